Context: an optimization exercise on an open-source flow, tuned for small area, a short achievable clock period and few clock cycles per item. The choices shown serve that exercise and are no tape-out recipe.
Function was checked by simulation only, so behaviour that the tests miss may differ from the original.
The runs stand in the order in which they began. Some may have run side by side, so a run need not build on the results above it, and the first need not be the original design.
The series may have gaps, and a smaller design here may also do less where the tests do not look.

$ cat config.mk
export PLATFORM = sky130hd
export DESIGN_NAME = filet_enc
export DESIGN_NICKNAME = filet_enc
export VERILOG_FILES = /design/flow/design.v
export SDC_FILE = /design/flow/constraint.sdc
export NUM_CORES = 4
export LEC_CHECK = 0
export CAP_MARGIN = 20
export CORE_MARGIN = 2
export CORE_UTILIZATION = 40
export SLEW_MARGIN = 20
$ cat constraint.sdc
create_clock -name core_clock -period 65.0 [get_ports {clk}]
set_input_delay 13.0000 -clock core_clock [delete_from_list [all_inputs] [get_ports {clk}]]
set_output_delay 13.0000 -clock core_clock [all_outputs]
set_load 0.01 [all_outputs]
$ cat design.v
module filet_enc (
    input  wire        clk,
    input  wire        rst,           
    input  wire        in_valid,
    output wire        in_ready,
    input  wire [19:0] in_data,       
    input  wire        in_eos,        
    input  wire        in_eol,        
    input  wire [1:0]  cfg_depth,     
    input  wire [5:0]  cfg_e,         
    output reg         out_valid,
    input  wire        out_ready,
    output reg  [31:0] out_data,
    output reg         out_last
);
    localparam S_IN    = 3'd0;
    localparam S_DEC   = 3'd1;
    localparam S_HDR   = 3'd2;
    localparam S_CODE  = 3'd3;
    localparam S_PAD   = 3'd4;
    localparam S_DRAIN = 3'd5;
    localparam ESC = 24;
    reg  [2:0]  state;
    reg         sos;                  
    reg  [19:0] pred;                 
    reg  [19:0] xcur;                 
    reg  [5:0]  n;                    
    reg  [4:0]  blk_b;                
    reg  [5:0]  blk_e;                
    reg         blk_eol;
    reg  [19:0] xbuf [0:31];
    reg  [20:0] ubuf [0:31];
    reg  [11*21-1:0] cost;            
    reg  [4:0]  kbest;
    reg         verb;
    reg  [4:0]  idx;
    reg  [79:0] acc;                  
    reg  [6:0]  cnt;                  
    reg         pad_todo;             
    reg         line_end;             
    assign in_ready = (state == S_IN);
    wire in_fire = in_valid && in_ready;
    wire [4:0]  b_in = (cfg_depth == 2'd0) ? 5'd10 :
                       (cfg_depth == 2'd1) ? 5'd12 : 5'd20;
    wire [20:0] top_in = (21'd1 << b_in) - 21'd1;
    wire [19:0] p = sos ? (20'd1 << (b_in - 5'd1)) : pred;
    wire [6:0]  step = {cfg_e, 1'b1};
    wire        neg = in_data < p;
    wire [19:0] mag = neg ? (p - in_data) : (in_data - p);
    wire [20:0] num = {1'b0, mag} + {15'd0, cfg_e};
    wire [20:0] qm = num / {14'd0, step};
    wire [27:0] prod = qm * step;
    wire [22:0] ysum = neg ? ({3'd0, p} - {1'b0, prod[21:0]})
                           : ({3'd0, p} + {1'b0, prod[21:0]});
    wire [19:0] y = ysum[22]          ? 20'd0 :
                    (ysum > {2'd0, top_in}) ? top_in[19:0] : ysum[19:0];
    wire [20:0] u = (qm == 21'd0) ? 21'd0 :
                    neg ? ({qm[19:0], 1'b0} - 21'd1) : {qm[19:0], 1'b0};
    reg  [11*21-1:0] term;
    integer k;
    always @* begin
        for (k = 0; k <= 20; k = k + 1) begin
            if ((u >> k) < ESC)
                term[11*k +: 11] = (u >> k) + 11'd1 + k;
            else
                term[11*k +: 11] = ESC + 11'd1 + b_in;
        end
    end
    reg  [4:0]  ksel;
    reg  [10:0] best;
    integer j;
    always @* begin
        ksel = 5'd0;
        best = cost[10:0];
        for (j = 1; j <= 20; j = j + 1) begin
            if (j <= blk_b && cost[11*j +: 11] < best) begin
                best = cost[11*j +: 11];
                ksel = j;
            end
        end
    end
    wire [10:0] verb_bits = n * blk_b;
    wire        verb_sel  = verb_bits < best;
    wire [20:0] ucode = ubuf[idx];
    wire [20:0] uk    = ucode >> kbest;
    reg  [44:0] code;
    reg  [5:0]  len;
    always @* begin
        code = 45'd0;
        len  = 6'd0;
        if (state == S_HDR) begin
            code = verb ? {34'd0, 6'd0, 5'd31} : {34'd0, blk_e, kbest};
            len  = 6'd11;
        end else if (verb) begin
            code = {25'd0, xbuf[idx]};
            len  = {1'b0, blk_b};
        end else if (uk < ESC) begin
            code = ((((45'd1 << uk) - 45'd1) << (kbest + 1)) |
                    ({24'd0, ucode} & ((45'd1 << kbest) - 45'd1)));
            len  = uk[5:0] + 6'd1 + kbest;
        end else begin
            code = (45'hFFFFFF << (blk_b + 1)) | {24'd0, ucode};
            len  = 6'd25 + blk_b;
        end
    end
    wire        ext  = (cnt >= 7'd32) && (!pad_todo || cnt > 7'd32) &&
                       (!out_valid || out_ready);
    wire [6:0]  cnt1 = ext ? cnt - 7'd32 : cnt;
    wire        room = cnt1 < 7'd32;
    wire [79:0] word_sh = acc >> (cnt - 7'd32);
    wire        app  = room && (state == S_HDR || state == S_CODE);
    integer m;
    always @(posedge clk) begin
        if (rst) begin
            state     <= S_IN;
            sos       <= 1'b1;
            n         <= 6'd0;
            cnt       <= 7'd0;
            pad_todo  <= 1'b0;
            line_end  <= 1'b0;
            out_valid <= 1'b0;
            out_last  <= 1'b0;
        end else begin
            if (ext) begin
                out_valid <= 1'b1;
                out_data  <= word_sh[31:0];
                out_last  <= line_end && (cnt == 7'd32);
                if (line_end && cnt == 7'd32)
                    line_end <= 1'b0;
            end else if (out_ready) begin
                out_valid <= 1'b0;
            end
            if (app) begin
                acc <= (acc << len) | {35'd0, code};
                cnt <= cnt1 + len;
            end else if (state == S_PAD && cnt <= 7'd32) begin
                acc <= acc << (7'd32 - cnt);
                cnt <= 7'd32;
            end else begin
                cnt <= cnt1;
            end
            case (state)
            S_IN: if (in_fire) begin
                xbuf[n[4:0]] <= in_data;
                ubuf[n[4:0]] <= u;
                for (m = 0; m <= 20; m = m + 1)
                    cost[11*m +: 11] <= (n == 6'd0) ? term[11*m +: 11]
                                       : cost[11*m +: 11] + term[11*m +: 11];
                pred    <= y;
                xcur    <= in_data;
                blk_b   <= b_in;
                blk_e   <= cfg_e;
                blk_eol <= in_eol;
                sos     <= in_eos || in_eol;
                n       <= n + 6'd1;
                if (in_eos || in_eol || n == 6'd31)
                    state <= S_DEC;
            end
            S_DEC: begin
                kbest <= ksel;
                verb  <= verb_sel;
                if (verb_sel)
                    pred <= xcur;        
                state <= S_HDR;
            end
            S_HDR: if (app) begin
                idx   <= 5'd0;
                state <= S_CODE;
            end
            S_CODE: if (app) begin
                idx <= idx + 5'd1;
                if (idx == n[4:0] - 5'd1 || (n == 6'd32 && idx == 5'd31)) begin
                    n <= 6'd0;
                    if (blk_eol) begin
                        pad_todo <= 1'b1;
                        state    <= S_PAD;
                    end else begin
                        state    <= S_IN;
                    end
                end
            end
            S_PAD: if (cnt <= 7'd32) begin
                pad_todo <= 1'b0;
                line_end <= 1'b1;
                state    <= S_DRAIN;
            end
            S_DRAIN: if (!line_end)
                state <= S_IN;
            default: state <= S_IN;
            endcase
        end
    end
endmodule
$ cat run.sh
#!/bin/bash
# synth_recipe.tcl (not shown) runs the flow's synth.tcl, then flattens the netlist and writes it again
# the make line also repeats each setting of config.mk as NAME=value (left out here)
make -C /OpenROAD-flow-scripts/flow DESIGN_CONFIG=/design/flow/config.mk WORK_HOME=/design/flow/orfs CLKGATE_MAP_FILE= SYNTH_SCRIPT=/design/flow/synth_recipe.tcl finish
==> results of run 1 <==
-- cell type report --
type	count	area, um2	share of cell area, %
multi-input combinational	8166	66640	48.79
sequential	1743	52110	38.16
clock buffer	228	4992	3.656
tap	3978	4977	3.645
timing repair buffer	518	4141	3.033
inverter	624	2360	1.728
clock inverter	112	1340	0.9812
antenna	4	10.01	0.007329
-- through the flow --
step	TNS (ns)	setup slack (ns)	util, %	std cells
4_1_cts	0	0.6193	44.71	15320
6_report	0	2.751	45.03	15370
3_3_place_gp	0	0.5523	42.62	14980
2_1_floorplan	0	0.03354	-	11150
5_1_grt	-5.455	-0.3433	45.03	15370
3_5_place_dp	-0.4965	-0.06915	42.62	14980
-- cell usage after synthesis (all sizes together), types with 59 or more instances --
cell / count
a211oi: 101
a21o: 168
a21oi: 735
a31oi: 99
and2: 61
buf: 180
clkbuf: 433
edfxtp: 1717
fa: 119
ha: 692
inv: 612
mux2: 260
mux2i: 556
mux4: 538
nand2: 1231
nand2b: 90
nand3: 178
nand4: 98
nor2: 875
nor2b: 109
nor3: 144
o211ai: 98
o21a: 71
o21ai: 518
o21bai: 139
o22ai: 67
o31ai: 95
or2: 59
xnor2: 404
xor2: 134
-- cell usage in the layout (no fill, tap or decap), drive strengths merged, types with 61 or more instances in the layout --
cell / netlist / routed
a211oi: 101 / 101
a21o: 168 / 168
a21oi: 735 / 735
a31oi: 99 / 99
and2: 61 / 61
buf: 180 / 451
clkbuf: 433 / 228
clkdlybuf4s50: 0 / 62
clkinv: 12 / 73
edfxtp: 1717 / 1717
fa: 119 / 119
ha: 692 / 692
inv: 612 / 625
mux2: 260 / 260
mux2i: 556 / 556
mux4: 538 / 538
nand2: 1231 / 1231
nand2b: 90 / 90
nand3: 178 / 178
nand4: 98 / 98
nor2: 875 / 875
nor2b: 109 / 109
nor3: 144 / 144
o211ai: 98 / 98
o21a: 71 / 71
o21ai: 518 / 518
o21bai: 139 / 139
o22ai: 67 / 67
o31ai: 95 / 95
xnor2: 404 / 404
xor2: 134 / 134
-- routing by layer --
metal  up-vias  share of wire, %  global-route usage [%]  wire length, um
met3       708               7.6                   3.623            31840
met5         -             0.010                       0               42
li1      41870                 -                       -                -
met1     46860                43                   36.59           178300
met4         6               3.4                   8.165            14430
met2      4189                46                   42.81           194400
-- worst paths after layout --
| check | from | end | slack, ns | cells past startpoint |
|---|---|---|---|---|
| worst max-delay path | cfg_depth[1] | pred[14] | 2.75 | 268 |
| worst min-delay path | line_end | line_end | 0.50 | 2 |
| worst max register to register | cost[12] | pred[1] | 13.73 | 223 |
| worst min register to register | line_end | line_end | 0.50 | 2 |
-- what timing repair did --
action                                  in CTS  in global routing
endpoints found under the setup margin       0                188
resized for setup                            0                129
setup buffers                                0                 45
-- kinds of logic (layout without fill, tap and decap cells) --
logic type      count (synthesis)  count (layout)  synth area share [%]
flops                        1743            1743                 42.63
fa+ha+maj                     813             813                 9.054
buf+inv                      1237            1482                 3.880
simple gates                 3064            3064                 11.30
compound gates               2386            2386                 12.38
other cells                     2              14              0.006148
mux                          1354            1354                 16.87
xor+xnor                      539             539                 3.876
-- worst max-delay path, delay by kind of cell --
family          cells  cell delay, ns
buf+inv            26            3.17
mux                 6            1.60
fa+ha+maj          28            9.42
simple gates       89           14.86
xor+xnor           12            1.66
compound gates    107           19.10
==> run notes, run 1 <==
run status=no timing/DRC/antenna violations; Clock transition at path regs=0.06 ns; placeable core region=303300 um2; TritonCTS clock tree=built; number of input and output port buffers inserted=68; biggest area contributors in the synthesized netlist=sky130_fd_sc_hd__edfxtp_1 42%, sky130_fd_sc_hd__mux4_2 9.9%, sky130_fd_sc_hd__ha_1 7.1%; level count of the clock H-tree=4; Maximum Capacitance Violations=0; Yosys top cell area share=between 40% and 50%; maximum fanout count along the critical path=8; Post-synth EDFFs=1717; worst slew margin relative to its limit=19.89%; Period minus WS final=62.25 ns; detail-routed via count per cell=a little over 6; Placed Instance Area=around 130000 um2; category of the worst setup path capture point=register; largest net degree at the start of global routing=157; GRT Resource Usage Total=26.41%; filler cell count in the final layout=roughly 28000; initial antenna violation count=8; number of global-route vias before repair=91260; residual antenna-violating net count after detailed routing=0; area of the die=between 300000 and 400000 um2; transition time of the tightest slew-check pin=1.168 ns; net total in the final layout=12090; Max Buffers Root-to-Sink=4; worst setup skew after layout=0.1003 ns; Mapped Area=122200 um2; Crit Path Category=input port to register; DRC viols=0; starting utilization of the core area=40.28%; flip-flop count of the largest register after layout=~670; synth-to-layout area growth=11.79%; Critical Path Max Stage Delay=0.65 ns; post-route clock period utilization=95.77%; row count=202; mean area per synthesized cell=10.97 um2; Die Width=556.6 um; sequential-to-total area share from yosys stat=42.63%; DRT Pass-1 Iters=6; wire length of the first global-routing pass=615200 um; CTS Hold Bufs=0; # IOs=69; Distinct cells, synth=122; Req. time, crit path=around 66 ns; clock tree root driver cell=sky130_fd_sc_hd__clkbuf_16; worst hold slack=about 0.5 ns; wire length per cell after detailed routing=27.26 um; Min-Delay Path Class=register to register; yosys warns=1; fraction of final layout cells sized beyond drive strength 1=16.60%; insertion delay of the later-clocked pin in the worst-skew pair=0.89 ns; Primary FF master, synth=sky130_fd_sc_hd__edfxtp_1; detailed router's first-iteration violation count=approximately 11000; routability-driven placement congestion ratio=0.9877; count of clock tree sinks=~1700; total number of vias=93630; share of synthesized registers carrying an async set or reset=0%; flip-flop and latch count after synthesis=1743; number of max-slew violations in the final report=0; floorplan die height=556.6 um; detailed placement HPWL=290100 um; Max stage delay cell, worst path=sky130_fd_sc_hd__or4_1; wire length reported by the detailed router=419000 um; Startpoint Class=input port; number of cells produced by synthesis=11140; final setup fails=0; biggest area consumer among synthesized cells=sky130_fd_sc_hd__edfxtp_1; final hold violations=0; total overflow reported by the global router=0; final cell area excluding filler cells=roughly 140000 um2; TritonCTS buffer count=193; Highest Clock Rate=16.06 MHz; data arrival time of the worst path=62.81 ns
Testbench counts, summed over its fixed seeds: cycles 226,689, samples 109,175.
Power of run 1 is left out: the tool's default activity adds up to more than one toggle a clock period on the data nets, which glitch-free logic cannot reach.
==> run 2: changes to the inputs <==
==> design.v (replaced) <==
module filet_enc (
    input  wire        clk,
    input  wire        rst,           
    input  wire        in_valid,
    output reg         in_ready,
    input  wire [19:0] in_data,       
    input  wire        in_eos,        
    input  wire        in_eol,        
    input  wire [1:0]  cfg_depth,     
    input  wire [5:0]  cfg_e,         
    output reg         out_valid,
    input  wire        out_ready,
    output reg  [31:0] out_data,
    output reg         out_last
);
    localparam N    = 34;             
    localparam CAP  = 88;             
    integer i, j, k;
    function [4:0] bits_of;
        input [1:0] d;
        bits_of = (d == 2'd0) ? 5'd10 : (d == 2'd1) ? 5'd12 : 5'd20;
    endfunction
    wire        fire = in_valid & in_ready;
    reg  [5:0]  n_acc;                
    reg         sos_acc;              
    wire        last_in = in_eos | in_eol | (n_acc == 6'd31);
    reg  [21:0] drum [0:N-1];         
    reg         synced;               
    reg  [5:0]  wcnt;                 
    reg  [5:0]  nval;                 
    reg  [5:0]  unp;                  
    wire [21:0] ex = drum[N-1];
    wire        ex_v = ex[21];
    reg  [5:0]  bf_e   [0:3];
    reg  [1:0]  bf_d   [0:3];
    reg         bf_sos [0:3];
    reg         bf_eol [0:3];
    reg  [4:0]  bf_k   [0:3];
    reg         bf_vb  [0:3];
    reg         bf_dec [0:3];
    reg  [2:0]  bf_wp;                
    reg  [1:0]  bf_dp;                
    reg  [2:0]  bf_rp;                
    reg  [2:0]  bf_fp;                
    reg         f0_v, f0_first, f0_last, f0_sos, f0_eos, f0_eol;
    reg  [19:0] f0_x;
    reg  [1:0]  f0_d;
    reg  [5:0]  f0_e;
    reg  [19:0] fx_prev;
    reg         fb_sos;               
    wire [4:0]  f0_b    = bits_of(f0_d);
    wire [20:0] f0_top  = (21'd1 << f0_b) - 21'd1;
    wire [19:0] f0_half = 20'd1 << (f0_b - 5'd1);
    wire [19:0] f0_base = f0_sos ? f0_half : fx_prev;
    wire [20:0] f0_D    = {1'b0, f0_x} - {1'b0, f0_base};
    wire        f0_sg   = f0_D[20];
    wire [19:0] f0_A    = f0_sg ? (20'd0 - f0_D[19:0]) : f0_D[19:0];
    wire [6:0]  f0_step = {f0_e, 1'b1};
    wire [20:0] f0_tx   = f0_top - {1'b0, f0_x};
    wire        f0_xlo  = (f0_x[19:6] == 14'd0);
    wire        f0_xhi  = (f0_tx[20:6] == 15'd0);
    reg  [6:0]  f0_r;
    reg  [6:0]  f0_q;
    reg  [7:0]  dt;
    always @* begin
        f0_r = 7'd0;
        for (j = 19; j >= 13; j = j - 1) begin
            dt = {f0_r, f0_A[j]};
            if (dt >= {1'b0, f0_step}) begin
                f0_r = dt - {1'b0, f0_step};
                f0_q[j-13] = 1'b1;
            end else begin
                f0_r = dt[6:0];
                f0_q[j-13] = 1'b0;
            end
        end
    end
    reg         f1_v, f1_first, f1_last, f1_sos, f1_sg, f1_xlo, f1_xhi;
    reg  [12:0] f1_A;
    reg  [6:0]  f1_r;
    reg  [19:13] f1_q;
    reg  [5:0]  f1_e;
    reg  [1:0]  f1_d;
    reg  [5:0]  f1_x6, f1_t6;
    wire [6:0]  f1_step = {f1_e, 1'b1};
    reg  [6:0]  f1_rn;
    reg  [12:6] f1_qn;
    reg  [7:0]  dt1;
    always @* begin
        f1_rn = f1_r;
        for (j = 12; j >= 6; j = j - 1) begin
            dt1 = {f1_rn, f1_A[j]};
            if (dt1 >= {1'b0, f1_step}) begin
                f1_rn = dt1 - {1'b0, f1_step};
                f1_qn[j] = 1'b1;
            end else begin
                f1_rn = dt1[6:0];
                f1_qn[j] = 1'b0;
            end
        end
    end
    reg         f2_v, f2_first, f2_last, f2_sos, f2_sg, f2_xlo, f2_xhi;
    reg  [5:0]  f2_A;
    reg  [6:0]  f2_r;
    reg  [19:6] f2_q;
    reg  [5:0]  f2_e;
    reg  [1:0]  f2_d;
    reg  [5:0]  f2_x6, f2_t6;
    wire [6:0]  f2_step = {f2_e, 1'b1};
    reg  [6:0]  f2_rn;
    reg  [5:0]  f2_qn;
    reg  [7:0]  dt2;
    always @* begin
        f2_rn = f2_r;
        for (j = 5; j >= 0; j = j - 1) begin
            dt2 = {f2_rn, f2_A[j]};
            if (dt2 >= {1'b0, f2_step}) begin
                f2_rn = dt2 - {1'b0, f2_step};
                f2_qn[j] = 1'b1;
            end else begin
                f2_rn = dt2[6:0];
                f2_qn[j] = 1'b0;
            end
        end
    end
    reg         f3_v, f3_first, f3_last, f3_sos, f3_sg, f3_xlo, f3_xhi;
    reg  [19:0] f3_Q;
    reg  [6:0]  f3_R;
    reg  [5:0]  f3_e;
    reg  [1:0]  f3_d;
    reg  [5:0]  f3_x6, f3_t6;
    reg  signed [7:0] fdxA, fdxB;     
    reg         fpend;                
    wire        dec_vb;               
    reg         dec_now;
    reg         vb_reg;
    wire        vsel = dec_now ? dec_vb : vb_reg;
    function [9:0] qstep;             
        input        sg;
        input [6:0]  R;
        input signed [7:0] dxp;
        input [5:0]  e;
        input        xlo, xhi;
        input [5:0]  x6, t6;
        reg signed [9:0] v, rr, rs, dxn, se, st, xx, tt;
        reg [1:0] adj;
        reg signed [7:0] dxo;
        begin
            rr  = {3'd0, R};
            rs  = sg ? -rr : rr;
            v   = rs + dxp;
            se  = {4'd0, e};
            st  = {3'd0, e, 1'b1};
            xx  = {4'd0, x6};
            tt  = {4'd0, t6};
            if (v > se) begin
                adj = 2'b01; dxn = v - st;
            end else if (v < -se) begin
                adj = 2'b11; dxn = v + st;
            end else begin
                adj = 2'b00; dxn = v;
            end
            if (xlo && dxn > xx)
                dxo = xx[7:0];
            else if (xhi && dxn < -tt)
                dxo = -tt[7:0];
            else
                dxo = dxn[7:0];
            qstep = {adj, dxo};
        end
    endfunction
    wire signed [7:0] f3_dxp = fpend ? (vsel ? fdxB : fdxA) : fdxA;
    wire        f3_new = f3_first & ~f3_sos;     
    wire [9:0]  f3_resA = qstep(f3_sg, f3_R, (f3_sos & f3_first) ? 8'sd0 : f3_dxp,
                                f3_e, f3_xlo, f3_xhi, f3_x6, f3_t6);
    wire [9:0]  f3_resB = qstep(f3_sg, f3_R, 8'sd0,
                                f3_e, f3_xlo, f3_xhi, f3_x6, f3_t6);
    reg         f4_v, f4_first, f4_last, f4_sg, f4_new;
    reg  [19:0] f4_Q;
    reg  [1:0]  f4_aA, f4_aB;
    reg  [1:0]  f4_d;
    wire [1:0]  f4_a = (f4_new & vsel) ? f4_aB : f4_aA;
    wire [20:0] f4_M = {1'b0, f4_Q} + {20'd0, f4_a[0]};    
    wire [20:0] f4_u = (f4_M == 21'd0) ? 21'd0 :
                       f4_sg ? ({f4_M[19:0], 1'b0} - 21'd1) : {f4_M[19:0], 1'b0};
    wire [4:0]  f4_b = bits_of(f4_d);
    reg  [10:0] cost [0:20];
    reg  [5:0]  term [0:20];
    always @* begin
        for (k = 0; k <= 20; k = k + 1) begin
            if ((f4_u >> k) < 24)
                term[k] = (f4_u >> k) + 1 + k;
            else
                term[k] = 6'd25 + {1'b0, f4_b};
        end
    end
    reg  [9:0]  nb;                   
    reg  [4:0]  blk_b;
    reg  [10:0] mv [0:20];
    reg  [4:0]  mi [0:20];
    reg  [20:0] gt;
    always @* begin
        for (k = 0; k <= 20; k = k + 1) begin
            mv[k] = (k <= blk_b) ? cost[k] : 11'h7ff;
            mi[k] = k;
            gt[k] = (k > blk_b) || (cost[k] > {1'b0, nb});
        end
    end
    assign dec_vb = &gt;
    reg  [10:0] t1v [0:10];  reg [4:0] t1i [0:10];
    reg  [10:0] t2v [0:5];   reg [4:0] t2i [0:5];
    reg  [10:0] t3v [0:2];   reg [4:0] t3i [0:2];
    reg  [10:0] t4v [0:1];   reg [4:0] t4i [0:1];
    reg  [4:0]  dec_k;
    always @* begin
        for (k = 0; k < 10; k = k + 1) begin
            if (mv[2*k+1] < mv[2*k]) begin t1v[k] = mv[2*k+1]; t1i[k] = mi[2*k+1]; end
            else                      begin t1v[k] = mv[2*k];   t1i[k] = mi[2*k];   end
        end
        t1v[10] = mv[20]; t1i[10] = mi[20];
        for (k = 0; k < 5; k = k + 1) begin
            if (t1v[2*k+1] < t1v[2*k]) begin t2v[k] = t1v[2*k+1]; t2i[k] = t1i[2*k+1]; end
            else                        begin t2v[k] = t1v[2*k];   t2i[k] = t1i[2*k];   end
        end
        t2v[5] = t1v[10]; t2i[5] = t1i[10];
        for (k = 0; k < 3; k = k + 1) begin
            if (t2v[2*k+1] < t2v[2*k]) begin t3v[k] = t2v[2*k+1]; t3i[k] = t2i[2*k+1]; end
            else                        begin t3v[k] = t2v[2*k];   t3i[k] = t2i[2*k];   end
        end
        if (t3v[1] < t3v[0]) begin t4v[0] = t3v[1]; t4i[0] = t3i[1]; end
        else                 begin t4v[0] = t3v[0]; t4i[0] = t3i[0]; end
        t4v[1] = t3v[2]; t4i[1] = t3i[2];
        dec_k = (t4v[1] < t4v[0]) ? t4i[1] : t4i[0];
    end
    reg         rd_first;             
    wire        adv;                  
    wire        bf_avail = (bf_rp != bf_wp);
    wire        consume = synced & ex_v & adv & (~rd_first | bf_avail);
    wire        mv_up = ~synced & ex_v & ~drum[0][21];
    reg         p1_v, p1_first, p1_last;
    reg  [1:0]  p1_i;
    reg  [19:0] p1_x;
    reg  [19:0] bx_prev;
    wire [5:0]  p1_e    = bf_e[p1_i];
    wire [4:0]  p1_b    = bits_of(bf_d[p1_i]);
    wire [20:0] p1_top  = (21'd1 << p1_b) - 21'd1;
    wire [19:0] p1_half = 20'd1 << (p1_b - 5'd1);
    wire [19:0] p1_base = (p1_first & bf_sos[p1_i]) ? p1_half : bx_prev;
    wire [20:0] p1_D    = {1'b0, p1_x} - {1'b0, p1_base};
    wire        p1_sg   = p1_D[20];
    wire [19:0] p1_A    = p1_sg ? (20'd0 - p1_D[19:0]) : p1_D[19:0];
    wire [6:0]  p1_step = {p1_e, 1'b1};
    wire [20:0] p1_tx   = p1_top - {1'b0, p1_x};
    reg  [6:0]  p1_r;
    reg  [6:0]  p1_q;
    reg  [7:0]  bt;
    always @* begin
        p1_r = 7'd0;
        for (j = 19; j >= 13; j = j - 1) begin
            bt = {p1_r, p1_A[j]};
            if (bt >= {1'b0, p1_step}) begin
                p1_r = bt - {1'b0, p1_step};
                p1_q[j-13] = 1'b1;
            end else begin
                p1_r = bt[6:0];
                p1_q[j-13] = 1'b0;
            end
        end
    end
    reg         p2_v, p2_first, p2_last, p2_sg, p2_xlo, p2_xhi;
    reg  [1:0]  p2_i;
    reg  [19:0] p2_x;
    reg  [12:0] p2_A;
    reg  [6:0]  p2_r;
    reg  [19:13] p2_q;
    reg  [5:0]  p2_t6;
    wire [6:0]  p2_step = {bf_e[p2_i], 1'b1};
    reg  [6:0]  p2_rn;
    reg  [12:6] p2_qn;
    reg  [7:0]  bt2;
    always @* begin
        p2_rn = p2_r;
        for (j = 12; j >= 6; j = j - 1) begin
            bt2 = {p2_rn, p2_A[j]};
            if (bt2 >= {1'b0, p2_step}) begin
                p2_rn = bt2 - {1'b0, p2_step};
                p2_qn[j] = 1'b1;
            end else begin
                p2_rn = bt2[6:0];
                p2_qn[j] = 1'b0;
            end
        end
    end
    reg         p3_v, p3_first, p3_last, p3_sg, p3_xlo, p3_xhi;
    reg  [1:0]  p3_i;
    reg  [19:0] p3_x;
    reg  [5:0]  p3_A;
    reg  [6:0]  p3_r;
    reg  [19:6] p3_q;
    reg  [5:0]  p3_t6;
    wire [6:0]  p3_step = {bf_e[p3_i], 1'b1};
    reg  [6:0]  p3_rn;
    reg  [5:0]  p3_qn;
    reg  [7:0]  bt3;
    always @* begin
        p3_rn = p3_r;
        for (j = 5; j >= 0; j = j - 1) begin
            bt3 = {p3_rn, p3_A[j]};
            if (bt3 >= {1'b0, p3_step}) begin
                p3_rn = bt3 - {1'b0, p3_step};
                p3_qn[j] = 1'b1;
            end else begin
                p3_rn = bt3[6:0];
                p3_qn[j] = 1'b0;
            end
        end
    end
    reg         p4_v, p4_first, p4_last, p4_sg, p4_xlo, p4_xhi;
    reg  [1:0]  p4_i;
    reg  [19:0] p4_x;
    reg  [19:0] p4_Q;
    reg  [6:0]  p4_R;
    reg  [5:0]  p4_t6;
    reg  signed [7:0] bdx;            
    reg         pv_reg;               
    reg         p5_v, p5_first, p5_last;
    reg  [1:0]  p5_i;
    reg  [19:0] p5_x;
    reg  [20:0] p5_u;
    wire        p5_vb   = bf_vb[p5_i];
    wire        prevvb  = (p5_v & p5_last) ? p5_vb : pv_reg;
    wire        p4_rst  = p4_first & (bf_sos[p4_i] | prevvb);
    wire [9:0]  p4_res  = qstep(p4_sg, p4_R, p4_rst ? 8'sd0 : bdx, bf_e[p4_i],
                                p4_xlo, p4_xhi, p4_x[5:0], p4_t6);
    wire [20:0] p4_M = {1'b0, p4_Q} + {20'd0, p4_res[8]};
    wire [20:0] p4_u = (p4_M == 21'd0) ? 21'd0 :
                       p4_sg ? ({p4_M[19:0], 1'b0} - 21'd1) : {p4_M[19:0], 1'b0};
    wire [4:0]  p5_k  = bf_k[p5_i];
    wire [4:0]  p5_b  = bits_of(bf_d[p5_i]);
    wire [20:0] p5_m  = p5_u >> p5_k;
    wire        p5_esc = (p5_m >= 21'd24);
    reg  [5:0]  p5_F, p5_ZF, p5_len;
    reg  [20:0] p5_val;
    always @* begin
        if (p5_vb) begin
            p5_F = {1'b0, p5_b}; p5_ZF = {1'b0, p5_b}; p5_len = {1'b0, p5_b};
            p5_val = {1'b0, p5_x};
        end else if (p5_esc) begin
            p5_F = {1'b0, p5_b} + 6'd1; p5_ZF = {1'b0, p5_b} + 6'd1;
            p5_len = {1'b0, p5_b} + 6'd25;
            p5_val = p5_u;
        end else begin
            p5_F = {1'b0, p5_k}; p5_ZF = {1'b0, p5_k} + 6'd1;
            p5_len = p5_m[5:0] + 6'd1 + {1'b0, p5_k};
            p5_val = p5_u;
        end
    end
    wire [44:0] p5_code = (((45'd1 << p5_len) - 45'd1) & ~((45'd1 << p5_ZF) - 45'd1)) |
                          ({24'd0, p5_val} & ((45'd1 << p5_F) - 45'd1));
    wire [10:0] p5_hdr = p5_vb ? 11'd31 : {bf_e[p5_i], p5_k};
    reg         p6_v, p6_hf, p6_eol;
    reg  [10:0] p6_hdr;
    reg  [44:0] p6_code;
    reg  [5:0]  p6_len;
    reg  [CAP-1:0] acc;
    reg  [6:0]  cnt;
    reg  [4:0]  lbits;                
    reg         pad_pend;
    reg         mark_v;               
    reg  [6:0]  mark;                 
    reg         sk_v, sk_last;
    reg  [31:0] sk_data;
    wire        out_room = ~(out_valid & sk_v);
    wire [4:0]  padn     = 5'd0 - lbits;
    wire        do_pad   = pad_pend & ~mark_v & ({1'b0, cnt} + {3'd0, padn} <= CAP);
    wire        ext      = (cnt >= 7'd32) & out_room & ~do_pad;
    wire [6:0]  cnt_x    = ext ? cnt - 7'd32 : cnt;
    wire [CAP-1:0] word_sh = acc >> (cnt - 7'd32);
    wire        w_last   = mark_v & (cnt - 7'd32 == mark);
    wire [7:0]  need     = {1'b0, cnt_x} + (p6_hf ? 8'd11 : 8'd0) + {2'd0, p6_len};
    wire        pk_ok    = ~p6_v | (~pad_pend & (need <= CAP));
    wire        dec_ok   = ~p5_v | bf_dec[p5_i];
    assign      adv      = pk_ok & dec_ok;
    wire        app      = p6_v & adv;
    wire [CAP-1:0] acc1 = (app & p6_hf) ? {acc[CAP-12:0], p6_hdr} : acc;
    wire [5:0]  sh      = app ? p6_len : (do_pad ? {1'b0, padn} : 6'd0);
    wire [CAP-1:0] acc2 = (acc1 << sh) | (app ? {{(CAP-45){1'b0}}, p6_code} : {CAP{1'b0}});
    wire [6:0]  added   = (app ? ((p6_hf ? 7'd11 : 7'd0) + {1'b0, p6_len}) : 7'd0) +
                          (do_pad ? {2'd0, padn} : 7'd0);
    always @(posedge clk) begin
        for (i = N-1; i >= 2; i = i - 1)
            drum[i] <= drum[i-1];
        drum[1] <= fire ? {1'b1, last_in, in_data} : mv_up ? ex : drum[0];
        drum[0] <= {ex_v & ~consume & ~mv_up, ex[20:0]};
        f0_x   <= in_data;
        f0_d   <= cfg_depth;
        f0_e   <= cfg_e;
        f0_eol <= in_eol;
        f0_first <= (n_acc == 6'd0);
        f0_last  <= last_in;
        f0_sos   <= sos_acc;
        f1_A <= f0_A[12:0];
        f1_r <= f0_r;
        f1_q <= f0_q;
        f1_sg <= f0_sg;
        f1_e <= f0_e; f1_d <= f0_d;
        f1_first <= f0_first; f1_last <= f0_last; f1_sos <= f0_sos;
        f1_xlo <= f0_xlo; f1_xhi <= f0_xhi;
        f1_x6 <= f0_x[5:0]; f1_t6 <= f0_tx[5:0];
        if (f0_v) begin
            fx_prev <= f0_x;
            if (f0_first) fb_sos <= f0_sos;
        end
        f2_A <= f1_A[5:0];
        f2_r <= f1_rn;
        f2_q <= {f1_q, f1_qn};
        f2_sg <= f1_sg;
        f2_e <= f1_e; f2_d <= f1_d;
        f2_first <= f1_first; f2_last <= f1_last; f2_sos <= f1_sos;
        f2_xlo <= f1_xlo; f2_xhi <= f1_xhi;
        f2_x6 <= f1_x6; f2_t6 <= f1_t6;
        f3_Q <= {f2_q, f2_qn};
        f3_R <= f2_rn;
        f3_sg <= f2_sg;
        f3_e <= f2_e; f3_d <= f2_d;
        f3_first <= f2_first; f3_last <= f2_last; f3_sos <= f2_sos;
        f3_xlo <= f2_xlo; f3_xhi <= f2_xhi;
        f3_x6 <= f2_x6; f3_t6 <= f2_t6;
        f4_Q <= f3_Q;
        f4_sg <= f3_sg;
        f4_d <= f3_d;
        f4_first <= f3_first; f4_last <= f3_last;
        f4_new <= f3_new;
        f4_aA <= f3_resA[9:8];
        f4_aB <= f3_resB[9:8];
        if (f3_v) begin
            fdxA  <= f3_resA[7:0];
            fdxB  <= f3_resB[7:0];
            fpend <= f3_new;
        end else if (fpend & dec_now) begin
            fdxA  <= dec_vb ? fdxB : fdxA;
            fpend <= 1'b0;
        end
        if (f4_v) begin
            for (k = 0; k <= 20; k = k + 1)
                cost[k] <= f4_first ? {5'd0, term[k]} : cost[k] + {5'd0, term[k]};
            nb    <= f4_first ? {5'd0, f4_b} : nb + {5'd0, f4_b};
            blk_b <= f4_b;
        end
        if (dec_now) vb_reg <= dec_vb;
        if (dec_now) begin
            bf_k[bf_dp]   <= dec_k;
            bf_vb[bf_dp]  <= dec_vb;
            bf_dec[bf_dp] <= 1'b1;
        end
        if (f0_v & f0_last) begin
            bf_e[bf_wp[1:0]]   <= f0_e;
            bf_d[bf_wp[1:0]]   <= f0_d;
            bf_sos[bf_wp[1:0]] <= f0_first ? f0_sos : fb_sos;
            bf_eol[bf_wp[1:0]] <= f0_eol;
            bf_dec[bf_wp[1:0]] <= 1'b0;
        end
        if (adv) begin
            p1_v <= consume;
            if (consume) begin
                p1_x     <= ex[19:0];
                p1_last  <= ex[20];
                p1_first <= rd_first;
                p1_i     <= bf_rp[1:0];
            end
            p2_v <= p1_v;
            p2_first <= p1_first; p2_last <= p1_last; p2_i <= p1_i;
            p2_x <= p1_x;
            p2_A <= p1_A[12:0];
            p2_r <= p1_r; p2_q <= p1_q; p2_sg <= p1_sg;
            p2_xlo <= (p1_x[19:6] == 14'd0);
            p2_xhi <= (p1_tx[20:6] == 15'd0);
            p2_t6 <= p1_tx[5:0];
            if (p1_v) bx_prev <= p1_x;
            p3_v <= p2_v;
            p3_first <= p2_first; p3_last <= p2_last; p3_i <= p2_i;
            p3_x <= p2_x;
            p3_A <= p2_A[5:0];
            p3_r <= p2_rn; p3_q <= {p2_q, p2_qn}; p3_sg <= p2_sg;
            p3_xlo <= p2_xlo; p3_xhi <= p2_xhi; p3_t6 <= p2_t6;
            p4_v <= p3_v;
            p4_first <= p3_first; p4_last <= p3_last; p4_i <= p3_i;
            p4_x <= p3_x;
            p4_Q <= {p3_q, p3_qn}; p4_R <= p3_rn; p4_sg <= p3_sg;
            p4_xlo <= p3_xlo; p4_xhi <= p3_xhi; p4_t6 <= p3_t6;
            p5_v <= p4_v;
            p5_first <= p4_first; p5_last <= p4_last; p5_i <= p4_i;
            p5_x <= p4_x;
            p5_u <= p4_u;
            if (p4_v) bdx <= p4_res[7:0];
            if (p5_v & p5_last) pv_reg <= p5_vb;
            p6_v    <= p5_v;
            p6_hf   <= p5_first;
            p6_hdr  <= p5_hdr;
            p6_code <= p5_code;
            p6_len  <= p5_len;
            p6_eol  <= p5_last & bf_eol[p5_i];
        end
        acc <= acc2;
        if (~out_valid | out_ready) begin
            if (sk_v) begin
                out_data <= sk_data; out_last <= sk_last;
                sk_data  <= word_sh[31:0]; sk_last <= w_last;
                sk_v     <= ext;
            end else begin
                out_data <= word_sh[31:0]; out_last <= w_last;
                out_valid <= ext;
            end
        end else if (ext) begin
            sk_data <= word_sh[31:0]; sk_last <= w_last;
            sk_v    <= 1'b1;
        end
        if (rst) begin
            for (i = 0; i < N; i = i + 1)
                drum[i][21] <= 1'b0;
            in_ready  <= 1'b1;
            n_acc     <= 6'd0;
            sos_acc   <= 1'b1;
            synced    <= 1'b1;
            wcnt      <= 6'd0;
            nval      <= 6'd0;
            unp       <= 6'd0;
            f0_v <= 1'b0; f1_v <= 1'b0; f2_v <= 1'b0; f3_v <= 1'b0; f4_v <= 1'b0;
            fpend     <= 1'b0;
            dec_now   <= 1'b0;
            bf_wp <= 3'd0; bf_dp <= 2'd0; bf_rp <= 3'd0; bf_fp <= 3'd0;
            rd_first  <= 1'b1;
            p1_v <= 1'b0; p2_v <= 1'b0; p3_v <= 1'b0; p4_v <= 1'b0;
            p5_v <= 1'b0; p6_v <= 1'b0;
            pv_reg    <= 1'b0;
            cnt       <= 7'd0;
            lbits     <= 5'd0;
            pad_pend  <= 1'b0;
            mark_v    <= 1'b0;
            out_valid <= 1'b0;
            sk_v      <= 1'b0;
        end else begin
            if (fire) begin
                n_acc   <= last_in ? 6'd0 : n_acc + 6'd1;
                sos_acc <= in_eos | in_eol;
            end
            f0_v <= fire;
            f1_v <= f0_v; f2_v <= f1_v; f3_v <= f2_v; f4_v <= f3_v;
            dec_now <= f4_v & f4_last;
            nval <= nval + {5'd0, fire} - {5'd0, consume};
            if (synced) begin
                unp <= nval + {5'd0, fire} - 6'd1;
                in_ready <= (~ex_v | consume) & ~(fire & in_eol) &
                            ({1'b0, bf_wp - bf_fp} + {2'd0, f0_v & f0_last} +
                             {2'd0, fire & last_in} <= 4'd3);
            end else begin
                unp <= unp - {5'd0, ex_v};
                in_ready <= (unp == {5'd0, ex_v}) & (~ex_v | mv_up) & ~(fire & in_eol) &
                            ({1'b0, bf_wp - bf_fp} + {2'd0, f0_v & f0_last} +
                             {2'd0, fire & last_in} <= 4'd3);
            end
            if (consume) begin
                rd_first <= ex[20];
                if (ex[20]) bf_rp <= bf_rp + 3'd1;
            end
            if (synced) begin
                if (ex_v & ~consume) begin
                    synced <= 1'b0;
                    wcnt   <= N - 1;
                end
            end else begin
                wcnt <= wcnt - 6'd1;
                if (wcnt == 6'd1) synced <= 1'b1;
            end
            if (f0_v & f0_last) bf_wp <= bf_wp + 3'd1;
            if (dec_now) bf_dp <= bf_dp + 2'd1;
            if (adv & p5_v & p5_last) bf_fp <= bf_fp + 3'd1;
            cnt   <= cnt_x + added;
            lbits <= lbits + added[4:0];
            if (app & p6_eol) pad_pend <= 1'b1;
            if (do_pad) begin
                pad_pend <= 1'b0;
                mark_v   <= 1'b1;
                mark     <= 7'd0;
                lbits    <= 5'd0;
            end else if (mark_v) begin
                if (ext & w_last) mark_v <= 1'b0;
                mark <= mark + added;
            end
        end
    end
endmodule
==> run 2 against run 1 <==
Net effect: still clean; sequential cell count grew 155; maximum frequency increased to 3.0 times the previous value; design area is 7.2% lower; critical endpoint is now p2_r[6].
==> run notes, run 2 <==
Reg2Reg Setup Slack=44.29 ns (+30.56 ns); wire length of the first global-routing pass=506900 um (-18%); mean area per synthesized cell=9.908 um2 (-9.7%); largest net degree at the start of global routing=98 (-38%); starting utilization of the core area=40.21% (-0.068 points); most frequent cell after synthesis=sky130_fd_sc_hd__dfxtp_1; Max Buffers Root-to-Sink=4 (unchanged); total area of multi-input combinational cells=65300 um2 (-2.0%); TritonCTS buffer count=210 (+8.8%); DRC viols=0 (unchanged); synth-to-layout area growth=10.54%; worst setup skew after layout=0.09420 ns (-0.006086 ns); number of cells produced by synthesis=11580 (+3.9%); detailed router's first-iteration violation count=7086 (-33%); biggest area consumer among synthesized cells=sky130_fd_sc_hd__edfxtp_1; Post-synth EDFFs=760 (-56%); share of synthesized registers carrying an async set or reset=0% (unchanged); routability-driven placement congestion ratio=0.9543 (-3.4%); residual antenna-violating net count after detailed routing=0 (unchanged); worst slew margin relative to its limit=25.78% (+5.9 points); Min-Delay Path Class=register to register; commonest cells after routing, fill and taps aside=1133 x sky130_fd_sc_hd__dfxtp_1, 1095 x sky130_fd_sc_hd__ha_1, 982 x sky130_fd_sc_hd__nor2_1; Distinct cells, synth=103 (-16%); number of cells on the worst hold path=0 (-2); biggest area contributors in the synthesized netlist=sky130_fd_sc_hd__edfxtp_1 20%, sky130_fd_sc_hd__dfxtp_1 20%, sky130_fd_sc_hd__ha_1 12%; most common cell after layout, fill and taps aside=sky130_fd_sc_hd__dfxtp_1; wire length reported by the detailed router=329600 um (-21%); initial antenna violation count=11 (+3); # IOs=69 (unchanged); fraction of final layout cells sized beyond drive strength 1=9.164% (-7.4 points); number of input and output port buffers inserted=68 (unchanged); insertion delay of the later-clocked pin in the worst-skew pair=0.91 ns (+0.02 ns); DRT Pass-1 Iters=6 (unchanged); number of max-slew violations in the final report=0 (unchanged); detailed placement HPWL=250700 um (-14%); level count of the clock H-tree=4 (unchanged); TritonCTS clock tree=built; filler cell count in the final layout=26820 (-4.0%); Endpoint, Worst Hold=drum[30][4]; most instantiated cells after synthesis=1138 x sky130_fd_sc_hd__dfxtp_1, 1095 x sky130_fd_sc_hd__ha_1, 984 x sky130_fd_sc_hd__nor2_1, 960 x sky130_fd_sc_hd__nand2_1, 817 x sky130_fd_sc_hd__a21oi_1; Startpoint Class=register; run status=no timing/DRC/antenna violations; sequential-to-total area share from yosys stat=39.76% (-2.9 points); transition time of the tightest slew-check pin=1.108 ns (-0.06013 ns); flip-flop and latch count after synthesis=1898 (+8.9%); detail-routed via count per cell=5.627 (-7.6%); most frequent cell on the critical path=sky130_fd_sc_hd__a21oi_1; number of global-route vias before repair=85550 (-6.3%); Highest Clock Rate=48.29 MHz (+200%); Worst R2R Path Depth=80 (-64%); net total in the final layout=12760 (+5.5%); Maximum Capacitance Violations=0 (unchanged); maximum fanout count along the critical path=20 (+12); Gates resized, CTS repair=0 (unchanged); flip-flop count of the largest register after layout=748 (+11%); Critical Path Max Stage Delay=0.72 ns (+0.07 ns); category of the worst setup path capture point=register; clock tree root driver cell=sky130_fd_sc_hd__clkbuf_16; floorplan die height=539.5 um (-3.1%); row count=196 (-3.0%); yosys warns=14 (+13); Yosys top cell area share=19.90% (-22 points); placeable core region=285200 um2 (-6.0%); startpoint of the lowest-slack hold path=drum[29][4]; Setup Buffers After CTS=0 (unchanged); final setup fails=0 (unchanged); post-route clock period utilization=31.86% (-64 points); Primary FF master, synth=sky130_fd_sc_hd__dfxtp_1; wire length per cell after detailed routing=21.28 um (-22%); Max stage delay cell, worst path=sky130_fd_sc_hd__nor4b_1; capture instance of the worst register-to-register path=p2_r[6]; count of clock tree sinks=1898 (+8.9%); Sequential Area=45620 um2 (-12%); Clock transition at path regs=0.06 ns (about the same); Crit Path Category=register to register; CTS Hold Bufs=0 (unchanged); Setup Total Neg Slack=0 ns (unchanged); Mapped Area=114700 um2 (-6.1%); total number of vias=87130 (-6.9%); unrepaired setup endpoints after global routing=no; area of the die=291000 um2 (-6.1%); total overflow reported by the global router=0 (unchanged); Req. time, crit path=65.63 ns (+0.07 ns); final hold violations=0 (unchanged); GRT Resource Usage Total=21.99% (-4.4 points); Buf+Inv Stages, Crit Path=5 (-81%); Crit path max-delay family=compound AO/OA/AOI/OAI gates; Die Width=539.5 um (-3.1%); Period minus WS final=20.71 ns (-41.54 ns); data arrival time of the worst path=21.34 ns (-41.47 ns)
[run 2: cell type report]
type	count	area share, %
sequential	1898	35.98
timing repair buffer	188	1.244
inverter	608	1.810
antenna	2	0.003948
multi-input combinational	8641	51.51
clock inverter	119	1.075
tap	3762	3.713
clock buffer	266	4.661
[run 2: worst reg2reg max path, delay by kind of cell, from the launching register on]
| kind | cells | cell delay (ns) |
|---|---|---|
| adders and majority gates | 9 | 3.62 |
| xor gates and xnor gates | 5 | 1.37 |
| and+or+nand+nor | 10 | 2.72 |
| DFF | 1 | 0.71 |
| buffers and inverters | 5 | 0.56 |
| AOI/OAI and AO/OA | 45 | 9.36 |
| muxes | 6 | 2.09 |
[run 2: kinds of logic (layout without fill, tap and decap cells)]
| logic type | count (synthesis) | after routing | synth area share, % |
|---|---|---|---|
| other cells | 1 | 8 | 0.003270 |
| simple gates | 3223 | 3223 | 13.25 |
| buf+inv | 1041 | 1181 | 3.441 |
| compound gates | 2491 | 2491 | 13.59 |
| flops | 1898 | 1898 | 39.76 |
| fa+ha+maj | 1177 | 1177 | 13.38 |
| xor+xnor | 689 | 689 | 5.262 |
| mux | 1055 | 1055 | 11.31 |
[run 2: metrics by stage]
step                      utilization, %  cells  hold slack [ns]  setup WS [ns]  instance area (um2)
after global placement             41.89  15100           0.3098          44.22               119500
after detailed placement           41.89  15100           0.3121          44.32               119500
after floorplan                        -  11580           0.3096          47.01               114700
after CTS                          44.44  15480           0.3048          44.25               126800
after global routing               44.45  15480           0.3155          42.45               126800
final                              44.45  15480           0.3037          44.29               126800
[run 2: worst max-delay path by stage]
stage	end	slack, ns	cells past startpoint
floorplan	p2_r[3]	47.01	84
global placement	p2_r[5]	44.22	80
detailed placement	p2_r[6]	44.32	80
CTS	p2_r[6]	44.25	80
global route	p2_r[6]	42.45	80
finish	p2_r[6]	44.29	80
[run 2: layer usage]
layer | wire length [um] | up-vias | track usage, %
met2 | 147300 | 2667 | 34.99
met1 | 152400 | 42160 | 30.87
li1 | - | 41720 | -
met5 | 0 | - | 0
met3 | 18640 | 578 | 2.612
met4 | 11240 | 0 | 7.268
Testbench counts for the RTL of run 2, summed over its fixed seeds: cycles 109,761, samples 109,175.
Power of run 2 is left out for the same reason.
==> run 3: changes to the inputs <==
==> design.v (replaced) <==
module filet_enc (
    input  wire        clk,
    input  wire        rst,           
    input  wire        in_valid,
    output wire        in_ready,
    input  wire [19:0] in_data,       
    input  wire        in_eos,        
    input  wire        in_eol,        
    input  wire [1:0]  cfg_depth,     
    input  wire [5:0]  cfg_e,         
    output wire        out_valid,
    input  wire        out_ready,
    output wire [31:0] out_data,
    output wire        out_last
);
    localparam N    = 36;             
    localparam CAP  = 88;             
    integer i, k, i1, i2, i3, k1, k2;
    function [4:0] bits_of;
        input [1:0] d;
        bits_of = (d == 2'd0) ? 5'd10 : (d == 2'd1) ? 5'd12 : 5'd20;
    endfunction
    function [26:0] drows;
        input [19:0] aq;
        input [6:0]  r;
        input [6:0]  step;
        reg   [19:0] a;
        reg   [6:0]  rr;
        reg   [8:0]  df;
        integer n;
        begin
            a  = aq;
            rr = r;
            for (n = 0; n < 5; n = n + 1) begin
                df = {1'b0, rr, a[19]} - {2'b0, step};
                a  = {a[18:0], ~df[8]};
                rr = df[8] ? {rr[5:0], aq[19-n]} : df[6:0];
            end
            drows = {a, rr};
        end
    endfunction
    function [44:0] therm;
        input [5:0] n;
        integer t;
        begin
            for (t = 0; t < 45; t = t + 1)
                therm[t] = (t < n);
        end
    endfunction
    function [8:0] qstep;
        input        sg;
        input [6:0]  R;
        input signed [7:0] dxp;
        input [5:0]  e;
        input        xlo, xhi;
        input [5:0]  x6, t6;
        reg signed [9:0] v, rr, rs, dxn, se, st, xx, tt;
        reg adj;
        reg signed [7:0] dxo;
        begin
            rr  = {3'd0, R};
            rs  = sg ? -rr : rr;
            v   = rs + dxp;
            se  = {4'd0, e};
            st  = {3'd0, e, 1'b1};
            xx  = {4'd0, x6};
            tt  = {4'd0, t6};
            adj = 1'b0;
            dxn = v;
            if (!sg && v > se) begin
                adj = 1'b1; dxn = v - st;
            end
            if (sg && v < -se) begin
                adj = 1'b1; dxn = v + st;
            end
            if (xlo && dxn > xx)
                dxo = xx[7:0];
            else if (xhi && dxn < -tt)
                dxo = -tt[7:0];
            else
                dxo = dxn[7:0];
            qstep = {adj, dxo};
        end
    endfunction
    reg         rst_q;                
    always @(posedge clk) rst_q <= rst;
    reg         in_rdy;
    assign      in_ready = in_rdy & ~rst_q;
    wire        fire = in_valid & in_ready;
    reg  [5:0]  n_acc;                
    reg         sos_acc;              
    wire        last_in = in_eos | in_eol | (n_acc == 6'd31);
    reg  [21:0] drum [0:N-1];         
    reg         synced;               
    reg  [5:0]  wcnt;                 
    reg  [5:0]  nval;                 
    reg  [5:0]  unp;                  
    wire [21:0] ex = drum[N-1];
    wire        ex_v = ex[21];
    reg  [5:0]  bf_e   [0:3];
    reg  [1:0]  bf_d   [0:3];
    reg         bf_sos [0:3];
    reg         bf_eol [0:3];
    reg  [4:0]  bf_k   [0:3];
    reg         bf_vb  [0:3];
    reg         bf_dec [0:3];
    reg  [2:0]  bf_wp;                
    reg  [1:0]  bf_dp;                
    reg  [2:0]  bf_rp;                
    reg  [2:0]  bf_fp;                
    reg         f0_v, f0_first, f0_last, f0_sos, f0_eol;
    reg  [19:0] f0_x;
    reg  [1:0]  f0_d;
    reg  [5:0]  f0_e;
    reg  [19:0] fx_prev;
    reg         fb_sos;               
    wire [4:0]  f0_b    = bits_of(f0_d);
    wire [20:0] f0_top  = (21'd1 << f0_b) - 21'd1;
    wire [19:0] f0_half = 20'd1 << (f0_b - 5'd1);
    wire [19:0] f0_base = f0_sos ? f0_half : fx_prev;
    wire [20:0] f0_D1   = {1'b0, f0_x} - {1'b0, f0_base};
    wire [19:0] f0_D2   = f0_base - f0_x;
    wire        f0_sg   = f0_D1[20];
    wire [19:0] f0_A    = f0_sg ? f0_D2 : f0_D1[19:0];
    wire [20:0] f0_tx   = f0_top - {1'b0, f0_x};
    reg         fv  [1:5];
    reg         ffi [1:5];
    reg         fla [1:5];
    reg         fso [1:5];
    reg         fsg [1:5];
    reg         fxl [1:5];
    reg         fxh [1:5];
    reg  [19:0] faq [1:5];
    reg  [6:0]  fr  [1:5];
    reg  [5:0]  fe  [1:5];
    reg  [1:0]  fd  [1:5];
    reg  [5:0]  fx6 [1:5];
    reg  [5:0]  ft6 [1:5];
    reg  [26:0] fdiv [1:4];
    always @* begin
        for (i1 = 1; i1 <= 4; i1 = i1 + 1)
            fdiv[i1] = drows(faq[i1], fr[i1], {fe[i1], 1'b1});
    end
    reg  signed [7:0] fdxA, fdxB;     
    reg         fpend;                
    wire        dec_vb;               
    reg         dec_now;
    reg         vb_reg;
    wire        vsel = dec_now ? dec_vb : vb_reg;
    wire signed [7:0] f5_dxp = fpend ? (vsel ? fdxB : fdxA) : fdxA;
    wire        f5_new = ffi[5] & ~fso[5];    
    wire [8:0]  f5_resA = qstep(fsg[5], fr[5], (fso[5] & ffi[5]) ? 8'sd0 : f5_dxp,
                                fe[5], fxl[5], fxh[5], fx6[5], ft6[5]);
    wire [8:0]  f5_resB = qstep(fsg[5], fr[5], 8'sd0,
                                fe[5], fxl[5], fxh[5], fx6[5], ft6[5]);
    reg         f6_v, f6_first, f6_last, f6_sg, f6_new, f6_aA, f6_aB;
    reg  [19:0] f6_Q;
    reg  [1:0]  f6_d;
    wire [19:0] f6_Qp = f6_Q + 20'd1;
    wire [19:0] f6_Qm = f6_Q - 20'd1;
    wire [20:0] f6_u0 = f6_sg ? ((f6_Q == 20'd0) ? 21'd0 : {f6_Qm, 1'b1}) : {f6_Q, 1'b0};
    wire [20:0] f6_u1 = f6_sg ? {f6_Q, 1'b1} : {f6_Qp, 1'b0};
    wire        f6_a  = (f6_new & vsel) ? f6_aB : f6_aA;
    wire [20:0] f6_u  = f6_a ? f6_u1 : f6_u0;
    wire [4:0]  f6_b  = bits_of(f6_d);
    reg  [10:0] cost [0:20];
    reg  [5:0]  term [0:20];
    reg  [20:0] ush;
    always @* begin
        for (k1 = 0; k1 <= 20; k1 = k1 + 1) begin
            ush = f6_u >> k1;
            if (ush < 24)
                term[k1] = ush[5:0] + 6'd1 + k1;
            else
                term[k1] = 6'd25 + {1'b0, f6_b};
            if (!f6_v) term[k1] = 6'd0;
        end
    end
    reg  [9:0]  nb;                   
    reg  [4:0]  blk_b;
    reg  [10:0] mv [0:20];
    reg  [20:0] gt;
    always @* begin
        for (k2 = 0; k2 <= 20; k2 = k2 + 1) begin
            mv[k2] = (k2 <= blk_b) ? cost[k2] : 11'h7ff;
            gt[k2] = (k2 > blk_b) || (cost[k2] > {1'b0, nb});
        end
    end
    assign dec_vb = &gt;
    reg  [10:0] t1v [0:10];  reg [4:0] t1i [0:10];
    reg  [10:0] t2v [0:5];   reg [4:0] t2i [0:5];
    reg  [10:0] t3v [0:2];   reg [4:0] t3i [0:2];
    reg  [10:0] s3v [0:2];   reg [4:0] s3i [0:2];
    reg  [10:0] t4v;         reg [4:0] t4i;
    reg  [4:0]  dec_k;
    reg         dec2;
    always @* begin
        for (i3 = 0; i3 < 10; i3 = i3 + 1) begin
            if (mv[2*i3+1] < mv[2*i3]) begin t1v[i3] = mv[2*i3+1]; t1i[i3] = 2*i3+1; end
            else                      begin t1v[i3] = mv[2*i3];   t1i[i3] = 2*i3;   end
        end
        t1v[10] = mv[20]; t1i[10] = 5'd20;
        for (i3 = 0; i3 < 5; i3 = i3 + 1) begin
            if (t1v[2*i3+1] < t1v[2*i3]) begin t2v[i3] = t1v[2*i3+1]; t2i[i3] = t1i[2*i3+1]; end
            else                        begin t2v[i3] = t1v[2*i3];   t2i[i3] = t1i[2*i3];   end
        end
        t2v[5] = t1v[10]; t2i[5] = t1i[10];
        for (i3 = 0; i3 < 3; i3 = i3 + 1) begin
            if (t2v[2*i3+1] < t2v[2*i3]) begin t3v[i3] = t2v[2*i3+1]; t3i[i3] = t2i[2*i3+1]; end
            else                        begin t3v[i3] = t2v[2*i3];   t3i[i3] = t2i[2*i3];   end
        end
        if (s3v[1] < s3v[0]) begin t4v = s3v[1]; t4i = s3i[1]; end
        else                 begin t4v = s3v[0]; t4i = s3i[0]; end
        dec_k = (s3v[2] < t4v) ? s3i[2] : t4i;
    end
    reg         rd_first;             
    wire        adv;                  
    wire        bf_avail = (bf_rp != bf_wp);
    wire        consume = synced & ex_v & adv & (~rd_first | bf_avail);
    wire        mv_up = ~synced & ex_v & ~drum[0][21];
    reg         p0_v, p0_first, p0_last, p0_sos;
    reg  [1:0]  p0_i;
    reg  [19:0] p0_x;
    reg  [5:0]  p0_e;
    reg  [1:0]  p0_d;
    reg  [19:0] bx_prev;
    wire [4:0]  p0_b    = bits_of(p0_d);
    wire [19:0] p0_half = 20'd1 << (p0_b - 5'd1);
    wire [19:0] p0_base = (p0_first & p0_sos) ? p0_half : bx_prev;
    wire [20:0] p0_D1   = {1'b0, p0_x} - {1'b0, p0_base};
    wire [19:0] p0_D2   = p0_base - p0_x;
    wire        p0_sg   = p0_D1[20];
    wire [19:0] p0_A    = p0_sg ? p0_D2 : p0_D1[19:0];
    reg         pv  [1:5];
    reg         pfi [1:5];
    reg         pla [1:5];
    reg         pso [1:5];
    reg         psg [1:5];
    reg  [1:0]  pix [1:5];
    reg  [19:0] px  [1:5];
    reg  [19:0] paq [1:5];
    reg  [6:0]  pr  [1:5];
    reg  [5:0]  pe  [1:5];
    reg  [1:0]  pd  [1:5];
    reg  [26:0] pdiv [1:4];
    always @* begin
        for (i2 = 1; i2 <= 4; i2 = i2 + 1)
            pdiv[i2] = drows(paq[i2], pr[i2], {pe[i2], 1'b1});
    end
    reg  signed [7:0] bdx;            
    reg         pv_reg;               
    reg         p6_v, p6_first, p6_last;
    reg  [1:0]  p6_i;
    reg  [19:0] p6_x;
    reg  [20:0] p6_u;
    wire [4:0]  p5_b   = bits_of(pd[5]);
    wire [20:0] p5_top = (21'd1 << p5_b) - 21'd1;
    wire [20:0] p5_tx  = p5_top - {1'b0, px[5]};
    wire        p6_vb  = bf_vb[p6_i];
    wire        prevvb = (p6_v & p6_last) ? p6_vb : pv_reg;
    wire        p5_rst = pfi[5] & (pso[5] | prevvb);
    wire [8:0]  p5_res = qstep(psg[5], pr[5], p5_rst ? 8'sd0 : bdx, pe[5],
                               (px[5][19:6] == 14'd0), (p5_tx[20:6] == 15'd0),
                               px[5][5:0], p5_tx[5:0]);
    wire [19:0] p5_Q   = paq[5];
    wire [20:0] p5_M   = {1'b0, p5_Q} + {20'd0, p5_res[8]};
    wire [20:0] p5_u   = (p5_M == 21'd0) ? 21'd0 :
                         psg[5] ? ({p5_M[19:0], 1'b0} - 21'd1) : {p5_M[19:0], 1'b0};
    wire [4:0]  p6_k   = bf_k[p6_i];
    wire [4:0]  p6_b   = bits_of(bf_d[p6_i]);
    wire [20:0] p6_m   = p6_u >> p6_k;
    wire        p6_esc = (p6_m >= 21'd24);
    reg  [5:0]  p6_F, p6_ZF, p6_len;
    reg  [20:0] p6_val;
    always @* begin
        if (p6_vb) begin
            p6_F = {1'b0, p6_b}; p6_ZF = {1'b0, p6_b}; p6_len = {1'b0, p6_b};
            p6_val = {1'b0, p6_x};
        end else if (p6_esc) begin
            p6_F = {1'b0, p6_b} + 6'd1; p6_ZF = {1'b0, p6_b} + 6'd1;
            p6_len = {1'b0, p6_b} + 6'd25;
            p6_val = p6_u;
        end else begin
            p6_F = {1'b0, p6_k}; p6_ZF = {1'b0, p6_k} + 6'd1;
            p6_len = p6_m[5:0] + 6'd1 + {1'b0, p6_k};
            p6_val = p6_u;
        end
    end
    wire [44:0] p6_code = (therm(p6_len) & ~therm(p6_ZF)) |
                          ({24'd0, p6_val} & therm(p6_F));
    wire [10:0] p6_hdr = p6_vb ? 11'd31 : {bf_e[p6_i], p6_k};
    reg         p7_v, p7_hf, p7_eol;
    reg  [10:0] p7_hdr;
    reg  [44:0] p7_code;
    reg  [5:0]  p7_len;
    reg  [CAP-1:0] acc;
    reg  [6:0]  cnt;
    reg  [4:0]  lbits;                
    reg         pad_pend;
    reg         mark_v;               
    reg  [6:0]  mark;                 
    reg  [32:0] ob [0:1];             
    reg  [1:0]  ob_v;
    reg         ob_w, ob_r;
    assign      out_valid = ob_v[ob_r] & ~rst_q;
    assign      out_data  = ob[ob_r][31:0];
    assign      out_last  = ob[ob_r][32];
    wire        pop = out_valid & out_ready;
    wire [4:0]  padn     = 5'd0 - lbits;
    wire        do_pad   = pad_pend & ~mark_v & ({1'b0, cnt} + {3'd0, padn} <= CAP);
    wire        ext      = (cnt >= 7'd32) & ~ob_v[ob_w] & ~do_pad;
    wire [6:0]  cnt_x    = ext ? cnt - 7'd32 : cnt;
    wire [CAP-1:0] word_sh = acc >> (cnt - 7'd32);
    wire        w_last   = mark_v & (cnt - 7'd32 == mark);
    wire [7:0]  need     = {1'b0, cnt_x} + (p7_hf ? 8'd11 : 8'd0) + {2'd0, p7_len};
    wire        pk_ok    = ~p7_v | (~pad_pend & (need <= CAP));
    wire        dec_ok   = ~p6_v | bf_dec[p6_i];
    assign      adv      = pk_ok & dec_ok;
    wire        app      = p7_v & adv;
    wire [CAP-1:0] acc1 = (app & p7_hf) ? {acc[CAP-12:0], p7_hdr} : acc;
    wire [5:0]  sh      = app ? p7_len : (do_pad ? {1'b0, padn} : 6'd0);
    wire [CAP-1:0] acc2 = (acc1 << sh) | (app ? {{(CAP-45){1'b0}}, p7_code} : {CAP{1'b0}});
    wire [6:0]  added   = (app ? ((p7_hf ? 7'd11 : 7'd0) + {1'b0, p7_len}) : 7'd0) +
                          (do_pad ? {2'd0, padn} : 7'd0);
    wire [3:0]  bf_occ  = {1'b0, bf_wp - bf_fp} + {3'd0, f0_v & f0_last};
    wire        room0   = (bf_occ <= 4'd3);
    wire        room1   = (bf_occ <= 4'd2);
    wire        slot_ok = synced ? (~ex_v | consume)
                                 : ((unp == {5'd0, ex_v}) & (~ex_v | mv_up));
    wire [5:0]  nval_0  = nval - {5'd0, consume};
    wire [5:0]  nval_1  = nval_0 + 6'd1;
    always @(posedge clk) begin
        for (i = N-1; i >= 2; i = i - 1)
            drum[i] <= drum[i-1];
        drum[1] <= fire ? {1'b1, last_in, in_data} : mv_up ? ex : drum[0];
        drum[0] <= {ex_v & ~consume & ~mv_up, ex[20:0]};
        f0_x     <= in_data;
        f0_d     <= cfg_depth;
        f0_e     <= cfg_e;
        f0_eol   <= in_eol;
        f0_first <= (n_acc == 6'd0);
        f0_last  <= last_in;
        f0_sos   <= sos_acc;
        faq[1] <= f0_A;
        fr[1]  <= 7'd0;
        fsg[1] <= f0_sg;
        fe[1]  <= f0_e; fd[1] <= f0_d;
        ffi[1] <= f0_first; fla[1] <= f0_last; fso[1] <= f0_sos;
        fxl[1] <= (f0_x[19:6] == 14'd0);
        fxh[1] <= (f0_tx[20:6] == 15'd0);
        fx6[1] <= f0_x[5:0]; ft6[1] <= f0_tx[5:0];
        if (f0_v) begin
            fx_prev <= f0_x;
            if (f0_first) fb_sos <= f0_sos;
        end
        for (i = 1; i <= 4; i = i + 1) begin
            faq[i+1] <= fdiv[i][26:7];
            fr[i+1]  <= fdiv[i][6:0];
            fsg[i+1] <= fsg[i];
            fe[i+1]  <= fe[i]; fd[i+1] <= fd[i];
            ffi[i+1] <= ffi[i]; fla[i+1] <= fla[i]; fso[i+1] <= fso[i];
            fxl[i+1] <= fxl[i]; fxh[i+1] <= fxh[i];
            fx6[i+1] <= fx6[i]; ft6[i+1] <= ft6[i];
        end
        f6_Q     <= faq[5];
        f6_sg    <= fsg[5];
        f6_d     <= fd[5];
        f6_first <= ffi[5]; f6_last <= fla[5];
        f6_new   <= f5_new;
        f6_aA    <= f5_resA[8];
        f6_aB    <= f5_resB[8];
        if (fv[5]) begin
            fdxA  <= f5_resA[7:0];
            fdxB  <= f5_resB[7:0];
        end else if (fpend & dec_now) begin
            fdxA  <= dec_vb ? fdxB : fdxA;
        end
        for (k = 0; k <= 20; k = k + 1)
            cost[k] <= ((f6_v & f6_first) ? 11'd0 : cost[k]) + {5'd0, term[k]};
        nb <= ((f6_v & f6_first) ? 10'd0 : nb) + (f6_v ? {5'd0, f6_b} : 10'd0);
        if (f6_v) blk_b <= f6_b;
        if (dec_now) vb_reg <= dec_vb;
        for (k = 0; k < 3; k = k + 1) begin
            s3v[k] <= t3v[k];
            s3i[k] <= t3i[k];
        end
        if (dec2) begin
            bf_vb[bf_dp]  <= vb_reg;
            bf_k[bf_dp]   <= dec_k;
            bf_dec[bf_dp] <= 1'b1;
        end
        if (f0_v & f0_last) begin
            bf_e[bf_wp[1:0]]   <= f0_e;
            bf_d[bf_wp[1:0]]   <= f0_d;
            bf_sos[bf_wp[1:0]] <= f0_first ? f0_sos : fb_sos;
            bf_eol[bf_wp[1:0]] <= f0_eol;
            bf_dec[bf_wp[1:0]] <= 1'b0;
        end
        if (adv) begin
            if (consume) begin
                p0_x     <= ex[19:0];
                p0_last  <= ex[20];
                p0_first <= rd_first;
                p0_i     <= bf_rp[1:0];
                p0_e     <= bf_e[bf_rp[1:0]];
                p0_d     <= bf_d[bf_rp[1:0]];
                p0_sos   <= bf_sos[bf_rp[1:0]];
            end
            paq[1] <= p0_A;
            pr[1]  <= 7'd0;
            psg[1] <= p0_sg;
            px[1]  <= p0_x;
            pe[1]  <= p0_e; pd[1] <= p0_d;
            pfi[1] <= p0_first; pla[1] <= p0_last; pso[1] <= p0_sos; pix[1] <= p0_i;
            if (p0_v) bx_prev <= p0_x;
            for (i = 1; i <= 4; i = i + 1) begin
                paq[i+1] <= pdiv[i][26:7];
                pr[i+1]  <= pdiv[i][6:0];
                psg[i+1] <= psg[i];
                px[i+1]  <= px[i];
                pe[i+1]  <= pe[i]; pd[i+1] <= pd[i];
                pfi[i+1] <= pfi[i]; pla[i+1] <= pla[i]; pso[i+1] <= pso[i];
                pix[i+1] <= pix[i];
            end
            p6_first <= pfi[5]; p6_last <= pla[5]; p6_i <= pix[5];
            p6_x <= px[5];
            p6_u <= p5_u;
            if (pv[5]) bdx <= p5_res[7:0];
            if (p6_v & p6_last) pv_reg <= p6_vb;
            p7_hf   <= p6_first;
            p7_hdr  <= p6_hdr;
            p7_code <= p6_code;
            p7_len  <= p6_len;
            p7_eol  <= p6_last & bf_eol[p6_i];
        end
        acc <= acc2;
        if (ext) begin
            ob[ob_w] <= {w_last, word_sh[31:0]};
        end
        if (rst_q) begin
            for (i = 0; i < N; i = i + 1)
                drum[i][21] <= 1'b0;
            in_rdy    <= 1'b1;
            n_acc     <= 6'd0;
            sos_acc   <= 1'b1;
            synced    <= 1'b1;
            wcnt      <= 6'd0;
            nval      <= 6'd0;
            unp       <= 6'd0;
            f0_v      <= 1'b0;
            for (i = 1; i <= 5; i = i + 1) fv[i] <= 1'b0;
            f6_v      <= 1'b0;
            fpend     <= 1'b0;
            dec_now   <= 1'b0;
            dec2      <= 1'b0;
            bf_wp <= 3'd0; bf_dp <= 2'd0; bf_rp <= 3'd0; bf_fp <= 3'd0;
            rd_first  <= 1'b1;
            p0_v      <= 1'b0;
            for (i = 1; i <= 5; i = i + 1) pv[i] <= 1'b0;
            p6_v <= 1'b0; p7_v <= 1'b0;
            pv_reg    <= 1'b0;
            cnt       <= 7'd0;
            lbits     <= 5'd0;
            pad_pend  <= 1'b0;
            mark_v    <= 1'b0;
            ob_v      <= 2'b00;
            ob_w      <= 1'b0;
            ob_r      <= 1'b0;
        end else begin
            if (fire) begin
                n_acc   <= last_in ? 6'd0 : n_acc + 6'd1;
                sos_acc <= in_eos | in_eol;
            end
            f0_v <= fire;
            fv[1] <= f0_v;
            for (i = 1; i <= 4; i = i + 1) fv[i+1] <= fv[i];
            f6_v <= fv[5];
            if (fv[5]) fpend <= f5_new;
            else if (fpend & dec_now) fpend <= 1'b0;
            dec_now <= f6_v & f6_last;
            dec2    <= dec_now;
            nval <= fire ? nval_1 : nval_0;
            if (synced)
                unp <= fire ? nval : nval - 6'd1;
            else
                unp <= unp - {5'd0, ex_v};
            in_rdy <= slot_ok & (fire ? (~in_eol & (last_in ? room1 : room0)) : room0);
            if (consume) begin
                rd_first <= ex[20];
                if (ex[20]) bf_rp <= bf_rp + 3'd1;
            end
            if (synced) begin
                if (ex_v & ~consume) begin
                    synced <= 1'b0;
                    wcnt   <= N - 1;
                end
            end else begin
                wcnt <= wcnt - 6'd1;
                if (wcnt == 6'd1) synced <= 1'b1;
            end
            if (f0_v & f0_last) bf_wp <= bf_wp + 3'd1;
            if (dec2) bf_dp <= bf_dp + 2'd1;
            if (adv & p6_v & p6_last) bf_fp <= bf_fp + 3'd1;
            if (adv) begin
                p0_v <= consume;
                pv[1] <= p0_v;
                for (i = 1; i <= 4; i = i + 1) pv[i+1] <= pv[i];
                p6_v <= pv[5];
                p7_v <= p6_v;
            end
            cnt   <= cnt_x + added;
            lbits <= lbits + added[4:0];
            if (app & p7_eol) pad_pend <= 1'b1;
            if (do_pad) begin
                pad_pend <= 1'b0;
                mark_v   <= 1'b1;
                mark     <= 7'd0;
                lbits    <= 5'd0;
            end else if (mark_v) begin
                if (ext & w_last) mark_v <= 1'b0;
                mark <= mark + added;
            end
            if (ext) begin
                ob_v[ob_w] <= 1'b1;
                ob_w       <= ~ob_w;
            end
            if (pop) begin
                ob_v[ob_r] <= 1'b0;
                ob_r       <= ~ob_r;
            end
        end
    end
endmodule
==> run 3 against run 2 <==
Net effect: critical path depth fell by 78; largest cell class unchanged; maximum frequency rose by 31%; synthesized cell count fell by 0.77%; synthesized area rose by 2.0%; global-route usage fell by 1.4 points; design area rose by 2.3%; first-iteration DRC count fell by 15%; core utilization rose by 0.14 points; via count fell by 3.1%; worst setup slack improved by 4.8 ns.
==> run notes, run 3 <==
run status=no timing/DRC/antenna violations; Crit Path Category=register to primary output; fraction of final layout cells sized beyond drive strength 1=8.888% (-0.28 points); starting utilization of the core area=40.21% (about the same); most common cell after layout, fill and taps aside=sky130_fd_sc_hd__dfxtp_1; synth-to-layout area growth=10.89%; detailed router's first-iteration violation count=5990 (-15%); Mapped Area=116900 um2 (+2.0%); Min-Delay Path Class=register to register; maximum fanout count along the critical path=73 (+270%); met1 Use GR=27.46% (-3.4 points); detailed placement HPWL=234500 um (-6.4%); Worst R2R Path Depth=42 (-48%); routability-driven placement congestion ratio=0.9371 (-1.8%); largest net degree at the start of global routing=152 (+55%); insertion delay of the later-clocked pin in the worst-skew pair=0.92 ns (about the same); unrepaired setup endpoints after global routing=no; mean area per synthesized cell=10.18 um2 (+2.8%); count of clock tree sinks=2211 (+16%); level count of the clock H-tree=4 (unchanged); Highest Clock Rate=63.03 MHz (+31%); category of the worst setup path capture point=primary output; met3 track demand over resource=2.445% (-0.17 points); total overflow reported by the global router=0 (unchanged); clock tree root driver cell=sky130_fd_sc_hd__clkbuf_16; Post-synth EDFFs=647 (-15%); total number of vias=84430 (-3.1%); Setup Total Neg Slack=0 ns (unchanged); most frequent cell after synthesis=sky130_fd_sc_hd__dfxtp_1; area of the die=296700 um2 (+2.0%); wire length per cell after detailed routing=20.00 um (-6.0%); Period minus WS final=15.87 ns (-4.843 ns); residual antenna-violating net count after detailed routing=0 (unchanged); biggest area contributors in the synthesized netlist=sky130_fd_sc_hd__dfxtp_1 27%, sky130_fd_sc_hd__edfxtp_1 17%, sky130_fd_sc_hd__ha_1 12%; number of max-slew violations in the final report=0 (unchanged); worst setup skew after layout=0.09874 ns (+0.004541 ns); filler cell count in the final layout=27240 (+1.5%); endpoint of the worst setup timing path=in_ready; Primary FF master, synth=sky130_fd_sc_hd__dfxtp_1; xor and xnor area share after synthesis=4.711% (-0.55 points); DRT Pass-1 Iters=8 (+2); post-synthesis compound-gate area fraction=13.80% (+0.21 points); transition time of the tightest slew-check pin=1.101 ns (-0.006906 ns); final setup fails=0 (unchanged); wire length of the first global-routing pass=483100 um (-4.7%); worst setup path startpoint=rst_q; # IOs=69 (unchanged); Gates resized, CTS repair=0 (unchanged); initial antenna violation count=15 (+4); most crowded layer after global routing=met2; net total in the final layout=12690 (-0.50%); startpoint of the most critical register-to-register path=nb[8]; detail-routed via count per cell=5.422 (-3.6%); number of cells produced by synthesis=11490 (-0.77%); Clock transition at path regs=0.06 ns (about the same); combinational family with the most area after synthesis=compound AO/OA/AOI/OAI gates; number of global-route vias before repair=84020 (-1.8%); flip-flop and latch count after synthesis=2211 (+16%); worst slew margin relative to its limit=25.91% (+0.13 points); GR met2 Demand/Resource=34.02% (-0.97 points); post-route clock period utilization=24.41% (-7.5 points); Simple-Gate Fraction of Synth Area=11.53% (-1.7 points); GRT Resource Usage Total=20.55% (-1.4 points); row count=198 (+1.0%); Sequential Area=50760 um2 (+11%); commonest cells after routing, fill and taps aside=1555 x sky130_fd_sc_hd__dfxtp_1, 1100 x sky130_fd_sc_hd__ha_1, 904 x sky130_fd_sc_hd__nor2_1; Req. time, crit path=52.00 ns (-13.63 ns); share of cell area taken by muxes after synthesis=9.571% (-1.7 points); TritonCTS clock tree=built; CTS Hold Bufs=0 (unchanged); Die Width=544.7 um (+0.98%); total area of multi-input combinational cells=62030 um2 (-5.0%); number of input and output port buffers inserted=68 (unchanged); floorplan die height=544.7 um (+0.98%); Setup Buffers After CTS=0 (unchanged); share of synthesized registers carrying an async set or reset=0% (unchanged); placeable core region=290800 um2 (+2.0%); sequential-to-total area share from yosys stat=43.39% (+3.6 points); Distinct cells, synth=119 (+16%); TritonCTS buffer count=228 (+8.6%); adder-cell share of the synthesized area=13.21% (-0.17 points); yosys warns=39 (+25); flip-flop count of the largest register after layout=792 (+5.9%); biggest area consumer among synthesized cells=sky130_fd_sc_hd__dfxtp_1; data arrival time of the worst path=2.87 ns (-18.47 ns); capture instance of the worst register-to-register path=fdxA[3]; final hold violations=0 (unchanged); Maximum Capacitance Violations=0 (unchanged); wire length reported by the detailed router=311400 um (-5.5%); Max Buffers Root-to-Sink=4 (unchanged); Reg2Reg Setup Slack=52.57 ns (+8.28 ns); most instantiated cells after synthesis=1564 x sky130_fd_sc_hd__dfxtp_1, 1100 x sky130_fd_sc_hd__ha_1, 911 x sky130_fd_sc_hd__nor2_1, 857 x sky130_fd_sc_hd__a21oi_1, 719 x sky130_fd_sc_hd__inv_1; Yosys top cell area share=26.77% (+6.9 points); Startpoint Class=register; DRC viols=0 (unchanged); worst hold slack=0.2642 ns (-0.03953 ns)
==> run 3: cell count changes after synthesis, sizes merged, moves of 40 or more <==
cell and delta:
a21o +40, a21oi +42, and2 +85, dfxtp +426, edfxtp -113, inv +133, mux4 -91, nand2 -293
nand4 -41, nor2 -69, o21ai -92, xor2 -64
==> run 3: how the worst min path moves through the flow <==
stage                  from           end  slack [ns]  cells past startpoint
2_1_floorplan    drum[9][0]   drum[10][0]        0.31                      0
3_5_place_dp         ffi[4]        ffi[5]        0.31                      0
6_report          fx6[4][2]     fx6[5][2]        0.26                      0
5_1_grt        drum[25][19]  drum[26][19]        0.26                      0
4_1_cts        drum[25][19]  drum[26][19]        0.26                      0
3_3_place_gp   drum[10][12]  drum[11][12]        0.31                      0
==> run 3: area by class of cell <==
class                   instances  area share (%)
multi-input cells            8128           47.83
clock inverters               130           1.124
repair buffers                172           1.139
inverters                     735           2.127
well taps                    3900           3.763
diodes                          5        0.009648
flip-flops and latches       2211           39.14
clock buffers                 291           4.867
==> run 3: kinds of logic (layout without fill, tap and decap cells) <==
logic type,count (synthesis),in the layout
and+or+nand+nor,2792,2792
AOI/OAI and AO/OA,2527,2527
DFF,2211,2211
adders and majority gates,1184,1184
buffers and inverters,1156,1328
muxes,986,986
xor gates and xnor gates,629,629
other,1,15
==> run 3: stage by stage <==
step	worst slack, ns	area, um2	cells	utilization [%]
floorplan	47.08	117000	11500	-
global placement	49.45	121900	15150	41.90
detailed placement	49.47	121900	15150	41.90
CTS	49.06	129600	15570	44.57
global route	49.03	129700	15570	44.59
finish	49.13	129700	15570	44.59
==> run 3: metal layers <==
layer / routed length, um / vias up / share of wire (%)
met5: 0 / - / 0
met4: 11580 / 0 / 3.7
met3: 15300 / 576 / 4.9
met2: 143800 / 2203 / 46
met1: 140700 / 40770 / 45
li1: - / 40890 / -
==> run 3: critical path: stages (launching register included) <==
cell and delay, ns:
sky130_fd_sc_hd__dfxtp_4 0.95, sky130_fd_sc_hd__nor2b_1 0.15, sky130_fd_sc_hd__clkdlybuf4s50_1 0.81
Testbench counts for the RTL of run 3, summed over its fixed seeds: cycles 109,793, samples 109,175.
Power of run 3 is not shown: the default activity estimate is doubtful for this run.
==> run 4: changes to the inputs <==
--- a/design.v
+++ b/design.v
@@ -4,3 +4,3 @@
     input  wire        in_valid,
-    output wire        in_ready,
+    output reg         in_ready,
     input  wire [19:0] in_data,       
@@ -10,6 +10,6 @@
     input  wire [5:0]  cfg_e,         
-    output wire        out_valid,
+    output reg         out_valid,
     input  wire        out_ready,
-    output wire [31:0] out_data,
-    output wire        out_last
+    output reg  [31:0] out_data,
+    output reg         out_last
 );
@@ -22,2 +22,19 @@
     endfunction
+    function ult12;
+        input [11:0] a, b;
+        reg lt, eq;
+        integer q;
+        begin
+            lt = 1'b0; eq = 1'b1;
+            for (q = 11; q >= 0; q = q - 1) begin
+                lt = lt | (eq & ~a[q] & b[q]);
+                eq = eq & ~(a[q] ^ b[q]);
+            end
+            ult12 = lt;
+        end
+    endfunction
+    function slt10;
+        input [9:0] a, b;
+        slt10 = ult12({2'b0, ~a[9], a[8:0]}, {2'b0, ~b[9], b[8:0]});
+    endfunction
     function [26:0] drows;
@@ -46,3 +63,3 @@
             for (t = 0; t < 45; t = t + 1)
-                therm[t] = (t < n);
+                therm[t] = ult12(t, {6'd0, n});
         end
@@ -69,11 +86,11 @@
             dxn = v;
-            if (!sg && v > se) begin
+            if (!sg && slt10(se, v)) begin
                 adj = 1'b1; dxn = v - st;
             end
-            if (sg && v < -se) begin
+            if (sg && slt10(v, -se)) begin
                 adj = 1'b1; dxn = v + st;
             end
-            if (xlo && dxn > xx)
+            if (xlo && slt10(xx, dxn))
                 dxo = xx[7:0];
-            else if (xhi && dxn < -tt)
+            else if (xhi && slt10(dxn, -tt))
                 dxo = -tt[7:0];
@@ -86,4 +103,2 @@
     always @(posedge clk) rst_q <= rst;
-    reg         in_rdy;
-    assign      in_ready = in_rdy & ~rst_q;
     wire        fire = in_valid & in_ready;
@@ -92,2 +107,3 @@
     wire        last_in = in_eos | in_eol | (n_acc == 6'd31);
+    wire [5:0]  n_acc_1 = n_acc + 6'd1;
     reg  [21:0] drum [0:N-1];         
@@ -165,5 +181,6 @@
     wire [4:0]  f6_b  = bits_of(f6_d);
-    reg  [10:0] cost [0:20];
-    reg  [5:0]  term [0:20];
+    reg  [11:0] cost [0:20];
+    reg  [6:0]  term [0:20];
     reg  [20:0] ush;
+    reg  [6:0]  cst;
     always @* begin
@@ -171,12 +188,15 @@
             ush = f6_u >> k1;
-            if (ush < 24)
-                term[k1] = ush[5:0] + 6'd1 + k1;
+            case (f6_d)
+            2'd0:    cst = 1 + k1 - 10;
+            2'd1:    cst = 1 + k1 - 12;
+            default: cst = 1 + k1 - 20;
+            endcase
+            if ((ush[20:5] == 16'd0) && !(ush[4] & ush[3]))
+                term[k1] = {2'd0, ush[4:0]} + cst;
             else
-                term[k1] = 6'd25 + {1'b0, f6_b};
-            if (!f6_v) term[k1] = 6'd0;
+                term[k1] = 7'd25;
+            if (!f6_v) term[k1] = 7'd0;
         end
     end
-    reg  [9:0]  nb;                   
-    reg  [4:0]  blk_b;
-    reg  [10:0] mv [0:20];
+    reg  [11:0] mv [0:20];
     reg  [20:0] gt;
@@ -184,4 +204,4 @@
         for (k2 = 0; k2 <= 20; k2 = k2 + 1) begin
-            mv[k2] = (k2 <= blk_b) ? cost[k2] : 11'h7ff;
-            gt[k2] = (k2 > blk_b) || (cost[k2] > {1'b0, nb});
+            mv[k2] = {~cost[k2][11], cost[k2][10:0]};
+            gt[k2] = ~cost[k2][11] & (|cost[k2][10:0]);
         end
@@ -189,7 +209,7 @@
     assign dec_vb = &gt;
-    reg  [10:0] t1v [0:10];  reg [4:0] t1i [0:10];
-    reg  [10:0] t2v [0:5];   reg [4:0] t2i [0:5];
-    reg  [10:0] t3v [0:2];   reg [4:0] t3i [0:2];
-    reg  [10:0] s3v [0:2];   reg [4:0] s3i [0:2];
-    reg  [10:0] t4v;         reg [4:0] t4i;
+    reg  [11:0] t1v [0:10];  reg [4:0] t1i [0:10];
+    reg  [11:0] t2v [0:5];   reg [4:0] t2i [0:5];
+    reg  [11:0] t3v [0:2];   reg [4:0] t3i [0:2];
+    reg  [11:0] s3v [0:2];   reg [4:0] s3i [0:2];
+    reg  [11:0] t4v;         reg [4:0] t4i;
     reg  [4:0]  dec_k;
@@ -198,3 +218,3 @@
         for (i3 = 0; i3 < 10; i3 = i3 + 1) begin
-            if (mv[2*i3+1] < mv[2*i3]) begin t1v[i3] = mv[2*i3+1]; t1i[i3] = 2*i3+1; end
+            if (ult12(mv[2*i3+1], mv[2*i3])) begin t1v[i3] = mv[2*i3+1]; t1i[i3] = 2*i3+1; end
             else                      begin t1v[i3] = mv[2*i3];   t1i[i3] = 2*i3;   end
@@ -203,3 +223,3 @@
         for (i3 = 0; i3 < 5; i3 = i3 + 1) begin
-            if (t1v[2*i3+1] < t1v[2*i3]) begin t2v[i3] = t1v[2*i3+1]; t2i[i3] = t1i[2*i3+1]; end
+            if (ult12(t1v[2*i3+1], t1v[2*i3])) begin t2v[i3] = t1v[2*i3+1]; t2i[i3] = t1i[2*i3+1]; end
             else                        begin t2v[i3] = t1v[2*i3];   t2i[i3] = t1i[2*i3];   end
@@ -208,8 +228,8 @@
         for (i3 = 0; i3 < 3; i3 = i3 + 1) begin
-            if (t2v[2*i3+1] < t2v[2*i3]) begin t3v[i3] = t2v[2*i3+1]; t3i[i3] = t2i[2*i3+1]; end
+            if (ult12(t2v[2*i3+1], t2v[2*i3])) begin t3v[i3] = t2v[2*i3+1]; t3i[i3] = t2i[2*i3+1]; end
             else                        begin t3v[i3] = t2v[2*i3];   t3i[i3] = t2i[2*i3];   end
         end
-        if (s3v[1] < s3v[0]) begin t4v = s3v[1]; t4i = s3i[1]; end
+        if (ult12(s3v[1], s3v[0])) begin t4v = s3v[1]; t4i = s3i[1]; end
         else                 begin t4v = s3v[0]; t4i = s3i[0]; end
-        dec_k = (s3v[2] < t4v) ? s3i[2] : t4i;
+        dec_k = ult12(s3v[2], t4v) ? s3i[2] : t4i;
     end
@@ -271,3 +291,3 @@
     wire [20:0] p6_m   = p6_u >> p6_k;
-    wire        p6_esc = (p6_m >= 21'd24);
+    wire        p6_esc = (p6_m[20:5] != 16'd0) | (p6_m[4] & p6_m[3]);
     reg  [5:0]  p6_F, p6_ZF, p6_len;
@@ -301,12 +321,8 @@
     reg  [6:0]  mark;                 
-    reg  [32:0] ob [0:1];             
-    reg  [1:0]  ob_v;
-    reg         ob_w, ob_r;
-    assign      out_valid = ob_v[ob_r] & ~rst_q;
-    assign      out_data  = ob[ob_r][31:0];
-    assign      out_last  = ob[ob_r][32];
-    wire        pop = out_valid & out_ready;
+    reg         sk_v, sk_last;
+    reg  [31:0] sk_data;
     wire [4:0]  padn     = 5'd0 - lbits;
-    wire        do_pad   = pad_pend & ~mark_v & ({1'b0, cnt} + {3'd0, padn} <= CAP);
-    wire        ext      = (cnt >= 7'd32) & ~ob_v[ob_w] & ~do_pad;
+    wire [7:0]  padsum   = {1'b0, cnt} + {3'd0, padn};
+    wire        do_pad   = pad_pend & ~mark_v & ~ult12(CAP, {4'd0, padsum});
+    wire        ext      = (cnt[6] | cnt[5]) & ~(out_valid & sk_v) & ~do_pad;
     wire [6:0]  cnt_x    = ext ? cnt - 7'd32 : cnt;
@@ -315,3 +331,3 @@
     wire [7:0]  need     = {1'b0, cnt_x} + (p7_hf ? 8'd11 : 8'd0) + {2'd0, p7_len};
-    wire        pk_ok    = ~p7_v | (~pad_pend & (need <= CAP));
+    wire        pk_ok    = ~p7_v | (~pad_pend & ~ult12(CAP, {4'd0, need}));
     wire        dec_ok   = ~p6_v | bf_dec[p6_i];
@@ -325,4 +341,4 @@
     wire [3:0]  bf_occ  = {1'b0, bf_wp - bf_fp} + {3'd0, f0_v & f0_last};
-    wire        room0   = (bf_occ <= 4'd3);
-    wire        room1   = (bf_occ <= 4'd2);
+    wire        room0   = ~bf_occ[3] & ~bf_occ[2];
+    wire        room1   = ~bf_occ[3] & ~bf_occ[2] & ~(bf_occ[1] & bf_occ[0]);
     wire        slot_ok = synced ? (~ex_v | consume)
@@ -331,2 +347,3 @@
     wire [5:0]  nval_1  = nval_0 + 6'd1;
+    wire [5:0]  nval_m  = nval - 6'd1;
     always @(posedge clk) begin
@@ -334,3 +351,3 @@
             drum[i] <= drum[i-1];
-        drum[1] <= fire ? {1'b1, last_in, in_data} : mv_up ? ex : drum[0];
+        drum[1] <= in_ready ? {in_valid, last_in, in_data} : mv_up ? ex : drum[0];
         drum[0] <= {ex_v & ~consume & ~mv_up, ex[20:0]};
@@ -378,5 +395,3 @@
         for (k = 0; k <= 20; k = k + 1)
-            cost[k] <= ((f6_v & f6_first) ? 11'd0 : cost[k]) + {5'd0, term[k]};
-        nb <= ((f6_v & f6_first) ? 10'd0 : nb) + (f6_v ? {5'd0, f6_b} : 10'd0);
-        if (f6_v) blk_b <= f6_b;
+            cost[k] <= ((f6_v & f6_first) ? 12'd0 : cost[k]) + {{5{term[k][6]}}, term[k]};
         if (dec_now) vb_reg <= dec_vb;
@@ -437,4 +452,24 @@
         if (ext) begin
-            ob[ob_w] <= {w_last, word_sh[31:0]};
+            sk_data <= word_sh[31:0];
+            sk_last <= w_last;
         end
+        if (~out_valid | out_ready) begin
+            out_data <= sk_v ? sk_data : word_sh[31:0];
+            out_last <= sk_v ? sk_last : w_last;
+        end
+        if (rst | rst_q) begin
+            out_valid <= 1'b0;
+            sk_v      <= 1'b0;
+        end else if (~out_valid | out_ready) begin
+            out_valid <= sk_v | ext;
+            sk_v      <= sk_v & ext;
+        end else if (ext) begin
+            sk_v      <= 1'b1;
+        end
+        if (rst)
+            in_ready <= 1'b0;
+        else if (rst_q)
+            in_ready <= 1'b1;
+        else
+            in_ready <= slot_ok & (fire ? (~in_eol & (last_in ? room1 : room0)) : room0);
         if (rst_q) begin
@@ -442,3 +477,2 @@
                 drum[i][21] <= 1'b0;
-            in_rdy    <= 1'b1;
             n_acc     <= 6'd0;
@@ -465,10 +499,5 @@
             mark_v    <= 1'b0;
-            ob_v      <= 2'b00;
-            ob_w      <= 1'b0;
-            ob_r      <= 1'b0;
         end else begin
-            if (fire) begin
-                n_acc   <= last_in ? 6'd0 : n_acc + 6'd1;
-                sos_acc <= in_eos | in_eol;
-            end
+            n_acc   <= fire ? (last_in ? 6'd0 : n_acc_1) : n_acc;
+            if (fire) sos_acc <= in_eos | in_eol;
             f0_v <= fire;
@@ -483,6 +512,5 @@
             if (synced)
-                unp <= fire ? nval : nval - 6'd1;
+                unp <= fire ? nval : nval_m;
             else
                 unp <= unp - {5'd0, ex_v};
-            in_rdy <= slot_ok & (fire ? (~in_eol & (last_in ? room1 : room0)) : room0);
             if (consume) begin
@@ -522,10 +550,2 @@
             end
-            if (ext) begin
-                ob_v[ob_w] <= 1'b1;
-                ob_w       <= ~ob_w;
-            end
-            if (pop) begin
-                ob_v[ob_r] <= 1'b0;
-                ob_r       <= ~ob_r;
-            end
         end
==> run 4 against run 3 <==
Net effect: critical path type unchanged; sequential share of layout area grew 0.83 points; worst setup slack gained 0.22 ns; synthesized cell count shrank 3.4%; largest cell class unchanged; still clean on timing, DRC and antenna; final cell count shrank 3.1%.
==> run notes, run 4 <==
total overflow reported by the global router=0 (unchanged); DRC viols=0 (unchanged); GRT Resource Usage Total=19.25% (-1.3 points); Reg2Reg Setup Slack=54.33 ns (+1.76 ns); share of synthesized registers carrying an async set or reset=0% (unchanged); total number of vias=80890 (-4.2%); category of the worst setup path capture point=primary output; maximum fanout count along the critical path=46 (-37%); Die Width=538.7 um (-1.1%); flip-flop and latch count after synthesis=2219 (+0.36%); Crit path max-delay family=flip-flops; Min-Delay Path Class=register to register; Crit Path Category=register to primary output; flip-flop count of the largest register after layout=792 (unchanged); Yosys top cell area share=27.59% (+0.82 points); Post-synth EDFFs=643 (-0.62%); final setup fails=0 (unchanged); fraction of final layout cells sized beyond drive strength 1=8.625% (-0.26 points); Mapped Area=114400 um2 (-2.2%); # IOs=69 (unchanged); TritonCTS buffer count=228 (unchanged); insertion delay of the later-clocked pin in the worst-skew pair=0.94 ns (+0.02 ns); detail-routed via count per cell=5.363 (-1.1%); wire length reported by the detailed router=286200 um (-8.1%); capture instance of the worst register-to-register path=pr[4][4]; final hold violations=0 (unchanged); most instantiated cells after synthesis=1576 x sky130_fd_sc_hd__dfxtp_1, 847 x sky130_fd_sc_hd__nor2_1, 835 x sky130_fd_sc_hd__a21oi_1, 788 x sky130_fd_sc_hd__inv_1, 765 x sky130_fd_sc_hd__ha_1; most common cell after layout, fill and taps aside=sky130_fd_sc_hd__dfxtp_1; starting utilization of the core area=40.17% (-0.045 points); count of clock tree sinks=2219 (+0.36%); Gates resized, CTS repair=0 (unchanged); placeable core region=284700 um2 (-2.1%); worst setup path startpoint=in_ready; initial antenna violation count=13 (-2); commonest cells after routing, fill and taps aside=1570 x sky130_fd_sc_hd__dfxtp_1, 845 x sky130_fd_sc_hd__nor2_1, 828 x sky130_fd_sc_hd__a21oi_1; Setup Total Neg Slack=0 ns (unchanged); Critical Path Max Stage Delay=0.92 ns (-0.03 ns); filler cell count in the final layout=26240 (-3.7%); biggest area contributors in the synthesized netlist=sky130_fd_sc_hd__dfxtp_1 28%, sky130_fd_sc_hd__edfxtp_1 17%, sky130_fd_sc_hd__ha_1 8.4%; Period minus WS final=15.65 ns (-0.2163 ns); post-route clock period utilization=24.08% (-0.33 points); run status=no timing/DRC/antenna violations; DRT Pass-1 Iters=6 (-2); Max stage delay cell, worst path=sky130_fd_sc_hd__dfxtp_2; residual antenna-violating net count after detailed routing=0 (unchanged); startpoint of the most critical register-to-register path=pe[3][1]; wire length per cell after detailed routing=18.98 um (-5.1%); Maximum Capacitance Violations=0 (unchanged); routability-driven placement congestion ratio=0.9430 (+0.63%); detailed router's first-iteration violation count=5199 (-13%); Req. time, crit path=52.00 ns (about the same); Buf+Inv Stages, Crit Path=1 (unchanged); detailed placement HPWL=215900 um (-7.9%); endpoint of the worst setup timing path=in_ready; number of global-route vias before repair=81370 (-3.1%); number of input and output port buffers inserted=68 (unchanged); Distinct cells, synth=106 (-11%); floorplan die height=538.7 um (-1.1%); net total in the final layout=12020 (-5.3%); level count of the clock H-tree=4 (unchanged); transition time of the tightest slew-check pin=1.083 ns (-0.01821 ns); CTS Hold Bufs=0 (unchanged); number of cells produced by synthesis=11100 (-3.4%); biggest area consumer among synthesized cells=sky130_fd_sc_hd__dfxtp_1; Worst R2R Path Depth=48 (+14%); Max Buffers Root-to-Sink=4 (unchanged); mean area per synthesized cell=10.30 um2 (+1.2%); synth-to-layout area growth=11.31%; area of the die=290200 um2 (-2.2%); Clock transition at path regs=0.06 ns (about the same); yosys warns=39 (unchanged); TritonCTS clock tree=built; total number of cells along the worst setup path=1 (-1); number of max-slew violations in the final report=0 (unchanged); wire length of the first global-routing pass=451800 um (-6.5%); row count=196 (-1.0%); most frequent cell after synthesis=sky130_fd_sc_hd__dfxtp_1; Primary FF master, synth=sky130_fd_sc_hd__dfxtp_1; Highest Clock Rate=63.90 MHz (+1.4%); Setup Buffers After CTS=0 (unchanged); ordered cell list for the critical path=clkdlybuf4s50_1; largest net degree at the start of global routing=176 (+16%); clock tree root driver cell=sky130_fd_sc_hd__clkbuf_16; data arrival time of the worst path=2.65 ns (-0.22 ns); sequential-to-total area share from yosys stat=44.47% (+1.1 points); unrepaired setup endpoints after global routing=no; worst setup skew after layout=0.1082 ns (+0.009428 ns); worst slew margin relative to its limit=26.37% (+0.46 points); Startpoint Class=register
==> run 4: changes by cell type in the layout (fill, tap and decap cells not counted), sizes merged, moves of 45 or more <==
cell / previous run / this run
ha: 1100 / 765
xnor2: 442 / 604
o21bai: 137 / 221
o21ai: 472 / 396
mux2i: 658 / 732
maj3: 0 / 70
nor2: 915 / 847
or2: 90 / 25
o21a: 100 / 36
mux4: 75 / 127
inv: 764 / 811
a21o: 265 / 220
nand4: 87 / 42
==> run 4: layout make-up <==
| type | count | area (um2) | area share [%] |
|---|---|---|---|
| Clock inverter | 129 | 1670 | 1.312 |
| Antenna cell | 4 | 10.01 | 0.007863 |
| Clock buffer | 298 | 6407 | 5.034 |
| Timing Repair Buffer | 160 | 1441 | 1.132 |
| Tap cell | 3762 | 4707 | 3.698 |
| Multi-Input combinational cell | 7709 | 59180 | 46.49 |
| Inverter | 801 | 3007 | 2.362 |
| Sequential cell | 2219 | 50880 | 39.97 |
==> run 4: worst register-to-register path, delay by kind of cell, from the launching register on <==
family	cells	cell delay, ns
XOR/XNOR	1	0.26
flip-flops	1	0.39
AND/OR/NAND/NOR	16	2.77
buffers and inverters	5	1.00
multiplexers	4	1.53
adder cells (fa/ha/maj)	5	1.65
AO/OA/AOI/OAI	17	2.80
==> run 4: cell families (layout without fill, tap and decap cells) <==
group | after synthesis | after routing | synth area share (%)
compound gates | 2323 | 2323 | 12.92
xor+xnor | 775 | 775 | 5.936
fa+ha+maj | 933 | 933 | 10.71
buf+inv | 1180 | 1388 | 3.944
flops | 2219 | 2219 | 44.47
mux | 1114 | 1114 | 11.43
other cells | 1 | 14 | 0.003279
simple gates | 2554 | 2554 | 10.58
==> run 4: worst min path at each step <==
stage          slack (ns)  cells after the start           end    startpoint
2_1_floorplan        0.31                      0   drum[10][0]    drum[9][0]
3_5_place_dp         0.31                      0  drum[13][20]  drum[12][20]
4_1_cts              0.21                      0  drum[31][16]  drum[30][16]
6_report             0.22                      0  drum[31][16]  drum[30][16]
3_3_place_gp         0.31                      0  drum[34][11]  drum[33][11]
5_1_grt              0.23                      0  drum[31][16]  drum[30][16]
==> run 4: routing by layer <==
| layer | vias up | track usage (%) | wire length [um] |
|---|---|---|---|
| met5 | - | 0 | 7 |
| met4 | 2 | 6.438 | 9392 |
| met3 | 520 | 2.421 | 13980 |
| met2 | 2015 | 32.10 | 133400 |
| met1 | 38990 | 25.73 | 129500 |
| li1 | 39360 | - | - |
==> run 4: metrics by stage <==
stage | hold WS [ns] | setup WS (ns) | util [%] | cells | area (um2)
final | 0.2225 | 49.35 | 44.71 | 15080 | 127300
after global routing | 0.2284 | 49.22 | 44.71 | 15080 | 127300
after CTS | 0.2122 | 49.24 | 44.67 | 15070 | 127200
after detailed placement | 0.3121 | 49.55 | 41.84 | 14650 | 119100
after global placement | 0.3097 | 49.67 | 41.84 | 14650 | 119100
after floorplan | 0.3096 | 43.39 | - | 11110 | 114400
Testbench counts for the RTL of run 4, summed over its fixed seeds: cycles 109,793, samples 109,175.
Power of run 4 is not shown: the default activity estimate is doubtful for this run.
==> run 5: changes to the inputs <==
--- a/config.mk
+++ b/config.mk
@@ -9,3 +9,4 @@
 export CORE_MARGIN = 2
-export CORE_UTILIZATION = 40
+export CORE_UTILIZATION = 65
+export PLACE_DENSITY = 0.72
 export SLEW_MARGIN = 20
==> run 5 against run 4 <==
Net effect: sequential cell count unchanged; still clean on timing, DRC and antenna; via count is 3.2% higher; die area is 38% lower; global-route usage up 14 points; maximum frequency grew 0.34%; sequential share of layout area increased by 0.71 points; worst setup slack better by 0.053 ns; final cell count fell by 9.7%; synthesized cell count unchanged; critical path type unchanged.
==> run notes, run 5 <==
wire length reported by the detailed router=306700 um (+7.2%); total number of vias=83500 (+3.2%); Max stage delay cell, worst path=sky130_fd_sc_hd__dfxtp_2; sequential-to-total area share from yosys stat=44.47% (unchanged); # IOs=69 (unchanged); Setup Buffers After CTS=0 (unchanged); Distinct cells, synth=106 (unchanged); maximum fanout count along the critical path=46 (unchanged); area of the die=179300 um2 (-38%); commonest cells after routing, fill and taps aside=1570 x sky130_fd_sc_hd__dfxtp_1, 845 x sky130_fd_sc_hd__nor2_1, 826 x sky130_fd_sc_hd__a21oi_1; wire length of the first global-routing pass=475000 um (+5.1%); starting utilization of the core area=65.57% (+25 points); mean area per synthesized cell=10.30 um2 (unchanged); number of cells produced by synthesis=11100 (unchanged); Req. time, crit path=52.00 ns (about the same); number of global-route vias before repair=82310 (+1.2%); Post-synth EDFFs=643 (unchanged); data arrival time of the worst path=2.60 ns (-0.05 ns); total overflow reported by the global router=0 (unchanged); insertion delay of the later-clocked pin in the worst-skew pair=0.95 ns (about the same); wire length per cell after detailed routing=22.52 um (+19%); fraction of final layout cells sized beyond drive strength 1=8.506% (-0.12 points); net total in the final layout=11990 (-0.18%); Buf+Inv Stages, Crit Path=1 (unchanged); TritonCTS clock tree=built; CTS Hold Bufs=0 (unchanged); DRT Pass-1 Iters=6 (unchanged); flip-flop and latch count after synthesis=2219 (unchanged); DRC viols=0 (unchanged); run status=no timing/DRC/antenna violations; biggest area contributors in the synthesized netlist=sky130_fd_sc_hd__dfxtp_1 28%, sky130_fd_sc_hd__edfxtp_1 17%, sky130_fd_sc_hd__ha_1 8.4%; post-route clock period utilization=24.00% (-0.081 points); most instantiated cells after synthesis=1576 x sky130_fd_sc_hd__dfxtp_1, 847 x sky130_fd_sc_hd__nor2_1, 835 x sky130_fd_sc_hd__a21oi_1, 788 x sky130_fd_sc_hd__inv_1, 765 x sky130_fd_sc_hd__ha_1; unrepaired setup endpoints after global routing=no; Period minus WS final=15.60 ns (-0.05270 ns); Highest Clock Rate=64.11 MHz (+0.34%); placeable core region=174400 um2 (-39%); number of max-slew violations in the final report=0 (unchanged); Yosys top cell area share=27.59% (unchanged); Gates resized, CTS repair=0 (unchanged); category of the worst setup path capture point=primary output; count of clock tree sinks=2219 (unchanged); biggest area consumer among synthesized cells=sky130_fd_sc_hd__dfxtp_1; level count of the clock H-tree=4 (unchanged); routability-driven placement congestion ratio=0.9970 (+5.7%); detail-routed via count per cell=6.132 (+14%); Mapped Area=114400 um2 (unchanged); number of input and output port buffers inserted=68 (unchanged); Clock transition at path regs=0.07 ns (about the same); Min-Delay Path Class=register to register; Setup Total Neg Slack=0 ns (unchanged); final hold violations=0 (unchanged); flip-flop count of the largest register after layout=792 (unchanged); Primary FF master, synth=sky130_fd_sc_hd__dfxtp_1; worst slew margin relative to its limit=19.71% (-6.7 points); transition time of the tightest slew-check pin=1.204 ns (+0.1213 ns); detailed placement HPWL=225200 um (+4.3%); TritonCTS buffer count=212 (-7.0%); most frequent cell after synthesis=sky130_fd_sc_hd__dfxtp_1; Critical Path Max Stage Delay=0.97 ns (+0.05 ns); final setup fails=0 (unchanged); row count=153 (-22%); synth-to-layout area growth=9.380%; yosys warns=39 (unchanged); ordered cell list for the critical path=clkdlybuf4s50_1; Startpoint Class=register; largest net degree at the start of global routing=86 (-51%); most common cell after layout, fill and taps aside=sky130_fd_sc_hd__dfxtp_1; Die Width=423.4 um (-21%); worst setup skew after layout=0.1387 ns (+0.03054 ns); detailed router's first-iteration violation count=7992 (+54%); Crit Path Category=register to primary output; residual antenna-violating net count after detailed routing=0 (unchanged); Max Buffers Root-to-Sink=3 (-1); GRT Resource Usage Total=33.70% (+14 points); clock tree root driver cell=sky130_fd_sc_hd__clkbuf_16; floorplan die height=423.4 um (-21%); Crit path max-delay family=flip-flops; Maximum Capacitance Violations=0 (unchanged); share of synthesized registers carrying an async set or reset=0% (unchanged); initial antenna violation count=12 (-1)
## run 5: metal layers
layer	vias to the layer above	track usage (%)	part of all wire, %
li1	39290	-	-
met1	40230	46.10	43
met2	3333	52.90	45
met3	648	5.991	7.7
met4	2	14.03	4.4
met5	-	0	0.0042
## run 5: final cells by class
class,count,area [um2]
timing repair buffer,154,1324
sequential,2219,50880
clock buffer,267,5819
multi-input combinational,7709,59190
fill,12270,49310
tap,2325,2909
antenna,6,15.01
clock inverter,136,1939
inverter,801,3007
## run 5: kinds of logic (layout without fill, tap and decap cells)
kind of cell | count (synthesis) | in the layout | share of synthesized area, %
flip-flops | 2219 | 2219 | 44.47
adder cells (fa/ha/maj) | 933 | 933 | 10.71
AND/OR/NAND/NOR | 2554 | 2554 | 10.58
other | 1 | 16 | 0.003279
XOR/XNOR | 775 | 775 | 5.936
AO/OA/AOI/OAI | 2323 | 2323 | 12.92
buffers and inverters | 1180 | 1358 | 3.944
multiplexers | 1114 | 1114 | 11.43
## run 5: worst paths after layout
| kind | start | endpoint | slack [ns] | depth (start not counted) |
|---|---|---|---|---|
| worst max-delay path | in_ready | in_ready | 49.40 | 1 |
| worst min-delay path | fxh[1] | fxh[2] | 0.23 | 0 |
| worst max register to register | fe[2][1] | fr[3][5] | 53.90 | 49 |
| worst min register to register | fxh[1] | fxh[2] | 0.23 | 0 |
## run 5: stage by stage
step | hold WS, ns | utilization (%) | setup WS, ns | instance area [um2] | instances
final | 0.2310 | 71.72 | 49.40 | 125100 | 13620
after global routing | 0.2471 | 71.72 | 49.32 | 125100 | 13620
after CTS | 0.2411 | 71.70 | 49.36 | 125000 | 13610
after detailed placement | 0.3121 | 67.26 | 50.22 | 117300 | 13210
after global placement | 0.3096 | 67.25 | 50.27 | 117300 | 13210
after floorplan | 0.3096 | - | 43.39 | 114400 | 11110
Power of run 5 is not shown: the default activity estimate is doubtful for this run.
==> run 6: changes to the inputs <==
--- a/design.v
+++ b/design.v
@@ -15,3 +15,3 @@
 );
-    localparam N    = 36;             
+    localparam N    = 35;             
     localparam CAP  = 88;             
@@ -103,3 +103,4 @@
     always @(posedge clk) rst_q <= rst;
-    wire        fire = in_valid & in_ready;
+    reg         in_rdy;
+    wire        fire = in_valid & in_rdy & ~rst_q;
     reg  [5:0]  n_acc;                
@@ -146,4 +147,4 @@
     reg         fsg [1:5];
-    reg         fxl [1:5];
-    reg         fxh [1:5];
+    reg         fxl [1:5];            
+    reg         fxh [1:5];            
     reg  [19:0] faq [1:5];
@@ -152,4 +153,3 @@
     reg  [1:0]  fd  [1:5];
-    reg  [5:0]  fx6 [1:5];
-    reg  [5:0]  ft6 [1:5];
+    reg  [5:0]  fx6 [1:5];            
     reg  [26:0] fdiv [1:4];
@@ -168,5 +168,5 @@
     wire [8:0]  f5_resA = qstep(fsg[5], fr[5], (fso[5] & ffi[5]) ? 8'sd0 : f5_dxp,
-                                fe[5], fxl[5], fxh[5], fx6[5], ft6[5]);
+                                fe[5], fxl[5], fxh[5], fx6[5], fx6[5]);
     wire [8:0]  f5_resB = qstep(fsg[5], fr[5], 8'sd0,
-                                fe[5], fxl[5], fxh[5], fx6[5], ft6[5]);
+                                fe[5], fxl[5], fxh[5], fx6[5], fx6[5]);
     reg         f6_v, f6_first, f6_last, f6_sg, f6_new, f6_aA, f6_aB;
@@ -348,2 +348,3 @@
     wire [5:0]  nval_m  = nval - 6'd1;
+    wire        rdy_nx  = slot_ok & (fire ? (~in_eol & (last_in ? room1 : room0)) : room0);
     always @(posedge clk) begin
@@ -351,3 +352,3 @@
             drum[i] <= drum[i-1];
-        drum[1] <= in_ready ? {in_valid, last_in, in_data} : mv_up ? ex : drum[0];
+        drum[1] <= in_rdy ? {fire, last_in, in_data} : mv_up ? ex : drum[0];
         drum[0] <= {ex_v & ~consume & ~mv_up, ex[20:0]};
@@ -367,3 +368,3 @@
         fxh[1] <= (f0_tx[20:6] == 15'd0);
-        fx6[1] <= f0_x[5:0]; ft6[1] <= f0_tx[5:0];
+        fx6[1] <= (f0_tx[20:6] == 15'd0) ? f0_tx[5:0] : f0_x[5:0];
         if (f0_v) begin
@@ -379,3 +380,3 @@
             fxl[i+1] <= fxl[i]; fxh[i+1] <= fxh[i];
-            fx6[i+1] <= fx6[i]; ft6[i+1] <= ft6[i];
+            fx6[i+1] <= fx6[i];
         end
@@ -473,3 +474,7 @@
         else
-            in_ready <= slot_ok & (fire ? (~in_eol & (last_in ? room1 : room0)) : room0);
+            in_ready <= rdy_nx;
+        if (rst_q)
+            in_rdy <= 1'b1;
+        else
+            in_rdy <= rdy_nx;
         if (rst_q) begin
--- a/config.mk
+++ b/config.mk
@@ -9,4 +9,3 @@
 export CORE_MARGIN = 2
-export CORE_UTILIZATION = 65
-export PLACE_DENSITY = 0.72
+export CORE_UTILIZATION = 40
 export SLEW_MARGIN = 20
==> run 6 against run 5 <==
Net effect: worst setup slack gained 0.68 ns; highest routed layer is now met4; via count down 2.4%; hold slack got worse by 0.0036 ns; clock-buffer cell count is 10 higher; critical path type unchanged; maximum frequency rose by 4.6%.
==> run notes, run 6 <==
DRT Pass-1 Iters=6 (unchanged); yosys warns=38 (-2.6%); post-place setup slack=49.56 ns (-0.6652 ns); Crit Path Category=register to primary output; wire length of the first global-routing pass=457800 um (-3.6%); residual antenna-violating net count after detailed routing=0 (unchanged); number of global-route vias before repair=80950 (-1.7%); most crowded layer after global routing=met2; GR met2 Demand/Resource=32.57% (-20 points); startpoint of the most critical register-to-register path=pe[3][1]; Startpoint Class=register; number of input and output port buffers inserted=68 (unchanged); Highest Clock Rate=67.05 MHz (+4.6%); total number of vias=81520 (-2.4%); ordered cell list for the critical path=clkdlybuf4s50_1; most instantiated cells after synthesis=1525 x sky130_fd_sc_hd__dfxtp_1, 832 x sky130_fd_sc_hd__nor2_1, 828 x sky130_fd_sc_hd__a21oi_1, 795 x sky130_fd_sc_hd__inv_1, 767 x sky130_fd_sc_hd__ha_1; category of the worst setup path capture point=primary output; DRC viols=0 (unchanged); maximum fanout count along the critical path=1 (-98%); fraction of final layout cells sized beyond drive strength 1=8.816% (+0.31 points); Min-Delay Path Class=register to register; worst setup skew after layout=0.1215 ns (-0.01720 ns); GRT Resource Usage Total=19.79% (-14 points); wire length reported by the detailed router=291500 um (-4.9%); TritonCTS buffer count=225 (+6.1%); TritonCTS clock tree=built; most frequent cell after synthesis=sky130_fd_sc_hd__dfxtp_1; number of cells on the worst hold path=0 (unchanged); unrepaired setup endpoints after global routing=no; area of the die=289100 um2 (+61%); detail-routed via count per cell=5.418 (-12%); met3 track demand over resource=2.609% (-3.4 points); final core area utilization=44.80% (-27 points); starting utilization of the core area=40.29% (-25 points); biggest area consumer among synthesized cells=sky130_fd_sc_hd__dfxtp_1; Endpoint, Worst Hold=drum[26][17]; filler cell count in the final layout=26200 (+110%); initial antenna violation count=14 (+2); worst slew margin relative to its limit=26.32% (+6.6 points); synth-to-layout area growth=11.19%; Crit path max-delay family=buffers and inverters; # IOs=69 (unchanged); detailed router's first-iteration violation count=5811 (-27%); flip-flop and latch count after synthesis=2168 (-2.3%); Setup Buffers After CTS=0 (unchanged); CTS Hold Bufs=0 (unchanged); net total in the final layout=12000 (+0.067%); post-route clock period utilization=22.94% (-1.1 points); clock tree root driver cell=sky130_fd_sc_hd__clkbuf_16; transition time of the tightest slew-check pin=1.104 ns (-0.1004 ns); Worst R2R Path Depth=48 (-2.0%); sequential-to-total area share from yosys stat=43.75% (-0.73 points); worst setup margin=50.09 ns (+0.6832 ns); Maximum Capacitance Violations=0 (unchanged); total overflow reported by the global router=0 (unchanged); Setup Total Neg Slack=0 ns (unchanged); startpoint of the lowest-slack hold path=drum[25][17]; Distinct cells, synth=117 (+10%); level count of the clock H-tree=4 (unchanged); run status=no timing/DRC/antenna violations; largest net degree at the start of global routing=86 (unchanged); Post-synth EDFFs=643 (unchanged); most common cell after layout, fill and taps aside=sky130_fd_sc_hd__dfxtp_1; commonest cells after routing, fill and taps aside=1519 x sky130_fd_sc_hd__dfxtp_1, 828 x sky130_fd_sc_hd__nor2_1, 819 x sky130_fd_sc_hd__a21oi_1; Max Buffers Root-to-Sink=4 (+1); number of max-slew violations in the final report=0 (unchanged); count of clock tree sinks=2168 (-2.3%); insertion delay of the later-clocked pin in the worst-skew pair=0.92 ns (-0.03 ns); final setup fails=0 (unchanged); routability-driven placement congestion ratio=0.9258 (-7.1%); floorplan die height=537.7 um (+27%); Gates resized, CTS repair=0 (unchanged); Clock transition at path regs=0.06 ns (about the same); capture instance of the worst register-to-register path=pr[4][4]; row count=195 (+27%); detailed placement HPWL=220900 um (-1.9%); Primary FF master, synth=sky130_fd_sc_hd__dfxtp_1; worst hold slack=0.2275 ns (-0.003583 ns); mean area per synthesized cell=10.29 um2 (-0.16%); placeable core region=282800 um2 (+62%); number of cells produced by synthesis=11080 (-0.22%); share of synthesized registers carrying an async set or reset=0% (unchanged); Reg2Reg Setup Slack=53.97 ns (+0.07 ns); Mapped Area=113900 um2 (-0.38%); Yosys top cell area share=26.80% (-0.79 points); Buf+Inv Stages, Crit Path=1 (unchanged); wire length per cell after detailed routing=19.38 um (-14%); Die Width=537.7 um (+27%); flip-flop count of the largest register after layout=770 (-2.8%); Critical Path Max Stage Delay=0.59 ns (-0.38 ns); Req. time, crit path=52.00 ns (about the same); Max stage delay cell, worst path=sky130_fd_sc_hd__clkdlybuf4s50_1; data arrival time of the worst path=1.91 ns (-0.69 ns); worst setup path startpoint=in_ready; met1 Use GR=27.28% (-19 points); final hold violations=0 (unchanged); Period minus WS final=14.91 ns (-0.6832 ns); biggest area contributors in the synthesized netlist=sky130_fd_sc_hd__dfxtp_1 27%, sky130_fd_sc_hd__edfxtp_1 17%, sky130_fd_sc_hd__ha_1 8.4%
## run 6: cell types whose count changed in the layout (fill, tap and decap cells not counted), sizes merged, moves of 13 or more
| cell | previous run | this run |
|---|---|---|
| a22o | 27 | 49 |
| a221oi | 24 | 39 |
| inv | 809 | 833 |
| mux4 | 127 | 155 |
| mux2i | 732 | 634 |
| nor2 | 847 | 834 |
| nand3 | 126 | 140 |
| nand2 | 625 | 609 |
| dfxtp | 1576 | 1525 |
| nor3b | 10 | 28 |
## run 6: area by class of cell
class / count / area [um2] / share of cell area [%]
clock inverter: 144 / 1603 / 1.265
timing repair buffer: 162 / 1406 / 1.110
clock buffer: 277 / 6233 / 4.921
multi-input combinational: 7734 / 59830 / 47.23
antenna: 5 / 12.51 / 0.009877
inverter: 812 / 3048 / 2.406
tap: 3743 / 4683 / 3.697
sequential: 2168 / 49860 / 39.36
## run 6: how the worst max path moves through the flow
stage / cells past startpoint / to / slack, ns
final: 1 / in_ready / 50.09
after global routing: 1 / in_ready / 50.00
after detailed placement: 7 / nval[5] / 49.56
after global placement: 7 / nval[5] / 49.57
after floorplan: 33 / mark[6] / 43.13
after CTS: 1 / in_ready / 49.95
## run 6: cells by family after synthesis
kind of cell             share of synthesized area, %
flip-flops                                      43.75
AND/OR/NAND/NOR                                 10.91
other                                        0.003292
buffers and inverters                           3.944
adder cells (fa/ha/maj)                         10.81
XOR/XNOR                                        5.858
AO/OA/AOI/OAI                                   13.63
multiplexers                                    11.10
## run 6: per-stage QoR
stage          instances  instance area (um2)
2_1_floorplan      11080               114000
3_3_place_gp       14620               118700
3_5_place_dp       14620               118800
4_1_cts            15040               126600
5_1_grt            15040               126700
6_report           15050               126700
## run 6: routing by layer
| layer | up-vias | routed length (um) |
|---|---|---|
| met5 | - | 0 |
| met4 | 0 | 7246 |
| met3 | 409 | 15150 |
| met2 | 1942 | 134500 |
| met1 | 39610 | 134600 |
| li1 | 39560 | - |
Testbench counts for the RTL of run 6, summed over its fixed seeds: cycles 109,785, samples 109,175.
Power of run 6 is not shown: the default activity estimate is doubtful for this run.
==> run 7: changes to the inputs <==
--- a/config.mk
+++ b/config.mk
@@ -10,2 +10,4 @@
 export CORE_UTILIZATION = 40
+export CTS_BUF_LIST = sky130_fd_sc_hd__clkbuf_4 sky130_fd_sc_hd__clkbuf_8
+export CTS_CLUSTER_SIZE = 30
 export SLEW_MARGIN = 20
==> run 7 against run 6 <==
Net effect: core utilization about the same; final cell count increased by 1.5%; synthesized area is the same; wire length grew 0.52%; sequential share of layout area about the same; highest routed layer unchanged; synthesized cell count did not move; design area hardly changed; non-clock buffer count is the same; clock skew up 0.021 ns; hold slack improved by 0.021 ns; clock-buffer cell count rose by 229; global-route usage up 0.071 points.
==> run notes, run 7 <==
# IOs=69 (unchanged); level count of the clock H-tree=5 (+1); residual antenna-violating net count after detailed routing=0 (unchanged); Yosys top cell area share=26.80% (unchanged); Setup Total Neg Slack=0 ns (unchanged); row count=195 (unchanged); net total in the final layout=12130 (+1.0%); post-route clock period utilization=23.10% (+0.16 points); CTS Hold Bufs=0 (unchanged); detailed placement HPWL=220900 um (unchanged); sequential-to-total area share from yosys stat=43.75% (unchanged); unrepaired setup endpoints after global routing=no; DRC viols=0 (unchanged); Max stage delay cell, worst path=sky130_fd_sc_hd__clkdlybuf4s50_1; Startpoint Class=register; Endpoint, Worst Hold=fla[2]; Crit path max-delay family=buffers and inverters; routability-driven placement congestion ratio=0.9258 (unchanged); Primary FF master, synth=sky130_fd_sc_hd__dfxtp_1; fraction of final layout cells sized beyond drive strength 1=10.59% (+1.8 points); wire length per cell after detailed routing=19.20 um (-0.93%); Gates resized, CTS repair=0 (unchanged); Setup Buffers After CTS=0 (unchanged); Mapped Area=113900 um2 (unchanged); clock tree root driver cell=sky130_fd_sc_hd__clkbuf_8; starting utilization of the core area=40.29% (unchanged); Crit Path Category=register to primary output; flip-flop count of the largest register after layout=770 (unchanged); largest net degree at the start of global routing=86 (unchanged); share of synthesized registers carrying an async set or reset=0% (unchanged); total overflow reported by the global router=0 (unchanged); run status=no timing/DRC/antenna violations; final setup fails=0 (unchanged); most common cell after layout, fill and taps aside=sky130_fd_sc_hd__dfxtp_1; commonest cells after routing, fill and taps aside=1519 x sky130_fd_sc_hd__dfxtp_1, 828 x sky130_fd_sc_hd__nor2_1, 819 x sky130_fd_sc_hd__a21oi_1; biggest area consumer among synthesized cells=sky130_fd_sc_hd__dfxtp_1; number of input and output port buffers inserted=68 (unchanged); Die Width=537.7 um (unchanged); total number of vias=82360 (+1.0%); flip-flop and latch count after synthesis=2168 (unchanged); filler cell count in the final layout=26260 (+0.24%); number of global-route vias before repair=82170 (+1.5%); DRT Pass-1 Iters=8 (+2); Clock transition at path regs=0.06 ns (about the same); final hold violations=0 (unchanged); number of cells produced by synthesis=11080 (unchanged); ordered cell list for the critical path=clkdlybuf4s50_1; Period minus WS final=15.02 ns (+0.1021 ns); wire length reported by the detailed router=293100 um (+0.52%); area of the die=289100 um2 (unchanged); maximum fanout count along the critical path=1 (unchanged); number of cells on the worst hold path=0 (unchanged); count of clock tree sinks=2168 (unchanged); startpoint of the most critical register-to-register path=pe[3][1]; number of max-slew violations in the final report=0 (unchanged); insertion delay of the later-clocked pin in the worst-skew pair=1.06 ns (+0.14 ns); Distinct cells, synth=117 (unchanged); synth-to-layout area growth=11.23% (about the same); Max Buffers Root-to-Sink=4 (unchanged); met3 track demand over resource=3.017% (+0.41 points); floorplan die height=537.7 um (unchanged); TritonCTS clock tree=built; Req. time, crit path=52.00 ns (about the same); transition time of the tightest slew-check pin=1.159 ns (+0.05530 ns); data arrival time of the worst path=2.02 ns (+0.11 ns); initial antenna violation count=14 (unchanged); capture instance of the worst register-to-register path=pr[4][4]; biggest area contributors in the synthesized netlist=sky130_fd_sc_hd__dfxtp_1 27%, sky130_fd_sc_hd__edfxtp_1 17%, sky130_fd_sc_hd__ha_1 8.4%; Worst R2R Path Depth=48 (unchanged); placeable core region=282800 um2 (unchanged); yosys warns=38 (unchanged); mean area per synthesized cell=10.29 um2 (unchanged); wire length of the first global-routing pass=460000 um (+0.48%); Buf+Inv Stages, Crit Path=1 (unchanged); detail-routed via count per cell=5.395 (-0.43%); Critical Path Max Stage Delay=0.59 ns (about the same); category of the worst setup path capture point=primary output; Min-Delay Path Class=register to register; startpoint of the lowest-slack hold path=fla[1]; Highest Clock Rate=66.60 MHz (-0.68%); GR met2 Demand/Resource=32.60% (+0.037 points); worst setup skew after layout=0.1422 ns (+0.02071 ns); detailed router's first-iteration violation count=5873 (+1.1%); GRT Resource Usage Total=19.86% (+0.071 points); most frequent cell after synthesis=sky130_fd_sc_hd__dfxtp_1; TritonCTS buffer count=350 (+56%); Post-synth EDFFs=643 (unchanged); Reg2Reg Setup Slack=53.99 ns (+0.02 ns); most instantiated cells after synthesis=1525 x sky130_fd_sc_hd__dfxtp_1, 832 x sky130_fd_sc_hd__nor2_1, 828 x sky130_fd_sc_hd__a21oi_1, 795 x sky130_fd_sc_hd__inv_1, 767 x sky130_fd_sc_hd__ha_1; met1 Use GR=27.09% (-0.19 points); worst slew margin relative to its limit=22.63% (-3.7 points); Maximum Capacitance Violations=0 (unchanged); most crowded layer after global routing=met2
run 7: cell counts after synthesis:
Identical to the previous run, type by type.
run 7: how the worst max path moves through the flow:
| stage | from | endpoint | depth (start not counted) |
|---|---|---|---|
| after global placement | in_valid | nval[5] | 7 |
| final | in_ready | in_ready | 1 |
| after floorplan | cnt[1] | mark[6] | 33 |
| after global routing | in_ready | in_ready | 1 |
| after CTS | in_ready | in_ready | 1 |
| after detailed placement | in_valid | nval[5] | 7 |
run 7: kinds of logic after synthesis:
logic type	Yosys count	synth area share, %
simple gates	2583	10.91
compound gates	2405	13.63
flops	2168	43.75
buf+inv	1182	3.944
mux	1038	11.10
fa+ha+maj	939	10.81
xor+xnor	759	5.858
other cells	1	0.003292
run 7: through the flow:
step	hold WS, ns	instances	instance area [um2]	util, %	worst slack, ns
3_3_place_gp	0.3096	14620	118700	41.99	49.57
6_report	0.2482	15270	126700	44.81	49.98
5_1_grt	0.2652	15260	126700	44.81	49.86
4_1_cts	0.2547	15260	126600	44.78	49.81
2_1_floorplan	0.3096	11080	114000	-	43.13
3_5_place_dp	0.3121	14620	118800	42.00	49.56
run 7: routing by layer:
| layer | part of all wire [%] | up-vias |
|---|---|---|
| met1 | 46 | 39910 |
| met3 | 5.5 | 466 |
| met4 | 2.6 | 0 |
| li1 | - | 39870 |
| met2 | 46 | 2110 |
| met5 | 0 | - |
run 7: cell type report:
type | instances | area [um2] | area share, %
inverters | 812 | 3048 | 2.405
multi-input cells | 7734 | 59830 | 47.22
flip-flops and latches | 2168 | 49860 | 39.34
clock buffers | 506 | 6339 | 5.002
well taps | 3743 | 4683 | 3.696
diodes | 8 | 20.02 | 0.01580
repair buffers | 162 | 1406 | 1.110
clock inverters | 132 | 1534 | 1.211
Power of run 7 is not shown: the default activity estimate is doubtful for this run.
==> run 8: changes to the inputs <==
--- a/design.v
+++ b/design.v
@@ -15,3 +15,3 @@
 );
-    localparam N    = 35;             
+    localparam N    = 34;             
     localparam CAP  = 88;             
@@ -212,6 +212,4 @@
     reg  [11:0] t3v [0:2];   reg [4:0] t3i [0:2];
-    reg  [11:0] s3v [0:2];   reg [4:0] s3i [0:2];
     reg  [11:0] t4v;         reg [4:0] t4i;
     reg  [4:0]  dec_k;
-    reg         dec2;
     always @* begin
@@ -231,5 +229,5 @@
         end
-        if (ult12(s3v[1], s3v[0])) begin t4v = s3v[1]; t4i = s3i[1]; end
-        else                 begin t4v = s3v[0]; t4i = s3i[0]; end
-        dec_k = ult12(s3v[2], t4v) ? s3i[2] : t4i;
+        if (ult12(t3v[1], t3v[0])) begin t4v = t3v[1]; t4i = t3i[1]; end
+        else                       begin t4v = t3v[0]; t4i = t3i[0]; end
+        dec_k = ult12(t3v[2], t4v) ? t3i[2] : t4i;
     end
@@ -398,8 +396,4 @@
         if (dec_now) vb_reg <= dec_vb;
-        for (k = 0; k < 3; k = k + 1) begin
-            s3v[k] <= t3v[k];
-            s3i[k] <= t3i[k];
-        end
-        if (dec2) begin
-            bf_vb[bf_dp]  <= vb_reg;
+        if (dec_now) begin
+            bf_vb[bf_dp]  <= dec_vb;
             bf_k[bf_dp]   <= dec_k;
@@ -493,3 +487,2 @@
             dec_now   <= 1'b0;
-            dec2      <= 1'b0;
             bf_wp <= 3'd0; bf_dp <= 2'd0; bf_rp <= 3'd0; bf_fp <= 3'd0;
@@ -514,3 +507,2 @@
             dec_now <= f6_v & f6_last;
-            dec2    <= dec_now;
             nval <= fire ? nval_1 : nval_0;
@@ -534,3 +526,3 @@
             if (f0_v & f0_last) bf_wp <= bf_wp + 3'd1;
-            if (dec2) bf_dp <= bf_dp + 2'd1;
+            if (dec_now) bf_dp <= bf_dp + 2'd1;
             if (adv & p6_v & p6_last) bf_fp <= bf_fp + 3'd1;
--- a/config.mk
+++ b/config.mk
@@ -10,4 +10,2 @@
 export CORE_UTILIZATION = 40
-export CTS_BUF_LIST = sky130_fd_sc_hd__clkbuf_4 sky130_fd_sc_hd__clkbuf_8
-export CTS_CLUSTER_SIZE = 30
 export SLEW_MARGIN = 20
==> run 8 against run 7 <==
Net effect: still clean on timing, DRC and antenna; first-iteration DRC count rose by 0.19%; core utilization fell by 0.19 points; wire length shrank 0.89%; clock skew decreased by 0.036 ns; design area decreased by 1.5%; sequential share of layout area down 0.48 points; register-to-register slack worse by 0.29 ns; via count down 0.97%; maximum frequency increased by 0.87%; hold slack better by 0.0040 ns; worst setup slack improved by 0.13 ns; critical path depth unchanged.
==> run notes, run 8 <==
clock tree root driver cell=sky130_fd_sc_hd__clkbuf_16; adder-cell share of the synthesized area=11.06% (+0.25 points); Crit path max-delay family=buffers and inverters; xor and xnor area share after synthesis=5.903% (+0.045 points); most frequent cell after synthesis=sky130_fd_sc_hd__dfxtp_1; share of cell area taken by muxes after synthesis=10.50% (-0.60 points); residual antenna-violating net count after detailed routing=0 (unchanged); Sequential Area=48500 um2 (-2.7%); Mapped Area=112600 um2 (-1.1%); Clock transition at path regs=0.06 ns (about the same); number of input and output port buffers inserted=68 (unchanged); mean area per synthesized cell=10.06 um2 (-2.2%); Buf+Inv Stages, Crit Path=1 (unchanged); count of clock tree sinks=2100 (-3.1%); GRT Resource Usage Total=19.78% (-0.075 points); DRT Pass-1 Iters=6 (-2); starting utilization of the core area=40.27% (about the same); Yosys top cell area share=25.90% (-0.90 points); routability-driven placement congestion ratio=0.9554 (+3.2%); placeable core region=279600 um2 (-1.1%); category of the worst setup path capture point=primary output; Setup Buffers After CTS=0 (unchanged); number of max-slew violations in the final report=0 (unchanged); Critical Path Max Stage Delay=0.58 ns (about the same); wire length per cell after detailed routing=19.25 um (+0.25%); fraction of final layout cells sized beyond drive strength 1=7.982% (-2.6 points); # IOs=69 (unchanged); flip-flop and latch count after synthesis=2100 (-3.1%); DRC viols=0 (unchanged); Startpoint Class=register; Simple-Gate Fraction of Synth Area=11.39% (+0.47 points); commonest cells after routing, fill and taps aside=1450 x sky130_fd_sc_hd__dfxtp_1, 919 x sky130_fd_sc_hd__a21oi_1, 866 x sky130_fd_sc_hd__nor2_1; number of cells produced by synthesis=11190 (+1.0%); Primary FF master, synth=sky130_fd_sc_hd__dfxtp_1; Min-Delay Path Class=register to register; number of global-route vias before repair=81460 (-0.87%); detailed placement HPWL=220800 um (about the same); startpoint of the lowest-slack hold path=drum[31][1]; Period minus WS final=14.89 ns (-0.1293 ns); synth-to-layout area growth=10.79%; combinational family with the most area after synthesis=compound AO/OA/AOI/OAI gates; initial antenna violation count=12 (-2); TritonCTS clock tree=built; share of synthesized registers carrying an async set or reset=0% (unchanged); data arrival time of the worst path=1.89 ns (-0.13 ns); total number of vias=81560 (-0.97%); worst slew margin relative to its limit=20.00% (-2.6 points); number of cells after detailed placement=14680 (+0.42%); row count=194 (-0.51%); yosys warns=36 (-5.3%); net total in the final layout=12080 (-0.43%); most common cell after layout, fill and taps aside=sky130_fd_sc_hd__dfxtp_1; detailed router's first-iteration violation count=5884 (+0.19%); run status=no timing/DRC/antenna violations; Highest Clock Rate=67.17 MHz (+0.87%); worst setup skew after layout=0.1064 ns (-0.03587 ns); ordered cell list for the critical path=clkdlybuf4s50_1; post-route clock period utilization=22.90% (-0.20 points); Crit Path Category=register to primary output; level count of the clock H-tree=4 (-1); largest net degree at the start of global routing=183 (+110%); maximum fanout count along the critical path=4 (+3); final hold violations=0 (unchanged); unrepaired setup endpoints after global routing=no; filler cell count in the final layout=26220 (-0.14%); Distinct cells, synth=119 (+1.7%); total area of multi-input combinational cells=59810 um2 (about the same); most instantiated cells after synthesis=1457 x sky130_fd_sc_hd__dfxtp_1, 927 x sky130_fd_sc_hd__a21oi_1, 868 x sky130_fd_sc_hd__nor2_1, 773 x sky130_fd_sc_hd__inv_1, 766 x sky130_fd_sc_hd__ha_1; floorplan die height=534.6 um (-0.57%); transition time of the tightest slew-check pin=1.189 ns (+0.02973 ns); total overflow reported by the global router=0 (unchanged); Req. time, crit path=52.00 ns (about the same); TritonCTS buffer count=220 (-37%); wire length of the first global-routing pass=455100 um (-1.1%); post-synthesis compound-gate area fraction=14.07% (+0.44 points); biggest area consumer among synthesized cells=sky130_fd_sc_hd__dfxtp_1; flip-flop count of the largest register after layout=748 (-2.9%); Max stage delay cell, worst path=sky130_fd_sc_hd__clkdlybuf4s50_1; CTS Hold Bufs=0 (unchanged); wire length reported by the detailed router=290500 um (-0.89%); Non-Filler Instances=15090 (-1.1%); insertion delay of the later-clocked pin in the worst-skew pair=0.91 ns (-0.15 ns); detail-routed via count per cell=5.404 (+0.17%); Post-synth EDFFs=643 (unchanged); Die Width=534.6 um (-0.57%); sequential-to-total area share from yosys stat=43.05% (-0.70 points); area of the die=285800 um2 (-1.1%); Setup Total Neg Slack=0 ns (unchanged); Max Buffers Root-to-Sink=4 (unchanged); Maximum Capacitance Violations=0 (unchanged); startpoint of the most critical register-to-register path=cost[9][11]; worst setup path startpoint=out_valid; final setup fails=0 (unchanged); biggest area contributors in the synthesized netlist=sky130_fd_sc_hd__dfxtp_1 26%, sky130_fd_sc_hd__edfxtp_1 17%, sky130_fd_sc_hd__ha_1 8.5%; Gates resized, CTS repair=0 (unchanged)
## run 8: cell count changes after synthesis, moves of 22 or more
cell,change
sky130_fd_sc_hd__mux2_1,-22
sky130_fd_sc_hd__clkbuf_1,+39
sky130_fd_sc_hd__nor3_1,+24
sky130_fd_sc_hd__dfxtp_1,-68
sky130_fd_sc_hd__a21oi_1,+99
sky130_fd_sc_hd__nand2_1,+33
sky130_fd_sc_hd__maj3_1,+22
sky130_fd_sc_hd__mux4_2,-23
sky130_fd_sc_hd__mux2_2,-23
sky130_fd_sc_hd__inv_1,-22
sky130_fd_sc_hd__o21ai_0,+36
sky130_fd_sc_hd__nor2_1,+36
sky130_fd_sc_hd__mux2i_1,+23
## run 8: logic make-up (layout without fill, tap and decap cells)
logic type,count (synthesis),after routing
buf+inv,1187,1350
compound gates,2510,2510
mux,992,992
fa+ha+maj,954,954
other cells,1,15
flops,2100,2100
simple gates,2688,2688
xor+xnor,759,759
## run 8: final cells by class
cell class	instances	share of cell area, %
Inverter	785	2.362
Timing Repair Buffer	157	1.117
Multi-Input combinational cell	7913	47.93
Sequential cell	2100	38.87
Antenna cell	5	0.01003
Clock inverter	113	0.9115
Tap cell	3724	3.734
Clock buffer	295	5.064
## run 8: per-layer routing
| layer | share of wire, % | global-route usage (%) | vias to the layer above |
|---|---|---|---|
| met2 | 46 | 32.66 | 2030 |
| met4 | 3.7 | 7.287 | 2 |
| met5 | 0.0045 | 0 | - |
| met1 | 45 | 26.50 | 39220 |
| li1 | - | - | 39750 |
| met3 | 4.8 | 2.452 | 562 |
## run 8: final timing paths
kind / to / slack [ns] / cells after the start
setup reg to reg: fdxA[4] / 53.70 / 36
hold reg to reg: drum[32][1] / 0.25 / 0
hold / removal: drum[32][1] / 0.25 / 0
setup / recovery: out_valid / 50.11 / 1
## run 8: metrics by stage
step | util (%) | hold WS (ns) | instance area (um2) | setup slack, ns
2_1_floorplan | - | 0.3096 | 112700 | 44.13
3_3_place_gp | 41.93 | 0.3095 | 117300 | 49.76
3_5_place_dp | 41.95 | 0.3121 | 117300 | 49.75
4_1_cts | 44.61 | 0.2364 | 124800 | 50.05
5_1_grt | 44.62 | 0.2379 | 124800 | 50.02
6_report | 44.62 | 0.2522 | 124800 | 50.11
Testbench counts for the RTL of run 8, summed over its fixed seeds: cycles 109,777, samples 109,175.
Power of run 8 is not shown: the default activity estimate is doubtful for this run.
==> run 9: changes to the inputs <==
--- a/design.v
+++ b/design.v
@@ -181,6 +181,6 @@
     wire [4:0]  f6_b  = bits_of(f6_d);
-    reg  [11:0] cost [0:20];
-    reg  [6:0]  term [0:20];
+    reg  [10:0] cost [0:20];
+    reg  [5:0]  term [0:20];
     reg  [20:0] ush;
-    reg  [6:0]  cst;
+    reg  [5:0]  cst;
     always @* begin
@@ -194,9 +194,9 @@
             if ((ush[20:5] == 16'd0) && !(ush[4] & ush[3]))
-                term[k1] = {2'd0, ush[4:0]} + cst;
+                term[k1] = {1'b0, ush[4:0]} + cst;
             else
-                term[k1] = 7'd25;
-            if (!f6_v) term[k1] = 7'd0;
+                term[k1] = 6'd25;
+            if (!f6_v) term[k1] = 6'd0;
         end
     end
-    reg  [11:0] mv [0:20];
+    reg  [10:0] mv [0:20];
     reg  [20:0] gt;
@@ -204,4 +204,4 @@
         for (k2 = 0; k2 <= 20; k2 = k2 + 1) begin
-            mv[k2] = {~cost[k2][11], cost[k2][10:0]};
-            gt[k2] = ~cost[k2][11] & (|cost[k2][10:0]);
+            mv[k2] = {~cost[k2][10], cost[k2][9:0]};
+            gt[k2] = ~cost[k2][10] & (|cost[k2][9:0]);
         end
@@ -209,6 +209,6 @@
     assign dec_vb = &gt;
-    reg  [11:0] t1v [0:10];  reg [4:0] t1i [0:10];
-    reg  [11:0] t2v [0:5];   reg [4:0] t2i [0:5];
-    reg  [11:0] t3v [0:2];   reg [4:0] t3i [0:2];
-    reg  [11:0] t4v;         reg [4:0] t4i;
+    reg  [10:0] t1v [0:10];  reg [4:0] t1i [0:10];
+    reg  [10:0] t2v [0:5];   reg [4:0] t2i [0:5];
+    reg  [10:0] t3v [0:2];   reg [4:0] t3i [0:2];
+    reg  [10:0] t4v;         reg [4:0] t4i;
     reg  [4:0]  dec_k;
@@ -216,3 +216,3 @@
         for (i3 = 0; i3 < 10; i3 = i3 + 1) begin
-            if (ult12(mv[2*i3+1], mv[2*i3])) begin t1v[i3] = mv[2*i3+1]; t1i[i3] = 2*i3+1; end
+            if (ult12({1'b0,mv[2*i3+1]}, {1'b0,mv[2*i3]})) begin t1v[i3] = mv[2*i3+1]; t1i[i3] = 2*i3+1; end
             else                      begin t1v[i3] = mv[2*i3];   t1i[i3] = 2*i3;   end
@@ -221,3 +221,3 @@
         for (i3 = 0; i3 < 5; i3 = i3 + 1) begin
-            if (ult12(t1v[2*i3+1], t1v[2*i3])) begin t2v[i3] = t1v[2*i3+1]; t2i[i3] = t1i[2*i3+1]; end
+            if (ult12({1'b0,t1v[2*i3+1]}, {1'b0,t1v[2*i3]})) begin t2v[i3] = t1v[2*i3+1]; t2i[i3] = t1i[2*i3+1]; end
             else                        begin t2v[i3] = t1v[2*i3];   t2i[i3] = t1i[2*i3];   end
@@ -226,8 +226,8 @@
         for (i3 = 0; i3 < 3; i3 = i3 + 1) begin
-            if (ult12(t2v[2*i3+1], t2v[2*i3])) begin t3v[i3] = t2v[2*i3+1]; t3i[i3] = t2i[2*i3+1]; end
+            if (ult12({1'b0,t2v[2*i3+1]}, {1'b0,t2v[2*i3]})) begin t3v[i3] = t2v[2*i3+1]; t3i[i3] = t2i[2*i3+1]; end
             else                        begin t3v[i3] = t2v[2*i3];   t3i[i3] = t2i[2*i3];   end
         end
-        if (ult12(t3v[1], t3v[0])) begin t4v = t3v[1]; t4i = t3i[1]; end
+        if (ult12({1'b0,t3v[1]}, {1'b0,t3v[0]})) begin t4v = t3v[1]; t4i = t3i[1]; end
         else                       begin t4v = t3v[0]; t4i = t3i[0]; end
-        dec_k = ult12(t3v[2], t4v) ? t3i[2] : t4i;
+        dec_k = ult12({1'b0,t3v[2]}, {1'b0,t4v}) ? t3i[2] : t4i;
     end
@@ -265,3 +265,3 @@
         for (i2 = 1; i2 <= 4; i2 = i2 + 1)
-            pdiv[i2] = drows(paq[i2], pr[i2], {pe[i2], 1'b1});
+            pdiv[i2] = drows(paq[i2], pr[i2], {bf_e[pix[i2]], 1'b1});
     end
@@ -273,3 +273,3 @@
     reg  [20:0] p6_u;
-    wire [4:0]  p5_b   = bits_of(pd[5]);
+    wire [4:0]  p5_b   = bits_of(bf_d[pix[5]]);
     wire [20:0] p5_top = (21'd1 << p5_b) - 21'd1;
@@ -278,4 +278,4 @@
     wire        prevvb = (p6_v & p6_last) ? p6_vb : pv_reg;
-    wire        p5_rst = pfi[5] & (pso[5] | prevvb);
-    wire [8:0]  p5_res = qstep(psg[5], pr[5], p5_rst ? 8'sd0 : bdx, pe[5],
+    wire        p5_rst = pfi[5] & (bf_sos[pix[5]] | prevvb);
+    wire [8:0]  p5_res = qstep(psg[5], pr[5], p5_rst ? 8'sd0 : bdx, bf_e[pix[5]],
                                (px[5][19:6] == 14'd0), (p5_tx[20:6] == 15'd0),
@@ -394,3 +394,3 @@
         for (k = 0; k <= 20; k = k + 1)
-            cost[k] <= ((f6_v & f6_first) ? 12'd0 : cost[k]) + {{5{term[k][6]}}, term[k]};
+            cost[k] <= ((f6_v & f6_first) ? 11'd0 : cost[k]) + {{5{term[k][5]}}, term[k]};
         if (dec_now) vb_reg <= dec_vb;
@@ -422,4 +422,3 @@
             px[1]  <= p0_x;
-            pe[1]  <= p0_e; pd[1] <= p0_d;
-            pfi[1] <= p0_first; pla[1] <= p0_last; pso[1] <= p0_sos; pix[1] <= p0_i;
+            pfi[1] <= p0_first; pla[1] <= p0_last; pix[1] <= p0_i;
             if (p0_v) bx_prev <= p0_x;
@@ -430,4 +429,3 @@
                 px[i+1]  <= px[i];
-                pe[i+1]  <= pe[i]; pd[i+1] <= pd[i];
-                pfi[i+1] <= pfi[i]; pla[i+1] <= pla[i]; pso[i+1] <= pso[i];
+                pfi[i+1] <= pfi[i]; pla[i+1] <= pla[i];
                 pix[i+1] <= pix[i];
==> run 9 against run 8 <==
Net effect: core utilization barely moved; hold slack improved by 0.0029 ns; sequential share of layout area is 0.63 points lower; still clean.
==> run notes, run 9 <==
run status=no timing/DRC/antenna violations; final hold violations=0 (unchanged); biggest area contributors in the synthesized netlist=sky130_fd_sc_hd__dfxtp_1 26%, sky130_fd_sc_hd__edfxtp_1 16%, sky130_fd_sc_hd__ha_1 8.3%; total number of vias=79890 (-2.0%); initial antenna violation count=10 (-2); number of cells after detailed placement=14350 (-2.3%); Distinct cells, synth=133 (+12%); number of global-route vias before repair=79130 (-2.9%); Max stage delay cell, worst path=sky130_fd_sc_hd__clkdlybuf4s50_1; GRT Resource Usage Total=19.95% (+0.17 points); routability-driven placement congestion ratio=0.9407 (-1.5%); unrepaired setup endpoints after global routing=no; Min-Delay Path Class=register to register; worst slew margin relative to its limit=24.19% (+4.2 points); sequential-to-total area share from yosys stat=42.36% (-0.69 points); commonest cells after routing, fill and taps aside=1441 x sky130_fd_sc_hd__dfxtp_1, 861 x sky130_fd_sc_hd__nor2_1, 842 x sky130_fd_sc_hd__a21oi_1; worst setup skew after layout=0.1142 ns (+0.007893 ns); residual antenna-violating net count after detailed routing=0 (unchanged); placeable core region=273900 um2 (-2.1%); synth-to-layout area growth=10.81% (about the same); Non-Filler Instances=14740 (-2.3%); number of input and output port buffers inserted=68 (unchanged); level count of the clock H-tree=4 (unchanged); most instantiated cells after synthesis=1446 x sky130_fd_sc_hd__dfxtp_1, 863 x sky130_fd_sc_hd__nor2_1, 850 x sky130_fd_sc_hd__a21oi_1, 763 x sky130_fd_sc_hd__inv_1, 735 x sky130_fd_sc_hd__ha_1; filler cell count in the final layout=25580 (-2.4%); CTS Hold Bufs=0 (unchanged); largest net degree at the start of global routing=146 (-20%); number of max-slew violations in the final report=0 (unchanged); biggest area consumer among synthesized cells=sky130_fd_sc_hd__dfxtp_1; fraction of final layout cells sized beyond drive strength 1=8.833% (+0.85 points); final setup fails=0 (unchanged); post-route clock period utilization=23.13% (+0.23 points); data arrival time of the worst path=2.03 ns (+0.14 ns); Maximum Capacitance Violations=0 (unchanged); ordered cell list for the critical path=clkdlybuf4s50_1; final core area utilization=44.64% (about the same); yosys warns=33 (-8.3%); starting utilization of the core area=40.28% (about the same); flip-flop and latch count after synthesis=2038 (-3.0%); share of synthesized registers carrying an async set or reset=0% (unchanged); Crit path max-delay family=buffers and inverters; maximum fanout count along the critical path=1 (-3); most common cell after layout, fill and taps aside=sky130_fd_sc_hd__dfxtp_1; detailed placement HPWL=218100 um (-1.2%); # IOs=69 (unchanged); Setup Buffers After CTS=0 (unchanged); Gates resized, CTS repair=0 (unchanged); Highest Clock Rate=66.51 MHz (-0.98%); area of the die=280000 um2 (-2.0%); DRC viols=0 (unchanged); most frequent cell after synthesis=sky130_fd_sc_hd__dfxtp_1; net total in the final layout=11840 (-1.9%); Placed Instance Area=115000 um2 (-2.0%); Startpoint Class=register; Buf+Inv Stages, Crit Path=1 (unchanged); transition time of the tightest slew-check pin=1.137 ns (-0.05189 ns); Mapped Area=110300 um2 (-2.0%); TritonCTS buffer count=217 (-1.4%); detail-routed via count per cell=5.419 (+0.27%); total overflow reported by the global router=0 (unchanged); Max Buffers Root-to-Sink=4 (unchanged); Critical Path Max Stage Delay=0.62 ns (+0.04 ns); Primary FF master, synth=sky130_fd_sc_hd__dfxtp_1; wire length per cell after detailed routing=19.35 um (+0.56%); category of the worst setup path capture point=primary output; Req. time, crit path=52.00 ns (about the same); flip-flop count of the largest register after layout=748 (unchanged); count of clock tree sinks=2038 (-3.0%); Crit Path Category=register to primary output; wire length of the first global-routing pass=447700 um (-1.6%); DRT Pass-1 Iters=7 (+1); number of cells produced by synthesis=10970 (-2.0%); Post-synth EDFFs=592 (-7.9%); detailed router's first-iteration violation count=5586 (-5.1%); row count=192 (-1.0%); Yosys top cell area share=26.24% (+0.34 points); TritonCTS clock tree=built; Setup Total Neg Slack=0 ns (unchanged); wire length reported by the detailed router=285300 um (-1.8%); clock tree root driver cell=sky130_fd_sc_hd__clkbuf_16; Clock transition at path regs=0.06 ns (about the same); final cell area excluding filler cells=122200 um2 (-2.0%); insertion delay of the later-clocked pin in the worst-skew pair=0.91 ns (about the same); Period minus WS final=15.03 ns (+0.1478 ns); floorplan die height=529.2 um (-1.0%); mean area per synthesized cell=10.06 um2 (about the same); Die Width=529.2 um (-1.0%)
run 9: layout make-up:
type	count	area (um2)	area share, %
Antenna cell	4	10.01	0.008188
Inverter	779	2924	2.392
Clock buffer	274	6021	4.925
Timing Repair Buffer	169	1459	1.193
Tap cell	3589	4491	3.673
Clock inverter	119	1214	0.9928
Multi-Input combinational cell	7772	59380	48.58
Sequential cell	2038	46740	38.24
run 9: worst paths after layout:
kind | start | to | slack [ns] | cells after the start
worst min-delay path | drum[30][11] | drum[31][11] | 0.26 | 0
worst max-delay path | in_ready | in_ready | 49.97 | 1
worst max register to register | register | pr[5][5] | 53.92 | 47
worst min register to register | drum[30][11] | drum[31][11] | 0.26 | 0
run 9: cell families after synthesis:
kind of cell | synth area share [%]
other cells | 0.003399
flops | 42.36
buf+inv | 4.023
xor+xnor | 5.907
compound gates | 14.13
fa+ha+maj | 10.78
simple gates | 11.53
mux | 11.26
run 9: metal layers:
metal | GRT usage, % | vias up | routed length [um]
li1 | - | 39030 | -
met1 | 27.18 | 38580 | 132100
met2 | 33.02 | 1853 | 131800
met3 | 2.239 | 435 | 12660
met4 | 6.225 | 2 | 8779
met5 | 0 | - | 11
run 9: metrics by stage:
step / hold slack [ns] / worst slack [ns]
floorplan: 0.3096 / 45.29
global route: 0.2547 / 49.91
global placement: 0.3100 / 49.52
detailed placement: 0.3121 / 49.54
finish: 0.2551 / 49.97
CTS: 0.2454 / 49.84
Testbench counts for the RTL of run 9, summed over its fixed seeds: cycles 109,777, samples 109,175.
Power of run 9 is not shown: the default activity estimate is doubtful for this run.
==> run 10: changes to the inputs <==
--- a/design.v
+++ b/design.v
@@ -15,3 +15,3 @@
 );
-    localparam N    = 34;             
+    localparam N    = 35;             
     localparam CAP  = 88;             
@@ -238,11 +238,7 @@
     wire        mv_up = ~synced & ex_v & ~drum[0][21];
-    reg         p0_v, p0_first, p0_last, p0_sos;
-    reg  [1:0]  p0_i;
-    reg  [19:0] p0_x;
-    reg  [5:0]  p0_e;
-    reg  [1:0]  p0_d;
     reg  [19:0] bx_prev;
-    wire [4:0]  p0_b    = bits_of(p0_d);
+    wire [19:0] p0_x    = ex[19:0];
+    wire [4:0]  p0_b    = bits_of(bf_d[bf_rp[1:0]]);
     wire [19:0] p0_half = 20'd1 << (p0_b - 5'd1);
-    wire [19:0] p0_base = (p0_first & p0_sos) ? p0_half : bx_prev;
+    wire [19:0] p0_base = (rd_first & bf_sos[bf_rp[1:0]]) ? p0_half : bx_prev;
     wire [20:0] p0_D1   = {1'b0, p0_x} - {1'b0, p0_base};
@@ -409,11 +405,2 @@
         if (adv) begin
-            if (consume) begin
-                p0_x     <= ex[19:0];
-                p0_last  <= ex[20];
-                p0_first <= rd_first;
-                p0_i     <= bf_rp[1:0];
-                p0_e     <= bf_e[bf_rp[1:0]];
-                p0_d     <= bf_d[bf_rp[1:0]];
-                p0_sos   <= bf_sos[bf_rp[1:0]];
-            end
             paq[1] <= p0_A;
@@ -422,4 +409,4 @@
             px[1]  <= p0_x;
-            pfi[1] <= p0_first; pla[1] <= p0_last; pix[1] <= p0_i;
-            if (p0_v) bx_prev <= p0_x;
+            pfi[1] <= rd_first; pla[1] <= ex[20]; pix[1] <= bf_rp[1:0];
+            if (consume) bx_prev <= p0_x;
             for (i = 1; i <= 4; i = i + 1) begin
@@ -487,3 +474,2 @@
             rd_first  <= 1'b1;
-            p0_v      <= 1'b0;
             for (i = 1; i <= 5; i = i + 1) pv[i] <= 1'b0;
@@ -527,4 +513,3 @@
             if (adv) begin
-                p0_v <= consume;
-                pv[1] <= p0_v;
+                pv[1] <= consume;
                 for (i = 1; i <= 4; i = i + 1) pv[i+1] <= pv[i];
==> run 10 against run 9 <==
Net effect: still clean; non-clock buffer count down 6; clock-buffer cell count grew 16; global-route usage down 0.15 points; final cell count is 0.12% higher; critical path depth stayed put; sequential cell count is 4 lower; via count increased by 0.31%; sequential share of layout area decreased by 0.067 points; clock skew increased by 0.0094 ns; first-iteration DRC count rose by 0.20%; register-to-register slack better by 0.06 ns; critical endpoint unchanged.
==> run notes, run 10 <==
run status=no timing/DRC/antenna violations; worst setup skew after layout=0.1236 ns (+0.009366 ns); most instantiated cells after synthesis=1469 x sky130_fd_sc_hd__dfxtp_1, 849 x sky130_fd_sc_hd__nor2_1, 845 x sky130_fd_sc_hd__a21oi_1, 776 x sky130_fd_sc_hd__inv_1, 734 x sky130_fd_sc_hd__ha_1; total overflow reported by the global router=0 (unchanged); starting utilization of the core area=40.21% (-0.072 points); number of cells produced by synthesis=11000 (+0.24%); unrepaired setup endpoints after global routing=no; most frequent cell after synthesis=sky130_fd_sc_hd__dfxtp_1; residual antenna-violating net count after detailed routing=0 (unchanged); # IOs=69 (unchanged); wire length per cell after detailed routing=19.17 um (-0.94%); most common cell after layout, fill and taps aside=sky130_fd_sc_hd__dfxtp_1; Min-Delay Path Class=register to register; wire length of the first global-routing pass=444600 um (-0.68%); initial antenna violation count=4 (-6); detailed placement HPWL=215900 um (-1.0%); Crit Path Category=register to primary output; category of the worst setup path capture point=primary output; Setup Total Neg Slack=0 ns (unchanged); net total in the final layout=11860 (+0.15%); level count of the clock H-tree=4 (unchanged); Max Buffers Root-to-Sink=4 (unchanged); sequential-to-total area share from yosys stat=42.19% (-0.17 points); worst slew margin relative to its limit=23.70% (-0.50 points); GRT Resource Usage Total=19.80% (-0.15 points); Maximum Capacitance Violations=0 (unchanged); transition time of the tightest slew-check pin=1.145 ns (+0.007431 ns); DRT Pass-1 Iters=6 (-1); final hold violations=0 (unchanged); filler cell count in the final layout=25620 (+0.15%); number of input and output port buffers inserted=68 (unchanged); biggest area contributors in the synthesized netlist=sky130_fd_sc_hd__dfxtp_1 27%, sky130_fd_sc_hd__edfxtp_1 15%, sky130_fd_sc_hd__ha_1 8.4%; detail-routed via count per cell=5.429 (+0.19%); biggest area consumer among synthesized cells=sky130_fd_sc_hd__dfxtp_1; worst setup margin=50.05 ns (+0.08780 ns); Distinct cells, synth=113 (-15%); routability-driven placement congestion ratio=0.9576 (+1.8%); wire length reported by the detailed router=283000 um (-0.83%); post-synthesis compound-gate area fraction=14.45% (+0.32 points); combinational family with the most area after synthesis=compound AO/OA/AOI/OAI gates; Mapped Area=109900 um2 (-0.35%); Die Width=528.2 um (-0.18%); share of synthesized registers carrying an async set or reset=0% (unchanged); Setup Buffers After CTS=0 (unchanged); Clock transition at path regs=0.06 ns (about the same); post-route clock period utilization=22.99% (-0.14 points); DRC viols=0 (unchanged); yosys warns=33 (unchanged); row count=192 (unchanged); post-place setup slack=49.69 ns (+0.1515 ns); final core area utilization=44.46% (-0.18 points); Post-synth EDFFs=565 (-4.6%); largest net degree at the start of global routing=169 (+16%); Primary FF master, synth=sky130_fd_sc_hd__dfxtp_1; clock tree root driver cell=sky130_fd_sc_hd__clkbuf_16; total area of multi-input combinational cells=59320 um2 (-0.10%); CTS Hold Bufs=0 (unchanged); Buf+Inv Stages, Crit Path=1 (unchanged); number of global-route vias before repair=78660 (-0.59%); flip-flop and latch count after synthesis=2034 (-0.20%); Period minus WS final=14.95 ns (-0.08780 ns); placeable core region=273400 um2 (-0.18%); Gates resized, CTS repair=0 (unchanged); xor and xnor area share after synthesis=6.016% (+0.11 points); Crit path max-delay family=buffers and inverters; adder-cell share of the synthesized area=10.89% (+0.11 points); Simple-Gate Fraction of Synth Area=11.38% (-0.16 points); data arrival time of the worst path=1.95 ns (-0.08 ns); maximum fanout count along the critical path=1 (unchanged); total number of vias=80140 (+0.31%); share of cell area taken by muxes after synthesis=11.04% (-0.22 points); number of max-slew violations in the final report=0 (unchanged); Critical Path Max Stage Delay=0.78 ns (+0.16 ns); final setup fails=0 (unchanged); detailed router's first-iteration violation count=5597 (+0.20%); flip-flop count of the largest register after layout=770 (+2.9%); Startpoint Class=register; count of clock tree sinks=2034 (-0.20%); Max stage delay cell, worst path=sky130_fd_sc_hd__clkdlybuf4s50_1; Highest Clock Rate=66.90 MHz (+0.59%); worst hold slack=0.2801 ns (+0.02496 ns); commonest cells after routing, fill and taps aside=1463 x sky130_fd_sc_hd__dfxtp_1, 846 x sky130_fd_sc_hd__nor2_1, 838 x sky130_fd_sc_hd__a21oi_1; TritonCTS buffer count=214 (-1.4%); Sequential Area=46390 um2 (-0.75%); Req. time, crit path=52.00 ns (about the same); floorplan die height=528.2 um (-0.18%); fraction of final layout cells sized beyond drive strength 1=8.050% (-0.78 points); ordered cell list for the critical path=clkdlybuf4s50_1; area of the die=279000 um2 (-0.35%); synth-to-layout area growth=10.57%; mean area per synthesized cell=9.998 um2 (-0.59%); TritonCTS clock tree=built; insertion delay of the later-clocked pin in the worst-skew pair=0.91 ns (about the same); Yosys top cell area share=26.75% (+0.51 points)
==> run 10: final timing paths <==
path	cells past startpoint	from	to	slack, ns
max	1	in_ready	in_ready	50.05
min	0	fd[4][0]	fd[5][0]	0.28
max reg2reg	48	register	pr[5][5]	53.98
min reg2reg	0	fd[4][0]	fd[5][0]	0.28
==> run 10: cell families after synthesis <==
| family | count (synthesis) |
|---|---|
| and+or+nand+nor | 2654 |
| AOI/OAI and AO/OA | 2472 |
| DFF | 2034 |
| buffers and inverters | 1171 |
| muxes | 994 |
| adders and majority gates | 914 |
| xor gates and xnor gates | 755 |
| other | 1 |
==> run 10: area by class of cell <==
cell class	instances	area share (%)
tap	3589	3.695
clock inverter	98	0.7360
sequential	2034	38.17
inverter	784	2.421
clock buffer	290	4.988
antenna	4	0.008236
timing repair buffer	163	1.174
multi-input combinational	7799	48.81
==> run 10: per-layer routing <==
metal	up-vias	track usage (%)	share of wire, %
li1	39180	-	-
met1	38410	27.00	46
met2	2068	32.62	46
met3	484	2.349	5.0
met4	0	6.248	3.2
met5	-	0	0
==> run 10: metrics by stage <==
stage               std cells  instance area [um2]
floorplan               11000               110000
global placement        14370               114500
detailed placement      14370               114500
CTS                     14760               121500
global route            14760               121500
finish                  14760               121500
Testbench counts for the RTL of run 10, summed over its fixed seeds: cycles 109,777, samples 109,175.
Power of run 10 is not shown: the default activity estimate is doubtful for this run.
==> run 11: changes to the inputs <==
--- a/design.v
+++ b/design.v
@@ -305,6 +305,8 @@
     wire [10:0] p6_hdr = p6_vb ? 11'd31 : {bf_e[p6_i], p6_k};
-    reg         p7_v, p7_hf, p7_eol;
-    reg  [10:0] p7_hdr;
-    reg  [44:0] p7_code;
-    reg  [5:0]  p7_len;
+    wire        p7_v    = p6_v;
+    wire        p7_hf   = p6_first;
+    wire [10:0] p7_hdr  = p6_hdr;
+    wire [44:0] p7_code = p6_code;
+    wire [5:0]  p7_len  = p6_len;
+    wire        p7_eol  = p6_last & bf_eol[p6_i];
     reg  [CAP-1:0] acc;
@@ -325,3 +327,3 @@
     wire [7:0]  need     = {1'b0, cnt_x} + (p7_hf ? 8'd11 : 8'd0) + {2'd0, p7_len};
-    wire        pk_ok    = ~p7_v | (~pad_pend & ~ult12(CAP, {4'd0, need}));
+    wire        pk_ok    = ~p7_v | (bf_dec[p6_i] & ~pad_pend & ~ult12(CAP, {4'd0, need}));
     wire        dec_ok   = ~p6_v | bf_dec[p6_i];
@@ -424,7 +426,2 @@
             if (p6_v & p6_last) pv_reg <= p6_vb;
-            p7_hf   <= p6_first;
-            p7_hdr  <= p6_hdr;
-            p7_code <= p6_code;
-            p7_len  <= p6_len;
-            p7_eol  <= p6_last & bf_eol[p6_i];
         end
@@ -475,3 +472,3 @@
             for (i = 1; i <= 5; i = i + 1) pv[i] <= 1'b0;
-            p6_v <= 1'b0; p7_v <= 1'b0;
+            p6_v <= 1'b0;
             pv_reg    <= 1'b0;
@@ -516,3 +513,2 @@
                 p6_v <= pv[5];
-                p7_v <= p6_v;
             end
==> run 11 against run 10 <==
Net effect: synthesized area decreased by 2.0%; global-route usage rose by 0.29 points; die area down 2.0%; wire length fell by 0.14%; critical path depth unchanged; clock-buffer cell count fell by 16; worst setup slack gained 0.068 ns; sequential share of layout area shrank 0.91 points; first-iteration DRC count is 8.5% higher; critical endpoint is now out_valid.
==> run notes, run 11 <==
total overflow reported by the global router=0 (unchanged); Max stage delay cell, worst path=sky130_fd_sc_hd__clkdlybuf4s50_1; total number of cells along the worst setup path=1 (unchanged); number of global-route vias before repair=78330 (-0.43%); fraction of final layout cells sized beyond drive strength 1=8.669% (+0.62 points); most frequent cell after synthesis=sky130_fd_sc_hd__dfxtp_1; worst setup margin=50.12 ns (+0.06800 ns); mean area per synthesized cell=9.854 um2 (-1.4%); flip-flop count of the largest register after layout=770 (unchanged); worst slew margin relative to its limit=23.30% (-0.40 points); transition time of the tightest slew-check pin=1.150 ns (+0.005985 ns); starting utilization of the core area=40.19% (about the same); Sequential Area=44450 um2 (-4.2%); Yosys top cell area share=27.29% (+0.54 points); Worst R2R Path Depth=34 (-29%); number of input and output port buffers inserted=68 (unchanged); level count of the clock H-tree=4 (unchanged); post-place setup slack=49.70 ns (+0.005800 ns); Gates resized, CTS repair=0 (unchanged); synth-to-layout area growth=10.78%; Setup Buffers After CTS=0 (unchanged); total area of multi-input combinational cells=58920 um2 (-0.68%); share of synthesized registers carrying an async set or reset=0% (unchanged); TritonCTS buffer count=210 (-1.9%); yosys warns=33 (unchanged); final hold violations=0 (unchanged); Setup Total Neg Slack=0 ns (unchanged); Max Buffers Root-to-Sink=4 (unchanged); Highest Clock Rate=67.21 MHz (+0.46%); CTS Hold Bufs=0 (unchanged); row count=190 (-1.0%); Buf+Inv Stages, Crit Path=1 (unchanged); final setup fails=0 (unchanged); area of the die=273400 um2 (-2.0%); wire length reported by the detailed router=282600 um (-0.14%); initial antenna violation count=10 (+6); largest net degree at the start of global routing=88 (-48%); Crit Path Category=register to primary output; flip-flop and latch count after synthesis=1969 (-3.2%); placeable core region=267900 um2 (-2.0%); Endpoint, Worst Hold=drum[4][20]; Distinct cells, synth=124 (+9.7%); category of the worst setup path capture point=primary output; wire length per cell after detailed routing=19.28 um (+0.59%); final core area utilization=44.52% (+0.065 points); sequential-to-total area share from yosys stat=41.26% (-0.92 points); floorplan die height=522.8 um (-1.0%); detailed placement HPWL=214300 um (-0.70%); Primary FF master, synth=sky130_fd_sc_hd__dfxtp_1; biggest area contributors in the synthesized netlist=sky130_fd_sc_hd__dfxtp_1 27%, sky130_fd_sc_hd__edfxtp_1 14%, sky130_fd_sc_hd__ha_1 8.5%; Maximum Capacitance Violations=0 (unchanged); Die Width=522.8 um (-1.0%); insertion delay of the later-clocked pin in the worst-skew pair=0.90 ns (about the same); wire length of the first global-routing pass=440200 um (-1.0%); commonest cells after routing, fill and taps aside=1462 x sky130_fd_sc_hd__dfxtp_1, 904 x sky130_fd_sc_hd__a21oi_1, 848 x sky130_fd_sc_hd__nor2_1; worst setup skew after layout=0.1055 ns (-0.01813 ns); maximum fanout count along the critical path=4 (+3); Req. time, crit path=52.00 ns (about the same); capture instance of the worst register-to-register path=acc[67]; # IOs=69 (unchanged); detail-routed via count per cell=5.444 (+0.27%); post-route clock period utilization=22.89% (-0.10 points); Clock transition at path regs=0.06 ns (about the same); Mapped Area=107700 um2 (-2.0%); ordered cell list for the critical path=clkdlybuf4s50_1; unrepaired setup endpoints after global routing=no; detailed router's first-iteration violation count=6072 (+8.5%); Post-synth EDFFs=501 (-11%); number of cells on the worst hold path=0 (unchanged); Reg2Reg Setup Slack=53.70 ns (-0.28 ns); Period minus WS final=14.88 ns (-0.06800 ns); clock tree root driver cell=sky130_fd_sc_hd__clkbuf_16; Min-Delay Path Class=register to register; TritonCTS clock tree=built; data arrival time of the worst path=1.88 ns (-0.07 ns); most common cell after layout, fill and taps aside=sky130_fd_sc_hd__dfxtp_1; Critical Path Max Stage Delay=0.59 ns (-0.19 ns); most instantiated cells after synthesis=1468 x sky130_fd_sc_hd__dfxtp_1, 911 x sky130_fd_sc_hd__a21oi_1, 852 x sky130_fd_sc_hd__nor2_1, 795 x sky130_fd_sc_hd__inv_1, 732 x sky130_fd_sc_hd__ha_1; number of max-slew violations in the final report=0 (unchanged); biggest area consumer among synthesized cells=sky130_fd_sc_hd__dfxtp_1; routability-driven placement congestion ratio=0.9500 (-0.79%); Startpoint Class=register; GRT Resource Usage Total=20.09% (+0.29 points); startpoint of the lowest-slack hold path=drum[3][20]; number of cells produced by synthesis=10930 (-0.62%); DRC viols=0 (unchanged); DRT Pass-1 Iters=6 (unchanged); count of clock tree sinks=1969 (-3.2%); total number of vias=79770 (-0.46%); net total in the final layout=11790 (-0.61%); residual antenna-violating net count after detailed routing=0 (unchanged); filler cell count in the final layout=25060 (-2.2%); run status=no timing/DRC/antenna violations; Crit path max-delay family=buffers and inverters
[run 11: cell count changes in the layout (fill, tap and decap cells not counted), moves of 20 or more]
cell,delta
sky130_fd_sc_hd__o21bai_1,-20
sky130_fd_sc_hd__nand3_1,-32
sky130_fd_sc_hd__o22ai_1,+22
sky130_fd_sc_hd__and2_1,-33
sky130_fd_sc_hd__a211oi_1,-29
sky130_fd_sc_hd__o21ai_0,+47
sky130_fd_sc_hd__edfxtp_1,-64
sky130_fd_sc_hd__a21o_1,-26
sky130_fd_sc_hd__a21oi_1,+66
sky130_fd_sc_hd__or3_1,+23
sky130_fd_sc_hd__mux2_2,+25
[run 11: cell families after synthesis]
family,count (synthesis),synth area share [%]
xor gates and xnor gates,733,5.982
buffers and inverters,1188,4.220
other,1,0.003483
DFF,1969,41.26
adders and majority gates,902,11.01
muxes,1003,11.39
AOI/OAI and AO/OA,2490,14.57
and+or+nand+nor,2641,11.56
[run 11: area by class of cell]
cell class,count,area share (%)
diodes,5,0.01049
clock buffers,274,4.944
clock inverters,109,0.9629
inverters,801,2.521
multi-input cells,7779,49.39
flip-flops and latches,1969,37.26
well taps,3552,3.726
repair buffers,165,1.181
[run 11: worst register-to-register path: cells and delay by family, from the launching register on]
family	cells	cell delay, ns
fa+ha+maj	3	1.22
simple gates	10	2.41
buf+inv	6	1.74
compound gates	9	2.67
xor+xnor	1	0.09
flops	1	0.54
mux	5	2.48
[run 11: through the flow]
stage          instance area, um2  instances  hold slack (ns)
6_report                   119300      14650           0.2670
5_1_grt                    119300      14650           0.2541
4_1_cts                    119300      14650           0.2532
3_5_place_dp               112200      14270           0.3121
3_3_place_gp               112200      14270           0.3098
2_1_floorplan              107700      10940           0.3096
[run 11: layer usage]
layer | routed length (um) | track usage, % | vias up
met2 | 131200 | 33.42 | 2104
met5 | 13 | 0 | -
met1 | 127800 | 26.99 | 38420
li1 | - | - | 38760
met4 | 9176 | 6.721 | 2
met3 | 14460 | 2.444 | 491
[run 11: worst max-delay path by stage]
stage / startpoint / to / slack [ns]
finish: out_valid / out_valid / 50.12
detailed placement: in_valid / unp[5] / 49.70
CTS: out_valid / out_valid / 50.04
global placement: in_valid / unp[5] / 49.70
floorplan: register / bx_prev[0] / 48.65
global route: out_valid / out_valid / 50.04
Testbench counts for the RTL of run 11, summed over its fixed seeds: cycles 109,769, samples 109,175.
Power of run 11 is not shown: the default activity estimate is doubtful for this run.
==> run 12: changes to the inputs <==
--- a/config.mk
+++ b/config.mk
@@ -10,2 +10,4 @@
 export CORE_UTILIZATION = 40
+export CTS_CLUSTER_DIAMETER = 107
+export CTS_CLUSTER_SIZE = 20
 export SLEW_MARGIN = 20
==> run 12 against run 11 <==
Net effect: core utilization decreased by 1.2 points; still clean; design area down 2.7%; die area did not move; non-clock buffer count is the same; sequential cell count unchanged; wire length shrank 1.0%; hold slack better by 0.012 ns; sequential share of layout area is 1.0 points higher; synthesized area is the same; worst setup slack better by 0.11 ns; maximum frequency is 0.77% higher.
==> run notes, run 12 <==
TritonCTS clock tree=built; DRT Pass-1 Iters=9 (+3); share of synthesized registers carrying an async set or reset=0% (unchanged); Period minus WS final=14.76 ns (-0.1141 ns); Gates resized, CTS repair=0 (unchanged); transition time of the tightest slew-check pin=1.147 ns (-0.003582 ns); Clock transition at path regs=0.08 ns (+0.02 ns); number of global-route vias before repair=77440 (-1.1%); flip-flop count of the largest register after layout=770 (unchanged); CTS Hold Bufs=0 (unchanged); wire length reported by the detailed router=279700 um (-1.0%); Max stage delay cell, worst path=sky130_fd_sc_hd__clkdlybuf4s50_1; total overflow reported by the global router=0 (unchanged); wire length of the first global-routing pass=435800 um (-1.0%); wire length per cell after detailed routing=19.33 um (+0.26%); DRC viols=0 (unchanged); total number of vias=78970 (-1.0%); area of the die=273400 um2 (unchanged); Highest Clock Rate=67.73 MHz (+0.77%); largest net degree at the start of global routing=88 (unchanged); Max Buffers Root-to-Sink=3 (-1); Simple-Gate Fraction of Synth Area=11.56% (unchanged); routability-driven placement congestion ratio=0.9500 (unchanged); detailed router's first-iteration violation count=5854 (-3.6%); most instantiated cells after synthesis=1468 x sky130_fd_sc_hd__dfxtp_1, 911 x sky130_fd_sc_hd__a21oi_1, 852 x sky130_fd_sc_hd__nor2_1, 795 x sky130_fd_sc_hd__inv_1, 732 x sky130_fd_sc_hd__ha_1; Primary FF master, synth=sky130_fd_sc_hd__dfxtp_1; starting utilization of the core area=40.19% (unchanged); Setup Buffers After CTS=0 (unchanged); post-synthesis compound-gate area fraction=14.57% (unchanged); adder-cell share of the synthesized area=11.01% (unchanged); Distinct cells, synth=124 (unchanged); xor and xnor area share after synthesis=5.982% (unchanged); level count of the clock H-tree=3 (-1); category of the worst setup path capture point=primary output; Mapped Area=107700 um2 (unchanged); clock tree root driver cell=sky130_fd_sc_hd__clkbuf_16; worst setup margin=50.24 ns (+0.1141 ns); worst slew margin relative to its limit=23.54% (+0.24 points); number of max-slew violations in the final report=0 (unchanged); floorplan die height=522.8 um (unchanged); commonest cells after routing, fill and taps aside=1462 x sky130_fd_sc_hd__dfxtp_1, 904 x sky130_fd_sc_hd__a21oi_1, 848 x sky130_fd_sc_hd__nor2_1; insertion delay of the later-clocked pin in the worst-skew pair=0.86 ns (-0.04 ns); detail-routed via count per cell=5.458 (+0.26%); Req. time, crit path=52.00 ns (about the same); Die Width=522.8 um (unchanged); residual antenna-violating net count after detailed routing=0 (unchanged); TritonCTS buffer count=120 (-43%); run status=no timing/DRC/antenna violations; sequential-to-total area share from yosys stat=41.26% (unchanged); unrepaired setup endpoints after global routing=no; post-route clock period utilization=22.71% (-0.18 points); combinational family with the most area after synthesis=compound AO/OA/AOI/OAI gates; worst setup skew after layout=0.09627 ns (-0.009217 ns); synth-to-layout area growth=7.761%; ordered cell list for the critical path=clkdlybuf4s50_1; Yosys top cell area share=27.29% (unchanged); maximum fanout count along the critical path=4 (unchanged); final setup fails=0 (unchanged); net total in the final layout=11700 (-0.76%); most frequent cell after synthesis=sky130_fd_sc_hd__dfxtp_1; GRT Resource Usage Total=19.89% (-0.20 points); biggest area consumer among synthesized cells=sky130_fd_sc_hd__dfxtp_1; Setup Total Neg Slack=0 ns (unchanged); detailed placement HPWL=214300 um (unchanged); Startpoint Class=register; row count=190 (unchanged); Maximum Capacitance Violations=0 (unchanged); flip-flop and latch count after synthesis=1969 (unchanged); post-place setup slack=49.70 ns (unchanged); count of clock tree sinks=1969 (unchanged); mean area per synthesized cell=9.854 um2 (unchanged); fraction of final layout cells sized beyond drive strength 1=7.083% (-1.6 points); initial antenna violation count=9 (-1); yosys warns=33 (unchanged); biggest area contributors in the synthesized netlist=sky130_fd_sc_hd__dfxtp_1 27%, sky130_fd_sc_hd__edfxtp_1 14%, sky130_fd_sc_hd__ha_1 8.5%; # IOs=69 (unchanged); placeable core region=267900 um2 (unchanged); final hold violations=0 (unchanged); Post-synth EDFFs=501 (unchanged); Crit path max-delay family=buffers and inverters; most common cell after layout, fill and taps aside=sky130_fd_sc_hd__dfxtp_1; Crit Path Category=register to primary output; share of cell area taken by muxes after synthesis=11.39% (unchanged); data arrival time of the worst path=1.76 ns (-0.12 ns); number of cells produced by synthesis=10930 (unchanged); Critical Path Max Stage Delay=0.59 ns (about the same); Buf+Inv Stages, Crit Path=1 (unchanged); number of input and output port buffers inserted=68 (unchanged); Min-Delay Path Class=register to register
run 12: stage by stage:
| stage | hold slack [ns] | std cells | instance area (um2) | util, % |
|---|---|---|---|---|
| after detailed placement | 0.3121 | 14270 | 112200 | 41.88 |
| after global placement | 0.3098 | 14270 | 112200 | 41.88 |
| after CTS | 0.2745 | 14470 | 116000 | 43.30 |
| final | 0.2789 | 14470 | 116000 | 43.31 |
| after global routing | 0.2833 | 14470 | 116000 | 43.31 |
| after floorplan | 0.3096 | 10940 | 107700 | - |
run 12: final timing paths:
check	startpoint	to	slack, ns	cells past startpoint
hold reg to reg	drum[26][18]	drum[27][18]	0.28	0
hold / removal	drum[26][18]	drum[27][18]	0.28	0
setup reg to reg	register	acc[36]	53.75	37
setup / recovery	out_valid	out_valid	50.24	1
run 12: cell type report:
type | instances | area [um2]
flip-flops and latches | 1969 | 44450
inverters | 801 | 3007
clock inverters | 30 | 541.8
fillers | 25310 | 151900
well taps | 3552 | 4444
clock buffers | 169 | 3259
diodes | 3 | 7.507
multi-input cells | 7779 | 58920
repair buffers | 165 | 1409
run 12: cell families (layout without fill, tap and decap cells):
group / after synthesis / after routing
buffers and inverters: 1188 / 1165
flip-flops: 1969 / 1969
AND/OR/NAND/NOR: 2641 / 2641
other: 1 / 13
XOR/XNOR: 733 / 733
adder cells (fa/ha/maj): 902 / 902
AO/OA/AOI/OAI: 2490 / 2490
multiplexers: 1003 / 1003
run 12: layer usage:
metal	track usage, %	wire [um]
met5	0	20
met4	6.069	8696
met3	2.253	12820
met2	33.30	130300
met1	26.87	127900
Power of run 12 is not shown: the default activity estimate is doubtful for this run.
==> run 13: changes to the inputs <==
--- a/config.mk
+++ b/config.mk
@@ -11,3 +11,3 @@
 export CTS_CLUSTER_DIAMETER = 107
-export CTS_CLUSTER_SIZE = 20
+export CTS_CLUSTER_SIZE = 24
 export SLEW_MARGIN = 20
==> run 13 against run 12 <==
Net effect: still clean; core utilization down 0.15 points; wire length down 0.23%; via count down 0.11%; hold slack worse by 0.0068 ns; synthesized cell count unchanged; worst setup slack worse by 0.075 ns; critical endpoint unchanged.
==> run notes, run 13 <==
residual antenna-violating net count after detailed routing=0 (unchanged); Post-synth EDFFs=501 (unchanged); run status=no timing/DRC/antenna violations; filler cell count in the final layout=25340 (+0.10%); Min-Delay Path Class=register to register; net total in the final layout=11680 (-0.14%); floorplan die height=522.8 um (unchanged); Maximum Capacitance Violations=0 (unchanged); Max Buffers Root-to-Sink=3 (unchanged); Crit path max-delay family=buffers and inverters; Max stage delay cell, worst path=sky130_fd_sc_hd__clkdlybuf4s50_1; Buf+Inv Stages, Crit Path=1 (unchanged); Clock transition at path regs=0.09 ns (about the same); detailed placement HPWL=214300 um (unchanged); TritonCTS buffer count=104 (-13%); final hold violations=0 (unchanged); post-route clock period utilization=22.83% (+0.12 points); row count=190 (unchanged); Critical Path Max Stage Delay=0.59 ns (about the same); Setup Total Neg Slack=0 ns (unchanged); DRT Pass-1 Iters=6 (-3); initial antenna violation count=10 (+1); routability-driven placement congestion ratio=0.9500 (unchanged); number of input and output port buffers inserted=68 (unchanged); mean area per synthesized cell=9.854 um2 (unchanged); Crit Path Category=register to primary output; starting utilization of the core area=40.19% (unchanged); Highest Clock Rate=67.39 MHz (-0.51%); largest net degree at the start of global routing=88 (unchanged); fraction of final layout cells sized beyond drive strength 1=6.978% (-0.11 points); clock tree root driver cell=sky130_fd_sc_hd__clkbuf_16; Startpoint Class=register; placeable core region=267900 um2 (unchanged); area of the die=273400 um2 (unchanged); Period minus WS final=14.84 ns (+0.07490 ns); transition time of the tightest slew-check pin=1.149 ns (+0.002169 ns); CTS Hold Bufs=0 (unchanged); Setup Buffers After CTS=0 (unchanged); flip-flop count of the largest register after layout=770 (unchanged); Reg2Reg Setup Slack=53.66 ns (-0.09 ns); worst hold slack=0.2720 ns (-0.006839 ns); GRT Resource Usage Total=19.84% (-0.049 points); number of max-slew violations in the final report=0 (unchanged); Mapped Area=107700 um2 (unchanged); Req. time, crit path=52.00 ns (about the same); share of synthesized registers carrying an async set or reset=0% (unchanged); worst setup skew after layout=0.1018 ns (+0.005553 ns); final core area utilization=43.16% (-0.15 points); wire length reported by the detailed router=279100 um (-0.23%); flip-flop and latch count after synthesis=1969 (unchanged); category of the worst setup path capture point=primary output; biggest area contributors in the synthesized netlist=sky130_fd_sc_hd__dfxtp_1 27%, sky130_fd_sc_hd__edfxtp_1 14%, sky130_fd_sc_hd__ha_1 8.5%; synth-to-layout area growth=7.386%; final setup fails=0 (unchanged); data arrival time of the worst path=1.84 ns (+0.08 ns); most common cell after layout, fill and taps aside=sky130_fd_sc_hd__dfxtp_1; TritonCTS clock tree=built; number of global-route vias before repair=77190 (-0.32%); most frequent cell after synthesis=sky130_fd_sc_hd__dfxtp_1; yosys warns=33 (unchanged); worst slew margin relative to its limit=23.39% (-0.14 points); Die Width=522.8 um (unchanged); post-place setup slack=49.70 ns (unchanged); unrepaired setup endpoints after global routing=no; DRC viols=0 (unchanged); detailed router's first-iteration violation count=6029 (+3.0%); commonest cells after routing, fill and taps aside=1462 x sky130_fd_sc_hd__dfxtp_1, 904 x sky130_fd_sc_hd__a21oi_1, 848 x sky130_fd_sc_hd__nor2_1; Distinct cells, synth=124 (unchanged); maximum fanout count along the critical path=4 (unchanged); biggest area consumer among synthesized cells=sky130_fd_sc_hd__dfxtp_1; total overflow reported by the global router=0 (unchanged); wire length of the first global-routing pass=434400 um (-0.31%); # IOs=69 (unchanged); worst setup margin=50.16 ns (-0.07490 ns); Gates resized, CTS repair=0 (unchanged); most instantiated cells after synthesis=1468 x sky130_fd_sc_hd__dfxtp_1, 911 x sky130_fd_sc_hd__a21oi_1, 852 x sky130_fd_sc_hd__nor2_1, 795 x sky130_fd_sc_hd__inv_1, 732 x sky130_fd_sc_hd__ha_1; ordered cell list for the critical path=clkdlybuf4s50_1; count of clock tree sinks=1969 (unchanged); sequential-to-total area share from yosys stat=41.26% (unchanged); number of cells produced by synthesis=10930 (unchanged); total number of vias=78880 (-0.11%); level count of the clock H-tree=3 (unchanged); detail-routed via count per cell=5.460 (about the same); wire length per cell after detailed routing=19.32 um (about the same); Yosys top cell area share=27.29% (unchanged); Primary FF master, synth=sky130_fd_sc_hd__dfxtp_1; insertion delay of the later-clocked pin in the worst-skew pair=0.84 ns (-0.02 ns)
run 13: final cells by class:
| class | count | area [um2] | share of cell area, % |
|---|---|---|---|
| clock inverters | 34 | 606.8 | 0.5248 |
| repair buffers | 165 | 1409 | 1.218 |
| inverters | 801 | 3007 | 2.600 |
| clock buffers | 143 | 2789 | 2.412 |
| flip-flops and latches | 1969 | 44450 | 38.44 |
| diodes | 4 | 10.01 | 0.008656 |
| well taps | 3552 | 4444 | 3.843 |
| multi-input cells | 7779 | 58920 | 50.95 |
run 13: layer usage:
metal  wire length, um  global-route usage (%)
met3             13390                   2.152
met4              8104                   6.113
met2            129900                   33.19
met5                11                       0
met1            127700                   26.86
run 13: cell families (layout without fill, tap and decap cells):
group,count (synthesis),count (layout),share of synthesized area [%]
other,1,14,0.003483
xor gates and xnor gates,733,733,5.982
adders and majority gates,902,902,11.01
AOI/OAI and AO/OA,2490,2490,14.57
muxes,1003,1003,11.39
buffers and inverters,1188,1143,4.220
and+or+nand+nor,2641,2641,11.56
DFF,1969,1969,41.26
run 13: through the flow:
| stage | area, um2 | instances |
|---|---|---|
| final | 115600 | 14450 |
| after global routing | 115600 | 14450 |
| after CTS | 115600 | 14440 |
| after detailed placement | 112200 | 14270 |
| after global placement | 112200 | 14270 |
| after floorplan | 107700 | 10940 |
run 13: worst paths after layout:
check,start,cells after the start,end
worst max-delay path,out_valid,1,out_valid
worst min-delay path,fd[1][0],0,fd[2][0]
worst max register to register,register,34,acc[67]
worst min register to register,fd[1][0],0,fd[2][0]
Power of run 13 is not shown: the default activity estimate is doubtful for this run.
==> run 14: changes to the inputs <==
--- a/config.mk
+++ b/config.mk
@@ -9,5 +9,6 @@
 export CORE_MARGIN = 2
-export CORE_UTILIZATION = 40
+export CORE_UTILIZATION = 60
 export CTS_CLUSTER_DIAMETER = 107
-export CTS_CLUSTER_SIZE = 24
+export CTS_CLUSTER_SIZE = 20
+export PLACE_DENSITY = 0.7
 export SLEW_MARGIN = 20
==> run 14 against run 13 <==
Net effect: wire length increased by 1.7%; sequential cell count unchanged; core utilization increased by 21 points; clock skew increased by 0.024 ns; design area decreased by 1.3%; worst setup slack got worse by 0.092 ns; maximum frequency decreased by 0.62%; critical endpoint is now in_ready.
==> run notes, run 14 <==
Sequential Area=44450 um2 (unchanged); Crit path max-delay family=buffers and inverters; synth-to-layout area growth=5.982%; post-route clock period utilization=22.97% (+0.14 points); detailed placement HPWL=216000 um (+0.75%); combinational family with the most area after synthesis=compound AO/OA/AOI/OAI gates; DRT Pass-1 Iters=7 (+1); final core area utilization=63.96% (+21 points); clock tree root driver cell=sky130_fd_sc_hd__clkbuf_16; Yosys top cell area share=27.29% (unchanged); detailed router's first-iteration violation count=6373 (+5.7%); Setup Total Neg Slack=0 ns (unchanged); Die Width=427.6 um (-18%); Setup Buffers After CTS=0 (unchanged); biggest area consumer among synthesized cells=sky130_fd_sc_hd__dfxtp_1; flip-flop count of the largest register after layout=770 (unchanged); CTS Hold Bufs=0 (unchanged); post-synthesis compound-gate area fraction=14.57% (unchanged); count of clock tree sinks=1969 (unchanged); DRC viols=0 (unchanged); number of cells after detailed placement=13070 (-8.4%); run status=no timing/DRC/antenna violations; Gates resized, CTS repair=0 (unchanged); TritonCTS clock tree=built; Primary FF master, synth=sky130_fd_sc_hd__dfxtp_1; placeable core region=178400 um2 (-33%); xor and xnor area share after synthesis=5.982% (unchanged); ordered cell list for the critical path=clkdlybuf4s50_1; Maximum Capacitance Violations=0 (unchanged); biggest area contributors in the synthesized netlist=sky130_fd_sc_hd__dfxtp_1 27%, sky130_fd_sc_hd__edfxtp_1 14%, sky130_fd_sc_hd__ha_1 8.5%; Max Buffers Root-to-Sink=3 (unchanged); residual antenna-violating net count after detailed routing=0 (unchanged); row count=155 (-18%); initial antenna violation count=9 (-1); wire length reported by the detailed router=283900 um (+1.7%); flip-flop and latch count after synthesis=1969 (unchanged); number of input and output port buffers inserted=68 (unchanged); final setup fails=0 (unchanged); transition time of the tightest slew-check pin=1.141 ns (-0.007777 ns); Min-Delay Path Class=register to register; maximum fanout count along the critical path=1 (-3); most frequent cell after synthesis=sky130_fd_sc_hd__dfxtp_1; adder-cell share of the synthesized area=11.01% (unchanged); total number of cells along the worst setup path=1 (unchanged); category of the worst setup path capture point=primary output; final hold violations=0 (unchanged); share of synthesized registers carrying an async set or reset=0% (unchanged); Buf+Inv Stages, Crit Path=1 (unchanged); GRT Resource Usage Total=30.43% (+11 points); Critical Path Max Stage Delay=0.60 ns (about the same); insertion delay of the later-clocked pin in the worst-skew pair=0.85 ns (about the same); area of the die=182900 um2 (-33%); unrepaired setup endpoints after global routing=no; detail-routed via count per cell=6.038 (+11%); Post-synth EDFFs=501 (unchanged); Worst R2R Path Depth=36 (+5.9%); data arrival time of the worst path=1.93 ns (+0.09 ns); starting utilization of the core area=60.35% (+20 points); most common cell after layout, fill and taps aside=sky130_fd_sc_hd__dfxtp_1; routability-driven placement congestion ratio=0.9781 (+3.0%); Highest Clock Rate=66.97 MHz (-0.62%); # IOs=69 (unchanged); Crit Path Category=register to primary output; number of max-slew violations in the final report=0 (unchanged); Simple-Gate Fraction of Synth Area=11.56% (unchanged); number of cells on the worst hold path=0 (unchanged); Mapped Area=107700 um2 (unchanged); total number of vias=80040 (+1.5%); mean area per synthesized cell=9.854 um2 (unchanged); wire length of the first global-routing pass=437900 um (+0.79%); net total in the final layout=11690 (+0.068%); share of cell area taken by muxes after synthesis=11.39% (unchanged); Startpoint Class=register; Clock transition at path regs=0.09 ns (about the same); worst hold slack=0.2802 ns (+0.008148 ns); commonest cells after routing, fill and taps aside=1462 x sky130_fd_sc_hd__dfxtp_1, 903 x sky130_fd_sc_hd__a21oi_1, 848 x sky130_fd_sc_hd__nor2_1; TritonCTS buffer count=112 (+7.7%); total overflow reported by the global router=0 (unchanged); Max stage delay cell, worst path=sky130_fd_sc_hd__clkdlybuf4s50_1; most instantiated cells after synthesis=1468 x sky130_fd_sc_hd__dfxtp_1, 911 x sky130_fd_sc_hd__a21oi_1, 852 x sky130_fd_sc_hd__nor2_1, 795 x sky130_fd_sc_hd__inv_1, 732 x sky130_fd_sc_hd__ha_1; number of cells produced by synthesis=10930 (unchanged); fraction of final layout cells sized beyond drive strength 1=6.974% (about the same); wire length per cell after detailed routing=21.42 um (+11%); level count of the clock H-tree=3 (unchanged); yosys warns=33 (unchanged); largest net degree at the start of global routing=85 (-3.4%); Req. time, crit path=52.00 ns (about the same); worst setup skew after layout=0.1254 ns (+0.02359 ns); sequential-to-total area share from yosys stat=41.26% (unchanged); Period minus WS final=14.93 ns (+0.09230 ns); total area of multi-input combinational cells=58940 um2 (about the same); filler cell count in the final layout=14600 (-42%); floorplan die height=427.6 um (-18%); worst slew margin relative to its limit=23.91% (+0.52 points); number of global-route vias before repair=77440 (+0.32%); Distinct cells, synth=124 (unchanged); Non-Filler Instances=13260 (-8.2%)
[run 14: changes by cell type in the layout (fill, tap and decap cells not counted), sizes merged]
cell	previous run	this run
clkinvlp	2	0
clkbuf	143	162
inv	812	804
bufinv	2	1
clkinv	19	17
[run 14: kinds of logic after synthesis]
group | count (synthesis)
fa+ha+maj | 902
compound gates | 2490
mux | 1003
other cells | 1
buf+inv | 1188
xor+xnor | 733
flops | 1969
simple gates | 2641
[run 14: layout make-up]
type / count / area share (%)
clock inverter: 21 / 0.3026
antenna: 4 / 0.008771
inverter: 801 / 2.635
clock buffer: 162 / 2.638
tap: 2355 / 2.582
sequential: 1969 / 38.95
multi-input combinational: 7779 / 51.65
timing repair buffer: 165 / 1.235
[run 14: worst paths after layout]
path / start / endpoint / slack (ns)
setup reg to reg: register / acc[33] / 52.86
setup / recovery: in_ready / in_ready / 50.07
hold reg to reg: drum[31][2] / drum[32][2] / 0.28
hold / removal: drum[31][2] / drum[32][2] / 0.28
[run 14: metrics by stage]
step / setup WS (ns) / cell area, um2
after global placement: 49.58 / 110700
after CTS: 49.99 / 114100
final: 50.07 / 114100
after floorplan: 48.65 / 107700
after detailed placement: 49.57 / 110700
after global routing: 50.03 / 114100
[run 14: layer usage]
layer | vias up | global-route usage [%] | share of wire, %
met5 | - | 0 | 0.0042
met3 | 497 | 4.603 | 6.2
met1 | 38690 | 41.07 | 44
met4 | 2 | 10.32 | 3.6
met2 | 2437 | 50.05 | 46
li1 | 38420 | - | -
Power of run 14 is not shown: the default activity estimate is doubtful for this run.
==> run 15: changes to the inputs <==
--- a/config.mk
+++ b/config.mk
@@ -9,6 +9,5 @@
 export CORE_MARGIN = 2
-export CORE_UTILIZATION = 60
+export CORE_UTILIZATION = 40
 export CTS_CLUSTER_DIAMETER = 107
-export CTS_CLUSTER_SIZE = 20
-export PLACE_DENSITY = 0.7
+export CTS_CLUSTER_SIZE = 22
 export SLEW_MARGIN = 20
==> run 15 against run 14 <==
Net effect: sequential share of layout area decreased by 0.60 points; synthesized area stayed put; core utilization is 21 points lower; critical path depth did not move; via count decreased by 1.3%; non-clock buffer count did not move; first-iteration DRC count shrank 9.1%; global-route usage fell by 11 points.
==> run notes, run 15 <==
Clock transition at path regs=0.09 ns (about the same); Req. time, crit path=52.00 ns (about the same); Gates resized, CTS repair=0 (unchanged); total number of vias=78970 (-1.3%); Distinct cells, synth=124 (unchanged); CTS Hold Bufs=0 (unchanged); routability-driven placement congestion ratio=0.9500 (-2.9%); number of input and output port buffers inserted=68 (unchanged); Yosys top cell area share=27.29% (unchanged); category of the worst setup path capture point=primary output; area of the die=273400 um2 (+49%); mean area per synthesized cell=9.854 um2 (unchanged); number of global-route vias before repair=77310 (-0.17%); wire length reported by the detailed router=279200 um (-1.6%); ordered cell list for the critical path=clkdlybuf4s50_1; worst setup skew after layout=0.1001 ns (-0.02533 ns); row count=190 (+23%); yosys warns=33 (unchanged); number of cells produced by synthesis=10930 (unchanged); Startpoint Class=register; synth-to-layout area growth=7.636%; level count of the clock H-tree=3 (unchanged); Buf+Inv Stages, Crit Path=1 (unchanged); count of clock tree sinks=1969 (unchanged); share of synthesized registers carrying an async set or reset=0% (unchanged); Endpoint, Worst Hold=drum[33][14]; insertion delay of the later-clocked pin in the worst-skew pair=0.85 ns (about the same); Min-Delay Path Class=register to register; residual antenna-violating net count after detailed routing=0 (unchanged); GRT Resource Usage Total=19.85% (-11 points); Max stage delay cell, worst path=sky130_fd_sc_hd__clkdlybuf4s50_1; transition time of the tightest slew-check pin=1.144 ns (+0.002523 ns); detailed router's first-iteration violation count=5795 (-9.1%); TritonCTS clock tree=built; number of cells on the worst hold path=0 (unchanged); Post-synth EDFFs=501 (unchanged); TritonCTS buffer count=113 (+0.89%); total overflow reported by the global router=0 (unchanged); most instantiated cells after synthesis=1468 x sky130_fd_sc_hd__dfxtp_1, 911 x sky130_fd_sc_hd__a21oi_1, 852 x sky130_fd_sc_hd__nor2_1, 795 x sky130_fd_sc_hd__inv_1, 732 x sky130_fd_sc_hd__ha_1; DRC viols=0 (unchanged); Critical Path Max Stage Delay=0.59 ns (about the same); Crit path max-delay family=buffers and inverters; Placed Instance Area=112200 um2 (+1.3%); Highest Clock Rate=67.51 MHz (+0.81%); wire length per cell after detailed routing=19.31 um (-9.9%); biggest area consumer among synthesized cells=sky130_fd_sc_hd__dfxtp_1; floorplan die height=522.8 um (+22%); starting utilization of the core area=40.19% (-20 points); biggest area contributors in the synthesized netlist=sky130_fd_sc_hd__dfxtp_1 27%, sky130_fd_sc_hd__edfxtp_1 14%, sky130_fd_sc_hd__ha_1 8.5%; fraction of final layout cells sized beyond drive strength 1=7.070% (+0.095 points); most frequent cell after synthesis=sky130_fd_sc_hd__dfxtp_1; Worst R2R Path Depth=34 (-5.6%); GR met2 Demand/Resource=33.21% (-17 points); sequential-to-total area share from yosys stat=41.26% (unchanged); initial antenna violation count=8 (-1); unrepaired setup endpoints after global routing=no; Setup Buffers After CTS=0 (unchanged); data arrival time of the worst path=1.81 ns (-0.12 ns); Die Width=522.8 um (+22%); post-route clock period utilization=22.79% (-0.18 points); flip-flop and latch count after synthesis=1969 (unchanged); placeable core region=267900 um2 (+50%); # IOs=69 (unchanged); net total in the final layout=11690 (+0.0086%); worst slew margin relative to its limit=23.74% (-0.17 points); capture instance of the worst register-to-register path=acc[67]; Setup Total Neg Slack=0 ns (unchanged); Period minus WS final=14.81 ns (-0.1198 ns); startpoint of the lowest-slack hold path=drum[32][14]; met3 track demand over resource=2.222% (-2.4 points); number of cells after detailed placement=14270 (+9.2%); maximum fanout count along the critical path=4 (+3); worst hold slack=0.2633 ns (-0.01688 ns); DRT Pass-1 Iters=6 (-1); wire length of the first global-routing pass=434900 um (-0.68%); final setup fails=0 (unchanged); flip-flop count of the largest register after layout=770 (unchanged); Mapped Area=107700 um2 (unchanged); clock tree root driver cell=sky130_fd_sc_hd__clkbuf_16; Maximum Capacitance Violations=0 (unchanged); run status=no timing/DRC/antenna violations; commonest cells after routing, fill and taps aside=1462 x sky130_fd_sc_hd__dfxtp_1, 904 x sky130_fd_sc_hd__a21oi_1, 848 x sky130_fd_sc_hd__nor2_1; detailed placement HPWL=214300 um (-0.75%); Max Buffers Root-to-Sink=3 (unchanged); Reg2Reg Setup Slack=53.66 ns (+0.80 ns); final hold violations=0 (unchanged); Primary FF master, synth=sky130_fd_sc_hd__dfxtp_1; most crowded layer after global routing=met2; detail-routed via count per cell=5.460 (-9.6%); final cell area excluding filler cells=115900 um2 (+1.6%); most common cell after layout, fill and taps aside=sky130_fd_sc_hd__dfxtp_1; Crit Path Category=register to primary output; number of max-slew violations in the final report=0 (unchanged); Non-Filler Instances=14460 (+9.1%); met1 Use GR=26.84% (-14 points); largest net degree at the start of global routing=88 (+3.5%)
==> run 15: cell counts after synthesis <==
No cell type changed its count.
==> run 15: layout make-up <==
class,count,area (um2)
diodes,5,12.51
clock buffers,156,3052
repair buffers,165,1409
flip-flops and latches,1969,44450
multi-input cells,7779,58920
fillers,25330,152000
inverters,801,3007
clock inverters,36,610.6
well taps,3552,4444
==> run 15: per-layer routing <==
metal	part of all wire, %	wire, um
met1	46	127300
met2	46	129800
met3	4.8	13310
met4	3.2	8809
met5	0.0072	20
==> run 15: through the flow <==
step / util [%] / setup WS (ns)
5_1_grt: 43.26 / 50.07
3_3_place_gp: 41.88 / 49.70
3_5_place_dp: 41.88 / 49.70
2_1_floorplan: - / 48.65
4_1_cts: 43.25 / 50.11
6_report: 43.26 / 50.19
==> run 15: worst max-delay path by stage <==
stage	start	end	slack (ns)	depth (start not counted)
6_report	out_valid	out_valid	50.19	1
5_1_grt	out_valid	out_valid	50.07	1
4_1_cts	out_valid	out_valid	50.11	1
3_5_place_dp	in_valid	unp[5]	49.70	7
3_3_place_gp	in_valid	unp[5]	49.70	7
2_1_floorplan	register	bx_prev[0]	48.65	30
==> run 15: logic make-up after synthesis <==
group	after synthesis	synth area share (%)
AND/OR/NAND/NOR	2641	11.56
AO/OA/AOI/OAI	2490	14.57
flip-flops	1969	41.26
buffers and inverters	1188	4.220
multiplexers	1003	11.39
adder cells (fa/ha/maj)	902	11.01
XOR/XNOR	733	5.982
other	1	0.003483
Power of run 15 is not shown: the default activity estimate is doubtful for this run.

## port drivers added, routing unchanged
Ports are ideal in the flow. The routed layouts listed here were re-timed in OpenROAD.
Step 1 assumes that a clkbuf_16 drives the clock port and a buf_2 every other input.
Step 2 adds t to the input delays and takes it off the output delays; t is the mean of the earliest and latest rising clock arrival at the registers after step 1. Input paths then give back, and output paths get back, about the clock's delay inside the block.
a / b / c = ideal / step 1 / step 2; a / b = the first two.
run	t, ns	slack for setup (ns)	clock arrival spread, ns	slew at the worst register clock pin (ns)	worst slew at a driven data input, ns
run 1	0.946	2.751 / 2.770 / 1.824	0.108 / 0.109	0.07 / 0.07	0.21
run 2	0.953	44.291 / 44.291 / 44.291	0.094 / 0.094	0.07 / 0.07	0.16
run 3	0.952	49.134 / 49.042 / 49.292	0.133 / 0.134	0.07 / 0.07	0.25
run 4	0.973	49.350 / 49.259 / 49.771	0.111 / 0.111	0.08 / 0.08	0.26
run 5	0.970	49.403 / 49.309 / 50.228	0.158 / 0.158	0.09 / 0.09	0.07
run 6	0.947	50.086 / 49.996 / 49.382	0.123 / 0.124	0.07 / 0.07	0.24
run 7	1.074	49.984 / 49.898 / 49.344	0.142 / 0.142	0.08 / 0.08	0.25
run 8	0.970	50.113 / 50.015 / 49.715	0.128 / 0.128	0.07 / 0.07	0.27
run 9	0.935	49.966 / 49.872 / 49.454	0.131 / 0.132	0.07 / 0.07	0.17
run 10	0.934	50.053 / 49.963 / 49.492	0.128 / 0.127	0.07 / 0.07	0.18
run 11	0.952	50.121 / 50.029 / 49.668	0.130 / 0.129	0.07 / 0.07	0.05
run 12	0.900	50.235 / 50.145 / 49.726	0.104 / 0.104	0.10 / 0.10	0.05
run 13	0.886	50.160 / 50.069 / 49.729	0.121 / 0.121	0.11 / 0.11	0.06
run 14	0.871	50.068 / 49.984 / 49.537	0.130 / 0.130	0.10 / 0.10	0.15
run 15	0.895	50.188 / 50.097 / 49.723	0.117 / 0.118	0.10 / 0.10	0.05
After both steps setup and hold are still met in every run listed. The setup slack of run 1, which loses most, moves by +0.019 ns with the drivers and by -0.927 ns with both steps.
